This design comes from an exercise in tuning for small area, a short achievable clock period and few clock cycles per item on the open sky130 flow, not from production work. RTL that was checked went through simulation tests only; none was proved equivalent to the original. Order is by start time. A run may have started before the one above it ended, and the first run may already hold edits. Not every run is shown, and edits may drop behaviour that the tests do not exercise. The RTL of run 1 was laid out without a check of its function. No activity file was given, so power comes from the tool's default toggle rates.

==> design.v <==
module lin_fma32 (
    input  wire [31:0] a,
    input  wire [31:0] b,
    input  wire [31:0] c,
    output reg  [31:0] y
);
    localparam [31:0] QNAN = 32'h7FC0_0000;
    wire        sa = a[31], sb = b[31], sc = c[31];
    wire [7:0]  ea = a[30:23], eb = b[30:23], ec = c[30:23];
    wire [22:0] fa = a[22:0], fb = b[22:0], fc = c[22:0];
    wire a_nan  = (ea == 8'hFF) && (fa != 0);
    wire b_nan  = (eb == 8'hFF) && (fb != 0);
    wire c_nan  = (ec == 8'hFF) && (fc != 0);
    wire a_inf  = (ea == 8'hFF) && (fa == 0);
    wire b_inf  = (eb == 8'hFF) && (fb == 0);
    wire c_inf  = (ec == 8'hFF) && (fc == 0);
    wire a_zero = (ea == 0) && (fa == 0);
    wire b_zero = (eb == 0) && (fb == 0);
    wire c_zero = (ec == 0) && (fc == 0);
    wire [23:0] ma = {ea != 0, fa};
    wire [23:0] mb = {eb != 0, fb};
    wire [23:0] mc = {ec != 0, fc};
    wire signed [10:0] xa = (ea == 0) ? 11'sd1 : $signed({3'b000, ea});
    wire signed [10:0] xb = (eb == 0) ? 11'sd1 : $signed({3'b000, eb});
    wire signed [10:0] xc = (ec == 0) ? 11'sd1 : $signed({3'b000, ec});
    wire        sp = sa ^ sb;                  
    wire [47:0] prod = ma * mb;                
    wire signed [10:0] pe = xa + xb - 11'sd300;
    wire signed [10:0] d  = xc - xa - xb + 11'sd150;
    wire [75:0] pw_full = {26'd0, prod, 2'b00};
    wire        drop_p  = (d > 11'sd50) && !c_zero;    
    wire signed [10:0] kc = d + 11'sd2;                
    reg [75:0] pw, cw;
    reg        p_st, c_st;
    reg [5:0]  rs;
    always @* begin
        pw   = pw_full;
        p_st = 1'b0;
        cw   = 76'd0;
        c_st = 1'b0;
        rs   = 6'd0;
        if (drop_p) begin
            pw   = 76'd0;
            p_st = 1'b1;
            cw   = {mc, 52'd0};
        end else if (kc >= 0) begin
            cw = {52'd0, mc} << kc[5:0];
        end else if (kc > -11'sd24) begin
            rs   = 6'd0 - kc[5:0];
            cw   = {52'd0, mc >> rs};
            c_st = |(mc & ~({24{1'b1}} << rs));
        end else begin
            c_st = (mc != 0);
        end
    end
    wire        sub   = sp ^ sc;
    wire        c_big = (cw > pw) || p_st;
    reg  [75:0] mag;
    reg         st;
    reg         rsgn;
    always @* begin
        st = p_st | c_st;
        if (!sub) begin
            mag  = pw + cw;
            rsgn = sp;
        end else if (c_big) begin
            mag  = cw - pw - {75'd0, p_st};
            rsgn = sc;
        end else begin
            mag  = pw - cw - {75'd0, c_st};
            rsgn = sp;
        end
    end
    reg [6:0] lead;
    integer   i;
    always @* begin
        lead = 7'd0;
        for (i = 0; i < 76; i = i + 1)
            if (mag[i]) lead = i[6:0];
    end
    wire signed [11:0] lsb_n = $signed({5'd0, lead}) - 12'sd23;
    wire signed [10:0] pw_e  = drop_p ? (xc - 11'sd200) : pe;
    wire signed [11:0] lsb_s = -12'sd147 - {pw_e[10], pw_e};
    wire signed [11:0] lsbp  = (lsb_n > lsb_s) ? lsb_n : lsb_s;
    reg [24:0] kept;
    reg        rb, sb2;
    reg [7:0]  sh;
    reg [75:0] below;
    wire [75:0] shd = mag >> lsbp[7:0];
    always @* begin
        kept  = 25'd0;
        rb    = 1'b0;
        sb2   = st;
        below = 76'd0;
        sh    = 8'd0;
        if (lsbp < 0) begin
            sh   = 8'd0 - lsbp[7:0];
            kept = {1'b0, mag[23:0] << sh[4:0]};
        end else if (lsbp > 12'sd76) begin
            sb2 = st | (mag != 0);
        end else begin
            sh    = lsbp[7:0];
            kept  = {1'b0, shd[23:0]};
            if (sh != 0) begin
                rb    = mag[sh - 8'd1];
                below = mag & ~({76{1'b1}} << (sh - 8'd1));
            end
            sb2 = st | (below != 0);
        end
        if (rb && (sb2 || kept[0]))
            kept = kept + 25'd1;
    end
    wire signed [11:0] ebase = lsbp + {pw_e[10], pw_e} + 12'sd148;
    reg  signed [11:0] efin;
    reg  [22:0]        frac;
    always @* begin
        if (kept[24]) begin
            efin = ebase + 12'sd1;
            frac = kept[23:1];
        end else if (kept[23]) begin
            efin = ebase;
            frac = kept[22:0];
        end else begin
            efin = 12'sd0;
            frac = kept[22:0];
        end
    end
    always @* begin
        if (a_nan || b_nan || c_nan)
            y = QNAN;
        else if ((a_inf && b_zero) || (b_inf && a_zero))
            y = QNAN;
        else if (a_inf || b_inf) begin
            if (c_inf && (sc != sp)) y = QNAN;
            else                     y = {sp, 8'hFF, 23'd0};
        end else if (c_inf)
            y = c;
        else if (a_zero || b_zero) begin
            if (c_zero) y = {sp & sc, 31'd0};
            else        y = c;
        end else if ((mag == 0) && !st)
            y = 32'd0;
        else if (efin >= 12'sd255)
            y = {rsgn, 8'hFF, 23'd0};
        else
            y = {rsgn, efin[7:0], frac};
    end
endmodule
module dch_lin (
    input  wire        clk,
    input  wire        rst,          
    input  wire        cfg_we,
    input  wire [4:0]  cfg_addr,
    input  wire [31:0] cfg_wdata,
    input  wire        in_valid,
    output wire        in_ready,
    input  wire [31:0] in_x,
    input  wire [31:0] in_t,
    input  wire [1:0]  in_tag,
    output reg         out_valid,
    output reg  [31:0] out_y,
    output reg  [1:0]  out_tag,
    output reg         out_sat
);
    localparam [31:0] ONE      = 32'h3F80_0000;
    localparam [31:0] YMIN_RST = 32'hFF61_B1E6;    
    localparam [31:0] YMAX_RST = 32'h7F61_B1E6;    
    localparam [1:0]  TAG_OVERRANGE = 2'd2;
    localparam [2:0] S_IDLE = 3'd0,
                     S_TSUB = 3'd1,
                     S_XH   = 3'd2,
                     S_TH   = 3'd3,
                     S_OUT  = 3'd4;
    reg [31:0] coef [0:23];         
    reg [2:0]  ordx;
    reg [1:0]  ordt;
    reg [31:0] tref, ymin, ymax;
    integer k;
    always @(posedge clk) begin
        if (rst) begin
            for (k = 0; k < 24; k = k + 1)
                coef[k] <= 32'd0;
            ordx <= 3'd0;
            ordt <= 2'd0;
            tref <= 32'd0;
            ymin <= YMIN_RST;
            ymax <= YMAX_RST;
        end else if (cfg_we) begin
            if (cfg_addr < 5'd24)
                coef[cfg_addr] <= cfg_wdata;
            else if (cfg_addr == 5'd24) begin
                ordx <= cfg_wdata[2:0];
                ordt <= cfg_wdata[9:8];
            end else if (cfg_addr == 5'd25)
                tref <= cfg_wdata;
            else if (cfg_addr == 5'd26)
                ymin <= cfg_wdata;
            else if (cfg_addr == 5'd27)
                ymax <= cfg_wdata;
        end
    end
    reg [2:0]  state;
    reg [31:0] x_r, temp_r, t_r;
    reg [1:0]  tag_r;
    reg [2:0]  i_r;                 
    reg [1:0]  j_r;                 
    reg [31:0] acc;
    reg [31:0] p [0:3];             
    assign in_ready = (state == S_IDLE);
    reg  [31:0] fa, fb, fc;
    wire [31:0] fy;
    lin_fma32 u_fma (.a(fa), .b(fb), .c(fc), .y(fy));
    wire [4:0] idx_top = {ordx[2:0], 2'b00} + {3'd0, j_r};    
    wire [4:0] idx_cur = {i_r, 2'b00} + {3'd0, j_r};          
    always @* begin
        fa = acc;
        fb = x_r;
        fc = coef[idx_cur];
        case (state)
            S_TSUB: begin
                fa = temp_r;
                fb = ONE;
                fc = {~tref[31], tref[30:0]};
            end
            S_XH: begin
                fa = (i_r == ordx - 3'd1) ? coef[idx_top] : acc;
                fb = x_r;
                fc = coef[idx_cur];
            end
            S_TH: begin
                fa = (j_r == ordt - 2'd1) ? p[ordt] : acc;
                fb = t_r;
                fc = p[j_r];
            end
            default: ;
        endcase
    end
    wire [31:0] y_pre = (ordt == 2'd0) ? p[0] : acc;
    wire        y_nan = (y_pre[30:23] == 8'hFF) && (y_pre[22:0] != 0);
    wire [31:0] key_y    = (y_pre[30:0] == 0) ? 32'h8000_0000 :
                           y_pre[31] ? ~y_pre : {1'b1, y_pre[30:0]};
    wire [31:0] key_ymin = (ymin[30:0] == 0) ? 32'h8000_0000 :
                           ymin[31] ? ~ymin : {1'b1, ymin[30:0]};
    wire [31:0] key_ymax = (ymax[30:0] == 0) ? 32'h8000_0000 :
                           ymax[31] ? ~ymax : {1'b1, ymax[30:0]};
    wire        y_hi = y_nan || (key_y > key_ymax);
    wire        y_lo = !y_nan && (key_y < key_ymin);
    always @(posedge clk) begin
        if (rst) begin
            state     <= S_IDLE;
            out_valid <= 1'b0;
        end else begin
            out_valid <= 1'b0;
            case (state)
                S_IDLE: if (in_valid) begin
                    x_r    <= in_x;
                    temp_r <= in_t;
                    tag_r  <= in_tag;
                    i_r    <= ordx - 3'd1;
                    j_r    <= 2'd0;
                    state  <= (ordt != 2'd0) ? S_TSUB : S_XH;
                end
                S_TSUB: begin
                    t_r   <= fy;
                    state <= S_XH;
                end
                S_XH: begin
                    if (ordx == 3'd0) begin
                        p[j_r] <= coef[{3'd0, j_r}];
                    end else begin
                        acc <= fy;
                        if (i_r == 3'd0) p[j_r] <= fy;
                    end
                    if (ordx == 3'd0 || i_r == 3'd0) begin
                        i_r <= ordx - 3'd1;
                        if (j_r == ordt) begin
                            j_r   <= ordt - 2'd1;
                            state <= (ordt != 2'd0) ? S_TH : S_OUT;
                        end else begin
                            j_r <= j_r + 2'd1;
                        end
                    end else begin
                        i_r <= i_r - 3'd1;
                    end
                end
                S_TH: begin
                    acc <= fy;
                    if (j_r == 2'd0) state <= S_OUT;
                    else             j_r   <= j_r - 2'd1;
                end
                S_OUT: begin
                    out_valid <= 1'b1;
                    out_sat   <= y_hi || y_lo;
                    out_y     <= y_hi ? ymax : (y_lo ? ymin : y_pre);
                    if (y_hi || y_lo)
                        out_tag <= (tag_r > TAG_OVERRANGE) ? tag_r : TAG_OVERRANGE;
                    else
                        out_tag <= tag_r;
                    state <= S_IDLE;
                end
                default: state <= S_IDLE;
            endcase
        end
    end
endmodule
==> run.sh <==
#!/bin/bash
# synth_recipe.tcl (not shown) runs the flow's synth.tcl, then flattens the netlist and writes it again
# the make line also repeats each setting of config.mk as NAME=value (left out here)
make -C /OpenROAD-flow-scripts/flow DESIGN_CONFIG=/design/flow/config.mk WORK_HOME=/design/flow/orfs CLKGATE_MAP_FILE= SYNTH_SCRIPT=/design/flow/synth_recipe.tcl finish
==> config.mk <==
export PLATFORM = sky130hd
export DESIGN_NAME = dch_lin
export DESIGN_NICKNAME = dch_lin
export VERILOG_FILES = /design/flow/design.v
export SDC_FILE = /design/flow/constraint.sdc
export NUM_CORES = 4
export LEC_CHECK = 0
export CAP_MARGIN = 20
export CORE_MARGIN = 2
export CORE_UTILIZATION = 30
export PLACE_DENSITY = 0.45
export SLEW_MARGIN = 20
==> constraint.sdc <==
create_clock -name core_clock -period 34.0 [get_ports {clk}]
set_input_delay 6.8000 -clock core_clock [delete_from_list [all_inputs] [get_ports {clk}]]
set_output_delay 6.8000 -clock core_clock [all_outputs]
set_load 0.01 [all_outputs]
==> impl_metrics.tcl, run 1 <==
set metrics [dict create \
    crit_slowest_cell "or4_1" \
    synthTopCellsByArea "edfxtp_1, fa_1, mux4_2, ha_1, and2_1" \
    cp-end-kind "flip-flop" \
    htreeDepth 4 \
    min_period_over_period_pct 94.2 \
    grt_max_degree 115 \
    dr.pass1.iters 9 \
    cpPeakStageDelay_ns 0.81 \
    critPathBufInv 14 \
    syn_area_per_cell_um2 9.83 \
    synthAdderAreaFrac_pct 15.1 \
    synth-seq-cells 1431 \
    fp.dieH_um 649 \
    synthTopCellsByCount "nand2_1, edfxtp_1, inv_1" \
    path_common_cell "o21ai_0" \
    clk_latency_ns 0.86 \
    cts_setup_buffers 0 \
    cts_made_buffers 158 \
    clock_skew_ns 0.0698 \
    cp-start-kind "flip-flop" \
    drt_iter0_drc 12514 \
    holdPathStages 2 \
    gp_congestion 1.00 \
    final-max-slew-violation-count 0 \
    antenna_found_initial 37 \
    finalSetupViolations 0 \
    layout.nets 14152 \
    synth_compound_gate_area_share_pct 14.0 \
    fin_setup_tns_ns 0 \
    routed_wirelength_um 583000 \
    fin_util_pct 33.6 \
    worstMarginPinSlew_ns 1.32 \
    syn_inst 12695 \
    hold_viol_final 0 \
    viasPerCell 5.66 \
    synth_comb_area_leader "simple AND/OR/NAND/NOR gates" \
    grt_pass1_vias 101225 \
    synth_edf_count 1322 \
    synth_top_cell_by_area "edfxtp_1" \
    synth_top_area_share_pct 31.8 \
    period_needed_ns 32.02 \
    seq_area_frac_synth_pct 33.6 \
    worstHoldPathType "flip-flop to flip-flop" \
    critPathMaxFanout 40 \
    critPathKind "flip-flop to flip-flop" \
    io_pins 144 \
    drv_cap 0 \
    grt_pass1_wl_um 813000 \
    ys_warn_count 2 \
    die_area_um2 421000 \
    synth-async-reset-ratio_pct 0 \
    drive_gt1_share_pct 12.0 \
    cts_buffer_depth 4 \
    syn_area_um2 125000 \
    io_buffers 143 \
    synth-xor-area-share_pct 2.55 \
    cts.clk_slew.worst_paths_ns 0.06 \
    reg2reg_depth 109 \
    arrival_ns 32.62 \
    rows 236 \
    dr_total_vias 104518 \
    yosysUniqueCellTypes 128 \
    die_x_um 649 \
    postPlaceCellArea_um2 134000 \
    dp_hpwl_um 437000 \
    max_freq_mhz 31.2 \
    grtUsageTotal_pct 26.8 \
    synth_top_flop_cell "edfxtp_1" \
    start_util_pct 30.2 \
    crit_family "compound AO/OA/AOI/OAI gates" \
    grt_overflow 0 \
    ant_nets 0 \
    cts_tree "built" \
    drc 0 \
    area_growth_syn_to_layout_pct 11.4 \
    yosys.area_share.simple_pct 17.4 \
    fillers 42388 \
    synth_mux_area_share_pct 11.4 \
    whs_ns 0.453 \
    wl_per_cell_um 31.6 \
    slew_headroom_pct 11.5 \
    synth.most_common_cell "nand2_1" \
    root_buffer "clkbuf_16" \
    rsz0062_at_grt "no" \
    cp.depth 109 \
    status "finished clean" \
    cts.sinks 1431 \
    final_area_um2 139000 \
    required_ns 34.60 \
    core_um2 414000 \
]
-- metrics by stage --
step / instances / setup slack (ns)
finish: 18453 / 1.98
global route: 18440 / 0.0747
detailed placement: 18165 / 2.67
CTS: 18438 / 2.47
floorplan: 12950 / 6.37
global placement: 18162 / 2.91
-- worst register-to-register path, delay by kind of cell, from the launching register on --
family          cells  cell delay (ns)
compound gates     66            17.06
fa+ha+maj          12             4.40
simple gates       11             3.92
buf+inv            14             3.69
mux                 4             1.78
flops               1             0.53
xor+xnor            2             0.40
-- registers in the layout, indices dropped and copies added, names as in the netlist, 32 cells and up, named ones only --
register / cells
ymin: 32
tref: 32
coef: 1024
out_y: 32
acc: 32
p: 128
temp_r: 32
ymax: 32
x_r: 32
t_r: 32
-- logic make-up after synthesis --
logic type / count (synthesis)
other: 1
AND/OR/NAND/NOR: 4349
multiplexers: 897
XOR/XNOR: 359
flip-flops: 1431
buffers and inverters: 1922
AO/OA/AOI/OAI: 2542
adder cells (fa/ha/maj): 1194
-- layout make-up --
| cell class | instances | area [um2] | area share, % |
|---|---|---|---|
| antenna | 14 | 35.0 | 0.0252 |
| inverter | 1113 | 4180 | 3.00 |
| clock inverter | 65 | 457 | 0.328 |
| multi-input combinational | 9598 | 76900 | 55.3 |
| clock buffer | 208 | 4300 | 3.09 |
| tap | 5474 | 6850 | 4.92 |
| timing repair buffer | 550 | 4460 | 3.21 |
| sequential | 1431 | 41900 | 30.1 |
-- layout by cell type, fill, tap and decap left out, types with 224 or more instances in the layout --
| master | instances |
|---|---|
| and2_1 | 1012 |
| a21oi_1 | 572 |
| conb_1 | 256 |
| edfxtp_1 | 1322 |
| inv_1 | 1092 |
| nand2_1 | 1381 |
| mux4_2 | 394 |
| fa_1 | 516 |
| buf_4 | 402 |
| mux2i_1 | 287 |
| ha_1 | 674 |
| nor2_1 | 727 |
| xnor2_1 | 224 |
| o21ai_0 | 396 |
| nand3_1 | 226 |
-- layer usage --
metal,share of wire [%],track usage (%)
met5,0.019,0
met2,45,43.1
met4,6.2,13.4
met3,7.1,3.90
met1,41,35.1
-- final timing paths --
path | start | slack [ns] | end
setup / recovery | j_r[0] | 1.98 | p[3][17]
setup reg to reg | j_r[0] | 1.98 | p[3][17]
hold / removal | tref[30] | 0.45 | tref[30]
hold reg to reg | tref[30] | 0.45 | tref[30]
-- timing repair --
item	CTS	global route
setup endpoints to repair	0	16
gates resized for setup	0	4
hold buffers	0	0
endpoints found under the hold margin	0	0
Power of run 1 is left out: the tool's default activity adds up to more than one toggle a clock period on the data nets, which glitch-free logic cannot reach.
--- run 2: outline of the changes from run 1 ---
design.v: 305 -> 2138 lines; modules unchanged: 0
  lin_fma32: edited, 148 -> 190 lines
  lin_mul24cs: new, 1692 lines, shown in part
  dch_lin: edited, 157 -> 256 lines
==> module lin_fma32 as of run 2 <==
module lin_fma32 (
    input  wire        clk,
    input  wire [31:0] a,
    input  wire [31:0] b,
    input  wire [31:0] c,
    output reg  [31:0] y
);
    localparam [31:0] QNAN = 32'h7FC0_0000;
    wire        sa = a[31], sb = b[31], sc = c[31];
    wire [7:0]  ea = a[30:23], eb = b[30:23], ec = c[30:23];
    wire [22:0] fa = a[22:0], fb = b[22:0], fc = c[22:0];
    wire a_nan  = (ea == 8'hFF) && (fa != 0);
    wire b_nan  = (eb == 8'hFF) && (fb != 0);
    wire c_nan  = (ec == 8'hFF) && (fc != 0);
    wire a_inf  = (ea == 8'hFF) && (fa == 0);
    wire b_inf  = (eb == 8'hFF) && (fb == 0);
    wire c_inf  = (ec == 8'hFF) && (fc == 0);
    wire a_zero = (ea == 0) && (fa == 0);
    wire b_zero = (eb == 0) && (fb == 0);
    wire c_zero = (ec == 0) && (fc == 0);
    wire [23:0] ma = {ea != 0, fa};
    wire [23:0] mb = {eb != 0, fb};
    wire [23:0] mc = {ec != 0, fc};
    wire signed [10:0] xa = (ea == 0) ? 11'sd1 : $signed({3'b000, ea});
    wire signed [10:0] xb = (eb == 0) ? 11'sd1 : $signed({3'b000, eb});
    wire signed [10:0] xc = (ec == 0) ? 11'sd1 : $signed({3'b000, ec});
    wire        sp = sa ^ sb;
    wire [47:0] ps, pc;
    lin_mul24cs u_mul (.a(ma), .b(mb), .s(ps), .c(pc));
    wire signed [10:0] pe = xa + xb - 11'sd300;
    wire signed [10:0] d  = xc - xa - xb + 11'sd150;
    wire        drop_p = (d > 11'sd50) && !c_zero;
    wire signed [10:0] kc = d + 11'sd2;
    reg [75:0] cw;
    reg        c_st;
    reg [5:0]  rs;
    always @* begin
        cw   = 76'd0;
        c_st = 1'b0;
        rs   = 6'd0;
        if (drop_p) begin
            cw   = {mc, 52'd0};
        end else if (kc >= 0) begin
            cw = {52'd0, mc} << kc[5:0];
        end else if (kc > -11'sd24) begin
            rs   = 6'd0 - kc[5:0];
            cw   = {52'd0, mc >> rs};
            c_st = |(mc & ~({24{1'b1}} << rs));
        end else begin
            c_st = (mc != 0);
        end
    end
    wire signed [10:0] pw_e = drop_p ? (xc - 11'sd200) : pe;
    reg        spec;
    reg [31:0] spec_y;
    always @* begin
        spec   = 1'b1;
        spec_y = QNAN;
        if (a_nan || b_nan || c_nan)
            spec_y = QNAN;
        else if ((a_inf && b_zero) || (b_inf && a_zero))
            spec_y = QNAN;
        else if (a_inf || b_inf) begin
            if (c_inf && (sc != sp)) spec_y = QNAN;
            else                     spec_y = {sp, 8'hFF, 23'd0};
        end else if (c_inf)
            spec_y = c;
        else if (a_zero || b_zero) begin
            if (c_zero) spec_y = {sp & sc, 31'd0};
            else        spec_y = c;
        end else
            spec = 1'b0;
    end
    reg [47:0] r1_ps, r1_pc;
    reg [75:0] r1_cw;
    reg        r1_pst, r1_cst, r1_sp, r1_sc, r1_spec;
    reg [10:0] r1_pwe;
    reg [31:0] r1_specy;
    always @(posedge clk) begin
        r1_ps    <= ps;
        r1_pc    <= pc;
        r1_cw    <= cw;
        r1_pst   <= drop_p;
        r1_cst   <= c_st;
        r1_sp    <= sp;
        r1_sc    <= sc;
        r1_spec  <= spec;
        r1_pwe   <= pw_e;
        r1_specy <= spec_y;
    end
    wire [47:0] prod = r1_ps + r1_pc;
    wire [75:0] pw   = r1_pst ? 76'd0 : {26'd0, prod, 2'b00};
    wire [75:0] cw2  = r1_cw;
    wire        sub   = r1_sp ^ r1_sc;
    wire        c_big = (cw2 > pw) || r1_pst;
    reg  [75:0] mag;
    reg         rsgn;
    always @* begin
        if (!sub) begin
            mag  = pw + cw2;
            rsgn = r1_sp;
        end else if (c_big) begin
            mag  = cw2 - pw - {75'd0, r1_pst};
            rsgn = r1_sc;
        end else begin
            mag  = pw - cw2 - {75'd0, r1_cst};
            rsgn = r1_sp;
        end
    end
    wire st = r1_pst | r1_cst;
    reg [6:0] lead;
    integer   i;
    always @* begin
        lead = 7'd0;
        for (i = 0; i < 76; i = i + 1)
            if (mag[i]) lead = i[6:0];
    end
    reg [75:0] r2_mag;
    reg [6:0]  r2_lead;
    reg        r2_rsgn, r2_st, r2_spec;
    reg [10:0] r2_pwe;
    reg [31:0] r2_specy;
    always @(posedge clk) begin
        r2_mag   <= mag;
        r2_lead  <= lead;
        r2_rsgn  <= rsgn;
        r2_st    <= st;
        r2_spec  <= r1_spec;
        r2_pwe   <= r1_pwe;
        r2_specy <= r1_specy;
    end
    wire [75:0] m3 = r2_mag;
    wire signed [10:0] pwe3 = r2_pwe;
    wire signed [11:0] lsb_n = $signed({5'd0, r2_lead}) - 12'sd23;
    wire signed [11:0] lsb_s = -12'sd147 - {pwe3[10], pwe3};
    wire signed [11:0] lsbp  = (lsb_n > lsb_s) ? lsb_n : lsb_s;
    reg [24:0] kept;
    reg        rb, sb2;
    reg [7:0]  sh;
    reg [75:0] below;
    wire [75:0] shd = m3 >> lsbp[7:0];
    always @* begin
        kept  = 25'd0;
        rb    = 1'b0;
        sb2   = r2_st;
        below = 76'd0;
        sh    = 8'd0;
        if (lsbp < 0) begin
            sh   = 8'd0 - lsbp[7:0];
            kept = {1'b0, m3[23:0] << sh[4:0]};
        end else if (lsbp > 12'sd76) begin
            sb2 = r2_st | (m3 != 0);
        end else begin
            sh    = lsbp[7:0];
            kept  = {1'b0, shd[23:0]};
            if (sh != 0) begin
                rb    = m3[sh - 8'd1];
                below = m3 & ~({76{1'b1}} << (sh - 8'd1));
            end
            sb2 = r2_st | (below != 0);
        end
        if (rb && (sb2 || kept[0]))
            kept = kept + 25'd1;
    end
    wire signed [11:0] ebase = lsbp + {pwe3[10], pwe3} + 12'sd148;
    reg  signed [11:0] efin;
    reg  [22:0]        frac;
    always @* begin
        if (kept[24]) begin
            efin = ebase + 12'sd1;
            frac = kept[23:1];
        end else if (kept[23]) begin
            efin = ebase;
            frac = kept[22:0];
        end else begin
            efin = 12'sd0;
            frac = kept[22:0];
        end
    end
    always @* begin
        if (r2_spec)
            y = r2_specy;
        else if ((m3 == 0) && !r2_st)
            y = 32'd0;
        else if (efin >= 12'sd255)
            y = {r2_rsgn, 8'hFF, 23'd0};
        else
            y = {r2_rsgn, efin[7:0], frac};
    end
endmodule
==> module lin_mul24cs as of run 2, first 56 of 1692 lines <==
module lin_mul24cs (
    input  wire [23:0] a,
    input  wire [23:0] b,
    output wire [47:0] s,
    output wire [47:0] c
);
    wire [575:0] pp;
    assign pp[0] = a[0] & b[0];
    assign pp[1] = a[0] & b[1];
    assign pp[2] = a[0] & b[2];
    assign pp[3] = a[0] & b[3];
    assign pp[4] = a[0] & b[4];
    assign pp[5] = a[0] & b[5];
    assign pp[6] = a[0] & b[6];
    assign pp[7] = a[0] & b[7];
    assign pp[8] = a[0] & b[8];
    assign pp[9] = a[0] & b[9];
    assign pp[10] = a[0] & b[10];
    assign pp[11] = a[0] & b[11];
    assign pp[12] = a[0] & b[12];
    assign pp[13] = a[0] & b[13];
    assign pp[14] = a[0] & b[14];
    assign pp[15] = a[0] & b[15];
    assign pp[16] = a[0] & b[16];
    assign pp[17] = a[0] & b[17];
    assign pp[18] = a[0] & b[18];
    assign pp[19] = a[0] & b[19];
    assign pp[20] = a[0] & b[20];
    assign pp[21] = a[0] & b[21];
    assign pp[22] = a[0] & b[22];
    assign pp[23] = a[0] & b[23];
    assign pp[24] = a[1] & b[0];
    assign pp[25] = a[1] & b[1];
    assign pp[26] = a[1] & b[2];
    assign pp[27] = a[1] & b[3];
    assign pp[28] = a[1] & b[4];
    assign pp[29] = a[1] & b[5];
    assign pp[30] = a[1] & b[6];
    assign pp[31] = a[1] & b[7];
    assign pp[32] = a[1] & b[8];
    assign pp[33] = a[1] & b[9];
    assign pp[34] = a[1] & b[10];
    assign pp[35] = a[1] & b[11];
    assign pp[36] = a[1] & b[12];
    assign pp[37] = a[1] & b[13];
    assign pp[38] = a[1] & b[14];
    assign pp[39] = a[1] & b[15];
    assign pp[40] = a[1] & b[16];
    assign pp[41] = a[1] & b[17];
    assign pp[42] = a[1] & b[18];
    assign pp[43] = a[1] & b[19];
    assign pp[44] = a[1] & b[20];
    assign pp[45] = a[1] & b[21];
    assign pp[46] = a[1] & b[22];
    assign pp[47] = a[1] & b[23];
    assign pp[48] = a[2] & b[0];
==> module dch_lin as of run 2 <==
module dch_lin (
    input  wire        clk,
    input  wire        rst,          
    input  wire        cfg_we,
    input  wire [4:0]  cfg_addr,
    input  wire [31:0] cfg_wdata,
    input  wire        in_valid,
    output reg         in_ready,
    input  wire [31:0] in_x,
    input  wire [31:0] in_t,
    input  wire [1:0]  in_tag,
    output reg         out_valid,
    output reg  [31:0] out_y,
    output reg  [1:0]  out_tag,
    output reg         out_sat
);
    localparam [31:0] ONE      = 32'h3F80_0000;
    localparam [31:0] NZERO    = 32'h8000_0000;
    localparam [31:0] YMIN_RST = 32'hFF61_B1E6;    
    localparam [31:0] YMAX_RST = 32'h7F61_B1E6;    
    localparam [1:0]  TAG_OVERRANGE = 2'd2;
    localparam K_TSUB = 0,    
               K_XF   = 1,    
               K_XN   = 2,    
               K_TOP  = 3,    
               K_TOPC = 4,    
               K_PASS = 5;    
    reg        w_we;
    reg [4:0]  w_addr;
    reg [31:0] w_data;
    always @(posedge clk) begin
        if (rst) w_we <= 1'b0;
        else     w_we <= cfg_we;
        w_addr <= cfg_addr;
        w_data <= cfg_wdata;
    end
    reg [31:0] coef [0:23];         
    reg [23:0] cval;                
    reg [2:0]  ordx;
    reg [1:0]  ordt;
    reg [31:0] tref, ymin, ymax;
    reg        tref_v, ymin_v, ymax_v;
    integer k;
    always @(posedge clk) begin
        for (k = 0; k < 24; k = k + 1)
            if (w_we && w_addr == k) coef[k] <= w_data;
        if (w_we && w_addr == 5'd25) tref <= w_data;
        if (w_we && w_addr == 5'd26) ymin <= w_data;
        if (w_we && w_addr == 5'd27) ymax <= w_data;
    end
    always @(posedge clk) begin
        if (rst) begin
            cval   <= 24'd0;
            ordx   <= 3'd0;
            ordt   <= 2'd0;
            tref_v <= 1'b0;
            ymin_v <= 1'b0;
            ymax_v <= 1'b0;
        end else if (w_we) begin
            for (k = 0; k < 24; k = k + 1)
                if (w_addr == k) cval[k] <= 1'b1;
            if (w_addr == 5'd24) begin
                ordx <= w_data[2:0];
                ordt <= w_data[9:8];
            end
            if (w_addr == 5'd25) tref_v <= 1'b1;
            if (w_addr == 5'd26) ymin_v <= 1'b1;
            if (w_addr == 5'd27) ymax_v <= 1'b1;
        end
    end
    wire [31:0] tref_e = tref_v ? tref : 32'd0;
    wire [31:0] ymin_e = ymin_v ? ymin : YMIN_RST;
    wire [31:0] ymax_e = ymax_v ? ymax : YMAX_RST;
    reg        ib_full;
    reg [31:0] ib_x, ib_t;
    reg [1:0]  ib_tag;
    always @(posedge clk)
        if (in_ready) begin
            ib_x   <= in_x;
            ib_t   <= in_t;
            ib_tag <= in_tag;
        end
    reg        r_v, c1_v, c2_v;
    reg [5:0]  r_k, c1_k, c2_k;      
    reg [2:0]  r_i, c1_i, c2_i;      
    reg [1:0]  r_j, c1_j, c2_j;      
    reg        r_last, c1_last, c2_last;
    reg [31:0] r_x, c1_x, c2_x;
    reg [31:0] r_t, c1_t, c2_t;
    reg [31:0] r_y, c1_y, c2_y;
    reg [1:0]  r_tag, c1_tag, c2_tag;
    reg        r_wbt, r_wby;          
    reg [31:0] r_res;                 
    reg [31:0] r_ca, r_cc;            
    reg        r_fin;                 
    reg [1:0]  r_ftag;
    reg  [31:0] fa, fb, fc;
    wire [31:0] fy;
    lin_fma32 u_fma (.clk(clk), .a(fa), .b(fb), .c(fc), .y(fy));
    always @* begin
        fa = r_ca;
        if (r_k[K_TSUB])                        fa = r_t;
        else if (r_k[K_XN] || (r_k[K_TOPC] && r_wby)) fa = r_res;
        else if (r_k[K_TOP] || r_k[K_TOPC])     fa = r_y;
        fb = r_x;
        if (r_k[K_TSUB] || r_k[K_PASS])         fb = ONE;
        else if (r_k[K_TOPC] && r_wbt)          fb = r_res;
        else if (r_k[K_TOP] || r_k[K_TOPC])     fb = r_t;
        fc = r_k[K_TOP] ? r_res : r_cc;
    end
    wire        ot0 = (ordt == 2'd0);
    wire        ox0 = (ordx == 3'd0);
    wire [2:0]  oxm1 = ordx - 3'd1;
    wire        free2 = !c2_v || c2_last;
    wire        load  = free2 && ib_full;
    reg  [5:0]  n_k;
    reg  [2:0]  n_i;
    reg  [1:0]  n_j;
    reg         n_last;
    reg         n_wbt, n_wby;
    always @* begin
        n_k = 6'd0; n_i = 3'd0; n_j = 2'd0; n_last = 1'b0;
        n_wbt = 1'b0; n_wby = 1'b0;
        if (!free2) begin
            if (c2_k[K_TSUB]) begin
                n_wbt = 1'b1;
                if (ox0) begin
                    n_k[K_TOPC] = 1'b1; n_i = 3'd0; n_j = ordt - 2'd1;
                    n_last = (ordt == 2'd1);
                end else begin
                    n_k[K_XF] = 1'b1; n_i = oxm1; n_j = ordt;
                end
            end else if (c2_k[K_XF] || c2_k[K_XN]) begin
                if (c2_i != 3'd0) begin
                    n_k[K_XN] = 1'b1; n_i = c2_i - 3'd1; n_j = c2_j;
                    n_last = (c2_i == 3'd1) && ot0;
                end else if (c2_j == ordt) begin
                    n_wby = 1'b1;
                    n_k[K_XF] = 1'b1; n_i = oxm1; n_j = c2_j - 2'd1;
                end else begin
                    n_k[K_TOP] = 1'b1; n_j = c2_j;
                    n_last = (c2_j == 2'd0);
                end
            end else if (c2_k[K_TOP]) begin
                n_wby = 1'b1;
                n_k[K_XF] = 1'b1; n_i = oxm1; n_j = c2_j - 2'd1;
            end else begin   
                n_wby = 1'b1;
                n_k[K_TOPC] = 1'b1; n_i = 3'd0; n_j = c2_j - 2'd1;
                n_last = (c2_j == 2'd1);
            end
        end else begin
            if (!ot0) begin
                n_k[K_TSUB] = 1'b1; n_j = ordt;
            end else if (ox0) begin
                n_k[K_PASS] = 1'b1; n_last = 1'b1;
            end else begin
                n_k[K_XF] = 1'b1; n_i = oxm1; n_last = (ordx == 3'd1);
            end
        end
    end
    reg [31:0] row [0:5];
    reg [5:0]  rowv;
    integer r;
    always @* begin
        for (r = 0; r < 6; r = r + 1) begin
            row[r]  = coef[4 * r + n_j];
            rowv[r] = cval[4 * r + n_j];
        end
    end
    wire [31:0] rd_a = (rowv[ordx] ? row[ordx] : 32'd0);
    wire [31:0] rd_c = (rowv[n_i]  ? row[n_i]  : 32'd0);
    wire [31:0] n_ca = rd_a;
    wire [31:0] n_cc = n_k[K_TSUB] ? {~tref_e[31], tref_e[30:0]} :
                       n_k[K_PASS] ? NZERO : rd_c;
    always @(posedge clk) begin
        c1_k    <= r_k;
        c1_i    <= r_i;
        c1_j    <= r_j;
        c1_last <= r_last;
        c1_x    <= r_x;
        c1_t    <= r_wbt ? r_res : r_t;
        c1_y    <= r_wby ? r_res : (r_k[K_TSUB] ? r_ca : r_y);
        c1_tag  <= r_tag;
        c2_k    <= c1_k;
        c2_i    <= c1_i;
        c2_j    <= c1_j;
        c2_last <= c1_last;
        c2_x    <= c1_x;
        c2_t    <= c1_t;
        c2_y    <= c1_y;
        c2_tag  <= c1_tag;
        r_res   <= fy;
        r_ftag  <= c2_tag;
        r_k     <= n_k;
        r_i     <= n_i;
        r_j     <= n_j;
        r_last  <= n_last;
        r_wbt   <= n_wbt;
        r_wby   <= n_wby;
        r_ca    <= n_ca;
        r_cc    <= n_cc;
        if (free2) begin
            r_x   <= ib_x;
            r_t   <= ib_t;
            r_tag <= ib_tag;
        end else begin
            r_x   <= c2_x;
            r_t   <= c2_t;
            r_y   <= c2_y;
            r_tag <= c2_tag;
        end
    end
    wire take = in_valid && in_ready;
    wire free1 = !c1_v || c1_last;
    wire ib_full_n = take || (ib_full && !load);
    always @(posedge clk) begin
        if (rst) begin
            r_v      <= 1'b0;
            c1_v     <= 1'b0;
            c2_v     <= 1'b0;
            r_fin    <= 1'b0;
            ib_full  <= 1'b0;
            in_ready <= 1'b1;
        end else begin
            c1_v     <= r_v;
            c2_v     <= c1_v;
            r_v      <= !free2 || ib_full;
            r_fin    <= c2_v && c2_last;
            ib_full  <= ib_full_n;
            in_ready <= !ib_full_n || free1;
        end
    end
    wire [31:0] y_pre = r_res;
    wire        y_nan = (y_pre[30:23] == 8'hFF) && (y_pre[22:0] != 0);
    wire [31:0] key_y    = (y_pre[30:0] == 0) ? 32'h8000_0000 :
                           y_pre[31] ? ~y_pre : {1'b1, y_pre[30:0]};
    wire [31:0] key_ymin = (ymin_e[30:0] == 0) ? 32'h8000_0000 :
                           ymin_e[31] ? ~ymin_e : {1'b1, ymin_e[30:0]};
    wire [31:0] key_ymax = (ymax_e[30:0] == 0) ? 32'h8000_0000 :
                           ymax_e[31] ? ~ymax_e : {1'b1, ymax_e[30:0]};
    wire        y_hi = y_nan || (key_y > key_ymax);
    wire        y_lo = !y_nan && (key_y < key_ymin);
    always @(posedge clk) begin
        if (rst)
            out_valid <= 1'b0;
        else
            out_valid <= r_fin;
        out_sat <= y_hi || y_lo;
        out_y   <= y_hi ? ymax_e : (y_lo ? ymin_e : y_pre);
        if (y_hi || y_lo)
            out_tag <= (r_ftag > TAG_OVERRANGE) ? r_ftag : TAG_OVERRANGE;
        else
            out_tag <= r_ftag;
    end
endmodule
==> run 2 against run 1 <==
Effect of this change:
- cell count fell by 4.6%
- first-iteration DRC count decreased by 25%
- critical path depth decreased by 80
- synthesized area is 8.0% lower
- final area decreased by 6.3%
- non-clock buffer count shrank 81
- core utilization is 0.51 points higher
- count of clock-buffer cells in the layout grew 80
- sequential share of layout area is 5.2 points higher
- via count fell by 9.9%
==> impl_metrics.tcl, run 2 <==
set metrics [dict create \
    fin_setup_tns_ns 0 \
    layout.nets 13576 \
    start_util_pct 30.1 \
    cts_setup_buffers 0 \
    grt_max_degree 173 \
    grt_pass1_wl_um 678000 \
    cts_buffer_depth 4 \
    cts.sinks 1814 \
    routed_wirelength_um 479000 \
    multi_input_area_um2 62700 \
    root_buffer "clkbuf_16" \
    grt_overflow 0 \
    switching_power_mw 4.97 \
    min_period_over_period_pct 32.9 \
    wl_per_cell_um 27.2 \
    crit_slowest_cell "xnor2_1" \
    io_pins 144 \
    seq_area_frac_synth_pct 40.0 \
    clk_latency_ns 0.94 \
    p_int_mw 5.70 \
    finalSetupViolations 0 \
    syn_inst 12371 \
    arrival_ns 11.93 \
    top_register "coef" \
    comb_power_share_pct 53.0 \
    swShare_pct 46.6 \
    synth_top_area_share_pct 25.2 \
    htreeDepth 4 \
    die_area_um2 388000 \
    dp_hpwl_um 345000 \
    ctsResizeCount 0 \
    hold_path_end "c2_t[16]" \
    synthTopCellsByCount "nand2_1, nor2_1, inv_1" \
    cts_tree "built" \
    antenna_found_initial 33 \
    synth_top_cell_by_area "edfxtp_1" \
    synth_edf_count 962 \
    reg2reg_slack_ns 22.81 \
    fin_cells 17602 \
    die_x_um 623 \
    worst_ir_drop_vdd_mv 0.108 \
    reg_top3 "coef (768), u_fma.r1_cw (76), u_fma.r2_mag (76)" \
    required_ns 34.74 \
    core_um2 382000 \
    worstHoldPathType "flip-flop to flip-flop" \
    io_buffers 143 \
    r2r_end "r_res[18]" \
    drv_cap 0 \
    critPathMaxFanout 47 \
    worstMarginPinSlew_ns 1.25 \
    final-max-slew-violation-count 0 \
    clockPowerShare_pct 22.0 \
    p_leak_nw 52.4 \
    power_frac_seq_pct 25.1 \
    synth-seq-cells 1814 \
    fp.dieH_um 623 \
    area_growth_syn_to_layout_pct 13.4 \
    gp_congestion 0.969 \
    hold_viol_final 0 \
    synthTopCellsByArea "edfxtp_1, dfxtp_1, fa_1, nand2_1, ha_1" \
    cpPeakStageDelay_ns 0.68 \
    yosysUniqueCellTypes 108 \
    ys_warn_count 4 \
    synth-async-reset-ratio_pct 0 \
    drc 0 \
    slew_headroom_pct 15.6 \
    rsz0062_at_grt "no" \
    cp-start-kind "flip-flop" \
    regArea_um2 46000 \
    viasPerCell 5.35 \
    whs_ns 0.294 \
    rows 227 \
    dr_total_vias 94158 \
    syn_area_per_cell_um2 9.28 \
    p_per_area_nw_per_um2 81.9 \
    final_common_cell "nand2_1" \
    drt_iter0_drc 9357 \
    fillers 39573 \
    holdPathStages 0 \
    cp-end-kind "flip-flop" \
    reg2reg_depth 29 \
    ant_nets 0 \
    final_cell_mix "nand2_1, nor2_1, inv_1" \
    max_freq_mhz 89.3 \
    drive_gt1_share_pct 8.60 \
    grt_pass1_vias 91282 \
    placedCellCount 17201 \
    period_needed_ns 11.19 \
    synth.most_common_cell "nand2_1" \
    cts_hold_buf 0 \
    r2r-start "u_fma.r2_pwe[1]" \
    clock_skew_ns 0.0923 \
    cts.clk_slew.worst_paths_ns 0.06 \
    status "finished clean" \
    largest_register_ffs 768 \
    cts_made_buffers 207 \
    synth_top_flop_cell "edfxtp_1" \
    dr.pass1.iters 6 \
    grtUsageTotal_pct 23.8 \
    syn_area_um2 115000 \
    critPathKind "flip-flop to flip-flop" \
    min-delay-start "c1_t[16]" \
]
[run 2: worst max path at each step]
stage | startpoint | slack, ns | endpoint
6_report | u_fma.r2_pwe[1] | 22.81 | r_res[18]
3_5_place_dp | u_fma.r2_lead[0] | 22.90 | r_res[21]
4_1_cts | u_fma.r2_lead[0] | 22.93 | r_res[18]
2_1_floorplan | u_fma.r2_pwe[2] | 24.62 | r_res[30]
5_1_grt | u_fma.r2_pwe[1] | 22.19 | r_res[22]
3_3_place_gp | u_fma.r2_lead[0] | 23.06 | r_res[6]
[run 2: worst max-delay path: cells and delay by family (launching register included)]
family	cells	cell delay, ns
adder cells (fa/ha/maj)	3	1.10
XOR/XNOR	2	0.84
multiplexers	1	0.50
flip-flops	1	0.41
AO/OA/AOI/OAI	11	4.10
buffers and inverters	5	1.42
AND/OR/NAND/NOR	7	2.63
[run 2: per-layer routing]
layer / GRT usage [%] / wire [um] / vias to the layer above
met1: 31.4 / 203000 / 46836
met3: 3.45 / 31400 / 846
met4: 9.86 / 22300 / 6
met2: 39.1 / 223000 / 3539
met5: 0 / 45 / -
li1: - / - / 42931
[run 2: final cells by class]
class                           instances  area share, %
Clock inverter                         95          0.792
Antenna cell                           18         0.0346
Inverter                             1111           3.21
Sequential cell                      1814           35.3
Timing Repair Buffer                  469           3.01
Clock buffer                          288           4.71
Multi-Input combinational cell       8769           48.1
Tap cell                             5038           4.84
[run 2: power by group through the flow]
stage               sequential (mW)  combinational [mW]  clock [mW]
finish                         2.68                5.65        2.35
global route                   2.67                5.97        2.48
CTS                            2.66                5.49        2.40
detailed placement             2.71                5.47           0
global placement               2.71                5.52           0
floorplan                      2.58                3.58           0
[run 2: through the flow]
step                      setup slack [ns]  util, %  area [um2]  total power [mW]
after floorplan                      24.62        -      115000              6.15
after global placement               23.06     32.2      123000              8.23
after detailed placement             22.90     32.2      123000              8.18
after CTS                            22.93     34.1      130000              10.6
after global routing                 22.19     34.1      130000              11.1
final                                22.81     34.1      130000              10.7
[run 2: kinds of logic after synthesis]
kind of cell,count (synthesis),synth area share (%)
xor+xnor,360,2.75
buf+inv,1788,5.99
flops,1814,40.0
simple gates,4330,16.4
compound gates,2543,14.6
fa+ha+maj,1099,15.4
mux,437,4.87
Testbench counts for the RTL of run 2, summed over its fixed seeds: cycles 55,424, items 8,192.
==> run 3, diff against run 2 <==
--- a/design.v
+++ b/design.v
@@ -108,21 +108,12 @@
         end
     end
     wire st = r1_pst | r1_cst;
-    reg [6:0] lead;
-    integer   i;
-    always @* begin
-        lead = 7'd0;
-        for (i = 0; i < 76; i = i + 1)
-            if (mag[i]) lead = i[6:0];
-    end
     reg [75:0] r2_mag;
-    reg [6:0]  r2_lead;
     reg        r2_rsgn, r2_st, r2_spec;
     reg [10:0] r2_pwe;
     reg [31:0] r2_specy;
     always @(posedge clk) begin
         r2_mag   <= mag;
-        r2_lead  <= lead;
         r2_rsgn  <= rsgn;
         r2_st    <= st;
         r2_spec  <= r1_spec;
@@ -131,61 +122,77 @@
     end
     wire [75:0] m3 = r2_mag;
     wire signed [10:0] pwe3 = r2_pwe;
-    wire signed [11:0] lsb_n = $signed({5'd0, r2_lead}) - 12'sd23;
+    reg [6:0] lead, tz;
+    integer   i;
+    always @* begin
+        lead = 7'd0;
+        for (i = 0; i < 76; i = i + 1)
+            if (m3[i]) lead = i[6:0];
+        tz = 7'd76;
+        for (i = 75; i >= 0; i = i - 1)
+            if (m3[i]) tz = i[6:0];
+    end
+    wire signed [11:0] lsb_n = $signed({5'd0, lead}) - 12'sd23;
     wire signed [11:0] lsb_s = -12'sd147 - {pwe3[10], pwe3};
     wire signed [11:0] lsbp  = (lsb_n > lsb_s) ? lsb_n : lsb_s;
-    reg [24:0] kept;
+    wire [76:0] shd = {m3, 1'b0} >> lsbp[6:0];
+    wire [7:0]  tz1 = {1'b0, tz} + 8'd1;
+    reg [23:0] kept;
     reg        rb, sb2;
-    reg [7:0]  sh;
-    reg [75:0] below;
-    wire [75:0] shd = m3 >> lsbp[7:0];
     always @* begin
-        kept  = 25'd0;
+        kept  = 24'd0;
         rb    = 1'b0;
         sb2   = r2_st;
-        below = 76'd0;
-        sh    = 8'd0;
         if (lsbp < 0) begin
-            sh   = 8'd0 - lsbp[7:0];
-            kept = {1'b0, m3[23:0] << sh[4:0]};
+            kept = m3[23:0] << (5'd0 - lsbp[4:0]);
         end else if (lsbp > 12'sd76) begin
             sb2 = r2_st | (m3 != 0);
         end else begin
-            sh    = lsbp[7:0];
-            kept  = {1'b0, shd[23:0]};
-            if (sh != 0) begin
-                rb    = m3[sh - 8'd1];
-                below = m3 & ~({76{1'b1}} << (sh - 8'd1));
-            end
-            sb2 = r2_st | (below != 0);
+            kept = shd[24:1];
+            rb   = shd[0];
+            sb2  = r2_st | (tz1 < {1'b0, lsbp[6:0]});
         end
-        if (rb && (sb2 || kept[0]))
-            kept = kept + 25'd1;
     end
     wire signed [11:0] ebase = lsbp + {pwe3[10], pwe3} + 12'sd148;
+    wire        zero3 = (m3 == 0) && !r2_st;
+    reg [23:0] r3_kept;
+    reg        r3_rb, r3_sb2, r3_rsgn, r3_spec, r3_zero;
+    reg [11:0] r3_ebase;
+    reg [31:0] r3_specy;
+    always @(posedge clk) begin
+        r3_kept  <= kept;
+        r3_rb    <= rb;
+        r3_sb2   <= sb2;
+        r3_rsgn  <= r2_rsgn;
+        r3_spec  <= r2_spec;
+        r3_zero  <= zero3;
+        r3_ebase <= ebase;
+        r3_specy <= r2_specy;
+    end
+    wire [24:0] kr = {1'b0, r3_kept} + {24'd0, r3_rb && (r3_sb2 || r3_kept[0])};
     reg  signed [11:0] efin;
     reg  [22:0]        frac;
     always @* begin
-        if (kept[24]) begin
-            efin = ebase + 12'sd1;
-            frac = kept[23:1];
-        end else if (kept[23]) begin
-            efin = ebase;
-            frac = kept[22:0];
+        if (kr[24]) begin
+            efin = r3_ebase + 12'sd1;
+            frac = kr[23:1];
+        end else if (kr[23]) begin
+            efin = r3_ebase;
+            frac = kr[22:0];
         end else begin
             efin = 12'sd0;
-            frac = kept[22:0];
+            frac = kr[22:0];
         end
     end
     always @* begin
-        if (r2_spec)
-            y = r2_specy;
-        else if ((m3 == 0) && !r2_st)
+        if (r3_spec)
+            y = r3_specy;
+        else if (r3_zero)
             y = 32'd0;
         else if (efin >= 12'sd255)
-            y = {r2_rsgn, 8'hFF, 23'd0};
+            y = {r3_rsgn, 8'hFF, 23'd0};
         else
-            y = {r2_rsgn, efin[7:0], frac};
+            y = {r3_rsgn, efin[7:0], frac};
     end
 endmodule
 module lin_mul24cs (
@@ -1956,21 +1963,15 @@
     reg        ib_full;
     reg [31:0] ib_x, ib_t;
     reg [1:0]  ib_tag;
-    always @(posedge clk)
-        if (in_ready) begin
-            ib_x   <= in_x;
-            ib_t   <= in_t;
-            ib_tag <= in_tag;
-        end
-    reg        r_v, c1_v, c2_v;
-    reg [5:0]  r_k, c1_k, c2_k;      
-    reg [2:0]  r_i, c1_i, c2_i;      
-    reg [1:0]  r_j, c1_j, c2_j;      
-    reg        r_last, c1_last, c2_last;
-    reg [31:0] r_x, c1_x, c2_x;
-    reg [31:0] r_t, c1_t, c2_t;
-    reg [31:0] r_y, c1_y, c2_y;
-    reg [1:0]  r_tag, c1_tag, c2_tag;
+    reg        r_v, c1_v, c2_v, c3_v;
+    reg [5:0]  r_k, c1_k, c2_k, c3_k;      
+    reg [2:0]  r_i, c1_i, c2_i, c3_i;      
+    reg [1:0]  r_j, c1_j, c2_j, c3_j;      
+    reg        r_last, c1_last, c2_last, c3_last;
+    reg [31:0] r_x, c1_x, c2_x, c3_x;
+    reg [31:0] r_t, c1_t, c2_t, c3_t;
+    reg [31:0] r_y, c1_y, c2_y, c3_y;
+    reg [1:0]  r_tag, c1_tag, c2_tag, c3_tag;
     reg        r_wbt, r_wby;          
     reg [31:0] r_res;                 
     reg [31:0] r_ca, r_cc;            
@@ -1993,8 +1994,8 @@
     wire        ot0 = (ordt == 2'd0);
     wire        ox0 = (ordx == 3'd0);
     wire [2:0]  oxm1 = ordx - 3'd1;
-    wire        free2 = !c2_v || c2_last;
-    wire        load  = free2 && ib_full;
+    wire        free3 = !c3_v || c3_last;
+    wire        load  = free3 && ib_full;
     reg  [5:0]  n_k;
     reg  [2:0]  n_i;
     reg  [1:0]  n_j;
@@ -2003,8 +2004,8 @@
     always @* begin
         n_k = 6'd0; n_i = 3'd0; n_j = 2'd0; n_last = 1'b0;
         n_wbt = 1'b0; n_wby = 1'b0;
-        if (!free2) begin
-            if (c2_k[K_TSUB]) begin
+        if (!free3) begin
+            if (c3_k[K_TSUB]) begin
                 n_wbt = 1'b1;
                 if (ox0) begin
                     n_k[K_TOPC] = 1'b1; n_i = 3'd0; n_j = ordt - 2'd1;
@@ -2012,24 +2013,24 @@
                 end else begin
                     n_k[K_XF] = 1'b1; n_i = oxm1; n_j = ordt;
                 end
-            end else if (c2_k[K_XF] || c2_k[K_XN]) begin
-                if (c2_i != 3'd0) begin
-                    n_k[K_XN] = 1'b1; n_i = c2_i - 3'd1; n_j = c2_j;
-                    n_last = (c2_i == 3'd1) && ot0;
-                end else if (c2_j == ordt) begin
+            end else if (c3_k[K_XF] || c3_k[K_XN]) begin
+                if (c3_i != 3'd0) begin
+                    n_k[K_XN] = 1'b1; n_i = c3_i - 3'd1; n_j = c3_j;
+                    n_last = (c3_i == 3'd1) && ot0;
+                end else if (c3_j == ordt) begin
                     n_wby = 1'b1;
-                    n_k[K_XF] = 1'b1; n_i = oxm1; n_j = c2_j - 2'd1;
+                    n_k[K_XF] = 1'b1; n_i = oxm1; n_j = c3_j - 2'd1;
                 end else begin
-                    n_k[K_TOP] = 1'b1; n_j = c2_j;
-                    n_last = (c2_j == 2'd0);
+                    n_k[K_TOP] = 1'b1; n_j = c3_j;
+                    n_last = (c3_j == 2'd0);
                 end
-            end else if (c2_k[K_TOP]) begin
+            end else if (c3_k[K_TOP]) begin
                 n_wby = 1'b1;
-                n_k[K_XF] = 1'b1; n_i = oxm1; n_j = c2_j - 2'd1;
+                n_k[K_XF] = 1'b1; n_i = oxm1; n_j = c3_j - 2'd1;
             end else begin   
                 n_wby = 1'b1;
-                n_k[K_TOPC] = 1'b1; n_i = 3'd0; n_j = c2_j - 2'd1;
-                n_last = (c2_j == 2'd1);
+                n_k[K_TOPC] = 1'b1; n_i = 3'd0; n_j = c3_j - 2'd1;
+                n_last = (c3_j == 2'd1);
             end
         end else begin
             if (!ot0) begin
@@ -2072,8 +2073,16 @@
         c2_t    <= c1_t;
         c2_y    <= c1_y;
         c2_tag  <= c1_tag;
+        c3_k    <= c2_k;
+        c3_i    <= c2_i;
+        c3_j    <= c2_j;
+        c3_last <= c2_last;
+        c3_x    <= c2_x;
+        c3_t    <= c2_t;
+        c3_y    <= c2_y;
+        c3_tag  <= c2_tag;
         r_res   <= fy;
-        r_ftag  <= c2_tag;
+        r_ftag  <= c3_tag;
         r_k     <= n_k;
         r_i     <= n_i;
         r_j     <= n_j;
@@ -2082,35 +2091,44 @@
         r_wby   <= n_wby;
         r_ca    <= n_ca;
         r_cc    <= n_cc;
-        if (free2) begin
+        if (free3) begin
             r_x   <= ib_x;
             r_t   <= ib_t;
             r_tag <= ib_tag;
         end else begin
-            r_x   <= c2_x;
-            r_t   <= c2_t;
-            r_y   <= c2_y;
-            r_tag <= c2_tag;
+            r_x   <= c3_x;
+            r_t   <= c3_t;
+            r_y   <= c3_y;
+            r_tag <= c3_tag;
         end
     end
+    wire ib_open = !ib_full || free3;
+    always @(posedge clk)
+        if (ib_open) begin
+            ib_x   <= in_x;
+            ib_t   <= in_t;
+            ib_tag <= in_tag;
+        end
     wire take = in_valid && in_ready;
-    wire free1 = !c1_v || c1_last;
+    wire free2 = !c2_v || c2_last;
     wire ib_full_n = take || (ib_full && !load);
     always @(posedge clk) begin
         if (rst) begin
             r_v      <= 1'b0;
             c1_v     <= 1'b0;
             c2_v     <= 1'b0;
+            c3_v     <= 1'b0;
             r_fin    <= 1'b0;
             ib_full  <= 1'b0;
             in_ready <= 1'b1;
         end else begin
             c1_v     <= r_v;
             c2_v     <= c1_v;
-            r_v      <= !free2 || ib_full;
-            r_fin    <= c2_v && c2_last;
+            c3_v     <= c2_v;
+            r_v      <= !free3 || ib_full;
+            r_fin    <= c3_v && c3_last;
             ib_full  <= ib_full_n;
-            in_ready <= !ib_full_n || free1;
+            in_ready <= !ib_full_n || free2;
         end
     end
     wire [31:0] y_pre = r_res;
==> run 3 against run 2 <==
Effect of this change:
- register-to-register slack improved by 1.7 ns
- still clean
- clock skew decreased by 0.0085 ns
- synthesized area increased by 2.0%
- cell count increased by 1.7%
- global-route usage decreased by 1.6 points
- largest cell class unchanged
- hold slack got worse by 0.0048 ns
- synthesized cell count increased by 1.7%
- count of clock-buffer cells in the layout increased by 20
- highest routed layer unchanged
==> impl_metrics.tcl, run 3 <==
set metrics [dict create \
    cp-start-kind "flip-flop" \
    antenna_found_initial 30 \
    ctsResizeCount 0 \
    cpPeakStageDelay_ns 0.67 \
    p_leak_nw 51.6 \
    core_um2 389000 \
    clock_skew_ns 0.0838 \
    dr_total_vias 92448 \
    critPathKind "flip-flop to flip-flop" \
    area_growth_syn_to_layout_pct 12.7 \
    die_area_um2 395000 \
    final_cell_mix "nor2_1, nand2_1, inv_1" \
    synth_top_area_share_pct 24.7 \
    swShare_pct 42.4 \
    synthTopCellsByCount "nor2_1, nand2_1, inv_1" \
    worstMarginPinSlew_ns 1.32 \
    grtUsageTotal_pct 22.2 \
    min_period_over_period_pct 27.9 \
    fin_setup_tns_ns 0 \
    gp_congestion 0.925 \
    final_common_cell "nor2_1" \
    cts.sinks 1989 \
    dr.pass1.iters 8 \
    postPlaceCellArea_um2 125000 \
    syn_area_um2 117000 \
    io_buffers 143 \
    period_needed_ns 9.49 \
    synth_edf_count 962 \
    synth_top_cell_by_area "edfxtp_1" \
    slew_headroom_pct 11.9 \
    synth-async-reset-ratio_pct 0 \
    grt_pass1_vias 89732 \
    ys_warn_count 4 \
    layout.nets 13689 \
    wl_per_cell_um 25.3 \
    hold_viol_final 0 \
    p_per_area_nw_per_um2 71.9 \
    htreeDepth 4 \
    p_int_mw 5.47 \
    drt_iter0_drc 8009 \
    reg2reg_depth 35 \
    grt_max_degree 171 \
    max_freq_mhz 105 \
    fin_cells 17893 \
    arrival_ns 10.21 \
    path_common_cell "a21oi_1" \
    final-max-slew-violation-count 0 \
    cts_tree "built" \
    cp-end-kind "flip-flop" \
    synthTopCellsByArea "edfxtp_1, dfxtp_1, fa_1, ha_1, nor2_1" \
    start_util_pct 30.1 \
    syn_inst 12585 \
    seq_area_frac_synth_pct 42.2 \
    dp_slack_ns 24.66 \
    rows 229 \
    yosysUniqueCellTypes 114 \
    cts_setup_buffers 0 \
    drv_cap 0 \
    finalSetupViolations 0 \
    root_buffer "clkbuf_16" \
    cts_hold_buf 0 \
    largest_register_ffs 768 \
    ant_nets 0 \
    placedCellCount 17460 \
    crit_slowest_cell "buf_4" \
    critPathMaxFanout 70 \
    die_x_um 629 \
    clk_latency_ns 0.92 \
    rsz0062_at_grt "no" \
    worstHoldPathType "flip-flop to flip-flop" \
    clockPowerShare_pct 25.0 \
    grt_overflow 0 \
    synth_top_flop_cell "dfxtp_1" \
    routed_wirelength_um 453000 \
    top_register "coef" \
    final_area_um2 132000 \
    viasPerCell 5.17 \
    drive_gt1_share_pct 7.30 \
    cts.clk_slew.worst_paths_ns 0.07 \
    fin_util_pct 33.9 \
    fin_ws_ns 24.51 \
    io_pins 144 \
    required_ns 34.73 \
    syn_area_per_cell_um2 9.31 \
    comb_power_share_pct 44.5 \
    switching_power_mw 4.02 \
    synth.most_common_cell "nor2_1" \
    reg_top3 "coef (768), u_fma.r1_cw (76), u_fma.r2_mag (76)" \
    drc 0 \
    power_frac_seq_pct 30.6 \
    fp.dieH_um 629 \
    status "finished clean" \
    synth-seq-cells 1989 \
    cts_buffer_depth 4 \
    holdPathStages 0 \
    cts_made_buffers 220 \
    grt_pass1_wl_um 651000 \
    dp_hpwl_um 331000 \
    worst_ir_drop_vdd_mv 0.0821 \
]
-- run 3: changes by cell type after synthesis, sizes merged, moves of 38 or more --
cell,change
nand2,-551
nor2,+437
o21ai,+182
dfxtp,+175
nand3,+118
mux2i,+75
mux4,-73
a31oi,-42
nor3,+40
a22oi,-39
a211oi,+38
clkbuf,+38
-- run 3: per-stage QoR --
stage / power, mW / hold slack, ns
2_1_floorplan: 5.61 / 0.310
3_3_place_gp: 7.14 / 0.310
3_5_place_dp: 7.09 / 0.312
4_1_cts: 9.49 / 0.286
5_1_grt: 9.95 / 0.293
6_report: 9.49 / 0.289
-- run 3: cell families after synthesis --
logic type               Yosys count  share of synthesized area (%)
AO/OA/AOI/OAI                   2572                           13.9
adder cells (fa/ha/maj)         1097                           15.0
multiplexers                     429                           3.92
XOR/XNOR                         367                           2.77
flip-flops                      1989                           42.2
AND/OR/NAND/NOR                 4327                           16.2
buffers and inverters           1804                           5.91
-- run 3: final cells by class --
type / instances / area, um2
diodes: 17 / 42.5
clock buffers: 308 / 6190
clock inverters: 106 / 913
fillers: 40176 / 257000
inverters: 1072 / 4040
multi-input cells: 8792 / 61300
flip-flops and latches: 1989 / 49500
well taps: 5197 / 6500
repair buffers: 412 / 3500
-- run 3: worst paths after layout --
| check | startpoint | to | slack (ns) |
|---|---|---|---|
| worst max-delay path | u_fma.r2_mag[39] | u_fma.r3_ebase[11] | 24.51 |
| worst min-delay path | c1_y[31] | c2_y[31] | 0.29 |
| worst max register to register | u_fma.r2_mag[39] | u_fma.r3_ebase[11] | 24.51 |
| worst min register to register | c1_y[31] | c2_y[31] | 0.29 |
-- run 3: critical path, delay by kind of cell, from the launching register on --
kind | cells | cell delay [ns]
compound gates | 16 | 3.84
buf+inv | 5 | 1.87
fa+ha+maj | 4 | 1.42
flops | 1 | 0.44
simple gates | 7 | 1.20
xor+xnor | 3 | 0.51
-- run 3: power by group through the flow --
stage | registers, mW | clock network (mW) | logic (mW)
floorplan | 2.80 | 0 | 2.80
global placement | 2.95 | 0 | 4.19
detailed placement | 2.95 | 0 | 4.15
CTS | 2.90 | 2.43 | 4.17
global route | 2.92 | 2.52 | 4.52
finish | 2.90 | 2.37 | 4.22
-- run 3: layer usage --
metal	up-vias	track usage, %	part of all wire (%)
li1	43093	-	-
met5	-	0	0.0060
met1	45554	29.2	43
met4	4	9.66	5.0
met2	3054	36.6	46
met3	743	2.80	5.5
Testbench counts for the RTL of run 3, summed over its fixed seeds: cycles 54,144, items 8,192.
==> run 4, diff against run 3 <==
--- a/design.v
+++ b/design.v
@@ -92,21 +92,11 @@
     wire [75:0] pw   = r1_pst ? 76'd0 : {26'd0, prod, 2'b00};
     wire [75:0] cw2  = r1_cw;
     wire        sub   = r1_sp ^ r1_sc;
-    wire        c_big = (cw2 > pw) || r1_pst;
-    reg  [75:0] mag;
-    reg         rsgn;
-    always @* begin
-        if (!sub) begin
-            mag  = pw + cw2;
-            rsgn = r1_sp;
-        end else if (c_big) begin
-            mag  = cw2 - pw - {75'd0, r1_pst};
-            rsgn = r1_sc;
-        end else begin
-            mag  = pw - cw2 - {75'd0, r1_cst};
-            rsgn = r1_sp;
-        end
-    end
+    wire [76:0] xs = {1'b0, pw} + (sub ? {1'b1, ~cw2} : {1'b0, cw2}) + {76'd0, sub & !r1_cst};
+    wire [75:0] xd = cw2 + ~pw + {75'd0, !r1_pst};         
+    wire        c_big = sub & xs[76];
+    wire [75:0] mag  = c_big ? xd : xs[75:0];
+    wire        rsgn = c_big ? r1_sc : r1_sp;
     wire st = r1_pst | r1_cst;
     reg [75:0] r2_mag;
     reg        r2_rsgn, r2_st, r2_spec;
@@ -1960,42 +1950,24 @@
     wire [31:0] tref_e = tref_v ? tref : 32'd0;
     wire [31:0] ymin_e = ymin_v ? ymin : YMIN_RST;
     wire [31:0] ymax_e = ymax_v ? ymax : YMAX_RST;
-    reg        ib_full;
-    reg [31:0] ib_x, ib_t;
-    reg [1:0]  ib_tag;
+    reg  [1:0]  ib_cnt;
+    reg         ib_took;              
+    reg         blk;                  
+    reg  [31:0] ib0_x, ib0_t, ib1_x, ib1_t;
+    reg  [1:0]  ib0_tag, ib1_tag;
     reg        r_v, c1_v, c2_v, c3_v;
     reg [5:0]  r_k, c1_k, c2_k, c3_k;      
     reg [2:0]  r_i, c1_i, c2_i, c3_i;      
     reg [1:0]  r_j, c1_j, c2_j, c3_j;      
     reg        r_last, c1_last, c2_last, c3_last;
-    reg [31:0] r_x, c1_x, c2_x, c3_x;
-    reg [31:0] r_t, c1_t, c2_t, c3_t;
-    reg [31:0] r_y, c1_y, c2_y, c3_y;
-    reg [1:0]  r_tag, c1_tag, c2_tag, c3_tag;
     reg        r_wbt, r_wby;          
-    reg [31:0] r_res;                 
     reg [31:0] r_ca, r_cc;            
-    reg        r_fin;                 
-    reg [1:0]  r_ftag;
-    reg  [31:0] fa, fb, fc;
-    wire [31:0] fy;
-    lin_fma32 u_fma (.clk(clk), .a(fa), .b(fb), .c(fc), .y(fy));
-    always @* begin
-        fa = r_ca;
-        if (r_k[K_TSUB])                        fa = r_t;
-        else if (r_k[K_XN] || (r_k[K_TOPC] && r_wby)) fa = r_res;
-        else if (r_k[K_TOP] || r_k[K_TOPC])     fa = r_y;
-        fb = r_x;
-        if (r_k[K_TSUB] || r_k[K_PASS])         fb = ONE;
-        else if (r_k[K_TOPC] && r_wbt)          fb = r_res;
-        else if (r_k[K_TOP] || r_k[K_TOPC])     fb = r_t;
-        fc = r_k[K_TOP] ? r_res : r_cc;
-    end
+    wire        free3 = !c3_v || c3_last;
+    wire        load  = free3 && !blk && (ib_cnt[1] || (ib_cnt[0] && !ib_took));
+    wire        pair  = load && ib_cnt[1];
     wire        ot0 = (ordt == 2'd0);
     wire        ox0 = (ordx == 3'd0);
     wire [2:0]  oxm1 = ordx - 3'd1;
-    wire        free3 = !c3_v || c3_last;
-    wire        load  = free3 && ib_full;
     reg  [5:0]  n_k;
     reg  [2:0]  n_i;
     reg  [1:0]  n_j;
@@ -2056,33 +2028,34 @@
     wire [31:0] n_ca = rd_a;
     wire [31:0] n_cc = n_k[K_TSUB] ? {~tref_e[31], tref_e[30:0]} :
                        n_k[K_PASS] ? NZERO : rd_c;
+    wire [31:0] res0, res1;
+    wire        fin0, fin1;
+    wire [1:0]  ftag0, ftag1;
+    lin_lane u_lane0 (
+        .clk(clk), .rst(rst),
+        .r_k(r_k), .r_wbt(r_wbt), .r_wby(r_wby), .r_ca(r_ca), .r_cc(r_cc),
+        .c3_last(c3_last), .sel_new(free3),
+        .new_v(load), .new_x(ib0_x), .new_t(ib0_t), .new_tag(ib0_tag),
+        .res(res0), .fin(fin0), .ftag(ftag0));
+    lin_lane u_lane1 (
+        .clk(clk), .rst(rst),
+        .r_k(r_k), .r_wbt(r_wbt), .r_wby(r_wby), .r_ca(r_ca), .r_cc(r_cc),
+        .c3_last(c3_last), .sel_new(free3),
+        .new_v(pair), .new_x(ib1_x), .new_t(ib1_t), .new_tag(ib1_tag),
+        .res(res1), .fin(fin1), .ftag(ftag1));
     always @(posedge clk) begin
         c1_k    <= r_k;
         c1_i    <= r_i;
         c1_j    <= r_j;
         c1_last <= r_last;
-        c1_x    <= r_x;
-        c1_t    <= r_wbt ? r_res : r_t;
-        c1_y    <= r_wby ? r_res : (r_k[K_TSUB] ? r_ca : r_y);
-        c1_tag  <= r_tag;
         c2_k    <= c1_k;
         c2_i    <= c1_i;
         c2_j    <= c1_j;
         c2_last <= c1_last;
-        c2_x    <= c1_x;
-        c2_t    <= c1_t;
-        c2_y    <= c1_y;
-        c2_tag  <= c1_tag;
         c3_k    <= c2_k;
         c3_i    <= c2_i;
         c3_j    <= c2_j;
         c3_last <= c2_last;
-        c3_x    <= c2_x;
-        c3_t    <= c2_t;
-        c3_y    <= c2_y;
-        c3_tag  <= c2_tag;
-        r_res   <= fy;
-        r_ftag  <= c3_tag;
         r_k     <= n_k;
         r_i     <= n_i;
         r_j     <= n_j;
@@ -2091,47 +2064,56 @@
         r_wby   <= n_wby;
         r_ca    <= n_ca;
         r_cc    <= n_cc;
-        if (free3) begin
-            r_x   <= ib_x;
-            r_t   <= ib_t;
-            r_tag <= ib_tag;
-        end else begin
-            r_x   <= c3_x;
-            r_t   <= c3_t;
-            r_y   <= c3_y;
-            r_tag <= c3_tag;
-        end
     end
-    wire ib_open = !ib_full || free3;
-    always @(posedge clk)
-        if (ib_open) begin
-            ib_x   <= in_x;
-            ib_t   <= in_t;
-            ib_tag <= in_tag;
+    wire ib0_open = (ib_cnt == 2'd0) || load;
+    wire ib1_open = (ib_cnt == 2'd1) && !load;
+    always @(posedge clk) begin
+        if (ib0_open) begin
+            ib0_x   <= in_x;
+            ib0_t   <= in_t;
+            ib0_tag <= in_tag;
         end
-    wire take = in_valid && in_ready;
-    wire free2 = !c2_v || c2_last;
-    wire ib_full_n = take || (ib_full && !load);
+        if (ib1_open) begin
+            ib1_x   <= in_x;
+            ib1_t   <= in_t;
+            ib1_tag <= in_tag;
+        end
+    end
+    wire       take = in_valid && in_ready;
+    wire       free2 = !c2_v || c2_last;
+    wire [1:0] ib_cnt_n = (load ? 2'd0 : ib_cnt) + {1'b0, take};
     always @(posedge clk) begin
         if (rst) begin
             r_v      <= 1'b0;
             c1_v     <= 1'b0;
             c2_v     <= 1'b0;
             c3_v     <= 1'b0;
-            r_fin    <= 1'b0;
-            ib_full  <= 1'b0;
+            ib_cnt   <= 2'd0;
+            ib_took  <= 1'b0;
+            blk      <= 1'b0;
             in_ready <= 1'b1;
         end else begin
             c1_v     <= r_v;
             c2_v     <= c1_v;
             c3_v     <= c2_v;
-            r_v      <= !free3 || ib_full;
-            r_fin    <= c3_v && c3_last;
-            ib_full  <= ib_full_n;
-            in_ready <= !ib_full_n || free2;
+            r_v      <= !free3 || load;
+            ib_cnt   <= ib_cnt_n;
+            ib_took  <= take;
+            blk      <= pair;
+            in_ready <= !ib_cnt_n[1] || (free2 && !pair);
         end
     end
-    wire [31:0] y_pre = r_res;
+    reg         hb_v;
+    reg  [31:0] hb_y;
+    reg  [1:0]  hb_tag;
+    always @(posedge clk) begin
+        if (rst) hb_v <= 1'b0;
+        else     hb_v <= fin1;
+        hb_y   <= res1;
+        hb_tag <= ftag1;
+    end
+    wire [31:0] y_pre  = hb_v ? hb_y : res0;
+    wire [1:0]  tag_pre = hb_v ? hb_tag : ftag0;
     wire        y_nan = (y_pre[30:23] == 8'hFF) && (y_pre[22:0] != 0);
     wire [31:0] key_y    = (y_pre[30:0] == 0) ? 32'h8000_0000 :
                            y_pre[31] ? ~y_pre : {1'b1, y_pre[30:0]};
@@ -2145,12 +2127,93 @@
         if (rst)
             out_valid <= 1'b0;
         else
-            out_valid <= r_fin;
+            out_valid <= hb_v || fin0;
         out_sat <= y_hi || y_lo;
         out_y   <= y_hi ? ymax_e : (y_lo ? ymin_e : y_pre);
         if (y_hi || y_lo)
-            out_tag <= (r_ftag > TAG_OVERRANGE) ? r_ftag : TAG_OVERRANGE;
+            out_tag <= (tag_pre > TAG_OVERRANGE) ? tag_pre : TAG_OVERRANGE;
         else
-            out_tag <= r_ftag;
+            out_tag <= tag_pre;
+    end
+endmodule
+module lin_lane (
+    input  wire        clk,
+    input  wire        rst,
+    input  wire [5:0]  r_k,
+    input  wire        r_wbt,
+    input  wire        r_wby,
+    input  wire [31:0] r_ca,
+    input  wire [31:0] r_cc,
+    input  wire        c3_last,
+    input  wire        sel_new,       
+    input  wire        new_v,
+    input  wire [31:0] new_x,
+    input  wire [31:0] new_t,
+    input  wire [1:0]  new_tag,
+    output reg  [31:0] res,           
+    output reg         fin,           
+    output reg  [1:0]  ftag
+);
+    localparam [31:0] ONE = 32'h3F80_0000;
+    localparam K_TSUB = 0, K_XF = 1, K_XN = 2, K_TOP = 3, K_TOPC = 4, K_PASS = 5;
+    reg        r_v, c1_v, c2_v, c3_v;
+    reg [31:0] r_x, c1_x, c2_x, c3_x;
+    reg [31:0] r_t, c1_t, c2_t, c3_t;
+    reg [31:0] r_y, c1_y, c2_y, c3_y;
+    reg [1:0]  r_tag, c1_tag, c2_tag, c3_tag;
+    reg  [31:0] fa, fb, fc;
+    wire [31:0] fy;
+    lin_fma32 u_fma (.clk(clk), .a(fa), .b(fb), .c(fc), .y(fy));
+    always @* begin
+        fa = r_ca;
+        if (r_k[K_TSUB])                        fa = r_t;
+        else if (r_k[K_XN] || (r_k[K_TOPC] && r_wby)) fa = res;
+        else if (r_k[K_TOP] || r_k[K_TOPC])     fa = r_y;
+        fb = r_x;
+        if (r_k[K_TSUB] || r_k[K_PASS])         fb = ONE;
+        else if (r_k[K_TOPC] && r_wbt)          fb = res;
+        else if (r_k[K_TOP] || r_k[K_TOPC])     fb = r_t;
+        fc = r_k[K_TOP] ? res : r_cc;
+    end
+    always @(posedge clk) begin
+        c1_x   <= r_x;
+        c1_t   <= r_wbt ? res : r_t;
+        c1_y   <= r_wby ? res : (r_k[K_TSUB] ? r_ca : r_y);
+        c1_tag <= r_tag;
+        c2_x   <= c1_x;
+        c2_t   <= c1_t;
+        c2_y   <= c1_y;
+        c2_tag <= c1_tag;
+        c3_x   <= c2_x;
+        c3_t   <= c2_t;
+        c3_y   <= c2_y;
+        c3_tag <= c2_tag;
+        res    <= fy;
+        ftag   <= c3_tag;
+        if (sel_new) begin
+            r_x   <= new_x;
+            r_t   <= new_t;
+            r_tag <= new_tag;
+        end else begin
+            r_x   <= c3_x;
+            r_t   <= c3_t;
+            r_y   <= c3_y;
+            r_tag <= c3_tag;
+        end
+    end
+    always @(posedge clk) begin
+        if (rst) begin
+            r_v  <= 1'b0;
+            c1_v <= 1'b0;
+            c2_v <= 1'b0;
+            c3_v <= 1'b0;
+            fin  <= 1'b0;
+        end else begin
+            c1_v <= r_v;
+            c2_v <= c1_v;
+            c3_v <= c2_v;
+            r_v  <= sel_new ? new_v : c3_v;
+            fin  <= c3_v && c3_last;
+        end
     end
 endmodule
--- a/config.mk
+++ b/config.mk
@@ -7,6 +7,6 @@
 export LEC_CHECK = 0
 export CAP_MARGIN = 20
 export CORE_MARGIN = 2
-export CORE_UTILIZATION = 30
-export PLACE_DENSITY = 0.45
+export CORE_UTILIZATION = 50
+export PLACE_DENSITY = 0.65
 export SLEW_MARGIN = 20
==> run 4 against run 3 <==
Effect of this change:
- clock skew up 0.032 ns
- first-iteration DRC count rose by 120%
- die area is 10% lower
- sequential share of layout area is 1.3 points lower
- via count increased by 55%
- synthesized area rose by 49%
- clock power grew 47%
- largest power group unchanged
- highest routed layer unchanged
- critical endpoint is now u_lane0.u_fma.r1_cw[21]
- cell count rose by 32%
- largest cell class unchanged
==> impl_metrics.tcl, run 4 <==
set metrics [dict create \
    status "finished clean" \
    rows 217 \
    worst_ir_drop_vdd_mv 0.122 \
    fp.dieH_um 596 \
    grt_pass1_wl_um 918000 \
    comb_power_share_pct 44.2 \
    switching_power_mw 5.86 \
    root_buffer "clkbuf_16" \
    swShare_pct 41.7 \
    cts_tree "built" \
    drc 0 \
    synth_top_flop_cell "dfxtp_1" \
    crit_slowest_cell "nor4_2" \
    synth.most_common_cell "nand2_1" \
    critPathMaxFanout 55 \
    synth-xor-area-share_pct 3.31 \
    cts_setup_buffers 0 \
    htreeDepth 5 \
    routed_wirelength_um 636000 \
    finalSetupViolations 0 \
    seq_area_frac_synth_pct 39.7 \
    dr.pass1.iters 7 \
    ys_warn_count 5 \
    cts_made_buffers 307 \
    synthTopCellsByArea "dfxtp_1, edfxtp_1, fa_1, nand2_1, nor2_1" \
    yosysUniqueCellTypes 121 \
    synthAdderAreaFrac_pct 15.4 \
    slew_headroom_pct 12.1 \
    layout.nets 20388 \
    synthTopCellsByCount "nand2_1, nor2_1, dfxtp_1" \
    io_pins 144 \
    fin_setup_tns_ns 0 \
    whs_ns 0.264 \
    critPathKind "flip-flop to flip-flop" \
    antenna_found_initial 59 \
    cpPeakStageDelay_ns 0.97 \
    max_freq_mhz 109 \
    drt_iter0_drc 17444 \
    top_register "coef" \
    largest_register_ffs 768 \
    synth_top_cell_by_area "dfxtp_1" \
    cts_hold_buf 0 \
    cp-end-kind "flip-flop" \
    cp-start-kind "flip-flop" \
    clock_skew_ns 0.116 \
    rsz0062_at_grt "no" \
    period_needed_ns 9.15 \
    clockPowerShare_pct 24.8 \
    final_cell_mix "nand2_1, nor2_1, dfxtp_1" \
    p_per_area_nw_per_um2 73.2 \
    yosys.area_share.simple_pct 16.5 \
    synth_compound_gate_area_share_pct 13.5 \
    hold_viol_final 0 \
    cts_buffer_depth 4 \
    clk_latency_ns 0.99 \
    synth-seq-cells 2936 \
    dr_total_vias 143196 \
    io_buffers 143 \
    required_ns 34.81 \
    syn_area_um2 175000 \
    die_area_um2 355000 \
    p_int_mw 8.19 \
    drive_gt1_share_pct 7.83 \
    power_frac_seq_pct 31.0 \
    final_common_cell "nand2_1" \
    grt_overflow 0 \
    synth_mux_area_share_pct 5.57 \
    ctsResizeCount 0 \
    critPathBufInv 7 \
    viasPerCell 6.07 \
    gp_congestion 1.02 \
    drv_cap 0 \
    worstMarginPinSlew_ns 1.28 \
    synth_top_area_share_pct 21.5 \
    ant_nets 0 \
    grt_pass1_vias 136088 \
    p_leak_nw 80.4 \
    syn_inst 18974 \
    area_growth_syn_to_layout_pct 9.73 \
    final-max-slew-violation-count 0 \
    min_period_over_period_pct 26.9 \
    core_um2 349000 \
    worstHoldPathType "flip-flop to flip-flop" \
    synth_edf_count 1060 \
    wl_per_cell_um 26.9 \
    fillers 31199 \
    die_x_um 596 \
    crit_family "simple AND/OR/NAND/NOR gates" \
    grt_max_degree 154 \
    cts.clk_slew.worst_paths_ns 0.07 \
    synth_comb_area_leader "simple AND/OR/NAND/NOR gates" \
    grtUsageTotal_pct 34.9 \
    synth-async-reset-ratio_pct 0 \
    dp_hpwl_um 464000 \
    syn_area_per_cell_um2 9.22 \
    start_util_pct 50.1 \
    cts.sinks 2936 \
    arrival_ns 9.96 \
]
==> run 4: cell count changes in the layout (fill, tap and decap cells not counted), moves of 141 or more <==
cell | before | now
a21o_1 | 128 | 269
o21ai_0 | 684 | 928
inv_1 | 1057 | 1579
fa_1 | 518 | 976
nand2_1 | 1389 | 2521
mux2i_1 | 331 | 608
nor2_1 | 1615 | 1974
a21oi_1 | 477 | 842
dfxtp_1 | 1006 | 1860
xnor2_1 | 243 | 411
==> run 4: final timing paths <==
check | start | endpoint | slack, ns | cells past startpoint
hold reg to reg | u_lane1.c2_y[10] | u_lane1.c3_y[10] | 0.26 | 0
setup reg to reg | r_k[4] | u_lane0.u_fma.r1_cw[21] | 24.85 | 26
setup / recovery | r_k[4] | u_lane0.u_fma.r1_cw[21] | 24.85 | 26
hold / removal | u_lane1.c2_y[10] | u_lane1.c3_y[10] | 0.26 | 0
==> run 4: power groups by stage <==
stage	sequential, mW	clock [mW]	combinational, mW
5_1_grt	4.37	3.65	6.61
4_1_cts	4.34	3.52	6.02
2_1_floorplan	4.15	0	4.38
3_5_place_dp	4.41	0	5.98
6_report	4.36	3.48	6.22
3_3_place_gp	4.41	0	5.99
==> run 4: metal layers <==
metal	share of wire [%]	routed length [um]	GRT usage, %
met5	0.10	647	0.892
met4	5.9	37400	17.7
met3	12	75700	10.5
met2	41	264000	50.3
met1	41	259000	47.3
==> run 4: cell families after synthesis <==
family / count (synthesis)
simple gates: 6517
compound gates: 3728
flops: 2936
buf+inv: 2696
fa+ha+maj: 1575
mux: 866
xor+xnor: 656
==> run 4: worst register-to-register path: stages, from the launching register on <==
cell	delay [ns]
dfxtp_2	0.31
buf_4	0.61
nor2_4	0.22
and2_1	0.25
a21oi_1	0.12
a211oi_1	0.09
a21o_1	0.22
or4_1	0.56
nor2_2	0.12
buf_4	0.38
or2_2	0.24
ha_1	0.15
inv_1	0.06
fa_1	0.54
inv_1	0.05
ha_1	0.29
inv_1	0.05
ha_1	0.91
ha_1	0.89
inv_1	0.58
nand3_1	0.21
xnor2_1	0.08
buf_4	0.21
or2_1	0.31
nor4_2	0.97
nand3_1	0.29
o21ai_0	0.25
==> run 4: final cells by class <==
type	count	area [um2]	share of cell area, %
multi-input cells	13342	95900	50.0
inverters	1600	6030	3.14
flip-flops and latches	2936	69400	36.2
repair buffers	524	4340	2.26
well taps	4599	5750	3.00
clock inverters	155	1830	0.954
diodes	39	97.6	0.0508
clock buffers	410	8620	4.49
==> run 4: metrics by stage <==
| step | utilization (%) | worst slack [ns] | total power [mW] | area [um2] | cells |
|---|---|---|---|---|---|
| floorplan | - | 26.44 | 8.53 | 175000 | 18974 |
| global placement | 52.0 | 24.87 | 10.4 | 181000 | 22999 |
| detailed placement | 52.0 | 24.85 | 10.4 | 181000 | 23000 |
| CTS | 55.0 | 24.72 | 13.9 | 192000 | 23565 |
| global route | 55.0 | 24.24 | 14.6 | 192000 | 23578 |
| finish | 55.0 | 24.85 | 14.1 | 192000 | 23605 |
Testbench counts for the RTL of run 4, summed over its fixed seeds: cycles 28,877, items 8,192.
==> run 5, diff against run 4 <==
==> design.v (replaced) <==
module lin_fma32 (
    input  wire        clk,
    input  wire [31:0] a,
    input  wire [31:0] b,
    input  wire [31:0] c,
    output reg  [31:0] y
);
    localparam [31:0] QNAN = 32'h7FC0_0000;
    wire        sa = a[31], sb = b[31], sc = c[31];
    wire [7:0]  ea = a[30:23], eb = b[30:23], ec = c[30:23];
    wire [22:0] fa = a[22:0], fb = b[22:0], fc = c[22:0];
    wire a_nan  = (ea == 8'hFF) && (fa != 0);
    wire b_nan  = (eb == 8'hFF) && (fb != 0);
    wire c_nan  = (ec == 8'hFF) && (fc != 0);
    wire a_inf  = (ea == 8'hFF) && (fa == 0);
    wire b_inf  = (eb == 8'hFF) && (fb == 0);
    wire c_inf  = (ec == 8'hFF) && (fc == 0);
    wire a_zero = (ea == 0) && (fa == 0);
    wire b_zero = (eb == 0) && (fb == 0);
    wire c_zero = (ec == 0) && (fc == 0);
    wire [23:0] ma = {ea != 0, fa};
    wire [23:0] mb = {eb != 0, fb};
    wire [23:0] mc = {ec != 0, fc};
    wire signed [10:0] xa = (ea == 0) ? 11'sd1 : $signed({3'b000, ea});
    wire signed [10:0] xb = (eb == 0) ? 11'sd1 : $signed({3'b000, eb});
    wire signed [10:0] xc = (ec == 0) ? 11'sd1 : $signed({3'b000, ec});
    wire        sp = sa ^ sb;
    wire [47:0] ps, pc;
    lin_mul24cs u_mul (.a(ma), .b(mb), .s(ps), .c(pc));
    wire signed [10:0] pe = xa + xb - 11'sd300;
    wire signed [10:0] d  = xc - xa - xb + 11'sd150;
    wire        drop_p = (d > 11'sd50) && !c_zero;
    wire signed [10:0] kc = d + 11'sd2;
    reg [4:0] tzc;
    integer q;
    always @* begin
        tzc = 5'd24;
        for (q = 23; q >= 0; q = q - 1)
            if (mc[q]) tzc = q[4:0];
    end
    wire        c_low = !drop_p && (kc < -11'sd23);
    wire [6:0]  cl    = drop_p ? 7'd75 : (kc[6:0] + 7'd23);
    wire        c_st  = !drop_p && (kc < 0) &&
                        (c_low ? (mc != 0) : ({1'b0, tzc} < (6'd0 - kc[5:0])));
    wire signed [10:0] pw_e = drop_p ? (xc - 11'sd200) : pe;
    reg        spec;
    reg [31:0] spec_y;
    always @* begin
        spec   = 1'b1;
        spec_y = QNAN;
        if (a_nan || b_nan || c_nan)
            spec_y = QNAN;
        else if ((a_inf && b_zero) || (b_inf && a_zero))
            spec_y = QNAN;
        else if (a_inf || b_inf) begin
            if (c_inf && (sc != sp)) spec_y = QNAN;
            else                     spec_y = {sp, 8'hFF, 23'd0};
        end else if (c_inf)
            spec_y = c;
        else if (a_zero || b_zero) begin
            if (c_zero) spec_y = {sp & sc, 31'd0};
            else        spec_y = c;
        end else
            spec = 1'b0;
    end
    reg [47:0] r1_ps, r1_pc;
    reg [23:0] r1_mc;
    reg [6:0]  r1_cl;
    reg        r1_clow;
    reg        r1_pst, r1_cst, r1_sp, r1_sc, r1_spec;
    reg [10:0] r1_pwe;
    reg [31:0] r1_specy;
    always @(posedge clk) begin
        r1_ps    <= ps;
        r1_pc    <= pc;
        r1_mc    <= mc;
        r1_cl    <= cl;
        r1_clow  <= c_low;
        r1_pst   <= drop_p;
        r1_cst   <= c_st;
        r1_sp    <= sp;
        r1_sc    <= sc;
        r1_spec  <= spec;
        r1_pwe   <= pw_e;
        r1_specy <= spec_y;
    end
    wire [47:0] prod = r1_ps + r1_pc;
    wire [75:0] pw   = r1_pst ? 76'd0 : {26'd0, prod, 2'b00};
    wire [98:0] cwide = {75'd0, r1_mc} << r1_cl;
    wire [75:0] cw2  = r1_clow ? 76'd0 : cwide[98:23];
    wire        sub   = r1_sp ^ r1_sc;
    wire [76:0] xs = {1'b0, pw} + (sub ? {1'b1, ~cw2} : {1'b0, cw2}) + {76'd0, sub & !r1_cst};
    wire [75:0] xd = cw2 + ~pw + {75'd0, !r1_pst};         
    wire        c_big = sub & xs[76];
    wire [75:0] mag  = c_big ? xd : xs[75:0];
    wire        rsgn = c_big ? r1_sc : r1_sp;
    wire st = r1_pst | r1_cst;
    reg [75:0] r2_mag;
    reg        r2_rsgn, r2_st, r2_spec;
    reg [11:0] r2_en, r2_ssub;
    reg        r2_big;
    reg [31:0] r2_specy;
    always @(posedge clk) begin
        r2_en    <= {r1_pwe[10], r1_pwe} + 12'sd125;      
        r2_ssub  <= -12'sd124 - {r1_pwe[10], r1_pwe};     
        r2_big   <= ($signed(r1_pwe) < -11'sd223);        
        r2_mag   <= mag;
        r2_rsgn  <= rsgn;
        r2_st    <= st;
        r2_spec  <= r1_spec;
        r2_specy <= r1_specy;
    end
    wire [75:0] m3 = r2_mag;
    reg [6:0] lead, tz;
    integer   i;
    always @* begin
        lead = 7'd0;
        for (i = 0; i < 76; i = i + 1)
            if (m3[i]) lead = i[6:0];
        tz = 7'd76;
        for (i = 75; i >= 0; i = i - 1)
            if (m3[i]) tz = i[6:0];
    end
    wire               use_n = ($signed({5'd0, lead}) > $signed(r2_ssub));
    wire [6:0]         s     = use_n ? lead : r2_ssub[6:0];
    wire [99:0]        xw    = {m3, 24'd0};
    wire [99:0]        xcs   = xw >> {s[6:3], 3'd0};
    wire signed [11:0] ebase = use_n ? ($signed({5'd0, lead}) + $signed(r2_en)) : 12'sd1;
    wire [7:0]         tz24  = {1'b0, tz} + 8'd24;
    wire               sb2   = r2_st | (r2_big ? (m3 != 0) :
                                        ((tz24 < {1'b0, lead}) || ($signed({4'd0, tz24}) < $signed(r2_ssub))));
    wire               zero3 = (m3 == 0) && !r2_st;
    reg [31:0] r3_w;
    reg [2:0]  r3_sf;
    reg        r3_sb2, r3_rsgn, r3_spec, r3_zero;
    reg [11:0] r3_ebase;
    reg [31:0] r3_specy;
    always @(posedge clk) begin
        r3_w     <= r2_big ? 32'd0 : xcs[31:0];
        r3_sf    <= s[2:0];
        r3_sb2   <= sb2;
        r3_rsgn  <= r2_rsgn;
        r3_spec  <= r2_spec;
        r3_zero  <= zero3;
        r3_ebase <= ebase;
        r3_specy <= r2_specy;
    end
    wire [31:0] xf = r3_w >> r3_sf;
    wire [23:0] kept = xf[24:1];
    wire        rb   = xf[0];
    wire [24:0] kr = {1'b0, kept} + {24'd0, rb && (r3_sb2 || kept[0])};
    reg  signed [11:0] efin;
    reg  [22:0]        frac;
    always @* begin
        if (kr[24]) begin
            efin = r3_ebase + 12'sd1;
            frac = kr[23:1];
        end else if (kr[23]) begin
            efin = r3_ebase;
            frac = kr[22:0];
        end else begin
            efin = 12'sd0;
            frac = kr[22:0];
        end
    end
    always @* begin
        if (r3_spec)
            y = r3_specy;
        else if (r3_zero)
            y = 32'd0;
        else if (efin >= 12'sd255)
            y = {r3_rsgn, 8'hFF, 23'd0};
        else
            y = {r3_rsgn, efin[7:0], frac};
    end
endmodule
module lin_mul24cs (
    input  wire [23:0] a,
    input  wire [23:0] b,
    output wire [47:0] s,
    output wire [47:0] c
);
    wire [24:0] bx = {b, 1'b0};    
    wire [24:0] ax = {1'b0, a};
    wire [25:0] ay = {1'b0, a, 1'b0};   
    wire neg0 = bx[2];
    wire one0 = bx[1] ^ bx[0];
    wire two0 = (bx[2] & ~bx[1] & ~bx[0]) | (~bx[2] & bx[1] & bx[0]);
    wire [24:0] pp0;
    genvar g0;
    generate for (g0 = 0; g0 < 25; g0 = g0 + 1) begin : bp0
        assign pp0[g0] = ((one0 & ax[g0]) | (two0 & ay[g0])) ^ neg0;
    end endgenerate
    wire neg1 = bx[4];
    wire one1 = bx[3] ^ bx[2];
    wire two1 = (bx[4] & ~bx[3] & ~bx[2]) | (~bx[4] & bx[3] & bx[2]);
    wire [24:0] pp1;
    genvar g1;
    generate for (g1 = 0; g1 < 25; g1 = g1 + 1) begin : bp1
        assign pp1[g1] = ((one1 & ax[g1]) | (two1 & ay[g1])) ^ neg1;
    end endgenerate
    wire neg2 = bx[6];
    wire one2 = bx[5] ^ bx[4];
    wire two2 = (bx[6] & ~bx[5] & ~bx[4]) | (~bx[6] & bx[5] & bx[4]);
    wire [24:0] pp2;
    genvar g2;
    generate for (g2 = 0; g2 < 25; g2 = g2 + 1) begin : bp2
        assign pp2[g2] = ((one2 & ax[g2]) | (two2 & ay[g2])) ^ neg2;
    end endgenerate
    wire neg3 = bx[8];
    wire one3 = bx[7] ^ bx[6];
    wire two3 = (bx[8] & ~bx[7] & ~bx[6]) | (~bx[8] & bx[7] & bx[6]);
    wire [24:0] pp3;
    genvar g3;
    generate for (g3 = 0; g3 < 25; g3 = g3 + 1) begin : bp3
        assign pp3[g3] = ((one3 & ax[g3]) | (two3 & ay[g3])) ^ neg3;
    end endgenerate
    wire neg4 = bx[10];
    wire one4 = bx[9] ^ bx[8];
    wire two4 = (bx[10] & ~bx[9] & ~bx[8]) | (~bx[10] & bx[9] & bx[8]);
    wire [24:0] pp4;
    genvar g4;
    generate for (g4 = 0; g4 < 25; g4 = g4 + 1) begin : bp4
        assign pp4[g4] = ((one4 & ax[g4]) | (two4 & ay[g4])) ^ neg4;
    end endgenerate
    wire neg5 = bx[12];
    wire one5 = bx[11] ^ bx[10];
    wire two5 = (bx[12] & ~bx[11] & ~bx[10]) | (~bx[12] & bx[11] & bx[10]);
    wire [24:0] pp5;
    genvar g5;
    generate for (g5 = 0; g5 < 25; g5 = g5 + 1) begin : bp5
        assign pp5[g5] = ((one5 & ax[g5]) | (two5 & ay[g5])) ^ neg5;
    end endgenerate
    wire neg6 = bx[14];
    wire one6 = bx[13] ^ bx[12];
    wire two6 = (bx[14] & ~bx[13] & ~bx[12]) | (~bx[14] & bx[13] & bx[12]);
    wire [24:0] pp6;
    genvar g6;
    generate for (g6 = 0; g6 < 25; g6 = g6 + 1) begin : bp6
        assign pp6[g6] = ((one6 & ax[g6]) | (two6 & ay[g6])) ^ neg6;
    end endgenerate
    wire neg7 = bx[16];
    wire one7 = bx[15] ^ bx[14];
    wire two7 = (bx[16] & ~bx[15] & ~bx[14]) | (~bx[16] & bx[15] & bx[14]);
    wire [24:0] pp7;
    genvar g7;
    generate for (g7 = 0; g7 < 25; g7 = g7 + 1) begin : bp7
        assign pp7[g7] = ((one7 & ax[g7]) | (two7 & ay[g7])) ^ neg7;
    end endgenerate
    wire neg8 = bx[18];
    wire one8 = bx[17] ^ bx[16];
    wire two8 = (bx[18] & ~bx[17] & ~bx[16]) | (~bx[18] & bx[17] & bx[16]);
    wire [24:0] pp8;
    genvar g8;
    generate for (g8 = 0; g8 < 25; g8 = g8 + 1) begin : bp8
        assign pp8[g8] = ((one8 & ax[g8]) | (two8 & ay[g8])) ^ neg8;
    end endgenerate
    wire neg9 = bx[20];
    wire one9 = bx[19] ^ bx[18];
    wire two9 = (bx[20] & ~bx[19] & ~bx[18]) | (~bx[20] & bx[19] & bx[18]);
    wire [24:0] pp9;
    genvar g9;
    generate for (g9 = 0; g9 < 25; g9 = g9 + 1) begin : bp9
        assign pp9[g9] = ((one9 & ax[g9]) | (two9 & ay[g9])) ^ neg9;
    end endgenerate
    wire neg10 = bx[22];
    wire one10 = bx[21] ^ bx[20];
    wire two10 = (bx[22] & ~bx[21] & ~bx[20]) | (~bx[22] & bx[21] & bx[20]);
    wire [24:0] pp10;
    genvar g10;
    generate for (g10 = 0; g10 < 25; g10 = g10 + 1) begin : bp10
        assign pp10[g10] = ((one10 & ax[g10]) | (two10 & ay[g10])) ^ neg10;
    end endgenerate
    wire neg11 = bx[24];
    wire one11 = bx[23] ^ bx[22];
    wire two11 = (bx[24] & ~bx[23] & ~bx[22]) | (~bx[24] & bx[23] & bx[22]);
    wire [24:0] pp11;
    genvar g11;
    generate for (g11 = 0; g11 < 25; g11 = g11 + 1) begin : bp11
        assign pp11[g11] = ((one11 & ax[g11]) | (two11 & ay[g11])) ^ neg11;
    end endgenerate
    wire l1 = pp0[0];
    wire l2 = neg0;
    wire l3 = pp0[1];
    wire l4 = pp0[2];
    wire l5 = pp1[0];
    wire l6 = neg1;
    wire l7 = pp0[3];
    wire l8 = pp1[1];
    wire l9 = pp0[4];
    wire l10 = pp1[2];
    wire l11 = pp2[0];
    wire l12 = neg2;
    wire l13 = pp0[5];
    wire l14 = pp1[3];
    wire l15 = pp2[1];
    wire l16 = pp0[6];
    wire l17 = pp1[4];
    wire l18 = pp2[2];
    wire l19 = pp3[0];
    wire l20 = neg3;
    wire l21 = pp0[7];
    wire l22 = pp1[5];
    wire l23 = pp2[3];
    wire l24 = pp3[1];
    wire l25 = pp0[8];
    wire l26 = pp1[6];
    wire l27 = pp2[4];
    wire l28 = pp3[2];
    wire l29 = pp4[0];
    wire l30 = neg4;
    wire l31 = pp0[9];
    wire l32 = pp1[7];
    wire l33 = pp2[5];
    wire l34 = pp3[3];
    wire l35 = pp4[1];
    wire l36 = pp0[10];
    wire l37 = pp1[8];
    wire l38 = pp2[6];
    wire l39 = pp3[4];
    wire l40 = pp4[2];
    wire l41 = pp5[0];
    wire l42 = neg5;
    wire l43 = pp0[11];
    wire l44 = pp1[9];
    wire l45 = pp2[7];
    wire l46 = pp3[5];
    wire l47 = pp4[3];
    wire l48 = pp5[1];
    wire l49 = pp0[12];
    wire l50 = pp1[10];
    wire l51 = pp2[8];
    wire l52 = pp3[6];
    wire l53 = pp4[4];
    wire l54 = pp5[2];
    wire l55 = pp6[0];
    wire l56 = neg6;
    wire l57 = pp0[13];
    wire l58 = pp1[11];
    wire l59 = pp2[9];
    wire l60 = pp3[7];
    wire l61 = pp4[5];
    wire l62 = pp5[3];
    wire l63 = pp6[1];
    wire l64 = pp0[14];
    wire l65 = pp1[12];
    wire l66 = pp2[10];
    wire l67 = pp3[8];
    wire l68 = pp4[6];
    wire l69 = pp5[4];
    wire l70 = pp6[2];
    wire l71 = pp7[0];
    wire l72 = neg7;
    wire l73 = pp0[15];
    wire l74 = pp1[13];
    wire l75 = pp2[11];
    wire l76 = pp3[9];
    wire l77 = pp4[7];
    wire l78 = pp5[5];
    wire l79 = pp6[3];
    wire l80 = pp7[1];
    wire l81 = pp0[16];
    wire l82 = pp1[14];
    wire l83 = pp2[12];
    wire l84 = pp3[10];
    wire l85 = pp4[8];
    wire l86 = pp5[6];
    wire l87 = pp6[4];
    wire l88 = pp7[2];
    wire l89 = pp8[0];
    wire l90 = neg8;
    wire l91 = pp0[17];
    wire l92 = pp1[15];
    wire l93 = pp2[13];
    wire l94 = pp3[11];
    wire l95 = pp4[9];
    wire l96 = pp5[7];
    wire l97 = pp6[5];
    wire l98 = pp7[3];
    wire l99 = pp8[1];
    wire l100 = pp0[18];
    wire l101 = pp1[16];
    wire l102 = pp2[14];
    wire l103 = pp3[12];
    wire l104 = pp4[10];
    wire l105 = pp5[8];
    wire l106 = pp6[6];
    wire l107 = pp7[4];
    wire l108 = pp8[2];
    wire l109 = pp9[0];
    wire l110 = neg9;
    wire l111 = pp0[19];
    wire l112 = pp1[17];
    wire l113 = pp2[15];
    wire l114 = pp3[13];
    wire l115 = pp4[11];
    wire l116 = pp5[9];
    wire l117 = pp6[7];
    wire l118 = pp7[5];
    wire l119 = pp8[3];
    wire l120 = pp9[1];
    wire l121 = pp0[20];
    wire l122 = pp1[18];
    wire l123 = pp2[16];
    wire l124 = pp3[14];
    wire l125 = pp4[12];
    wire l126 = pp5[10];
    wire l127 = pp6[8];
    wire l128 = pp7[6];
    wire l129 = pp8[4];
    wire l130 = pp9[2];
    wire l131 = pp10[0];
    wire l132 = neg10;
    wire l133 = pp0[21];
    wire l134 = pp1[19];
    wire l135 = pp2[17];
    wire l136 = pp3[15];
    wire l137 = pp4[13];
    wire l138 = pp5[11];
    wire l139 = pp6[9];
    wire l140 = pp7[7];
    wire l141 = pp8[5];
    wire l142 = pp9[3];
    wire l143 = pp10[1];
    wire l144 = pp0[22];
    wire l145 = pp1[20];
    wire l146 = pp2[18];
    wire l147 = pp3[16];
    wire l148 = pp4[14];
    wire l149 = pp5[12];
    wire l150 = pp6[10];
    wire l151 = pp7[8];
    wire l152 = pp8[6];
    wire l153 = pp9[4];
    wire l154 = pp10[2];
    wire l155 = pp11[0];
    wire l156 = neg11;
    wire l157 = pp0[23];
    wire l158 = pp1[21];
    wire l159 = pp2[19];
    wire l160 = pp3[17];
    wire l161 = pp4[15];
    wire l162 = pp5[13];
    wire l163 = pp6[11];
    wire l164 = pp7[9];
    wire l165 = pp8[7];
    wire l166 = pp9[5];
    wire l167 = pp10[3];
    wire l168 = pp11[1];
    wire l169 = pp0[24];
    wire l170 = pp1[22];
    wire l171 = pp2[20];
    wire l172 = pp3[18];
    wire l173 = pp4[16];
    wire l174 = pp5[14];
    wire l175 = pp6[12];
    wire l176 = pp7[10];
    wire l177 = pp8[8];
    wire l178 = pp9[6];
    wire l179 = pp10[4];
    wire l180 = pp11[2];
    wire l181 = (a[0] & b[23]);
    wire l182 = ~neg0;
    wire l183 = pp1[23];
    wire l184 = pp2[21];
    wire l185 = pp3[19];
    wire l186 = pp4[17];
    wire l187 = pp5[15];
    wire l188 = pp6[13];
    wire l189 = pp7[11];
    wire l190 = pp8[9];
    wire l191 = pp9[7];
    wire l192 = pp10[5];
    wire l193 = pp11[3];
    wire l194 = (a[1] & b[23]);
    wire l195 = 1'b1;
    wire l196 = pp1[24];
    wire l197 = pp2[22];
    wire l198 = pp3[20];
    wire l199 = pp4[18];
    wire l200 = pp5[16];
    wire l201 = pp6[14];
    wire l202 = pp7[12];
    wire l203 = pp8[10];
    wire l204 = pp9[8];
    wire l205 = pp10[6];
    wire l206 = pp11[4];
    wire l207 = (a[2] & b[23]);
    wire l208 = 1'b1;
    wire l209 = ~neg1;
    wire l210 = pp2[23];
    wire l211 = pp3[21];
    wire l212 = pp4[19];
    wire l213 = pp5[17];
    wire l214 = pp6[15];
    wire l215 = pp7[13];
    wire l216 = pp8[11];
    wire l217 = pp9[9];
    wire l218 = pp10[7];
    wire l219 = pp11[5];
    wire l220 = (a[3] & b[23]);
    wire l221 = pp2[24];
    wire l222 = pp3[22];
    wire l223 = pp4[20];
    wire l224 = pp5[18];
    wire l225 = pp6[16];
    wire l226 = pp7[14];
    wire l227 = pp8[12];
    wire l228 = pp9[10];
    wire l229 = pp10[8];
    wire l230 = pp11[6];
    wire l231 = (a[4] & b[23]);
    wire l232 = 1'b1;
    wire l233 = ~neg2;
    wire l234 = pp3[23];
    wire l235 = pp4[21];
    wire l236 = pp5[19];
    wire l237 = pp6[17];
    wire l238 = pp7[15];
    wire l239 = pp8[13];
    wire l240 = pp9[11];
    wire l241 = pp10[9];
    wire l242 = pp11[7];
    wire l243 = (a[5] & b[23]);
    wire l244 = pp3[24];
    wire l245 = pp4[22];
    wire l246 = pp5[20];
    wire l247 = pp6[18];
    wire l248 = pp7[16];
    wire l249 = pp8[14];
    wire l250 = pp9[12];
    wire l251 = pp10[10];
    wire l252 = pp11[8];
    wire l253 = (a[6] & b[23]);
    wire l254 = 1'b1;
    wire l255 = ~neg3;
    wire l256 = pp4[23];
    wire l257 = pp5[21];
    wire l258 = pp6[19];
    wire l259 = pp7[17];
    wire l260 = pp8[15];
    wire l261 = pp9[13];
    wire l262 = pp10[11];
    wire l263 = pp11[9];
    wire l264 = (a[7] & b[23]);
    wire l265 = pp4[24];
    wire l266 = pp5[22];
    wire l267 = pp6[20];
    wire l268 = pp7[18];
    wire l269 = pp8[16];
    wire l270 = pp9[14];
    wire l271 = pp10[12];
    wire l272 = pp11[10];
    wire l273 = (a[8] & b[23]);
    wire l274 = 1'b1;
    wire l275 = ~neg4;
    wire l276 = pp5[23];
    wire l277 = pp6[21];
    wire l278 = pp7[19];
    wire l279 = pp8[17];
    wire l280 = pp9[15];
    wire l281 = pp10[13];
    wire l282 = pp11[11];
    wire l283 = (a[9] & b[23]);
    wire l284 = pp5[24];
    wire l285 = pp6[22];
    wire l286 = pp7[20];
    wire l287 = pp8[18];
    wire l288 = pp9[16];
    wire l289 = pp10[14];
    wire l290 = pp11[12];
    wire l291 = (a[10] & b[23]);
    wire l292 = 1'b1;
    wire l293 = ~neg5;
    wire l294 = pp6[23];
    wire l295 = pp7[21];
    wire l296 = pp8[19];
    wire l297 = pp9[17];
    wire l298 = pp10[15];
    wire l299 = pp11[13];
    wire l300 = (a[11] & b[23]);
    wire l301 = pp6[24];
    wire l302 = pp7[22];
    wire l303 = pp8[20];
    wire l304 = pp9[18];
    wire l305 = pp10[16];
    wire l306 = pp11[14];
    wire l307 = (a[12] & b[23]);
    wire l308 = 1'b1;
    wire l309 = ~neg6;
    wire l310 = pp7[23];
    wire l311 = pp8[21];
    wire l312 = pp9[19];
    wire l313 = pp10[17];
    wire l314 = pp11[15];
    wire l315 = (a[13] & b[23]);
    wire l316 = pp7[24];
    wire l317 = pp8[22];
    wire l318 = pp9[20];
    wire l319 = pp10[18];
    wire l320 = pp11[16];
    wire l321 = (a[14] & b[23]);
    wire l322 = 1'b1;
    wire l323 = ~neg7;
    wire l324 = pp8[23];
    wire l325 = pp9[21];
    wire l326 = pp10[19];
    wire l327 = pp11[17];
    wire l328 = (a[15] & b[23]);
    wire l329 = pp8[24];
    wire l330 = pp9[22];
    wire l331 = pp10[20];
    wire l332 = pp11[18];
    wire l333 = (a[16] & b[23]);
    wire l334 = 1'b1;
    wire l335 = ~neg8;
    wire l336 = pp9[23];
    wire l337 = pp10[21];
    wire l338 = pp11[19];
    wire l339 = (a[17] & b[23]);
    wire l340 = pp9[24];
    wire l341 = pp10[22];
    wire l342 = pp11[20];
    wire l343 = (a[18] & b[23]);
    wire l344 = 1'b1;
    wire l345 = ~neg9;
    wire l346 = pp10[23];
    wire l347 = pp11[21];
    wire l348 = (a[19] & b[23]);
    wire l349 = pp10[24];
    wire l350 = pp11[22];
    wire l351 = (a[20] & b[23]);
    wire l352 = 1'b1;
    wire l353 = ~neg10;
    wire l354 = pp11[23];
    wire l355 = (a[21] & b[23]);
    wire l356 = pp11[24];
    wire l357 = (a[22] & b[23]);
    wire l358 = 1'b1;
    wire l359 = ~neg11;
    wire l360 = (a[23] & b[23]);
    wire hs361 = l182 ^ l183;
    wire hc362 = l182 & l183;
    wire hs363 = l196 ^ l197;
    wire hc364 = l196 & l197;
    wire hs365 = l81 ^ l82;
    wire hc366 = l81 & l82;
    wire hs367 = l91 ^ l92;
    wire hc368 = l91 & l92;
    wire fs369 = l100 ^ l101 ^ l102;
    wire fc370 = (l100 & l101) | (l100 & l102) | (l101 & l102);
    wire hs371 = l103 ^ l104;
    wire hc372 = l103 & l104;
    wire fs373 = l111 ^ l112 ^ l113;
    wire fc374 = (l111 & l112) | (l111 & l113) | (l112 & l113);
    wire hs375 = l114 ^ l115;
    wire hc376 = l114 & l115;
    wire fs377 = l121 ^ l122 ^ l123;
    wire fc378 = (l121 & l122) | (l121 & l123) | (l122 & l123);
    wire fs379 = l124 ^ l125 ^ l126;
    wire fc380 = (l124 & l125) | (l124 & l126) | (l125 & l126);
    wire hs381 = l127 ^ l128;
    wire hc382 = l127 & l128;
    wire fs383 = l133 ^ l134 ^ l135;
    wire fc384 = (l133 & l134) | (l133 & l135) | (l134 & l135);
    wire fs385 = l136 ^ l137 ^ l138;
    wire fc386 = (l136 & l137) | (l136 & l138) | (l137 & l138);
    wire hs387 = l139 ^ l140;
    wire hc388 = l139 & l140;
    wire fs389 = l144 ^ l145 ^ l146;
    wire fc390 = (l144 & l145) | (l144 & l146) | (l145 & l146);
    wire fs391 = l147 ^ l148 ^ l149;
    wire fc392 = (l147 & l148) | (l147 & l149) | (l148 & l149);
    wire fs393 = l150 ^ l151 ^ l152;
    wire fc394 = (l150 & l151) | (l150 & l152) | (l151 & l152);
    wire hs395 = l153 ^ l154;
    wire hc396 = l153 & l154;
    wire fs397 = l157 ^ l158 ^ l159;
    wire fc398 = (l157 & l158) | (l157 & l159) | (l158 & l159);
    wire fs399 = l160 ^ l161 ^ l162;
    wire fc400 = (l160 & l161) | (l160 & l162) | (l161 & l162);
    wire fs401 = l163 ^ l164 ^ l165;
    wire fc402 = (l163 & l164) | (l163 & l165) | (l164 & l165);
    wire hs403 = l166 ^ l167;
    wire hc404 = l166 & l167;
    wire fs405 = l169 ^ l170 ^ l171;
    wire fc406 = (l169 & l170) | (l169 & l171) | (l170 & l171);
    wire fs407 = l172 ^ l173 ^ l174;
    wire fc408 = (l172 & l173) | (l172 & l174) | (l173 & l174);
    wire fs409 = l175 ^ l176 ^ l177;
    wire fc410 = (l175 & l176) | (l175 & l177) | (l176 & l177);
    wire fs411 = l178 ^ l179 ^ l180;
    wire fc412 = (l178 & l179) | (l178 & l180) | (l179 & l180);
    wire fs413 = hs361 ^ l184 ^ l185;
    wire fc414 = (hs361 & l184) | (hs361 & l185) | (l184 & l185);
    wire fs415 = l186 ^ l187 ^ l188;
    wire fc416 = (l186 & l187) | (l186 & l188) | (l187 & l188);
    wire fs417 = l189 ^ l190 ^ l191;
    wire fc418 = (l189 & l190) | (l189 & l191) | (l190 & l191);
    wire fs419 = l192 ^ l193 ^ l194;
    wire fc420 = (l192 & l193) | (l192 & l194) | (l193 & l194);
    wire fs421 = hc362 ^ hs363 ^ l198;
    wire fc422 = (hc362 & hs363) | (hc362 & l198) | (hs363 & l198);
    wire fs423 = l199 ^ l200 ^ l201;
    wire fc424 = (l199 & l200) | (l199 & l201) | (l200 & l201);
    wire fs425 = l202 ^ l203 ^ l204;
    wire fc426 = (l202 & l203) | (l202 & l204) | (l203 & l204);
    wire fs427 = l205 ^ l206 ^ l207;
    wire fc428 = (l205 & l206) | (l205 & l207) | (l206 & l207);
    wire fs429 = hc364 ^ l209 ^ l210;
    wire fc430 = (hc364 & l209) | (hc364 & l210) | (l209 & l210);
    wire fs431 = l211 ^ l212 ^ l213;
    wire fc432 = (l211 & l212) | (l211 & l213) | (l212 & l213);
    wire fs433 = l214 ^ l215 ^ l216;
    wire fc434 = (l214 & l215) | (l214 & l216) | (l215 & l216);
    wire fs435 = l217 ^ l218 ^ l219;
    wire fc436 = (l217 & l218) | (l217 & l219) | (l218 & l219);
    wire fs437 = l221 ^ l222 ^ l223;
    wire fc438 = (l221 & l222) | (l221 & l223) | (l222 & l223);
    wire fs439 = l224 ^ l225 ^ l226;
    wire fc440 = (l224 & l225) | (l224 & l226) | (l225 & l226);
    wire fs441 = l227 ^ l228 ^ l229;
    wire fc442 = (l227 & l228) | (l227 & l229) | (l228 & l229);
    wire hs443 = l230 ^ l231;
    wire hc444 = l230 & l231;
    wire fs445 = l233 ^ l234 ^ l235;
    wire fc446 = (l233 & l234) | (l233 & l235) | (l234 & l235);
    wire fs447 = l236 ^ l237 ^ l238;
    wire fc448 = (l236 & l237) | (l236 & l238) | (l237 & l238);
    wire fs449 = l239 ^ l240 ^ l241;
    wire fc450 = (l239 & l240) | (l239 & l241) | (l240 & l241);
    wire fs451 = l244 ^ l245 ^ l246;
    wire fc452 = (l244 & l245) | (l244 & l246) | (l245 & l246);
    wire fs453 = l247 ^ l248 ^ l249;
    wire fc454 = (l247 & l248) | (l247 & l249) | (l248 & l249);
    wire hs455 = l250 ^ l251;
    wire hc456 = l250 & l251;
    wire fs457 = l255 ^ l256 ^ l257;
    wire fc458 = (l255 & l256) | (l255 & l257) | (l256 & l257);
    wire fs459 = l258 ^ l259 ^ l260;
    wire fc460 = (l258 & l259) | (l258 & l260) | (l259 & l260);
    wire fs461 = l265 ^ l266 ^ l267;
    wire fc462 = (l265 & l266) | (l265 & l267) | (l266 & l267);
    wire hs463 = l268 ^ l269;
    wire hc464 = l268 & l269;
    wire fs465 = l275 ^ l276 ^ l277;
    wire fc466 = (l275 & l276) | (l275 & l277) | (l276 & l277);
    wire hs467 = l284 ^ l285;
    wire hc468 = l284 & l285;
    wire hs469 = l36 ^ l37;
    wire hc470 = l36 & l37;
    wire hs471 = l43 ^ l44;
    wire hc472 = l43 & l44;
    wire fs473 = l49 ^ l50 ^ l51;
    wire fc474 = (l49 & l50) | (l49 & l51) | (l50 & l51);
    wire hs475 = l52 ^ l53;
    wire hc476 = l52 & l53;
    wire fs477 = l57 ^ l58 ^ l59;
    wire fc478 = (l57 & l58) | (l57 & l59) | (l58 & l59);
    wire hs479 = l60 ^ l61;
    wire hc480 = l60 & l61;
    wire fs481 = l64 ^ l65 ^ l66;
    wire fc482 = (l64 & l65) | (l64 & l66) | (l65 & l66);
    wire fs483 = l67 ^ l68 ^ l69;
    wire fc484 = (l67 & l68) | (l67 & l69) | (l68 & l69);
    wire hs485 = l70 ^ l71;
    wire hc486 = l70 & l71;
    wire fs487 = l73 ^ l74 ^ l75;
    wire fc488 = (l73 & l74) | (l73 & l75) | (l74 & l75);
    wire fs489 = l76 ^ l77 ^ l78;
    wire fc490 = (l76 & l77) | (l76 & l78) | (l77 & l78);
    wire hs491 = l79 ^ l80;
    wire hc492 = l79 & l80;
    wire fs493 = hs365 ^ l83 ^ l84;
    wire fc494 = (hs365 & l83) | (hs365 & l84) | (l83 & l84);
    wire fs495 = l85 ^ l86 ^ l87;
    wire fc496 = (l85 & l86) | (l85 & l87) | (l86 & l87);
    wire fs497 = l88 ^ l89 ^ l90;
    wire fc498 = (l88 & l89) | (l88 & l90) | (l89 & l90);
    wire fs499 = hc366 ^ hs367 ^ l93;
    wire fc500 = (hc366 & hs367) | (hc366 & l93) | (hs367 & l93);
    wire fs501 = l94 ^ l95 ^ l96;
    wire fc502 = (l94 & l95) | (l94 & l96) | (l95 & l96);
    wire fs503 = l97 ^ l98 ^ l99;
    wire fc504 = (l97 & l98) | (l97 & l99) | (l98 & l99);
    wire fs505 = hc368 ^ fs369 ^ hs371;
    wire fc506 = (hc368 & fs369) | (hc368 & hs371) | (fs369 & hs371);
    wire fs507 = l105 ^ l106 ^ l107;
    wire fc508 = (l105 & l106) | (l105 & l107) | (l106 & l107);
    wire fs509 = l108 ^ l109 ^ l110;
    wire fc510 = (l108 & l109) | (l108 & l110) | (l109 & l110);
    wire fs511 = fc370 ^ hc372 ^ fs373;
    wire fc512 = (fc370 & hc372) | (fc370 & fs373) | (hc372 & fs373);
    wire fs513 = hs375 ^ l116 ^ l117;
    wire fc514 = (hs375 & l116) | (hs375 & l117) | (l116 & l117);
    wire fs515 = l118 ^ l119 ^ l120;
    wire fc516 = (l118 & l119) | (l118 & l120) | (l119 & l120);
    wire fs517 = fc374 ^ hc376 ^ fs377;
    wire fc518 = (fc374 & hc376) | (fc374 & fs377) | (hc376 & fs377);
    wire fs519 = fs379 ^ hs381 ^ l129;
    wire fc520 = (fs379 & hs381) | (fs379 & l129) | (hs381 & l129);
    wire fs521 = l130 ^ l131 ^ l132;
    wire fc522 = (l130 & l131) | (l130 & l132) | (l131 & l132);
    wire fs523 = fc378 ^ fc380 ^ hc382;
    wire fc524 = (fc378 & fc380) | (fc378 & hc382) | (fc380 & hc382);
    wire fs525 = fs383 ^ fs385 ^ hs387;
    wire fc526 = (fs383 & fs385) | (fs383 & hs387) | (fs385 & hs387);
    wire fs527 = l141 ^ l142 ^ l143;
    wire fc528 = (l141 & l142) | (l141 & l143) | (l142 & l143);
    wire fs529 = fc384 ^ fc386 ^ hc388;
    wire fc530 = (fc384 & fc386) | (fc384 & hc388) | (fc386 & hc388);
    wire fs531 = fs389 ^ fs391 ^ fs393;
    wire fc532 = (fs389 & fs391) | (fs389 & fs393) | (fs391 & fs393);
    wire fs533 = hs395 ^ l155 ^ l156;
    wire fc534 = (hs395 & l155) | (hs395 & l156) | (l155 & l156);
    wire fs535 = fc390 ^ fc392 ^ fc394;
    wire fc536 = (fc390 & fc392) | (fc390 & fc394) | (fc392 & fc394);
    wire fs537 = hc396 ^ fs397 ^ fs399;
    wire fc538 = (hc396 & fs397) | (hc396 & fs399) | (fs397 & fs399);
    wire fs539 = fs401 ^ hs403 ^ l168;
    wire fc540 = (fs401 & hs403) | (fs401 & l168) | (hs403 & l168);
    wire fs541 = fc398 ^ fc400 ^ fc402;
    wire fc542 = (fc398 & fc400) | (fc398 & fc402) | (fc400 & fc402);
    wire fs543 = hc404 ^ fs405 ^ fs407;
    wire fc544 = (hc404 & fs405) | (hc404 & fs407) | (fs405 & fs407);
    wire fs545 = fs409 ^ fs411 ^ l181;
    wire fc546 = (fs409 & fs411) | (fs409 & l181) | (fs411 & l181);
    wire fs547 = fc406 ^ fc408 ^ fc410;
    wire fc548 = (fc406 & fc408) | (fc406 & fc410) | (fc408 & fc410);
    wire fs549 = fc412 ^ fs413 ^ fs415;
    wire fc550 = (fc412 & fs413) | (fc412 & fs415) | (fs413 & fs415);
    wire fs551 = fs417 ^ fs419 ^ l195;
    wire fc552 = (fs417 & fs419) | (fs417 & l195) | (fs419 & l195);
    wire fs553 = fc414 ^ fc416 ^ fc418;
    wire fc554 = (fc414 & fc416) | (fc414 & fc418) | (fc416 & fc418);
    wire fs555 = fc420 ^ fs421 ^ fs423;
    wire fc556 = (fc420 & fs421) | (fc420 & fs423) | (fs421 & fs423);
    wire fs557 = fs425 ^ fs427 ^ l208;
    wire fc558 = (fs425 & fs427) | (fs425 & l208) | (fs427 & l208);
    wire fs559 = fc422 ^ fc424 ^ fc426;
    wire fc560 = (fc422 & fc424) | (fc422 & fc426) | (fc424 & fc426);
    wire fs561 = fc428 ^ fs429 ^ fs431;
    wire fc562 = (fc428 & fs429) | (fc428 & fs431) | (fs429 & fs431);
    wire fs563 = fs433 ^ fs435 ^ l220;
    wire fc564 = (fs433 & fs435) | (fs433 & l220) | (fs435 & l220);
    wire fs565 = fc430 ^ fc432 ^ fc434;
    wire fc566 = (fc430 & fc432) | (fc430 & fc434) | (fc432 & fc434);
    wire fs567 = fc436 ^ fs437 ^ fs439;
    wire fc568 = (fc436 & fs437) | (fc436 & fs439) | (fs437 & fs439);
    wire fs569 = fs441 ^ hs443 ^ l232;
    wire fc570 = (fs441 & hs443) | (fs441 & l232) | (hs443 & l232);
    wire fs571 = fc438 ^ fc440 ^ fc442;
    wire fc572 = (fc438 & fc440) | (fc438 & fc442) | (fc440 & fc442);
    wire fs573 = hc444 ^ fs445 ^ fs447;
    wire fc574 = (hc444 & fs445) | (hc444 & fs447) | (fs445 & fs447);
    wire fs575 = fs449 ^ l242 ^ l243;
    wire fc576 = (fs449 & l242) | (fs449 & l243) | (l242 & l243);
    wire fs577 = fc446 ^ fc448 ^ fc450;
    wire fc578 = (fc446 & fc448) | (fc446 & fc450) | (fc448 & fc450);
    wire fs579 = fs451 ^ fs453 ^ hs455;
    wire fc580 = (fs451 & fs453) | (fs451 & hs455) | (fs453 & hs455);
    wire fs581 = l252 ^ l253 ^ l254;
    wire fc582 = (l252 & l253) | (l252 & l254) | (l253 & l254);
    wire fs583 = fc452 ^ fc454 ^ hc456;
    wire fc584 = (fc452 & fc454) | (fc452 & hc456) | (fc454 & hc456);
    wire fs585 = fs457 ^ fs459 ^ l261;
    wire fc586 = (fs457 & fs459) | (fs457 & l261) | (fs459 & l261);
    wire fs587 = l262 ^ l263 ^ l264;
    wire fc588 = (l262 & l263) | (l262 & l264) | (l263 & l264);
    wire fs589 = fc458 ^ fc460 ^ fs461;
    wire fc590 = (fc458 & fc460) | (fc458 & fs461) | (fc460 & fs461);
    wire fs591 = hs463 ^ l270 ^ l271;
    wire fc592 = (hs463 & l270) | (hs463 & l271) | (l270 & l271);
    wire fs593 = l272 ^ l273 ^ l274;
    wire fc594 = (l272 & l273) | (l272 & l274) | (l273 & l274);
    wire fs595 = fc462 ^ hc464 ^ fs465;
    wire fc596 = (fc462 & hc464) | (fc462 & fs465) | (hc464 & fs465);
    wire fs597 = l278 ^ l279 ^ l280;
    wire fc598 = (l278 & l279) | (l278 & l280) | (l279 & l280);
    wire fs599 = l281 ^ l282 ^ l283;
    wire fc600 = (l281 & l282) | (l281 & l283) | (l282 & l283);
    wire fs601 = fc466 ^ hs467 ^ l286;
    wire fc602 = (fc466 & hs467) | (fc466 & l286) | (hs467 & l286);
    wire fs603 = l287 ^ l288 ^ l289;
    wire fc604 = (l287 & l288) | (l287 & l289) | (l288 & l289);
    wire fs605 = l290 ^ l291 ^ l292;
    wire fc606 = (l290 & l291) | (l290 & l292) | (l291 & l292);
    wire fs607 = hc468 ^ l293 ^ l294;
    wire fc608 = (hc468 & l293) | (hc468 & l294) | (l293 & l294);
    wire fs609 = l295 ^ l296 ^ l297;
    wire fc610 = (l295 & l296) | (l295 & l297) | (l296 & l297);
    wire fs611 = l298 ^ l299 ^ l300;
    wire fc612 = (l298 & l299) | (l298 & l300) | (l299 & l300);
    wire fs613 = l301 ^ l302 ^ l303;
    wire fc614 = (l301 & l302) | (l301 & l303) | (l302 & l303);
    wire fs615 = l304 ^ l305 ^ l306;
    wire fc616 = (l304 & l305) | (l304 & l306) | (l305 & l306);
    wire hs617 = l307 ^ l308;
    wire hc618 = l307 & l308;
    wire fs619 = l309 ^ l310 ^ l311;
    wire fc620 = (l309 & l310) | (l309 & l311) | (l310 & l311);
    wire fs621 = l312 ^ l313 ^ l314;
    wire fc622 = (l312 & l313) | (l312 & l314) | (l313 & l314);
    wire fs623 = l316 ^ l317 ^ l318;
    wire fc624 = (l316 & l317) | (l316 & l318) | (l317 & l318);
    wire hs625 = l319 ^ l320;
    wire hc626 = l319 & l320;
    wire fs627 = l323 ^ l324 ^ l325;
    wire fc628 = (l323 & l324) | (l323 & l325) | (l324 & l325);
    wire hs629 = l329 ^ l330;
    wire hc630 = l329 & l330;
    wire hs631 = l16 ^ l17;
    wire hc632 = l16 & l17;
    wire hs633 = l21 ^ l22;
    wire hc634 = l21 & l22;
    wire fs635 = l25 ^ l26 ^ l27;
    wire fc636 = (l25 & l26) | (l25 & l27) | (l26 & l27);
    wire hs637 = l28 ^ l29;
    wire hc638 = l28 & l29;
    wire fs639 = l31 ^ l32 ^ l33;
    wire fc640 = (l31 & l32) | (l31 & l33) | (l32 & l33);
    wire hs641 = l34 ^ l35;
    wire hc642 = l34 & l35;
    wire fs643 = hs469 ^ l38 ^ l39;
    wire fc644 = (hs469 & l38) | (hs469 & l39) | (l38 & l39);
    wire fs645 = l40 ^ l41 ^ l42;
    wire fc646 = (l40 & l41) | (l40 & l42) | (l41 & l42);
    wire fs647 = hc470 ^ hs471 ^ l45;
    wire fc648 = (hc470 & hs471) | (hc470 & l45) | (hs471 & l45);
    wire fs649 = l46 ^ l47 ^ l48;
    wire fc650 = (l46 & l47) | (l46 & l48) | (l47 & l48);
    wire fs651 = hc472 ^ fs473 ^ hs475;
    wire fc652 = (hc472 & fs473) | (hc472 & hs475) | (fs473 & hs475);
    wire fs653 = l54 ^ l55 ^ l56;
    wire fc654 = (l54 & l55) | (l54 & l56) | (l55 & l56);
    wire fs655 = fc474 ^ hc476 ^ fs477;
    wire fc656 = (fc474 & hc476) | (fc474 & fs477) | (hc476 & fs477);
    wire fs657 = hs479 ^ l62 ^ l63;
    wire fc658 = (hs479 & l62) | (hs479 & l63) | (l62 & l63);
    wire fs659 = fc478 ^ hc480 ^ fs481;
    wire fc660 = (fc478 & hc480) | (fc478 & fs481) | (hc480 & fs481);
    wire fs661 = fs483 ^ hs485 ^ l72;
    wire fc662 = (fs483 & hs485) | (fs483 & l72) | (hs485 & l72);
    wire fs663 = fc482 ^ fc484 ^ hc486;
    wire fc664 = (fc482 & fc484) | (fc482 & hc486) | (fc484 & hc486);
    wire fs665 = fs487 ^ fs489 ^ hs491;
    wire fc666 = (fs487 & fs489) | (fs487 & hs491) | (fs489 & hs491);
    wire fs667 = fc488 ^ fc490 ^ hc492;
    wire fc668 = (fc488 & fc490) | (fc488 & hc492) | (fc490 & hc492);
    wire fs669 = fs493 ^ fs495 ^ fs497;
    wire fc670 = (fs493 & fs495) | (fs493 & fs497) | (fs495 & fs497);
    wire fs671 = fc494 ^ fc496 ^ fc498;
    wire fc672 = (fc494 & fc496) | (fc494 & fc498) | (fc496 & fc498);
    wire fs673 = fs499 ^ fs501 ^ fs503;
    wire fc674 = (fs499 & fs501) | (fs499 & fs503) | (fs501 & fs503);
    wire fs675 = fc500 ^ fc502 ^ fc504;
    wire fc676 = (fc500 & fc502) | (fc500 & fc504) | (fc502 & fc504);
    wire fs677 = fs505 ^ fs507 ^ fs509;
    wire fc678 = (fs505 & fs507) | (fs505 & fs509) | (fs507 & fs509);
    wire fs679 = fc506 ^ fc508 ^ fc510;
    wire fc680 = (fc506 & fc508) | (fc506 & fc510) | (fc508 & fc510);
    wire fs681 = fs511 ^ fs513 ^ fs515;
    wire fc682 = (fs511 & fs513) | (fs511 & fs515) | (fs513 & fs515);
    wire fs683 = fc512 ^ fc514 ^ fc516;
    wire fc684 = (fc512 & fc514) | (fc512 & fc516) | (fc514 & fc516);
    wire fs685 = fs517 ^ fs519 ^ fs521;
    wire fc686 = (fs517 & fs519) | (fs517 & fs521) | (fs519 & fs521);
    wire fs687 = fc518 ^ fc520 ^ fc522;
    wire fc688 = (fc518 & fc520) | (fc518 & fc522) | (fc520 & fc522);
    wire fs689 = fs523 ^ fs525 ^ fs527;
    wire fc690 = (fs523 & fs525) | (fs523 & fs527) | (fs525 & fs527);
    wire fs691 = fc524 ^ fc526 ^ fc528;
    wire fc692 = (fc524 & fc526) | (fc524 & fc528) | (fc526 & fc528);
    wire fs693 = fs529 ^ fs531 ^ fs533;
    wire fc694 = (fs529 & fs531) | (fs529 & fs533) | (fs531 & fs533);
    wire fs695 = fc530 ^ fc532 ^ fc534;
    wire fc696 = (fc530 & fc532) | (fc530 & fc534) | (fc532 & fc534);
    wire fs697 = fs535 ^ fs537 ^ fs539;
    wire fc698 = (fs535 & fs537) | (fs535 & fs539) | (fs537 & fs539);
    wire fs699 = fc536 ^ fc538 ^ fc540;
    wire fc700 = (fc536 & fc538) | (fc536 & fc540) | (fc538 & fc540);
    wire fs701 = fs541 ^ fs543 ^ fs545;
    wire fc702 = (fs541 & fs543) | (fs541 & fs545) | (fs543 & fs545);
    wire fs703 = fc542 ^ fc544 ^ fc546;
    wire fc704 = (fc542 & fc544) | (fc542 & fc546) | (fc544 & fc546);
    wire fs705 = fs547 ^ fs549 ^ fs551;
    wire fc706 = (fs547 & fs549) | (fs547 & fs551) | (fs549 & fs551);
    wire fs707 = fc548 ^ fc550 ^ fc552;
    wire fc708 = (fc548 & fc550) | (fc548 & fc552) | (fc550 & fc552);
    wire fs709 = fs553 ^ fs555 ^ fs557;
    wire fc710 = (fs553 & fs555) | (fs553 & fs557) | (fs555 & fs557);
    wire fs711 = fc554 ^ fc556 ^ fc558;
    wire fc712 = (fc554 & fc556) | (fc554 & fc558) | (fc556 & fc558);
    wire fs713 = fs559 ^ fs561 ^ fs563;
    wire fc714 = (fs559 & fs561) | (fs559 & fs563) | (fs561 & fs563);
    wire fs715 = fc560 ^ fc562 ^ fc564;
    wire fc716 = (fc560 & fc562) | (fc560 & fc564) | (fc562 & fc564);
    wire fs717 = fs565 ^ fs567 ^ fs569;
    wire fc718 = (fs565 & fs567) | (fs565 & fs569) | (fs567 & fs569);
    wire fs719 = fc566 ^ fc568 ^ fc570;
    wire fc720 = (fc566 & fc568) | (fc566 & fc570) | (fc568 & fc570);
    wire fs721 = fs571 ^ fs573 ^ fs575;
    wire fc722 = (fs571 & fs573) | (fs571 & fs575) | (fs573 & fs575);
    wire fs723 = fc572 ^ fc574 ^ fc576;
    wire fc724 = (fc572 & fc574) | (fc572 & fc576) | (fc574 & fc576);
    wire fs725 = fs577 ^ fs579 ^ fs581;
    wire fc726 = (fs577 & fs579) | (fs577 & fs581) | (fs579 & fs581);
    wire fs727 = fc578 ^ fc580 ^ fc582;
    wire fc728 = (fc578 & fc580) | (fc578 & fc582) | (fc580 & fc582);
    wire fs729 = fs583 ^ fs585 ^ fs587;
    wire fc730 = (fs583 & fs585) | (fs583 & fs587) | (fs585 & fs587);
    wire fs731 = fc584 ^ fc586 ^ fc588;
    wire fc732 = (fc584 & fc586) | (fc584 & fc588) | (fc586 & fc588);
    wire fs733 = fs589 ^ fs591 ^ fs593;
    wire fc734 = (fs589 & fs591) | (fs589 & fs593) | (fs591 & fs593);
    wire fs735 = fc590 ^ fc592 ^ fc594;
    wire fc736 = (fc590 & fc592) | (fc590 & fc594) | (fc592 & fc594);
    wire fs737 = fs595 ^ fs597 ^ fs599;
    wire fc738 = (fs595 & fs597) | (fs595 & fs599) | (fs597 & fs599);
    wire fs739 = fc596 ^ fc598 ^ fc600;
    wire fc740 = (fc596 & fc598) | (fc596 & fc600) | (fc598 & fc600);
    wire fs741 = fs601 ^ fs603 ^ fs605;
    wire fc742 = (fs601 & fs603) | (fs601 & fs605) | (fs603 & fs605);
    wire fs743 = fc602 ^ fc604 ^ fc606;
    wire fc744 = (fc602 & fc604) | (fc602 & fc606) | (fc604 & fc606);
    wire fs745 = fs607 ^ fs609 ^ fs611;
    wire fc746 = (fs607 & fs609) | (fs607 & fs611) | (fs609 & fs611);
    wire fs747 = fc608 ^ fc610 ^ fc612;
    wire fc748 = (fc608 & fc610) | (fc608 & fc612) | (fc610 & fc612);
    wire fs749 = fs613 ^ fs615 ^ hs617;
    wire fc750 = (fs613 & fs615) | (fs613 & hs617) | (fs615 & hs617);
    wire fs751 = fc614 ^ fc616 ^ hc618;
    wire fc752 = (fc614 & fc616) | (fc614 & hc618) | (fc616 & hc618);
    wire fs753 = fs619 ^ fs621 ^ l315;
    wire fc754 = (fs619 & fs621) | (fs619 & l315) | (fs621 & l315);
    wire fs755 = fc620 ^ fc622 ^ fs623;
    wire fc756 = (fc620 & fc622) | (fc620 & fs623) | (fc622 & fs623);
    wire fs757 = hs625 ^ l321 ^ l322;
    wire fc758 = (hs625 & l321) | (hs625 & l322) | (l321 & l322);
    wire fs759 = fc624 ^ hc626 ^ fs627;
    wire fc760 = (fc624 & hc626) | (fc624 & fs627) | (hc626 & fs627);
    wire fs761 = l326 ^ l327 ^ l328;
    wire fc762 = (l326 & l327) | (l326 & l328) | (l327 & l328);
    wire fs763 = fc628 ^ hs629 ^ l331;
    wire fc764 = (fc628 & hs629) | (fc628 & l331) | (hs629 & l331);
    wire fs765 = l332 ^ l333 ^ l334;
    wire fc766 = (l332 & l333) | (l332 & l334) | (l333 & l334);
    wire fs767 = hc630 ^ l335 ^ l336;
    wire fc768 = (hc630 & l335) | (hc630 & l336) | (l335 & l336);
    wire fs769 = l337 ^ l338 ^ l339;
    wire fc770 = (l337 & l338) | (l337 & l339) | (l338 & l339);
    wire fs771 = l340 ^ l341 ^ l342;
    wire fc772 = (l340 & l341) | (l340 & l342) | (l341 & l342);
    wire hs773 = l343 ^ l344;
    wire hc774 = l343 & l344;
    wire fs775 = l345 ^ l346 ^ l347;
    wire fc776 = (l345 & l346) | (l345 & l347) | (l346 & l347);
    wire hs777 = l349 ^ l350;
    wire hc778 = l349 & l350;
    wire hs779 = l9 ^ l10;
    wire hc780 = l9 & l10;
    wire hs781 = l13 ^ l14;
    wire hc782 = l13 & l14;
    wire fs783 = hs631 ^ l18 ^ l19;
    wire fc784 = (hs631 & l18) | (hs631 & l19) | (l18 & l19);
    wire fs785 = hc632 ^ hs633 ^ l23;
    wire fc786 = (hc632 & hs633) | (hc632 & l23) | (hs633 & l23);
    wire fs787 = hc634 ^ fs635 ^ hs637;
    wire fc788 = (hc634 & fs635) | (hc634 & hs637) | (fs635 & hs637);
    wire fs789 = fc636 ^ hc638 ^ fs639;
    wire fc790 = (fc636 & hc638) | (fc636 & fs639) | (hc638 & fs639);
    wire fs791 = fc640 ^ hc642 ^ fs643;
    wire fc792 = (fc640 & hc642) | (fc640 & fs643) | (hc642 & fs643);
    wire fs793 = fc644 ^ fc646 ^ fs647;
    wire fc794 = (fc644 & fc646) | (fc644 & fs647) | (fc646 & fs647);
    wire fs795 = fc648 ^ fc650 ^ fs651;
    wire fc796 = (fc648 & fc650) | (fc648 & fs651) | (fc650 & fs651);
    wire fs797 = fc652 ^ fc654 ^ fs655;
    wire fc798 = (fc652 & fc654) | (fc652 & fs655) | (fc654 & fs655);
    wire fs799 = fc656 ^ fc658 ^ fs659;
    wire fc800 = (fc656 & fc658) | (fc656 & fs659) | (fc658 & fs659);
    wire fs801 = fc660 ^ fc662 ^ fs663;
    wire fc802 = (fc660 & fc662) | (fc660 & fs663) | (fc662 & fs663);
    wire fs803 = fc664 ^ fc666 ^ fs667;
    wire fc804 = (fc664 & fc666) | (fc664 & fs667) | (fc666 & fs667);
    wire fs805 = fc668 ^ fc670 ^ fs671;
    wire fc806 = (fc668 & fc670) | (fc668 & fs671) | (fc670 & fs671);
    wire fs807 = fc672 ^ fc674 ^ fs675;
    wire fc808 = (fc672 & fc674) | (fc672 & fs675) | (fc674 & fs675);
    wire fs809 = fc676 ^ fc678 ^ fs679;
    wire fc810 = (fc676 & fc678) | (fc676 & fs679) | (fc678 & fs679);
    wire fs811 = fc680 ^ fc682 ^ fs683;
    wire fc812 = (fc680 & fc682) | (fc680 & fs683) | (fc682 & fs683);
    wire fs813 = fc684 ^ fc686 ^ fs687;
    wire fc814 = (fc684 & fc686) | (fc684 & fs687) | (fc686 & fs687);
    wire fs815 = fc688 ^ fc690 ^ fs691;
    wire fc816 = (fc688 & fc690) | (fc688 & fs691) | (fc690 & fs691);
    wire fs817 = fc692 ^ fc694 ^ fs695;
    wire fc818 = (fc692 & fc694) | (fc692 & fs695) | (fc694 & fs695);
    wire fs819 = fc696 ^ fc698 ^ fs699;
    wire fc820 = (fc696 & fc698) | (fc696 & fs699) | (fc698 & fs699);
    wire fs821 = fc700 ^ fc702 ^ fs703;
    wire fc822 = (fc700 & fc702) | (fc700 & fs703) | (fc702 & fs703);
    wire fs823 = fc704 ^ fc706 ^ fs707;
    wire fc824 = (fc704 & fc706) | (fc704 & fs707) | (fc706 & fs707);
    wire fs825 = fc708 ^ fc710 ^ fs711;
    wire fc826 = (fc708 & fc710) | (fc708 & fs711) | (fc710 & fs711);
    wire fs827 = fc712 ^ fc714 ^ fs715;
    wire fc828 = (fc712 & fc714) | (fc712 & fs715) | (fc714 & fs715);
    wire fs829 = fc716 ^ fc718 ^ fs719;
    wire fc830 = (fc716 & fc718) | (fc716 & fs719) | (fc718 & fs719);
    wire fs831 = fc720 ^ fc722 ^ fs723;
    wire fc832 = (fc720 & fc722) | (fc720 & fs723) | (fc722 & fs723);
    wire fs833 = fc724 ^ fc726 ^ fs727;
    wire fc834 = (fc724 & fc726) | (fc724 & fs727) | (fc726 & fs727);
    wire fs835 = fc728 ^ fc730 ^ fs731;
    wire fc836 = (fc728 & fc730) | (fc728 & fs731) | (fc730 & fs731);
    wire fs837 = fc732 ^ fc734 ^ fs735;
    wire fc838 = (fc732 & fc734) | (fc732 & fs735) | (fc734 & fs735);
    wire fs839 = fc736 ^ fc738 ^ fs739;
    wire fc840 = (fc736 & fc738) | (fc736 & fs739) | (fc738 & fs739);
    wire fs841 = fc740 ^ fc742 ^ fs743;
    wire fc842 = (fc740 & fc742) | (fc740 & fs743) | (fc742 & fs743);
    wire fs843 = fc744 ^ fc746 ^ fs747;
    wire fc844 = (fc744 & fc746) | (fc744 & fs747) | (fc746 & fs747);
    wire fs845 = fc748 ^ fc750 ^ fs751;
    wire fc846 = (fc748 & fc750) | (fc748 & fs751) | (fc750 & fs751);
    wire fs847 = fc752 ^ fc754 ^ fs755;
    wire fc848 = (fc752 & fc754) | (fc752 & fs755) | (fc754 & fs755);
    wire fs849 = fc756 ^ fc758 ^ fs759;
    wire fc850 = (fc756 & fc758) | (fc756 & fs759) | (fc758 & fs759);
    wire fs851 = fc760 ^ fc762 ^ fs763;
    wire fc852 = (fc760 & fc762) | (fc760 & fs763) | (fc762 & fs763);
    wire fs853 = fc764 ^ fc766 ^ fs767;
    wire fc854 = (fc764 & fc766) | (fc764 & fs767) | (fc766 & fs767);
    wire fs855 = fc768 ^ fc770 ^ fs771;
    wire fc856 = (fc768 & fc770) | (fc768 & fs771) | (fc770 & fs771);
    wire fs857 = fc772 ^ hc774 ^ fs775;
    wire fc858 = (fc772 & hc774) | (fc772 & fs775) | (hc774 & fs775);
    wire fs859 = fc776 ^ hs777 ^ l351;
    wire fc860 = (fc776 & hs777) | (fc776 & l351) | (hs777 & l351);
    wire fs861 = hc778 ^ l353 ^ l354;
    wire fc862 = (hc778 & l353) | (hc778 & l354) | (l353 & l354);
    wire hs863 = l356 ^ l357;
    wire hc864 = l356 & l357;
    wire hs865 = l4 ^ l5;
    wire hc866 = l4 & l5;
    wire hs867 = l7 ^ l8;
    wire hc868 = l7 & l8;
    wire fs869 = hs779 ^ l11 ^ l12;
    wire fc870 = (hs779 & l11) | (hs779 & l12) | (l11 & l12);
    wire fs871 = hc780 ^ hs781 ^ l15;
    wire fc872 = (hc780 & hs781) | (hc780 & l15) | (hs781 & l15);
    wire fs873 = hc782 ^ fs783 ^ l20;
    wire fc874 = (hc782 & fs783) | (hc782 & l20) | (fs783 & l20);
    wire fs875 = fc784 ^ fs785 ^ l24;
    wire fc876 = (fc784 & fs785) | (fc784 & l24) | (fs785 & l24);
    wire fs877 = fc786 ^ fs787 ^ l30;
    wire fc878 = (fc786 & fs787) | (fc786 & l30) | (fs787 & l30);
    wire fs879 = fc788 ^ fs789 ^ hs641;
    wire fc880 = (fc788 & fs789) | (fc788 & hs641) | (fs789 & hs641);
    wire fs881 = fc790 ^ fs791 ^ fs645;
    wire fc882 = (fc790 & fs791) | (fc790 & fs645) | (fs791 & fs645);
    wire fs883 = fc792 ^ fs793 ^ fs649;
    wire fc884 = (fc792 & fs793) | (fc792 & fs649) | (fs793 & fs649);
    wire fs885 = fc794 ^ fs795 ^ fs653;
    wire fc886 = (fc794 & fs795) | (fc794 & fs653) | (fs795 & fs653);
    wire fs887 = fc796 ^ fs797 ^ fs657;
    wire fc888 = (fc796 & fs797) | (fc796 & fs657) | (fs797 & fs657);
    wire fs889 = fc798 ^ fs799 ^ fs661;
    wire fc890 = (fc798 & fs799) | (fc798 & fs661) | (fs799 & fs661);
    wire fs891 = fc800 ^ fs801 ^ fs665;
    wire fc892 = (fc800 & fs801) | (fc800 & fs665) | (fs801 & fs665);
    wire fs893 = fc802 ^ fs803 ^ fs669;
    wire fc894 = (fc802 & fs803) | (fc802 & fs669) | (fs803 & fs669);
    wire fs895 = fc804 ^ fs805 ^ fs673;
    wire fc896 = (fc804 & fs805) | (fc804 & fs673) | (fs805 & fs673);
    wire fs897 = fc806 ^ fs807 ^ fs677;
    wire fc898 = (fc806 & fs807) | (fc806 & fs677) | (fs807 & fs677);
    wire fs899 = fc808 ^ fs809 ^ fs681;
    wire fc900 = (fc808 & fs809) | (fc808 & fs681) | (fs809 & fs681);
    wire fs901 = fc810 ^ fs811 ^ fs685;
    wire fc902 = (fc810 & fs811) | (fc810 & fs685) | (fs811 & fs685);
    wire fs903 = fc812 ^ fs813 ^ fs689;
    wire fc904 = (fc812 & fs813) | (fc812 & fs689) | (fs813 & fs689);
    wire fs905 = fc814 ^ fs815 ^ fs693;
    wire fc906 = (fc814 & fs815) | (fc814 & fs693) | (fs815 & fs693);
    wire fs907 = fc816 ^ fs817 ^ fs697;
    wire fc908 = (fc816 & fs817) | (fc816 & fs697) | (fs817 & fs697);
    wire fs909 = fc818 ^ fs819 ^ fs701;
    wire fc910 = (fc818 & fs819) | (fc818 & fs701) | (fs819 & fs701);
    wire fs911 = fc820 ^ fs821 ^ fs705;
    wire fc912 = (fc820 & fs821) | (fc820 & fs705) | (fs821 & fs705);
    wire fs913 = fc822 ^ fs823 ^ fs709;
    wire fc914 = (fc822 & fs823) | (fc822 & fs709) | (fs823 & fs709);
    wire fs915 = fc824 ^ fs825 ^ fs713;
    wire fc916 = (fc824 & fs825) | (fc824 & fs713) | (fs825 & fs713);
    wire fs917 = fc826 ^ fs827 ^ fs717;
    wire fc918 = (fc826 & fs827) | (fc826 & fs717) | (fs827 & fs717);
    wire fs919 = fc828 ^ fs829 ^ fs721;
    wire fc920 = (fc828 & fs829) | (fc828 & fs721) | (fs829 & fs721);
    wire fs921 = fc830 ^ fs831 ^ fs725;
    wire fc922 = (fc830 & fs831) | (fc830 & fs725) | (fs831 & fs725);
    wire fs923 = fc832 ^ fs833 ^ fs729;
    wire fc924 = (fc832 & fs833) | (fc832 & fs729) | (fs833 & fs729);
    wire fs925 = fc834 ^ fs835 ^ fs733;
    wire fc926 = (fc834 & fs835) | (fc834 & fs733) | (fs835 & fs733);
    wire fs927 = fc836 ^ fs837 ^ fs737;
    wire fc928 = (fc836 & fs837) | (fc836 & fs737) | (fs837 & fs737);
    wire fs929 = fc838 ^ fs839 ^ fs741;
    wire fc930 = (fc838 & fs839) | (fc838 & fs741) | (fs839 & fs741);
    wire fs931 = fc840 ^ fs841 ^ fs745;
    wire fc932 = (fc840 & fs841) | (fc840 & fs745) | (fs841 & fs745);
    wire fs933 = fc842 ^ fs843 ^ fs749;
    wire fc934 = (fc842 & fs843) | (fc842 & fs749) | (fs843 & fs749);
    wire fs935 = fc844 ^ fs845 ^ fs753;
    wire fc936 = (fc844 & fs845) | (fc844 & fs753) | (fs845 & fs753);
    wire fs937 = fc846 ^ fs847 ^ fs757;
    wire fc938 = (fc846 & fs847) | (fc846 & fs757) | (fs847 & fs757);
    wire fs939 = fc848 ^ fs849 ^ fs761;
    wire fc940 = (fc848 & fs849) | (fc848 & fs761) | (fs849 & fs761);
    wire fs941 = fc850 ^ fs851 ^ fs765;
    wire fc942 = (fc850 & fs851) | (fc850 & fs765) | (fs851 & fs765);
    wire fs943 = fc852 ^ fs853 ^ fs769;
    wire fc944 = (fc852 & fs853) | (fc852 & fs769) | (fs853 & fs769);
    wire fs945 = fc854 ^ fs855 ^ hs773;
    wire fc946 = (fc854 & fs855) | (fc854 & hs773) | (fs855 & hs773);
    wire fs947 = fc856 ^ fs857 ^ l348;
    wire fc948 = (fc856 & fs857) | (fc856 & l348) | (fs857 & l348);
    wire fs949 = fc858 ^ fs859 ^ l352;
    wire fc950 = (fc858 & fs859) | (fc858 & l352) | (fs859 & l352);
    wire fs951 = fc860 ^ fs861 ^ l355;
    wire fc952 = (fc860 & fs861) | (fc860 & l355) | (fs861 & l355);
    wire fs953 = fc862 ^ hs863 ^ l358;
    wire fc954 = (fc862 & hs863) | (fc862 & l358) | (hs863 & l358);
    wire fs955 = hc864 ^ l359 ^ l360;
    wire fc956 = (hc864 & l359) | (hc864 & l360) | (l359 & l360);
    assign s[0] = l1;
    assign c[0] = l2;
    assign s[1] = l3;
    assign c[1] = 1'b0;
    assign s[2] = hs865;
    assign c[2] = l6;
    assign s[3] = hc866;
    assign c[3] = hs867;
    assign s[4] = hc868;
    assign c[4] = fs869;
    assign s[5] = fc870;
    assign c[5] = fs871;
    assign s[6] = fc872;
    assign c[6] = fs873;
    assign s[7] = fc874;
    assign c[7] = fs875;
    assign s[8] = fc876;
    assign c[8] = fs877;
    assign s[9] = fc878;
    assign c[9] = fs879;
    assign s[10] = fc880;
    assign c[10] = fs881;
    assign s[11] = fc882;
    assign c[11] = fs883;
    assign s[12] = fc884;
    assign c[12] = fs885;
    assign s[13] = fc886;
    assign c[13] = fs887;
    assign s[14] = fc888;
    assign c[14] = fs889;
    assign s[15] = fc890;
    assign c[15] = fs891;
    assign s[16] = fc892;
    assign c[16] = fs893;
    assign s[17] = fc894;
    assign c[17] = fs895;
    assign s[18] = fc896;
    assign c[18] = fs897;
    assign s[19] = fc898;
    assign c[19] = fs899;
    assign s[20] = fc900;
    assign c[20] = fs901;
    assign s[21] = fc902;
    assign c[21] = fs903;
    assign s[22] = fc904;
    assign c[22] = fs905;
    assign s[23] = fc906;
    assign c[23] = fs907;
    assign s[24] = fc908;
    assign c[24] = fs909;
    assign s[25] = fc910;
    assign c[25] = fs911;
    assign s[26] = fc912;
    assign c[26] = fs913;
    assign s[27] = fc914;
    assign c[27] = fs915;
    assign s[28] = fc916;
    assign c[28] = fs917;
    assign s[29] = fc918;
    assign c[29] = fs919;
    assign s[30] = fc920;
    assign c[30] = fs921;
    assign s[31] = fc922;
    assign c[31] = fs923;
    assign s[32] = fc924;
    assign c[32] = fs925;
    assign s[33] = fc926;
    assign c[33] = fs927;
    assign s[34] = fc928;
    assign c[34] = fs929;
    assign s[35] = fc930;
    assign c[35] = fs931;
    assign s[36] = fc932;
    assign c[36] = fs933;
    assign s[37] = fc934;
    assign c[37] = fs935;
    assign s[38] = fc936;
    assign c[38] = fs937;
    assign s[39] = fc938;
    assign c[39] = fs939;
    assign s[40] = fc940;
    assign c[40] = fs941;
    assign s[41] = fc942;
    assign c[41] = fs943;
    assign s[42] = fc944;
    assign c[42] = fs945;
    assign s[43] = fc946;
    assign c[43] = fs947;
    assign s[44] = fc948;
    assign c[44] = fs949;
    assign s[45] = fc950;
    assign c[45] = fs951;
    assign s[46] = fc952;
    assign c[46] = fs953;
    assign s[47] = fc954;
    assign c[47] = fs955;
endmodule
module dch_lin (
    input  wire        clk,
    input  wire        rst,          
    input  wire        cfg_we,
    input  wire [4:0]  cfg_addr,
    input  wire [31:0] cfg_wdata,
    input  wire        in_valid,
    output reg         in_ready,
    input  wire [31:0] in_x,
    input  wire [31:0] in_t,
    input  wire [1:0]  in_tag,
    output reg         out_valid,
    output reg  [31:0] out_y,
    output reg  [1:0]  out_tag,
    output reg         out_sat
);
    localparam [31:0] ONE      = 32'h3F80_0000;
    localparam [31:0] NZERO    = 32'h8000_0000;
    localparam [31:0] YMIN_RST = 32'hFF61_B1E6;    
    localparam [31:0] YMAX_RST = 32'h7F61_B1E6;    
    localparam [1:0]  TAG_OVERRANGE = 2'd2;
    localparam K_TSUB = 0,    
               K_XF   = 1,    
               K_XN   = 2,    
               K_TOP  = 3,    
               K_TOPC = 4,    
               K_PASS = 5;    
    reg        w_we;
    reg [4:0]  w_addr;
    reg [31:0] w_data;
    always @(posedge clk) begin
        if (rst) w_we <= 1'b0;
        else     w_we <= cfg_we;
        w_addr <= cfg_addr;
        w_data <= cfg_wdata;
    end
    reg [31:0] coef [0:23];         
    reg [23:0] cval;                
    reg [2:0]  ordx;
    reg [1:0]  ordt;
    reg [31:0] tref, ymin, ymax;
    reg        tref_v, ymin_v, ymax_v;
    integer k;
    always @(posedge clk) begin
        for (k = 0; k < 24; k = k + 1)
            if (w_we && w_addr == k) coef[k] <= w_data;
        if (w_we && w_addr == 5'd25) tref <= w_data;
        if (w_we && w_addr == 5'd26) ymin <= w_data;
        if (w_we && w_addr == 5'd27) ymax <= w_data;
    end
    always @(posedge clk) begin
        if (rst) begin
            cval   <= 24'd0;
            ordx   <= 3'd0;
            ordt   <= 2'd0;
            tref_v <= 1'b0;
            ymin_v <= 1'b0;
            ymax_v <= 1'b0;
        end else if (w_we) begin
            for (k = 0; k < 24; k = k + 1)
                if (w_addr == k) cval[k] <= 1'b1;
            if (w_addr == 5'd24) begin
                ordx <= w_data[2:0];
                ordt <= w_data[9:8];
            end
            if (w_addr == 5'd25) tref_v <= 1'b1;
            if (w_addr == 5'd26) ymin_v <= 1'b1;
            if (w_addr == 5'd27) ymax_v <= 1'b1;
        end
    end
    wire [31:0] tref_e = tref_v ? tref : 32'd0;
    wire [31:0] ymin_e = ymin_v ? ymin : YMIN_RST;
    wire [31:0] ymax_e = ymax_v ? ymax : YMAX_RST;
    reg  [1:0]  ib_cnt;
    reg         ib_took;              
    reg         blk;                  
    reg  [31:0] ib0_x, ib0_t, ib1_x, ib1_t;
    reg  [1:0]  ib0_tag, ib1_tag;
    reg        r_v, c1_v, c2_v, c3_v;
    reg [5:0]  r_k, c1_k, c2_k, c3_k;      
    reg [2:0]  r_i, c1_i, c2_i, c3_i;      
    reg [1:0]  r_j, c1_j, c2_j, c3_j;      
    reg        r_last, c1_last, c2_last, c3_last;
    reg        r_wbt, r_wby;          
    reg [31:0] r_ca, r_cc;            
    wire        free3 = !c3_v || c3_last;
    wire        load  = free3 && !blk && (ib_cnt[1] || (ib_cnt[0] && !ib_took));
    wire        pair  = load && ib_cnt[1];
    wire        ot0 = (ordt == 2'd0);
    wire        ox0 = (ordx == 3'd0);
    wire [2:0]  oxm1 = ordx - 3'd1;
    reg  [5:0]  n_k;
    reg  [2:0]  n_i;
    reg  [1:0]  n_j;
    reg         n_last;
    reg         n_wbt, n_wby;
    always @* begin
        n_k = 6'd0; n_i = 3'd0; n_j = 2'd0; n_last = 1'b0;
        n_wbt = 1'b0; n_wby = 1'b0;
        if (!free3) begin
            if (c3_k[K_TSUB]) begin
                n_wbt = 1'b1;
                if (ox0) begin
                    n_k[K_TOPC] = 1'b1; n_i = 3'd0; n_j = ordt - 2'd1;
                    n_last = (ordt == 2'd1);
                end else begin
                    n_k[K_XF] = 1'b1; n_i = oxm1; n_j = ordt;
                end
            end else if (c3_k[K_XF] || c3_k[K_XN]) begin
                if (c3_i != 3'd0) begin
                    n_k[K_XN] = 1'b1; n_i = c3_i - 3'd1; n_j = c3_j;
                    n_last = (c3_i == 3'd1) && ot0;
                end else if (c3_j == ordt) begin
                    n_wby = 1'b1;
                    n_k[K_XF] = 1'b1; n_i = oxm1; n_j = c3_j - 2'd1;
                end else begin
                    n_k[K_TOP] = 1'b1; n_j = c3_j;
                    n_last = (c3_j == 2'd0);
                end
            end else if (c3_k[K_TOP]) begin
                n_wby = 1'b1;
                n_k[K_XF] = 1'b1; n_i = oxm1; n_j = c3_j - 2'd1;
            end else begin   
                n_wby = 1'b1;
                n_k[K_TOPC] = 1'b1; n_i = 3'd0; n_j = c3_j - 2'd1;
                n_last = (c3_j == 2'd1);
            end
        end else begin
            if (!ot0) begin
                n_k[K_TSUB] = 1'b1; n_j = ordt;
            end else if (ox0) begin
                n_k[K_PASS] = 1'b1; n_last = 1'b1;
            end else begin
                n_k[K_XF] = 1'b1; n_i = oxm1; n_last = (ordx == 3'd1);
            end
        end
    end
    reg [31:0] row [0:5];
    reg [5:0]  rowv;
    integer r;
    always @* begin
        for (r = 0; r < 6; r = r + 1) begin
            row[r]  = coef[4 * r + n_j];
            rowv[r] = cval[4 * r + n_j];
        end
    end
    wire [31:0] rd_a = (rowv[ordx] ? row[ordx] : 32'd0);
    wire [31:0] rd_c = (rowv[n_i]  ? row[n_i]  : 32'd0);
    wire [31:0] n_ca = rd_a;
    wire [31:0] n_cc = n_k[K_TSUB] ? {~tref_e[31], tref_e[30:0]} :
                       n_k[K_PASS] ? NZERO : rd_c;
    wire [31:0] res0, res1;
    wire        fin0, fin1;
    wire [1:0]  ftag0, ftag1;
    lin_lane u_lane0 (
        .clk(clk), .rst(rst),
        .r_k(r_k), .r_wbt(r_wbt), .r_wby(r_wby), .r_ca(r_ca), .r_cc(r_cc),
        .c3_last(c3_last), .sel_new(free3),
        .new_v(load), .new_x(ib0_x), .new_t(ib0_t), .new_tag(ib0_tag),
        .res(res0), .fin(fin0), .ftag(ftag0));
    lin_lane u_lane1 (
        .clk(clk), .rst(rst),
        .r_k(r_k), .r_wbt(r_wbt), .r_wby(r_wby), .r_ca(r_ca), .r_cc(r_cc),
        .c3_last(c3_last), .sel_new(free3),
        .new_v(pair), .new_x(ib1_x), .new_t(ib1_t), .new_tag(ib1_tag),
        .res(res1), .fin(fin1), .ftag(ftag1));
    always @(posedge clk) begin
        c1_k    <= r_k;
        c1_i    <= r_i;
        c1_j    <= r_j;
        c1_last <= r_last;
        c2_k    <= c1_k;
        c2_i    <= c1_i;
        c2_j    <= c1_j;
        c2_last <= c1_last;
        c3_k    <= c2_k;
        c3_i    <= c2_i;
        c3_j    <= c2_j;
        c3_last <= c2_last;
        r_k     <= n_k;
        r_i     <= n_i;
        r_j     <= n_j;
        r_last  <= n_last;
        r_wbt   <= n_wbt;
        r_wby   <= n_wby;
        r_ca    <= n_ca;
        r_cc    <= n_cc;
    end
    wire ib0_open = (ib_cnt == 2'd0) || load;
    wire ib1_open = (ib_cnt == 2'd1) && !load;
    always @(posedge clk) begin
        if (ib0_open) begin
            ib0_x   <= in_x;
            ib0_t   <= in_t;
            ib0_tag <= in_tag;
        end
        if (ib1_open) begin
            ib1_x   <= in_x;
            ib1_t   <= in_t;
            ib1_tag <= in_tag;
        end
    end
    wire       rdy  = !ib_cnt[1] || (free3 && !blk);
    wire       take = in_valid && rdy;
    wire       free2 = !c2_v || c2_last;
    wire [1:0] ib_cnt_n = (load ? 2'd0 : ib_cnt) + {1'b0, take};
    always @(posedge clk) begin
        if (rst) begin
            r_v      <= 1'b0;
            c1_v     <= 1'b0;
            c2_v     <= 1'b0;
            c3_v     <= 1'b0;
            ib_cnt   <= 2'd0;
            ib_took  <= 1'b0;
            blk      <= 1'b0;
            in_ready <= 1'b1;
        end else begin
            c1_v     <= r_v;
            c2_v     <= c1_v;
            c3_v     <= c2_v;
            r_v      <= !free3 || load;
            ib_cnt   <= ib_cnt_n;
            ib_took  <= take;
            blk      <= pair;
            in_ready <= !ib_cnt_n[1] || (free2 && !pair);
        end
    end
    reg         hb_v;
    reg  [31:0] hb_y;
    reg  [1:0]  hb_tag;
    always @(posedge clk) begin
        if (rst) hb_v <= 1'b0;
        else     hb_v <= fin1;
        hb_y   <= res1;
        hb_tag <= ftag1;
    end
    wire [31:0] y_pre  = hb_v ? hb_y : res0;
    wire [1:0]  tag_pre = hb_v ? hb_tag : ftag0;
    wire        y_nan = (y_pre[30:23] == 8'hFF) && (y_pre[22:0] != 0);
    wire [31:0] key_y    = (y_pre[30:0] == 0) ? 32'h8000_0000 :
                           y_pre[31] ? ~y_pre : {1'b1, y_pre[30:0]};
    wire [31:0] key_ymin = (ymin_e[30:0] == 0) ? 32'h8000_0000 :
                           ymin_e[31] ? ~ymin_e : {1'b1, ymin_e[30:0]};
    wire [31:0] key_ymax = (ymax_e[30:0] == 0) ? 32'h8000_0000 :
                           ymax_e[31] ? ~ymax_e : {1'b1, ymax_e[30:0]};
    wire        y_hi = y_nan || (key_y > key_ymax);
    wire        y_lo = !y_nan && (key_y < key_ymin);
    always @(posedge clk) begin
        if (rst)
            out_valid <= 1'b0;
        else
            out_valid <= hb_v || fin0;
        out_sat <= y_hi || y_lo;
        out_y   <= y_hi ? ymax_e : (y_lo ? ymin_e : y_pre);
        if (y_hi || y_lo)
            out_tag <= (tag_pre > TAG_OVERRANGE) ? tag_pre : TAG_OVERRANGE;
        else
            out_tag <= tag_pre;
    end
endmodule
module lin_lane (
    input  wire        clk,
    input  wire        rst,
    input  wire [5:0]  r_k,
    input  wire        r_wbt,
    input  wire        r_wby,
    input  wire [31:0] r_ca,
    input  wire [31:0] r_cc,
    input  wire        c3_last,
    input  wire        sel_new,       
    input  wire        new_v,
    input  wire [31:0] new_x,
    input  wire [31:0] new_t,
    input  wire [1:0]  new_tag,
    output reg  [31:0] res,           
    output reg         fin,           
    output reg  [1:0]  ftag
);
    localparam [31:0] ONE = 32'h3F80_0000;
    localparam K_TSUB = 0, K_XF = 1, K_XN = 2, K_TOP = 3, K_TOPC = 4, K_PASS = 5;
    reg        r_v, c1_v, c2_v, c3_v;
    reg [31:0] r_x, c1_x, c2_x, c3_x;
    reg [31:0] r_t, c1_t, c2_t, c3_t;
    reg [31:0] r_y, c1_y, c2_y, c3_y;
    reg [1:0]  r_tag, c1_tag, c2_tag, c3_tag;
    reg  [31:0] fa, fb, fc;
    wire [31:0] fy;
    lin_fma32 u_fma (.clk(clk), .a(fa), .b(fb), .c(fc), .y(fy));
    always @* begin
        fa = r_ca;
        if (r_k[K_TSUB])                        fa = r_t;
        else if (r_k[K_XN] || (r_k[K_TOPC] && r_wby)) fa = res;
        else if (r_k[K_TOP] || r_k[K_TOPC])     fa = r_y;
        fb = r_x;
        if (r_k[K_TSUB] || r_k[K_PASS])         fb = ONE;
        else if (r_k[K_TOPC] && r_wbt)          fb = res;
        else if (r_k[K_TOP] || r_k[K_TOPC])     fb = r_t;
        fc = r_k[K_TOP] ? res : r_cc;
    end
    always @(posedge clk) begin
        c1_x   <= r_x;
        c1_t   <= r_wbt ? res : r_t;
        c1_y   <= r_wby ? res : (r_k[K_TSUB] ? r_ca : r_y);
        c1_tag <= r_tag;
        c2_x   <= c1_x;
        c2_t   <= c1_t;
        c2_y   <= c1_y;
        c2_tag <= c1_tag;
        c3_x   <= c2_x;
        c3_t   <= c2_t;
        c3_y   <= c2_y;
        c3_tag <= c2_tag;
        res    <= fy;
        ftag   <= c3_tag;
        if (sel_new) begin
            r_x   <= new_x;
            r_t   <= new_t;
            r_tag <= new_tag;
        end else begin
            r_x   <= c3_x;
            r_t   <= c3_t;
            r_y   <= c3_y;
            r_tag <= c3_tag;
        end
    end
    always @(posedge clk) begin
        if (rst) begin
            r_v  <= 1'b0;
            c1_v <= 1'b0;
            c2_v <= 1'b0;
            c3_v <= 1'b0;
            fin  <= 1'b0;
        end else begin
            c1_v <= r_v;
            c2_v <= c1_v;
            c3_v <= c2_v;
            r_v  <= sel_new ? new_v : c3_v;
            fin  <= c3_v && c3_last;
        end
    end
endmodule
==> run 5 against run 4 <==
Effect of this change:
- sequential cell count fell by 36
- first-iteration DRC count rose by 16%
- clock power barely moved
- die area fell by 4.6%
- register-to-register slack improved by 0.74 ns
- largest cell class unchanged
==> impl_metrics.tcl, run 5 <==
set metrics [dict create \
    antenna_found_initial 41 \
    die_x_um 582 \
    hold_viol_final 0 \
    period_needed_ns 8.64 \
    final-max-slew-violation-count 0 \
    ys_warn_count 5 \
    drive_gt1_share_pct 8.41 \
    finalSetupViolations 0 \
    grt_overflow 0 \
    largest_register_ffs 768 \
    yosysUniqueCellTypes 136 \
    min_period_over_period_pct 25.4 \
    cts_tree "built" \
    cp-end-kind "output port" \
    drt_iter0_drc 20291 \
    critPathMaxFanout 1 \
    cpPeakStageDelay_ns 0.57 \
    die_area_um2 338000 \
    cts.clk_slew.worst_paths_ns 0.06 \
    cts_made_buffers 306 \
    root_buffer "clkbuf_16" \
    critPathBufInv 1 \
    critPathKind "flip-flop to output port" \
    synthTopCellsByArea "dfxtp_1, edfxtp_1, fa_1, nand2_1, ha_1" \
    worst_ir_drop_vdd_mv 0.0614 \
    io_buffers 143 \
    synth_top_flop_cell "dfxtp_1" \
    routed_wirelength_um 644000 \
    drc 0 \
    grt_pass1_vias 131775 \
    max_freq_mhz 116 \
    fin_setup_tns_ns 0 \
    grt_max_degree 156 \
    layout.nets 19023 \
    fp.dieH_um 582 \
    start_util_pct 50.1 \
    slew_headroom_pct 8.17 \
    final_cell_mix "nand2_1, dfxtp_1, a21oi_1" \
    fin_util_pct 55.2 \
    rows 212 \
    gp_congestion 1.02 \
    seq_area_frac_synth_pct 41.2 \
    ctsResizeCount 0 \
    status "finished clean" \
    viasPerCell 6.37 \
    crit_family "buffers and inverters" \
    cts_hold_buf 0 \
    required_ns 27.20 \
    synth-async-reset-ratio_pct 0 \
    clk_latency_ns 0.97 \
    dr.pass1.iters 9 \
    synthTopCellsByCount "nand2_1, dfxtp_1, a21oi_1" \
    io_pins 144 \
    ant_nets 0 \
    syn_area_per_cell_um2 9.18 \
    core_um2 333000 \
    synth_edf_count 1060 \
    rsz0062_at_grt "no" \
    p_leak_nw 74.3 \
    top_register "coef" \
    htreeDepth 5 \
    synth-seq-cells 2900 \
    worstHoldPathType "flip-flop to flip-flop" \
    final_common_cell "nand2_1" \
    p_per_area_nw_per_um2 69.9 \
    clock_skew_ns 0.0716 \
    synth_top_area_share_pct 22.1 \
    area_growth_syn_to_layout_pct 10.0 \
    worstMarginPinSlew_ns 1.36 \
    wl_per_cell_um 28.7 \
    cts.sinks 2900 \
    grt_pass1_wl_um 924000 \
    drv_cap 0 \
    synth.most_common_cell "nand2_1" \
    grtUsageTotal_pct 36.8 \
    dp_hpwl_um 456000 \
    syn_inst 18172 \
    crit_slowest_cell "clkdlybuf4s50_1" \
    cts_buffer_depth 4 \
    worstPathCellList "clkdlybuf4s50_1" \
    dr_total_vias 143211 \
    arrival_ns 1.84 \
    cp-start-kind "flip-flop" \
    cts_setup_buffers 0 \
    reg_top3 "coef (768), u_lane0.u_fma.r2_mag (76), u_lane1.u_fma.r2_mag (76)" \
    synth_top_cell_by_area "dfxtp_1" \
    syn_area_um2 167000 \
]
## run 5: changes by cell type after synthesis, moves of 233 or more
cell | previous run | this run
xnor2_1 | 422 | 731
a21oi_1 | 882 | 1243
clkbuf_1 | 776 | 1009
mux2i_1 | 613 | 348
inv_1 | 1580 | 1057
o22ai_1 | 237 | 591
nor2_1 | 2002 | 1167
fa_1 | 976 | 492
## run 5: final timing paths
path / startpoint / end / slack (ns) / depth (start not counted)
worst max-delay path: out_y[22] / out_y[22] / 25.36 / 1
worst min-delay path: u_lane0.c1_y[14] / u_lane0.c2_y[14] / 0.29 / 0
worst max register to register: u_lane1.u_fma.r1_cl[2] / u_lane1.u_fma.r2_mag[53] / 25.59 / 24
worst min register to register: u_lane0.c1_y[14] / u_lane0.c2_y[14] / 0.29 / 0
## run 5: area by class of cell
cell class                 instances  area [um2]
inverter                        1072        4040
clock buffer                     397        8670
timing repair buffer             559        4580
multi-input combinational      12969       90200
fill                           29753      149000
tap                             4387        5490
clock inverter                   168        1730
antenna                           32        80.1
sequential                      2900       68700
## run 5: kinds of logic (layout without fill, tap and decap cells)
kind of cell	after synthesis	after routing	synth area share [%]
buffers and inverters	2304	2196	5.33
AO/OA/AOI/OAI	4879	4879	18.5
flip-flops	2900	2900	41.2
adder cells (fa/ha/maj)	1115	1115	10.6
XOR/XNOR	955	955	5.02
multiplexers	646	646	4.91
other	1	34	0.00225
AND/OR/NAND/NOR	5372	5372	14.5
## run 5: power breakdown
group / switching, mW / total [mW] / leakage, nW / internal [mW]
sequential: 0.513 / 4.43 / 24.9 / 3.92
clock: 1.47 / 3.45 / 5.07 / 1.98
combinational: 3.08 / 4.94 / 44.3 / 1.86
total: 5.06 / 12.8 / 74.3 / 7.76
## run 5: per-layer routing
metal  vias to the layer above  GRT usage [%]  share of wire [%]  wire length (um)
li1                      63736              -                  -                 -
met1                     68879           49.3                 39            254000
met2                      8783           53.8                 42            270000
met3                      1801           9.25                 12             74700
met4                        12           21.7                7.0             45400
met5                         -              0              0.014                89
## run 5: metrics by stage
stage	hold WS (ns)	area (um2)	setup slack, ns	total power [mW]	instances
after floorplan	0.310	167000	26.44	7.66	18173
after global placement	0.309	173000	25.77	9.26	21884
after detailed placement	0.312	173000	25.80	9.26	21885
after CTS	0.295	183000	25.31	12.7	22450
after global routing	0.303	183000	25.03	13.4	22455
final	0.293	184000	25.36	12.8	22484
Testbench counts for the RTL of run 5, summed over its fixed seeds: cycles 28,877, items 8,192.
==> run 6, diff against run 5 <==
==> flow/run.sh (new file) <==
#!/bin/bash
# The standard layout (standard.sh: standard synthesis, floorplan,
# placement, CTS, routing), with two changes to how it optimises:
#  - the port buffers are sky130_fd_sc_hd__buf_2 (ORFS otherwise picks a
#    delay buffer), and
#  - repair_timing aims for setup slack of 25.5 ns at the design's clock
#    period (the SDC is unchanged), so it works on the worst paths although
#    they already meet timing; TNS_END_PERCENT 0 keeps it to the worst paths.
# make's full output goes to make.log here; ORFS keeps each step's log under orfs/logs.
set -euo pipefail
bash standard.sh \
  "BUFFER_PORTS_ARGS=-buffer_cell sky130_fd_sc_hd__buf_2" \
  SETUP_SLACK_MARGIN=25.5 \
  TNS_END_PERCENT=0 \
  finish > make.log 2>&1
==> standard.sh (new file) <==
#!/bin/bash
# synth_recipe.tcl (not shown) runs the flow's synth.tcl, then flattens the netlist and writes it again
# the make line also repeats each setting of config.mk as NAME=value (left out here)
make -C /OpenROAD-flow-scripts/flow DESIGN_CONFIG=/design/flow/config.mk WORK_HOME=/design/flow/orfs CLKGATE_MAP_FILE= SYNTH_SCRIPT=/design/flow/synth_recipe.tcl "${@:-finish}"
removed: run.sh
==> run 6 against run 5 <==
Effect of this change:
- still clean
- first-iteration DRC count is 3.4% lower
- wire length is 0.68% lower
- non-clock buffer count is 5 higher
- synthesized cell count stayed put
==> impl_metrics.tcl, run 6 <==
set metrics [dict create \
    ys_warn_count 5 \
    status "finished clean" \
    cts_tree "built" \
    cp-start-kind "flip-flop" \
    rsz0062_at_grt "no" \
    ctsResizeCount 0 \
    synthTopCellsByArea "dfxtp_1, edfxtp_1, fa_1, nand2_1, ha_1" \
    power_frac_seq_pct 34.4 \
    hold_viol_final 0 \
    routed_wirelength_um 640000 \
    cts_setup_buffers 0 \
    drc 0 \
    dp_hpwl_um 450000 \
    final_cell_mix "nand2_1, dfxtp_1, a21oi_1" \
    critPathMaxFanout 1 \
    grt_max_degree 141 \
    fp.dieH_um 582 \
    final_common_cell "nand2_1" \
    start_util_pct 50.1 \
    synth.most_common_cell "nand2_1" \
    switching_power_mw 5.09 \
    drv_cap 0 \
    required_ns 27.20 \
    critPathBufInv 1 \
    critPathKind "flip-flop to output port" \
    fin_setup_tns_ns 0 \
    p_leak_nw 74.5 \
    fillers 29868 \
    area_growth_syn_to_layout_pct 9.80 \
    synth_edf_count 1060 \
    finalSetupViolations 0 \
    grt_pass1_wl_um 922000 \
    cts_buffer_depth 4 \
    largest_register_ffs 768 \
    cts_made_buffers 309 \
    cp-end-kind "output port" \
    period_needed_ns 8.20 \
    antenna_found_initial 32 \
    gp_congestion 1.01 \
    min-delay-start "u_lane0.u_fma.r2_specy[4]" \
    swShare_pct 39.4 \
    io_pins 144 \
    rows 212 \
    drt_iter0_drc 19592 \
    syn_area_per_cell_um2 9.18 \
    p_total_mw 12.9 \
    worst_ir_drop_vdd_mv 0.0723 \
    worstMarginPinSlew_ns 1.39 \
    cts_hold_buf 0 \
    crit_family "flip-flops" \
    comb_power_share_pct 38.1 \
    die_area_um2 338000 \
    startpoint "out_y[29]" \
    r2r-start "u_lane0.u_fma.r1_cl[2]" \
    reg_top3 "coef (768), u_lane0.u_fma.r2_mag (76), u_lane1.u_fma.r2_mag (76)" \
    worstPathCellList "buf_2" \
    top_register "coef" \
    crit_slowest_cell "dfxtp_1" \
    clockPowerShare_pct 27.5 \
    cpPeakStageDelay_ns 0.34 \
    p_int_mw 7.83 \
    p_per_area_nw_per_um2 70.6 \
    ant_nets 0 \
    grt_overflow 0 \
    dr.pass1.iters 9 \
    wl_per_cell_um 28.5 \
    synth_top_cell_by_area "dfxtp_1" \
    final_area_um2 183000 \
    htreeDepth 5 \
    drive_gt1_share_pct 9.20 \
    synth-seq-cells 2900 \
    grtUsageTotal_pct 36.6 \
    viasPerCell 6.37 \
    cts.sinks 2900 \
    dr_total_vias 143323 \
    synthTopCellsByCount "nand2_1, dfxtp_1, a21oi_1" \
    core_um2 333000 \
    synth-async-reset-ratio_pct 0 \
    slew_headroom_pct 6.43 \
    layout.nets 19031 \
    fin_util_pct 55.1 \
    arrival_ns 1.40 \
    root_buffer "clkbuf_16" \
    yosysUniqueCellTypes 136 \
    syn_area_um2 167000 \
    postPlaceCellArea_um2 172000 \
    min_period_over_period_pct 24.1 \
    max_freq_mhz 122 \
    worstHoldPathType "flip-flop to flip-flop" \
    clock_skew_ns 0.0876 \
    synth_top_flop_cell "dfxtp_1" \
    die_x_um 582 \
    final-max-slew-violation-count 0 \
    synth_top_area_share_pct 22.1 \
    syn_inst 18172 \
    grt_pass1_vias 132802 \
    seq_area_frac_synth_pct 41.2 \
    clk_latency_ns 0.95 \
    cts.clk_slew.worst_paths_ns 0.06 \
    io_buffers 143 \
]
run 6: cell count changes in the layout (fill, tap and decap cells not counted), sizes merged:
cell / delta
buf: +148
bufinv: +11
clkbuf: +20
clkdlybuf4s50: -142
clkinv: -27
clkinvlp: -4
diode: -7
inv: +3
run 6: per-stage QoR:
stage	hold slack (ns)	setup WS, ns	std cells
2_1_floorplan	0.310	26.44	18173
3_3_place_gp	0.310	26.06	21892
3_5_place_dp	0.312	26.06	21892
4_1_cts	0.277	25.73	22461
5_1_grt	0.281	25.55	22464
6_report	0.285	25.80	22486
run 6: cell families (layout without fill, tap and decap cells):
family / count (synthesis) / count (layout) / share of synthesized area [%]
other: 1 / 27 / 0.00225
XOR/XNOR: 955 / 955 / 5.02
AND/OR/NAND/NOR: 5372 / 5372 / 14.5
flip-flops: 2900 / 2900 / 41.2
AO/OA/AOI/OAI: 4879 / 4879 / 18.5
adder cells (fa/ha/maj): 1115 / 1115 / 10.6
multiplexers: 646 / 646 / 4.91
buffers and inverters: 2304 / 2205 / 5.33
run 6: path summary, 6_finish.rpt:
path	end	slack, ns	depth (start not counted)
setup reg to reg	u_lane0.u_fma.r2_mag[66]	25.86	19
hold / removal	u_lane0.u_fma.r3_specy[4]	0.28	0
hold reg to reg	u_lane0.u_fma.r3_specy[4]	0.28	0
setup / recovery	out_y[29]	25.80	1
run 6: power by group through the flow:
| stage | Clock [mW] | Combinational, mW | Sequential [mW] |
|---|---|---|---|
| finish | 3.55 | 4.93 | 4.45 |
| global route | 3.72 | 5.33 | 4.45 |
| CTS | 3.58 | 4.80 | 4.40 |
| detailed placement | 0 | 4.77 | 4.47 |
| global placement | 0 | 4.78 | 4.48 |
| floorplan | 0 | 3.49 | 4.17 |
run 6: routing by layer:
layer  share of wire, %  track usage, %
met5              0.036           0.156
met4                5.9            18.4
met3                 11            8.91
met2                 43            54.6
met1                 40            49.4
run 6: cell type report:
class | count | area (um2) | area share [%]
diodes | 25 | 62.6 | 0.0342
clock buffers | 418 | 8810 | 4.81
clock inverters | 151 | 1840 | 1.00
inverters | 1072 | 4040 | 2.21
multi-input cells | 12969 | 90200 | 49.3
flip-flops and latches | 2900 | 68700 | 37.5
well taps | 4387 | 5490 | 3.00
repair buffers | 564 | 3940 | 2.15
==> run 7, diff against run 6 <==
--- a/design.v
+++ b/design.v
@@ -29,8 +29,10 @@
     lin_mul24cs u_mul (.a(ma), .b(mb), .s(ps), .c(pc));
     wire signed [10:0] pe = xa + xb - 11'sd300;
     wire signed [10:0] d  = xc - xa - xb + 11'sd150;
-    wire        drop_p = (d > 11'sd50) && !c_zero;
-    wire signed [10:0] kc = d + 11'sd2;
+    wire        ab_zero = (a_zero || b_zero) && !(a_nan || b_nan || c_nan || a_inf || b_inf || c_inf);
+    wire        pass_c  = ab_zero && !c_zero;
+    wire        drop_p = (d > 11'sd50) && !c_zero && !pass_c;
+    wire signed [10:0] kc = pass_c ? 11'sd26 : (d + 11'sd2);
     reg [4:0] tzc;
     integer q;
     always @* begin
@@ -42,25 +44,24 @@
     wire [6:0]  cl    = drop_p ? 7'd75 : (kc[6:0] + 7'd23);
     wire        c_st  = !drop_p && (kc < 0) &&
                         (c_low ? (mc != 0) : ({1'b0, tzc} < (6'd0 - kc[5:0])));
-    wire signed [10:0] pw_e = drop_p ? (xc - 11'sd200) : pe;
+    wire signed [10:0] pw_e = pass_c ? (xc - 11'sd174) : drop_p ? (xc - 11'sd200) : pe;
     reg        spec;
-    reg [31:0] spec_y;
+    reg [2:0]  spec_y;               
     always @* begin
         spec   = 1'b1;
-        spec_y = QNAN;
+        spec_y = 3'b100;
         if (a_nan || b_nan || c_nan)
-            spec_y = QNAN;
+            spec_y = 3'b100;
         else if ((a_inf && b_zero) || (b_inf && a_zero))
-            spec_y = QNAN;
+            spec_y = 3'b100;
         else if (a_inf || b_inf) begin
-            if (c_inf && (sc != sp)) spec_y = QNAN;
-            else                     spec_y = {sp, 8'hFF, 23'd0};
+            if (c_inf && (sc != sp)) spec_y = 3'b100;
+            else                     spec_y = {2'b01, sp};
         end else if (c_inf)
-            spec_y = c;
-        else if (a_zero || b_zero) begin
-            if (c_zero) spec_y = {sp & sc, 31'd0};
-            else        spec_y = c;
-        end else
+            spec_y = {2'b01, sc};
+        else if (ab_zero && c_zero)
+            spec_y = {2'b00, sp & sc};
+        else
             spec = 1'b0;
     end
     reg [47:0] r1_ps, r1_pc;
@@ -69,7 +70,7 @@
     reg        r1_clow;
     reg        r1_pst, r1_cst, r1_sp, r1_sc, r1_spec;
     reg [10:0] r1_pwe;
-    reg [31:0] r1_specy;
+    reg [2:0]  r1_specy;
     always @(posedge clk) begin
         r1_ps    <= ps;
         r1_pc    <= pc;
@@ -99,7 +100,7 @@
     reg        r2_rsgn, r2_st, r2_spec;
     reg [11:0] r2_en, r2_ssub;
     reg        r2_big;
-    reg [31:0] r2_specy;
+    reg [2:0]  r2_specy;
     always @(posedge clk) begin
         r2_en    <= {r1_pwe[10], r1_pwe} + 12'sd125;      
         r2_ssub  <= -12'sd124 - {r1_pwe[10], r1_pwe};     
@@ -134,7 +135,7 @@
     reg [2:0]  r3_sf;
     reg        r3_sb2, r3_rsgn, r3_spec, r3_zero;
     reg [11:0] r3_ebase;
-    reg [31:0] r3_specy;
+    reg [2:0]  r3_specy;
     always @(posedge clk) begin
         r3_w     <= r2_big ? 32'd0 : xcs[31:0];
         r3_sf    <= s[2:0];
@@ -165,7 +166,7 @@
     end
     always @* begin
         if (r3_spec)
-            y = r3_specy;
+            y = r3_specy[2] ? QNAN : {r3_specy[0], {8{r3_specy[1]}}, 23'd0};
         else if (r3_zero)
             y = 32'd0;
         else if (efin >= 12'sd255)
==> run.sh (new file) <==
#!/bin/bash
# synth_recipe.tcl (not shown) runs the flow's synth.tcl, then flattens the netlist and writes it again
# the make line also repeats each setting of config.mk as NAME=value (left out here)
make -C /OpenROAD-flow-scripts/flow DESIGN_CONFIG=/design/flow/config.mk WORK_HOME=/design/flow/orfs CLKGATE_MAP_FILE= SYNTH_SCRIPT=/design/flow/synth_recipe.tcl finish
--- a/config.mk
+++ b/config.mk
@@ -8,5 +8,7 @@
 export CAP_MARGIN = 20
 export CORE_MARGIN = 2
 export CORE_UTILIZATION = 50
+export CTS_CLUSTER_DIAMETER = 180
+export CTS_CLUSTER_SIZE = 24
 export PLACE_DENSITY = 0.65
 export SLEW_MARGIN = 20
removed: flow/run.sh
removed: standard.sh
==> run 7 against run 6 <==
Effect of this change:
- still clean
- synthesized cell count up 3.1%
- die area decreased by 0.14%
- worst setup slack got worse by 0.46 ns
- clock skew grew 0.051 ns
- sequential cell count is 174 lower
- critical endpoint is now u_lane0.u_fma.r2_mag[74]
- largest cell class unchanged
==> impl_metrics.tcl, run 7 <==
set metrics [dict create \
    final_cell_mix "nand2_1, dfxtp_1, a21oi_1" \
    period_needed_ns 8.66 \
    syn_area_per_cell_um2 8.89 \
    cts_hold_buf 0 \
    holdPathStages 0 \
    fillers 30330 \
    slew_headroom_pct 3.31 \
    worstHoldPathType "flip-flop to flip-flop" \
    clk_latency_ns 0.96 \
    cp-end-kind "flip-flop" \
    grt_pass1_wl_um 976000 \
    rows 211 \
    synthTopCellsByCount "nand2_1, dfxtp_1, a21oi_1" \
    io_buffers 143 \
    final_area_um2 177000 \
    worst_ir_drop_vdd_mv 0.0606 \
    reg_top3 "coef (768), u_lane0.u_fma.r2_mag (76), u_lane1.u_fma.r2_mag (76)" \
    dp_hpwl_um 490000 \
    clock_skew_ns 0.138 \
    syn_area_um2 167000 \
    gp_congestion 1.03 \
    path_common_cell "a21o_1" \
    cts.clk_slew.worst_paths_ns 0.10 \
    synth_top_area_share_pct 20.0 \
    synth_top_cell_by_area "dfxtp_1" \
    synth_edf_count 1060 \
    hold_viol_final 0 \
    area_growth_syn_to_layout_pct 6.29 \
    cp-start-kind "flip-flop" \
    ant_nets 0 \
    status "finished clean" \
    syn_inst 18729 \
    drc 0 \
    arrival_ns 9.43 \
    die_x_um 581 \
    ctsResizeCount 0 \
    reg2reg_depth 27 \
    rsz0062_at_grt "no" \
    grt_overflow 0 \
    r2r-start "u_lane0.u_fma.r1_ps[14]" \
    regArea_um2 65200 \
    viasPerCell 6.58 \
    reg2reg_slack_ns 25.34 \
    final_common_cell "nand2_1" \
    root_buffer "clkbuf_16" \
    final-max-slew-violation-count 0 \
    drt_iter0_drc 21877 \
    max_freq_mhz 115 \
    top_register "coef" \
    r2r_end "u_lane0.u_fma.r2_mag[74]" \
    finalSetupViolations 0 \
    min-delay-start "u_lane0.c2_x[25]" \
    drv_cap 0 \
    fp.dieH_um 581 \
    cpPeakStageDelay_ns 0.92 \
    dr_total_vias 148567 \
    largest_register_ffs 768 \
    grt_pass1_vias 135467 \
    postPlaceCellArea_um2 173000 \
    fin_setup_tns_ns 0 \
    synth.most_common_cell "nand2_1" \
    antenna_found_initial 67 \
    synth-async-reset-ratio_pct 0 \
    synthTopCellsByArea "dfxtp_1, edfxtp_1, fa_1, nand2_1, ha_1" \
    cts_tree "built" \
    start_util_pct 50.3 \
    layout.nets 19267 \
    synth_top_flop_cell "dfxtp_1" \
    critPathBufInv 2 \
    drive_gt1_share_pct 6.55 \
    cts.sinks 2726 \
    multi_input_area_um2 93200 \
    crit_slowest_cell "xor2_1" \
    ys_warn_count 5 \
    core_um2 331000 \
    worstMarginPinSlew_ns 1.44 \
    crit_family "compound AO/OA/AOI/OAI gates" \
    yosysUniqueCellTypes 111 \
    die_area_um2 338000 \
    grtUsageTotal_pct 39.0 \
    grt_max_degree 174 \
    min_period_over_period_pct 25.5 \
    cts_buffer_depth 4 \
    required_ns 34.77 \
    synth-seq-cells 2726 \
    seq_area_frac_synth_pct 39.1 \
    routed_wirelength_um 684000 \
    p_leak_nw 70.4 \
    htreeDepth 4 \
    cts_setup_buffers 0 \
    p_per_area_nw_per_um2 65.2 \
    wl_per_cell_um 30.3 \
    critPathMaxFanout 69 \
    dr.pass1.iters 11 \
    io_pins 144 \
    cts_made_buffers 136 \
    critPathKind "flip-flop to flip-flop" \
    hold_path_end "u_lane0.c3_x[25]" \
]
==> run 7: cell types whose count changed after synthesis, sizes merged, moves of 39 or more <==
cell	previous run	this run
a211oi	187	144
mux2i	351	413
nor2	1175	1231
xnor2	731	495
a221o	36	85
mux2	178	139
a22oi	167	113
a21oi	1248	1498
clkbuf	1010	1182
o21ai	1112	1462
and3	208	95
o221ai	130	282
dfxtp	1840	1666
==> run 7: layout make-up <==
type / instances / share of cell area, %
clock inverter: 14 / 0.134
antenna: 75 / 0.106
timing repair buffer: 601 / 2.78
multi-input combinational: 13507 / 52.7
sequential: 2726 / 36.8
clock buffer: 212 / 2.10
inverter: 1078 / 2.29
tap: 4366 / 3.09
==> run 7: cell families after synthesis <==
logic type / after synthesis / synth area share, %
AND/OR/NAND/NOR: 5347 / 14.3
flip-flops: 2726 / 39.1
AO/OA/AOI/OAI: 5645 / 21.3
multiplexers: 678 / 5.13
XOR/XNOR: 715 / 3.76
adder cells (fa/ha/maj): 1120 / 10.6
other: 1 / 0.00225
buffers and inverters: 2497 / 5.74
==> run 7: per-layer routing <==
layer / vias to the layer above / track usage (%) / share of wire (%)
met5: - / 0 / 0.029
met4: 30 / 23.8 / 7.5
met3: 1889 / 9.00 / 11
met2: 9366 / 58.1 / 43
met1: 71571 / 51.6 / 39
li1: 65711 / - / -
==> run 7: worst reg2reg max path: stages (launching register included) <==
cell and delay, ns:
dfxtp_1 0.31, ha_1 0.35, a21o_1 0.19, a2111oi_0 0.69
a221o_1 0.29, a21o_1 0.17, a31oi_1 0.15, a21o_1 0.22
o41ai_1 0.89, o211ai_1 0.30, a21o_1 0.24, a21oi_1 0.26
o21ai_1 0.16, xor2_1 0.92, nor2b_1 0.25, ha_1 0.29
and3_1 0.21, a221o_1 0.32, a211oi_1 0.27, o21bai_1 0.13
o211ai_1 0.18, buf_4 0.22, nand2_2 0.06, buf_4 0.34
or3_1 0.46, or4_1 0.47, nand2_1 0.08, xor2_1 0.15
==> run 7: worst max-delay path by stage <==
| stage | to | slack [ns] | start | cells after the start |
|---|---|---|---|---|
| 4_1_cts | out_y[1] | 25.33 | out_y[1] | 1 |
| 2_1_floorplan | cval[21] | 26.44 | rst | 3 |
| 5_1_grt | u_lane0.u_fma.r2_mag[74] | 25.08 | u_lane0.u_fma.r1_ps[14] | 27 |
| 6_report | u_lane0.u_fma.r2_mag[74] | 25.34 | u_lane0.u_fma.r1_ps[14] | 27 |
| 3_3_place_gp | u_lane0.u_fma.r2_mag[74] | 25.72 | u_lane0.u_fma.r1_ps[14] | 27 |
| 3_5_place_dp | u_lane0.u_fma.r2_mag[74] | 25.61 | u_lane0.u_fma.r1_ps[14] | 27 |
==> run 7: where the power goes <==
group	total (mW)	switching, mW	leakage, nW	internal (mW)
Sequential	4.28	0.582	23.5	3.70
Combinational	5.37	3.44	45.0	1.93
Clock	1.88	1.10	1.88	0.774
Total	11.5	5.12	70.4	6.41
==> run 7: through the flow <==
| stage | power, mW | util, % | setup WS, ns | cells | hold WS (ns) |
|---|---|---|---|---|---|
| after floorplan | 7.53 | - | 26.44 | 18730 | 0.310 |
| after global placement | 9.55 | 52.2 | 25.72 | 22277 | 0.310 |
| after detailed placement | 9.52 | 52.2 | 25.61 | 22277 | 0.312 |
| after CTS | 11.4 | 53.4 | 25.33 | 22503 | 0.281 |
| after global routing | 12.0 | 53.5 | 25.08 | 22564 | 0.290 |
| final | 11.5 | 53.5 | 25.34 | 22579 | 0.285 |
Testbench counts for the RTL of run 7, summed over its fixed seeds: cycles 28,877, items 8,192.
==> run 8, diff against run 7 <==
==> flow/run.sh (new file) <==
#!/bin/bash
# The standard layout (standard.sh: standard synthesis, floorplan,
# placement, CTS, routing), with one change: the port buffers that ORFS puts
# on every input and output are sky130_fd_sc_hd__buf_2 (ORFS otherwise picks
# the delay buffer clkdlybuf4s50_1). make's full output goes to make.log
# here; ORFS keeps each step's own log under orfs/logs.
set -euo pipefail
bash standard.sh "BUFFER_PORTS_ARGS=-buffer_cell sky130_fd_sc_hd__buf_2" finish > make.log 2>&1
==> standard.sh (new file) <==
#!/bin/bash
# synth_recipe.tcl (not shown) runs the flow's synth.tcl, then flattens the netlist and writes it again
# the make line also repeats each setting of config.mk as NAME=value (left out here)
make -C /OpenROAD-flow-scripts/flow DESIGN_CONFIG=/design/flow/config.mk WORK_HOME=/design/flow/orfs CLKGATE_MAP_FILE= SYNTH_SCRIPT=/design/flow/synth_recipe.tcl "${@:-finish}"
removed: run.sh
==> run 8 against run 7 <==
Effect of this change:
- now fails the layout checks on max-capacitance violations
- worst setup slack improved by 0.39 ns
- cell count about the same
- clock skew down 0.050 ns
- core utilization down 0.23 points
- count of clock-buffer cells in the layout rose by 9
- fmax grew 4.7%
- via count up 0.11%
- clock power barely moved
- hold slack better by 0.024 ns
- wire length down 1.6%
- sequential share of layout area up 0.16 points
- critical path depth unchanged
- critical path type unchanged
- largest cell class unchanged
- highest routed layer unchanged
==> impl_metrics.tcl, run 8 <==
set metrics [dict create \
    yosys.area_share.simple_pct 14.3 \
    cp-start-kind "flip-flop" \
    p_leak_nw 70.4 \
    fin_cells 22584 \
    clockPowerShare_pct 16.6 \
    max_freq_mhz 121 \
    die_x_um 581 \
    arrival_ns 9.06 \
    routed_wirelength_um 673000 \
    top_register "coef" \
    root_buffer "clkbuf_16" \
    drt_iter0_drc 22565 \
    ys_warn_count 5 \
    p_per_area_nw_per_um2 64.7 \
    worstMarginPinSlew_ns 1.54 \
    ctsResizeCount 0 \
    synth-xor-area-share_pct 3.76 \
    grt_pass1_vias 134906 \
    synth-seq-cells 2726 \
    start_util_pct 50.3 \
    drv_cap 1 \
    cp-end-kind "flip-flop" \
    path_common_cell "inv_1" \
    htreeDepth 4 \
    syn_area_um2 167000 \
    synth-async-reset-ratio_pct 0 \
    crit_family "simple AND/OR/NAND/NOR gates" \
    comb_power_share_pct 45.8 \
    syn_inst 18729 \
    wl_per_cell_um 29.8 \
    placedCellCount 22265 \
    area_growth_syn_to_layout_pct 5.82 \
    cts_hold_buf 0 \
    dr.pass1.iters 8 \
    gp_congestion 1.05 \
    dp_slack_ns 25.65 \
    synth_top_area_share_pct 20.0 \
    synthAdderAreaFrac_pct 10.6 \
    fillers 30355 \
    cts_made_buffers 137 \
    worstHoldPathType "flip-flop to flip-flop" \
    rsz0062_at_grt "no" \
    largest_register_ffs 768 \
    synth.most_common_cell "nand2_1" \
    seq_area_frac_synth_pct 39.1 \
    reg2reg_slack_ns 25.73 \
    io_buffers 143 \
    critPathKind "flip-flop to flip-flop" \
    rows 211 \
    switching_power_mw 4.99 \
    p_int_mw 6.40 \
    slew_headroom_pct -2.97 \
    drive_gt1_share_pct 7.22 \
    critPathMaxFanout 45 \
    swShare_pct 43.8 \
    crit_slowest_cell "dfxtp_4" \
    worst_ir_drop_vdd_mv 0.0576 \
    holdPathStages 0 \
    yosysUniqueCellTypes 111 \
    ant_nets 0 \
    die_area_um2 338000 \
    fp.dieH_um 581 \
    synth_top_flop_cell "dfxtp_1" \
    synth_comb_area_leader "compound AO/OA/AOI/OAI gates" \
    synth_edf_count 1060 \
    hold_viol_final 0 \
    grt_overflow 0 \
    dp_hpwl_um 479000 \
    reg_top3 "coef (768), u_lane0.u_fma.r2_mag (76), u_lane1.u_fma.r2_mag (76)" \
    cts_buffer_depth 4 \
    grtUsageTotal_pct 38.3 \
    fin_ws_ns 25.73 \
    drc 0 \
    r2r_end "u_lane1.u_fma.r1_pwe[7]" \
    io_pins 144 \
    core_um2 331000 \
    synth_mux_area_share_pct 5.13 \
    period_needed_ns 8.27 \
    clk_latency_ns 0.93 \
    min_period_over_period_pct 24.3 \
    synthTopCellsByCount "nand2_1, dfxtp_1, a21oi_1" \
    clock_skew_ns 0.0881 \
    so_faults "max-capacitance violations" \
    status "complete, but fails checks" \
    reg2reg_depth 27 \
    synth_top_cell_by_area "dfxtp_1" \
    dr_total_vias 148725 \
    required_ns 34.79 \
    cts_tree "built" \
    min-delay-start "u_lane1.c2_x[27]" \
    synth_compound_gate_area_share_pct 21.3 \
    cts.sinks 2726 \
    fin_setup_tns_ns 0 \
    antenna_found_initial 75 \
    synthTopCellsByArea "dfxtp_1, edfxtp_1, fa_1, nand2_1, ha_1" \
    final_common_cell "nand2_1" \
    critPathBufInv 6 \
    finalSetupViolations 0 \
    cpPeakStageDelay_ns 0.75 \
    final_cell_mix "nand2_1, dfxtp_1, a21oi_1" \
    grt_pass1_wl_um 961000 \
    power_frac_seq_pct 37.6 \
    viasPerCell 6.59 \
    grt_max_degree 113 \
    hold_path_end "u_lane1.c3_x[27]" \
    cts_setup_buffers 0 \
    final-max-slew-violation-count 13 \
    syn_area_per_cell_um2 8.89 \
    r2r-start "r_k[3]" \
    cts.clk_slew.worst_paths_ns 0.10 \
    layout.nets 19256 \
]
run 8: layout make-up:
type | count | area [um2] | share of cell area [%]
Clock inverter | 10 | 150 | 0.0852
Tap cell | 4366 | 5460 | 3.10
Sequential cell | 2726 | 65200 | 37.0
Clock buffer | 221 | 3840 | 2.18
Timing Repair Buffer | 589 | 4100 | 2.33
Inverter | 1078 | 4060 | 2.30
Multi-Input combinational cell | 13507 | 93200 | 52.9
Antenna cell | 87 | 218 | 0.124
run 8: kinds of logic after synthesis:
logic type / after synthesis
buf+inv: 2497
compound gates: 5645
simple gates: 5347
flops: 2726
xor+xnor: 715
other cells: 1
mux: 678
fa+ha+maj: 1120
run 8: worst max path at each step:
stage                            from                        to  slack (ns)  cells after the start
2_1_floorplan                     rst                  cval[21]       26.44                      3
3_3_place_gp   u_lane1.u_fma.r1_cl[0]  u_lane1.u_fma.r2_mag[13]       25.71                     20
3_5_place_dp   u_lane1.u_fma.r1_cl[0]  u_lane1.u_fma.r2_mag[13]       25.65                     21
4_1_cts        u_lane1.u_fma.r1_cl[0]  u_lane1.u_fma.r2_mag[13]       25.61                     21
5_1_grt        u_lane0.u_fma.r1_cl[0]  u_lane0.u_fma.r2_mag[74]       25.36                     23
6_report                       r_k[3]   u_lane1.u_fma.r1_pwe[7]       25.73                     27
run 8: per-stage QoR:
step / hold WS (ns) / power (mW) / utilization, % / cell area (um2)
after global routing: 0.320 / 11.9 / 53.2 / 176000
after global placement: 0.310 / 9.41 / 52.0 / 172000
after CTS: 0.310 / 11.3 / 53.2 / 176000
final: 0.309 / 11.4 / 53.3 / 176000
after detailed placement: 0.312 / 9.38 / 52.0 / 172000
after floorplan: 0.310 / 7.53 / - / 167000
run 8: metal layers:
metal  global-route usage (%)  wire length, um  vias up  part of all wire [%]
li1                         -                -    65725                     -
met1                     50.5           259000    71368                    38
met2                     56.6           284000     9612                    42
met3                     9.19            78600     1988                    12
met4                     23.8            51700       32                   7.7
met5                    0.156              268        -                 0.040
run 8: power by group through the flow:
stage / logic, mW / clock network, mW / registers, mW
floorplan: 3.58 / 0 / 3.95
global placement: 5.10 / 0 / 4.31
detailed placement: 5.07 / 0 / 4.31
CTS: 5.10 / 1.92 / 4.24
global route: 5.60 / 2.02 / 4.28
finish: 5.22 / 1.89 / 4.28
==> run 9, diff against run 8 <==
--- a/design.v
+++ b/design.v
@@ -1647,6 +1647,7 @@
         c3_tag <= c2_tag;
         res    <= fy;
         ftag   <= c3_tag;
+        r_y <= c3_y;
         if (sel_new) begin
             r_x   <= new_x;
             r_t   <= new_t;
@@ -1654,7 +1655,6 @@
         end else begin
             r_x   <= c3_x;
             r_t   <= c3_t;
-            r_y   <= c3_y;
             r_tag <= c3_tag;
         end
     end
--- a/config.mk
+++ b/config.mk
@@ -7,8 +7,6 @@
 export LEC_CHECK = 0
 export CAP_MARGIN = 20
 export CORE_MARGIN = 2
-export CORE_UTILIZATION = 50
-export CTS_CLUSTER_DIAMETER = 180
-export CTS_CLUSTER_SIZE = 24
-export PLACE_DENSITY = 0.65
+export CORE_UTILIZATION = 55
+export PLACE_DENSITY = 0.7
 export SLEW_MARGIN = 20
==> run 9 against run 8 <==
Effect of this change:
- the run now finishes clean
- critical endpoint is now out_y[13]
- register-to-register slack worse by 0.02 ns
- fmax down 1.4%
- clock power up 76%
- largest power group unchanged
- clock skew down 0.013 ns
- critical path depth down 26
- wire length down 4.4%
- synthesized area down 2.9%
- hold slack worse by 0.0081 ns
- synthesized cell count down 5.1%
- global-route usage up 3.4 points
==> impl_metrics.tcl, run 9 <==
set metrics [dict create \
    grt_overflow 0 \
    cts_hold_buf 0 \
    synth_top_area_share_pct 21.4 \
    fin_cells 21701 \
    cts.clk_slew.worst_paths_ns 0.06 \
    final-max-slew-violation-count 0 \
    cts_tree "built" \
    worst_ir_drop_vdd_mv 0.136 \
    area_growth_syn_to_layout_pct 9.71 \
    switching_power_mw 5.31 \
    ctsResizeCount 0 \
    final_common_cell "nand2_1" \
    seq_area_frac_synth_pct 39.9 \
    min_period_over_period_pct 24.7 \
    worstMarginPinSlew_ns 1.24 \
    status "finished clean" \
    drv_cap 0 \
    clockPowerShare_pct 25.8 \
    crit_family "flip-flops" \
    dr_wl_met2_um 258000 \
    synth-seq-cells 2726 \
    cts_setup_buffers 0 \
    cpPeakStageDelay_ns 0.49 \
    die_area_um2 298000 \
    wl_per_cell_um 29.7 \
    antenna_found_initial 75 \
    syn_area_um2 162000 \
    reg_top3 "coef (768), u_lane0.u_fma.r2_mag (76), u_lane1.u_fma.r2_mag (76)" \
    gp_congestion 1.06 \
    swShare_pct 41.2 \
    p_per_area_nw_per_um2 72.6 \
    root_buffer "clkbuf_16" \
    synthTopCellsByCount "nand2_1, dfxtp_1, nor2_1" \
    cp-end-kind "output port" \
    clk_latency_ns 0.96 \
    syn_area_per_cell_um2 9.10 \
    cts.sinks 2726 \
    core_um2 293000 \
    synth-async-reset-ratio_pct 0 \
    fin_setup_tns_ns 0 \
    worstHoldPathType "flip-flop to flip-flop" \
    io_pins 144 \
    power_frac_seq_pct 32.9 \
    multi_input_area_um2 89900 \
    top_register "coef" \
    final_cell_mix "nand2_1, dfxtp_1, nor2_1" \
    max_freq_mhz 119 \
    fillers 25165 \
    required_ns 27.20 \
    startpoint "out_y[13]" \
    ys_warn_count 5 \
    synth_top_cell_by_area "dfxtp_1" \
    clock_skew_ns 0.0749 \
    rows 199 \
    r2r-start "r_k[3]" \
    layout.nets 18683 \
    endpoint "out_y[13]" \
    reg2reg_depth 22 \
    synth_top_flop_cell "dfxtp_1" \
    grt_max_degree 168 \
    p_leak_nw 71.9 \
    comb_power_share_pct 41.3 \
    cts_buffer_depth 4 \
    slew_headroom_pct 14.9 \
    wl_met3_um 91900 \
    critPathMaxFanout 1 \
    drt_iter0_drc 20597 \
    regArea_um2 64600 \
    placedCellCount 21092 \
    period_needed_ns 8.39 \
    cp.depth 1 \
    viasPerCell 6.53 \
    fp.dieH_um 546 \
    grt_pass1_vias 131221 \
    hold_viol_final 0 \
    largest_register_ffs 768 \
    ant_nets 0 \
    worstPathCellList "buf_2" \
    crit_slowest_cell "dfxtp_1" \
    cts_made_buffers 291 \
    grt_pass1_wl_um 918000 \
    critPathBufInv 1 \
    dr.pass1.iters 12 \
    start_util_pct 55.1 \
    rsz0062_at_grt "no" \
    r2r_end "u_lane1.u_fma.r1_pc[27]" \
    io_buffers 143 \
    drc 0 \
    synth.most_common_cell "nand2_1" \
    finalSetupViolations 0 \
    routed_wirelength_um 644000 \
    met1_length_um 247000 \
    p_int_mw 7.57 \
    drive_gt1_share_pct 9.25 \
    cp-start-kind "flip-flop" \
    dr_total_vias 141686 \
    routed.top_layer "met5" \
    die_x_um 546 \
    grtUsageTotal_pct 41.7 \
    syn_inst 17766 \
    reg2reg_slack_ns 25.71 \
    htreeDepth 5 \
    yosysUniqueCellTypes 98 \
    dp_hpwl_um 460000 \
    arrival_ns 1.59 \
    synthTopCellsByArea "dfxtp_1, edfxtp_1, fa_1, nand2_1, ha_1" \
    synth_edf_count 996 \
    critPathKind "flip-flop to output port" \
]
==> run 9: worst min path at each step <==
stage | startpoint | endpoint | slack, ns | cells past startpoint
4_1_cts | u_lane0.u_fma.r2_specy[1] | u_lane0.u_fma.r3_specy[1] | 0.30 | 0
3_3_place_gp | u_lane1.c2_x[13] | u_lane1.c3_x[13] | 0.31 | 0
6_report | u_lane0.u_fma.r2_specy[1] | u_lane0.u_fma.r3_specy[1] | 0.30 | 0
5_1_grt | u_lane0.c3_y[22] | u_lane0.r_y[22] | 0.31 | 0
3_5_place_dp | u_lane1.c2_x[15] | u_lane1.c3_x[15] | 0.31 | 0
2_1_floorplan | r_i[0] | c1_i[0] | 0.31 | 0
==> run 9: logic make-up after synthesis <==
group	share of synthesized area (%)
AO/OA/AOI/OAI	18.0
XOR/XNOR	5.40
adder cells (fa/ha/maj)	10.9
buffers and inverters	5.11
flip-flops	39.9
multiplexers	5.56
other	0.00232
AND/OR/NAND/NOR	15.0
==> run 9: metal layers <==
metal  vias to the layer above  track usage [%]
met5                         -            0.545
met3                      2124             15.5
li1                      62399                -
met4                        46             24.5
met1                     67588             54.9
met2                      9529             58.2
==> run 9: power by group through the flow <==
stage / combinational, mW / clock (mW) / sequential, mW
global route: 5.70 / 3.46 / 4.23
detailed placement: 5.12 / 0 / 4.26
finish: 5.32 / 3.32 / 4.24
floorplan: 3.60 / 0 / 3.96
global placement: 5.12 / 0 / 4.26
CTS: 5.15 / 3.33 / 4.19
==> run 9: per-stage QoR <==
stage | util (%) | hold WS [ns] | worst slack [ns] | total power [mW] | cell area [um2]
final | 60.5 | 0.301 | 25.61 | 12.9 | 177000
after global routing | 60.4 | 0.312 | 25.10 | 13.4 | 177000
after CTS | 60.4 | 0.302 | 25.58 | 12.7 | 177000
after detailed placement | 57.0 | 0.312 | 25.93 | 9.38 | 167000
after global placement | 56.9 | 0.310 | 25.97 | 9.38 | 167000
after floorplan | - | 0.310 | 26.44 | 7.56 | 162000
==> run 9: cell type report <==
class / instances / area share [%]
clock inverter: 134 / 0.906
sequential: 2726 / 36.4
antenna: 70 / 0.0988
inverter: 1025 / 2.17
multi-input combinational: 12861 / 50.7
timing repair buffer: 562 / 2.20
clock buffer: 404 / 4.77
tap: 3919 / 2.76
Testbench counts for the RTL of run 9, summed over its fixed seeds: cycles 28,877, items 8,192.

what the ideal ports hide:
How much do the figures lean on ideal ports? The routed layouts below were timed once more, with nothing changed but the port constraints.
Step 1 (the two cells are an assumption about what drives the block):
set clk [get_ports {clk}]
set_driving_cell -lib_cell sky130_fd_sc_hd__clkbuf_16 $clk
set_driving_cell -lib_cell sky130_fd_sc_hd__buf_2 [delete_from_list [all_inputs] $clk]
Step 2 also shifts input and output timing later by t, the mid clock arrival at the registers, as if the neighbouring blocks saw the same clock.
Slacks: ideal / step 1 / step 2; pairs: ideal / step 1.
run	t (ns)	setup WS [ns]	worst hold slack (ns)	worst data-port slew with drivers (ns)
run 1	0.907	1.980 / 1.980 / 1.980	0.453 / 0.453 / 0.453	0.13
run 2	0.992	22.805 / 22.805 / 22.805	0.294 / 0.294 / 0.294	0.08
run 3	0.985	24.514 / 24.514 / 24.514	0.289 / 0.289 / 0.289	0.09
run 4	1.047	24.853 / 24.853 / 24.853	0.264 / 0.264 / 0.264	0.12
run 5	1.046	25.360 / 25.250 / 25.587	0.293 / 0.293 / 0.293	0.09
run 6	1.014	25.800 / 25.691 / 25.859	0.285 / 0.285 / 0.285	0.16
run 7	1.008	25.341 / 25.261 / 25.341	0.285 / 0.285 / 0.285	0.12
run 8	1.008	25.728 / 25.695 / 25.728	0.309 / 0.309 / 0.309	0.33
run 9	1.043	25.607 / 25.488 / 25.712	0.301 / 0.301 / 0.301	0.39
